From an optimization exercise on the open Yosys and OpenROAD flow, aimed at small area, a short achievable clock period and few clock cycles; shortcuts taken in it are not production practice. At most, simulation tests tie the RTL to the original design; equivalence was not proved. Order is by start time. A run may have started before the one above it ended, and the first run may already hold edits. The series may have gaps, and a smaller design here may also do less where the tests do not look. Function not checked in runs 1 to 9, 11 and 23: the RTL went through the layout flow alone.

`flow/config.mk`:
```
export PLATFORM = sky130hd
export DESIGN_NAME = qb_crc
export DESIGN_NICKNAME = qb_crc
export VERILOG_FILES = /design/flow/design.v
export SDC_FILE = /design/flow/constraint.sdc
export NUM_CORES = 4
export LEC_CHECK = 0
export CAP_MARGIN = 20
export CORE_AREA = 10 10 290 290
export DIE_AREA = 0 0 300 300
export SLEW_MARGIN = 20
```
`flow/constraint.sdc`:
```
create_clock -name core_clock -period 10.0 [get_ports {clk}]
set_input_delay 2.0000 -clock core_clock [delete_from_list [all_inputs] [get_ports {clk}]]
set_output_delay 2.0000 -clock core_clock [all_outputs]
set_load 0.01 [all_outputs]
```
`flow/design.v`:
```
module qb_crc (
    input  wire         clk,
    input  wire         rst,
    input  wire         in_valid,
    output wire         in_ready,
    input  wire [31:0]  in_crc,
    input  wire [511:0] in_data,
    input  wire [63:0]  in_mask,
    output reg          out_valid,
    output reg  [31:0]  out_crc
);
    localparam [31:0] POLY = 32'h82F6_3B78;
    function [31:0] crc_byte(input [31:0] c_in, input [7:0] b);
        reg [31:0] c;
        integer t;
        begin
            c = c_in ^ {24'd0, b};
            for (t = 0; t < 8; t = t + 1)
                c = (c >> 1) ^ (POLY & {32{c[0]}});
            crc_byte = c;
        end
    endfunction
    reg         busy;
    reg [5:0]   idx;
    reg [511:0] data;
    reg [63:0]  mask;
    reg [31:0]  crc;
    assign in_ready = !busy;
    wire [7:0]  cur_byte = data[7:0];
    wire [31:0] crc_next = mask[0] ? crc_byte(crc, cur_byte) : crc;
    always @(posedge clk) begin
        if (rst) begin
            busy      <= 1'b0;
            out_valid <= 1'b0;
            out_crc   <= 32'd0;
            idx       <= 6'd0;
        end else begin
            out_valid <= 1'b0;
            if (busy) begin
                crc  <= crc_next;
                data <= data >> 8;
                mask <= mask >> 1;
                idx  <= idx + 6'd1;
                if (idx == 6'd63) begin
                    busy      <= 1'b0;
                    out_valid <= 1'b1;
                    out_crc   <= crc_next;
                end
            end else if (in_valid) begin
                busy <= 1'b1;
                idx  <= 6'd0;
                data <= in_data;
                mask <= in_mask;
                crc  <= in_crc;
            end
        end
    end
endmodule
```
`flow/run.sh`:
```
#!/bin/bash
# synth_recipe.tcl (not shown) runs the flow's synth.tcl, then flattens the netlist and writes it again
# the make line also repeats each setting of config.mk as NAME=value (left out here)
make -C /OpenROAD-flow-scripts/flow DESIGN_CONFIG=/design/flow/config.mk WORK_HOME=/design/flow/orfs CLKGATE_MAP_FILE= SYNTH_SCRIPT=/design/flow/synth_recipe.tcl finish
```
==> run summary, run 1 <==
CTS:
- The TritonCTS clock tree is done.
- The CTS H-tree depth is 3.
- The count of clock tree sinks is 648.
- The number of buffers between clock root and the deepest sink is 3.
- Counting the buffers created by CTS gives 74.
- The cell chosen for the clock root is sky130_fd_sc_hd__clkbuf_16.
- After clock tree synthesis, the clock-pin slew on the worst setup and hold paths is 0.06 ns.
- For this design, the CTS-stage hold fixing added 0 buffers.
- The setup fix buffers added after clock tree synthesis is 0.
- The clock insertion delay at the later pin of the skew report is 0.61 ns.
- Gates resized during post-CTS repair numbered 0.

Critical path:
- The critical path is of the flip-flop to output pin type.
- The startpoint type of the worst setup path is a flip-flop.
- The worst setup path is captured at an output pin.
- Counting cells, the worst reg-to-reg path comes to 3.
- Of all nets on the critical path, the largest fanout is 69.
- The data required time of the critical path is 8.00 ns.
- The startpoint of the most critical register-to-register path is busy.
- The critical path launch point is busy.
- At the worst endpoint, the arrival time is 2.41 ns.

Routing:
- The detail route stage leaves a number of antenna-violating nets equal to 0.
- In this run, the number of DRC markers left after iteration 0 of detailed routing was 1,091.
- For this block, the routed nets add up to 78,600 um of wire.
- Dividing the detail-routed wire length by the instance count gives 23.4 um.
- For this block, the via count after detailed routing is 16,104.
- After detailed routing, the number of vias per cell comes to 4.80.
- The number of DRC violations after detailed routing is 0.
- The first TritonRoute pass finished after 5 iterations.

Die:
- The die is 300 um wide.
- The area of the core is 77,600 um2.
- The full die area is 90,000 um2.
- The die is 300 um tall.
- The number of primary I/O pins is 645.
- The floorplan row count is 102.
- Once the floorplan was initialized, standard cells occupied 36.4% of the core.

Global routing:
- The initial antenna violation count is 40.
- The first global-routing pass estimated 114,000 um of wire.
- The total routing resource utilization after global routing is 16.9%.
- The leftover overflow at the end of global routing is 0.
- The via count of the first global-routing pass was 17,633.
- Entering global routing, the biggest net connects 189 pins.

Synthesis:
- The sequential cell area fraction in the yosys report is 67.4%.
- The net count after synthesis is 2,207.
- Synthesis handed over a netlist of 1,595 instances.
- The post-synthesis sequential element count is 648.
- In the post-synthesis netlist, the biggest area contributors are sky130_fd_sc_hd__edfxtp_1 65%, sky130_fd_sc_hd__mux2_2 23%, sky130_fd_sc_hd__dfxtp_1 2.8%.
- For this run, the number of Yosys warnings is 1.
- The average instance in the mapped netlist occupies 17.7 um2.
- The area share of the leading cell type in the synthesized netlist is 64.6%.
- Among all flip-flop cells after synthesis, the most frequent one is sky130_fd_sc_hd__edfxtp_1.
- Counting flops with an async set or reset pin after synthesis yields a share of 0%.
- The cell area that synthesis handed to floorplanning was 28,300 um2.
- The biggest area consumer among synthesized cells is sky130_fd_sc_hd__edfxtp_1.
- The number of different library cells used by synthesis comes to 38.
- The count of flip-flops with a built-in enable after synthesis is 608.

STA:
- The number of setup violations in the final report is 0.
- The worst path needs 4.41 ns of the cycle, external delays included.
- Measured against its own limit, the worst slew margin works out to 15.8%.
- The transition time at the pin with the least slew margin is 1.26 ns.
- The highest achievable clock rate is 227 MHz.
- Setup repair after global routing left no endpoint under its margin.
- The setup clock skew after layout is 0.0285 ns.
- Dividing the final minimum period by the clock period gives 44.1%.
- The worst hold slack across all endpoints is 0.467 ns.
- The final count of hold timing violations is 0.
- The count of final max-slew check failures is 0.

Final layout:
- The layout overhead on the synthesized area is 35.2%.
- The final design utilization is 49.3%.
- After filler insertion, the fill cell instance count of the layout stands at 6,689.
- Of the cells placed in the final design, the portion with a size suffix greater than 1 is 31.2%.
- The finished cells cover 38,200 um2.
- The final standard cell count with taps included and fillers excluded is 3,355.
- The layout net count is 2,853.

Min path:
- The min-delay analysis places its worst path in the category flip-flop to flip-flop.
- The startpoint identified for the worst hold timing path is out_crc[25].
- Counting instances, the worst hold path has a depth of 2.

Placed design:
- The total placed cells including tap cells is 3,205.
- Summing all placed instances gives a cell area of 35,900 um2.
- During placement, the flow inserted port buffers numbering 644.
- The half-perimeter wire length after placement is 57,100 um.
- The routability congestion estimate from global placement is 0.851.

Run status:
- The flow ran to the end and the layout has no timing, DRC or antenna violations.

Flow run:
- The tool flagged a number of max-cap violations equal to 0.
==> metal layers <==
metal,vias to the layer above,wire (um),track usage (%)
met1,7878,29900,19.0
met4,48,1590,4.57
met5,-,322,0
met2,529,39500,29.0
met3,137,7310,7.01
li1,7512,-,-
==> cell families after synthesis <==
kind of cell	count (synthesis)	synth area share, %
compound gates	76	1.87
xor+xnor	67	3.95
fa+ha+maj	1	0.0443
mux	591	23.5
flops	648	67.4
simple gates	123	2.01
buf+inv	89	1.20
==> worst max-delay path, stage by stage, from the launching register on <==
cell and delay (ns):
sky130_fd_sc_hd__dfxtp_4 0.87, sky130_fd_sc_hd__inv_1 0.33, sky130_fd_sc_hd__clkdlybuf4s50_1 0.61
==> state kept, by name (all words and copies together) (netlist names) <==
name,count
crc,32
out_valid,1
mask,64
data,512
idx,6
busy,1
out_crc,32
==> layout by cell type (no fill, tap or decap), types with 3 or more instances in the layout <==
| master | Yosys | final |
|---|---|---|
| sky130_fd_sc_hd__xnor2_1 | 20 | 20 |
| sky130_fd_sc_hd__nor2b_1 | 9 | 9 |
| sky130_fd_sc_hd__nor2_1 | 61 | 60 |
| sky130_fd_sc_hd__a311oi_1 | 9 | 9 |
| sky130_fd_sc_hd__clkbuf_1 | 75 | 22 |
| sky130_fd_sc_hd__nand2b_1 | 18 | 18 |
| sky130_fd_sc_hd__bufinv_16 | 0 | 6 |
| sky130_fd_sc_hd__nor3_1 | 3 | 3 |
| sky130_fd_sc_hd__nand2_1 | 23 | 23 |
| sky130_fd_sc_hd__xnor2_2 | 8 | 8 |
| sky130_fd_sc_hd__edfxtp_1 | 608 | 608 |
| sky130_fd_sc_hd__a311oi_2 | 5 | 5 |
| sky130_fd_sc_hd__clkbuf_16 | 0 | 74 |
| sky130_fd_sc_hd__diode_2 | 0 | 17 |
| sky130_fd_sc_hd__clkinv_1 | 0 | 11 |
| sky130_fd_sc_hd__buf_4 | 0 | 8 |
| sky130_fd_sc_hd__xnor3_1 | 24 | 24 |
| sky130_fd_sc_hd__buf_12 | 0 | 5 |
| sky130_fd_sc_hd__clkinv_2 | 0 | 12 |
| sky130_fd_sc_hd__xor2_1 | 6 | 6 |
| sky130_fd_sc_hd__clkdlybuf4s50_1 | 0 | 644 |
| sky130_fd_sc_hd__mux2i_1 | 11 | 11 |
| sky130_fd_sc_hd__nor3b_1 | 4 | 4 |
| sky130_fd_sc_hd__a31oi_1 | 16 | 16 |
| sky130_fd_sc_hd__mux2_2 | 579 | 579 |
| sky130_fd_sc_hd__a211oi_1 | 12 | 12 |
| sky130_fd_sc_hd__dfxtp_1 | 40 | 39 |
| sky130_fd_sc_hd__xor3_1 | 3 | 3 |
| sky130_fd_sc_hd__a21oi_1 | 27 | 27 |
| sky130_fd_sc_hd__clkinv_8 | 0 | 3 |
| sky130_fd_sc_hd__a21o_1 | 3 | 3 |
==> synth_stat cells (2+ instances only) <==
master,count
sky130_fd_sc_hd__a211oi_1,12
sky130_fd_sc_hd__a21o_1,3
sky130_fd_sc_hd__a21oi_1,27
sky130_fd_sc_hd__a311oi_1,9
sky130_fd_sc_hd__a311oi_2,5
sky130_fd_sc_hd__a31oi_1,16
sky130_fd_sc_hd__and3_1,2
sky130_fd_sc_hd__buf_1,9
sky130_fd_sc_hd__buf_2,3
sky130_fd_sc_hd__clkbuf_1,75
sky130_fd_sc_hd__dfxtp_1,40
sky130_fd_sc_hd__edfxtp_1,608
sky130_fd_sc_hd__inv_1,2
sky130_fd_sc_hd__mux2_2,579
sky130_fd_sc_hd__mux2i_1,11
sky130_fd_sc_hd__nand2_1,23
sky130_fd_sc_hd__nand2b_1,18
sky130_fd_sc_hd__nor2_1,61
sky130_fd_sc_hd__nor2b_1,9
sky130_fd_sc_hd__nor3_1,3
sky130_fd_sc_hd__nor3b_1,4
sky130_fd_sc_hd__o21ai_0,2
sky130_fd_sc_hd__xnor2_1,20
sky130_fd_sc_hd__xnor2_2,8
sky130_fd_sc_hd__xnor2_4,2
sky130_fd_sc_hd__xnor3_1,24
sky130_fd_sc_hd__xnor3_2,2
sky130_fd_sc_hd__xor2_1,6
sky130_fd_sc_hd__xor3_1,3
==> through the flow <==
stage / setup slack [ns] / TNS (ns)
floorplan: -1.66 / -1007.01
finish: 5.59 / 0
global route: 5.43 / 0
detailed placement: 5.26 / 0
global placement: 5.31 / 0
CTS: 5.48 / 0
==> area by class of cell <==
cell class                      count  area, um2  area share (%)
Tap cell                         1040       1300            3.40
Antenna cell                       17       42.5           0.111
Multi-Input combinational cell    858       8880            23.2
Timing Repair Buffer              657       6610            17.3
Inverter                            2       7.51          0.0196
Clock inverter                     36        375           0.982
Clock buffer                       97       1950            5.10
Sequential cell                   648      19100            49.9
==> path summary, 6_finish.rpt <==
check	end	slack (ns)
hold reg to reg	out_crc[25]	0.47
setup reg to reg	data[152]	6.45
hold / removal	out_crc[25]	0.47
setup / recovery	in_ready	5.59
Power of run 1 is not shown: the default activity estimate is doubtful for this run.
==> run 2, diff against run 1 <==
==> flow/design.v (replaced) <==
module qb_crc #(
    parameter integer K = 4                 
) (
    input  wire         clk,
    input  wire         rst,
    input  wire         in_valid,
    output wire         in_ready,
    input  wire [31:0]  in_crc,
    input  wire [511:0] in_data,
    input  wire [63:0]  in_mask,
    output reg          out_valid,
    output wire [31:0]  out_crc
);
    localparam [31:0] POLY = 32'h82F6_3B78;
    localparam integer N  = 64 / K;         
    localparam integer CW = $clog2(N);
    function [31:0] crc_byte(input [31:0] c_in, input [7:0] b);
        reg [31:0] c;
        integer t;
        begin
            c = c_in ^ {24'd0, b};
            for (t = 0; t < 8; t = t + 1)
                c = (c >> 1) ^ (POLY & {32{c[0]}});
            crc_byte = c;
        end
    endfunction
    reg [CW-1:0]  cnt;
    reg           rdy;
    reg [8*K-1:0] dreg;
    reg [K-1:0]   mreg;
    reg [31:0]    creg;
    reg           v1, first1, last1;
    assign in_ready = rdy;
    wire [8*K-1:0] dsel = in_data[cnt*8*K +: 8*K];
    wire [K-1:0]   msel = in_mask[cnt*K +: K];
    always @(posedge clk) begin
        dreg <= dsel;
        mreg <= msel;
        creg <= in_crc;
        first1 <= (cnt == {CW{1'b0}});
        last1  <= rdy;
        if (rst) begin
            cnt <= {CW{1'b0}};
            rdy <= 1'b0;
            v1  <= 1'b0;
        end else begin
            v1 <= in_valid;
            if (in_valid) begin
                cnt <= cnt + 1'b1;
                rdy <= (cnt == N - 2);
            end
        end
    end
    reg [31:0] crc;
    assign out_crc = crc;
    reg [31:0] c;
    integer j;
    always @(*) begin
        c = first1 ? creg : crc;
        for (j = 0; j < K; j = j + 1)
            if (mreg[j]) c = crc_byte(c, dreg[8*j +: 8]);
    end
    always @(posedge clk) begin
        if (v1) crc <= c;
        if (rst) out_valid <= 1'b0;
        else     out_valid <= v1 & last1;
    end
endmodule
==> run 2 against run 1 <==
Still clean; synthesized area fell by 52%; sequential share of layout area is 38 points lower; critical path depth grew 17; synthesized cell count down 33%; cell count is 19% lower; maximum frequency fell by 44%; highest routed layer unchanged.
==> run summary, run 2 <==
Final layout:
- In the layout the commonest cells are 644 x sky130_fd_sc_hd__clkdlybuf4s50_1, 195 x sky130_fd_sc_hd__xnor2_1, 180 x sky130_fd_sc_hd__mux4_2, 69 x sky130_fd_sc_hd__dfxtp_1, 66 x sky130_fd_sc_hd__xor2_1.
- The final design instance area without fill is 21,300 um2 (-44%).
- The layout overhead on the synthesized area is 58.3%.
- The final design utilization is 27.5% (-22 points).
- The total area of multi-input combinational cells is 10,600 um2 (+20%).
- The share of post-route cells with drive strength above 1 is 17.7% (-13 points).
- The total area of sequential cells is 2520 um2 (-87%).
- The leading cell type in the layout, fill and taps excluded is sky130_fd_sc_hd__clkdlybuf4s50_1.
- The largest registers in the layout are crc: 32 flops, creg: 32 flops, dreg: 32 flops.
- The layout net count was 2,278 (-20%).
- The total of fill cells in the finished design is 8,115 (+21%).

Critical path:
- The data required time of the critical path is 10.13 ns (+2.13 ns).
- The setup slack on the worst flop-to-flop path is 2.14 ns (-4.31 ns).
- STA classifies the critical path startpoint as a flip-flop.
- The worst setup path is captured at a flip-flop.
- The count of cells along the worst register-to-register path is 19 (+16).
- The endpoint identified for the worst register-to-register timing path is crc[22].
- The termination of the worst setup path is crc[22].
- The most critical setup path has its startpoint at first1.
- The critical path is of the flip-flop to flip-flop type.
- The highest fanout seen on the critical path is 23 (-67%).
- The worst endpoint data arrival time is 7.99 ns (+5.58 ns).
- The startpoint of the most critical register-to-register path is first1.

Global routing:
- The leftover overflow at the end of global routing is 0 (unchanged).
- The via count of the first global-routing pass was 13,483 (-24%).
- The initial antenna violation count is 45 (+13%).
- The largest net degree at the start of global routing is 69 (-63%).
- The global-route wire length before repair is 116,000 um (+2.3%).
- The total routing resource utilization after global routing is 18.8% (+2.0 points).

Flow run:
- The number of max-cap violations is 0 (unchanged).

Die:
- The initial standard-cell utilization of the core is 17.4% (-19 points).
- The number of primary I/O pins is 645 (unchanged).
- The area of the core is 77,600 um2 (unchanged).
- The height of the die is 300 um (unchanged).
- The horizontal die dimension is 300 um (unchanged).
- The full die area is 90,000 um2 (unchanged).
- The floorplan row count is 102 (unchanged).

STA:
- The number of setup violations in the final report came to 0 (unchanged).
- The highest achievable clock rate is 127 MHz (-44%).
- The clock period minus worst slack is 7.86 ns (+3.45 ns).
- The setup clock skew after layout was 0.0215 ns (-0.00701 ns).
- The summed negative setup slack over all endpoints is 0 ns (unchanged).
- The final count of hold timing violations is 0 (unchanged).
- Setup repair after global routing left no endpoint under its margin.
- The relative max-transition margin was 32.4% (+17 points).
- The share of the clock period used by the worst path after layout came to 78.6% (+35 points).
- The count of final max-slew check failures is 0 (unchanged).
- The transition time at the pin with the least slew margin is 1.01 ns (-0.256 ns).

Synthesis:
- By count the netlist is led by 195 x sky130_fd_sc_hd__xnor2_1, 180 x sky130_fd_sc_hd__mux4_2, 77 x sky130_fd_sc_hd__dfxtp_1, 66 x sky130_fd_sc_hd__xor2_1, 60 x sky130_fd_sc_hd__clkbuf_1.
- The average footprint of a synthesized cell came to 12.5 um2 (-29%).
- In the post-synthesis netlist, the biggest area contributors are sky130_fd_sc_hd__mux4_2 30%, sky130_fd_sc_hd__xnor2_1 13%, sky130_fd_sc_hd__dfxtp_1 11%.
- The async set or reset register ratio after synthesis is 0% (unchanged).
- The cell count after synthesis is 1,075 (-33%).
- sky130_fd_sc_hd__xnor2_1 is the most common cell in the netlist.
- The most used flip-flop cell after synthesis is sky130_fd_sc_hd__dfxtp_1.
- The count of flip-flops with a built-in enable after synthesis was 32 (-95%).
- The warning count from the yosys run is 1 (unchanged).
- The net count after synthesis was 1,689 (-23%).
- The number of different library cells in the post-synthesis netlist was 66 (+74%).
- The sequential cell area fraction in the yosys report was 18.6% (-49 points).
- The post-synthesis sequential element count is 109 (-83%).
- Summed over all instances, the cell type with the most area after synthesis is sky130_fd_sc_hd__mux4_2.
- The netlist area before placement was 13,500 um2 (-52%).
- The area share of the leading cell type in the synthesized netlist came to 30.1% (-35 points).

Routing:
- The routed wire length was 87,100 um (+11%).
- The routed wirelength normalized by instance count is 32.1 um (+37%).
- The ratio of routed vias to standard cells is 4.42 (-7.9%).
- The number of DRC violations after detailed routing came to 0 (unchanged).
- The post-route antenna net violation count is 0 (unchanged).
- The initial detailed-routing violation count is 728 (-33%).
- The vias after detailed routing is 11,996 (-26%).
- The number of iterations in the first detailed-routing pass is 7 (+2).

CTS:
- The clock insertion delay at the later pin of the skew report is 0.41 ns (-0.20 ns).
- The number of hold buffers added after CTS was 0 (unchanged).
- The cell chosen for the clock root is sky130_fd_sc_hd__clkbuf_16.
- The number of buffers between clock root and the deepest sink came to 2 (-1).
- The setup fix buffers added after clock tree synthesis was 0 (unchanged).
- The number of clock buffers inserted by TritonCTS is 9 (-88%).
- The count of clock tree sinks is 109 (-83%).
- The quantity of gates resized following cts came to 0 (unchanged).
- TritonCTS built the clock tree.
- The CTS H-tree depth is 3 (unchanged).
- The clock-pin slew on the worst setup and hold paths is 0.10 ns (+0.04 ns).

Placed design:
- The standard cell area after detailed placement came to 21,000 um2 (-41%).
- The half-perimeter wire length after placement is 77,900 um (+37%).
- The routability congestion estimate from global placement is 0.965 (+13%).
- The count of port buffers added during placement is 644 (unchanged).

Min path:
- The hold path startpoint is rdy.
- The class of the most critical hold timing path is flip-flop to flip-flop.

Run status:
- The flow ran to the end and the layout has no timing, DRC or antenna violations.
run 2: cell type report:
| type | instances | area share (%) |
|---|---|---|
| Tap cell | 1040 | 6.10 |
| Clock inverter | 7 | 0.364 |
| Antenna cell | 5 | 0.0587 |
| Sequential cell | 109 | 11.8 |
| Multi-Input combinational cell | 881 | 49.8 |
| Inverter | 6 | 0.106 |
| Clock buffer | 9 | 1.06 |
| Timing Repair Buffer | 657 | 30.7 |
run 2: worst min-delay path by stage:
stage,slack [ns],to,cells past startpoint
after CTS,0.39,last1,0
after global placement,0.37,last1,0
after floorplan,0.39,last1,0
final,0.39,last1,0
after global routing,0.40,last1,0
after detailed placement,0.37,last1,0
run 2: routing by layer:
layer / GRT usage [%] / up-vias / share of wire [%]
met5: 0 / - / 0.076
met1: 22.3 / 6062 / 40
met4: 2.70 / 10 / 1.3
met2: 34.4 / 602 / 52
met3: 4.61 / 78 / 6.9
li1: - / 5244 / -
run 2: critical path, stage by stage, from the launching register on:
cell	delay [ns]
sky130_fd_sc_hd__dfxtp_2	0.90
sky130_fd_sc_hd__mux2i_1	0.83
sky130_fd_sc_hd__xnor2_2	0.31
sky130_fd_sc_hd__xor3_1	0.35
sky130_fd_sc_hd__xnor3_1	0.30
sky130_fd_sc_hd__nor3_1	0.08
sky130_fd_sc_hd__nor4b_1	0.63
sky130_fd_sc_hd__nor3_1	0.20
sky130_fd_sc_hd__nor2_1	0.38
sky130_fd_sc_hd__xnor2_1	0.13
sky130_fd_sc_hd__mux2i_1	0.39
sky130_fd_sc_hd__xnor3_1	0.61
sky130_fd_sc_hd__xnor2_1	0.18
sky130_fd_sc_hd__mux2i_1	0.46
sky130_fd_sc_hd__xnor2_1	0.24
sky130_fd_sc_hd__xnor2_1	0.54
sky130_fd_sc_hd__xnor2_2	0.23
sky130_fd_sc_hd__xor3_2	0.52
sky130_fd_sc_hd__xnor3_1	0.21
sky130_fd_sc_hd__a21oi_1	0.07
run 2: cells by family (layout without fill, tap and decap cells):
family / count (synthesis) / after routing / share of synthesized area (%)
AND/OR/NAND/NOR: 150 / 150 / 5.01
multiplexers: 261 / 261 / 37.3
adder cells (fa/ha/maj): 3 / 3 / 0.279
flip-flops: 109 / 109 / 18.6
other: 0 / 5 / 0
buffers and inverters: 85 / 679 / 2.56
AO/OA/AOI/OAI: 119 / 119 / 5.30
XOR/XNOR: 348 / 348 / 31.0
run 2: through the flow:
step           instances  hold WS [ns]  worst slack [ns]
6_report            2714         0.394              2.14
5_1_grt             2709         0.398              1.71
4_1_cts             2709         0.385              2.12
3_5_place_dp        2693         0.370              2.16
3_3_place_gp        2693         0.367              2.10
2_1_floorplan       1075         0.394              3.66
Power of run 2 is left out: the tool's default activity adds up to more than one toggle a clock period on the data nets, which glitch-free logic cannot reach.
==> run 3, diff against run 2 <==
--- a/flow/design.v
+++ b/flow/design.v
@@ -1,4 +1,4 @@
 module qb_crc #(
-    parameter integer K = 4                 
+    parameter integer K = 8                 
 ) (
     input  wire         clk,
==> run 3 against run 2 <==
Now fails the layout checks on negative setup slack; critical path depth grew 23; hold slack lost 0.014 ns; flip-flop and latch count grew 35; non-clock buffer count grew 710; register-to-register slack lost 3.1 ns; routed wire length grew 22%; first-iteration DRC count grew 77%; cell count grew 57%; synthesized cell count grew 80%; critical endpoint is now crc[19].
==> run summary, run 3 <==
Run status:
- The flow ran to the end, but the layout failed its checks.
- The violated checks flagged are negative setup slack.

Critical path:
- The startpoint of the most critical register-to-register path is first1.
- The highest fanout seen on the critical path is 7 (-70%).
- The type of the setup path with the least slack is flip-flop to flip-flop.
- The worst endpoint data arrival time is 11.19 ns (+3.20 ns).
- The slowest stage of the critical path is the sky130_fd_sc_hd__xor3_4 cell.
- The startpoint type of the worst setup path is a flip-flop.
- The count of cells along the worst register-to-register path was 42 (+23).
- The data required time of the critical path came to 10.24 ns (+0.11 ns).
- STA classifies the critical path endpoint as a flip-flop.
- The setup slack on the worst flop-to-flop path is -0.95 ns (-3.09 ns).
- In this run the critical register-to-register path is captured at crc[19].
- The delay of the slowest cell on the worst path was 0.56 ns (-0.34 ns).

Routing:
- The number of DRC violations after detailed routing came to 0 (unchanged).
- The routed wirelength normalized by instance count was 25.0 um (-22%).
- The vias after detailed routing came to 20,323 (+69%).
- The number of iterations in the first detailed-routing pass is 5 (-2).
- The routed wire length is 107,000 um (+22%).
- The initial detailed-routing violation count is 1,286 (+77%).
- The post-route antenna net violation count is 0 (unchanged).
- The ratio of routed vias to standard cells is 4.77 (+7.9%).

Synthesis:
- The async set or reset register ratio after synthesis is 0% (unchanged).
- The adder and majority cell fraction of the synthesized area came to 0.177% (-0.10 points).
- The warning count from the yosys run is 1 (unchanged).
- The post-synthesis sequential element count is 144 (+32%).
- The average footprint of a synthesized cell came to 11.0 um2 (-12%).
- The cell count after synthesis is 1,935 (+80%).
- The count of flip-flops with a built-in enable after synthesis was 32 (unchanged).
- By area, the combinational part of the netlist is dominated by XOR/XNOR gates.
- The simple-gate share of the synthesized area is 7.15% (+2.1 points).
- The net count after synthesis is 2,549 (+51%).
- The compound-gate portion of the synthesized area is 7.83% (+2.5 points).
- The most frequently used cell type in the post-synthesis netlist is sky130_fd_sc_hd__xnor2_1.
- The proportion of synthesized area in mux cells is 27.5% (-9.8 points).
- Sorting the synthesized cells by how often they occur yields 409 x sky130_fd_sc_hd__xnor2_1, 144 x sky130_fd_sc_hd__mux4_2, 136 x sky130_fd_sc_hd__nor2_1, 127 x sky130_fd_sc_hd__mux2i_1, 126 x sky130_fd_sc_hd__xor2_1.
- Of all cell types, the one taking the most synthesized area is sky130_fd_sc_hd__xnor2_1.
- The xor and xnor fraction of the mapped netlist area is 39.9% (+8.9 points).
- The leading register cell type out of synthesis is sky130_fd_sc_hd__dfxtp_1.
- The area share of the leading cell type in the synthesized netlist came to 16.9% (-13 points).
- The netlist area before placement was 21,300 um2 (+58%).
- By area the synthesized netlist is led by sky130_fd_sc_hd__xnor2_1 17%, sky130_fd_sc_hd__mux4_2 15%, sky130_fd_sc_hd__dfxtp_1 11%.
- The sequential cell area fraction in the yosys report is 15.1% (-3.5 points).
- The number of different library cells in the post-synthesis netlist is 85 (+29%).

Min path:
- The sink of the worst hold path is last1.
- The number of cells traversed by the worst hold path came to 0 (unchanged).
- The class of the most critical hold timing path is flip-flop to flip-flop.
- The hold path startpoint is rdy.

STA:
- Setup repair after global routing could not meet its margin everywhere.
- The number of setup violations in the final report is 32 (+32).
- The share of the clock period used by the worst path after layout is 110% (+31 points).
- The highest achievable clock rate is 91.3 MHz (-28%).
- The relative max-transition margin is 34.8% (+2.4 points).
- The setup clock skew after layout is 0.0238 ns (+0.00233 ns).
- The count of final max-slew check failures came to 0 (unchanged).
- The transition time at the pin with the least slew margin came to 0.976 ns (-0.0304 ns).
- The final worst slack is -0.951 ns (-3.09 ns).
- The clock period minus worst slack is 10.95 ns (+3.09 ns).
- The final count of hold timing violations is 0 (unchanged).

Placed design:
- The count of port buffers added during placement is 644 (unchanged).
- The total placed cells including tap cells is 4,092 (+52%).
- The routability congestion estimate from global placement is 0.938 (-2.8%).
- The setup slack after placement was -1.31 ns (-3.47 ns).
- The half-perimeter wire length after placement came to 92,200 um (+18%).

Die:
- The number of primary I/O pins is 645 (unchanged).
- The floorplan row count is 102 (unchanged).
- The initial standard-cell utilization of the core is 27.4% (+10 points).
- The full die area is 90,000 um2 (unchanged).
- The horizontal die dimension came to 300 um (unchanged).
- The area of the core is 77,600 um2 (unchanged).
- The height of the die was 300 um (unchanged).

Global routing:
- The leftover overflow at the end of global routing is 0 (unchanged).
- The via count of the first global-routing pass came to 21,634 (+60%).
- The initial antenna violation count is 13 (-71%).
- The total routing resource utilization after global routing was 23.0% (+4.2 points).
- The largest net degree at the start of global routing is 105 (+52%).
- The global-route wire length before repair was 153,000 um (+31%).

Final layout:
- The layout net count is 3,820 (+68%).
- The total of fill cells in the finished design is 7,213 (-11%).
- The total area of multi-input combinational cells is 19,000 um2 (+79%).
- The largest registers in the layout are dreg: 64 flops, crc: 32 flops, creg: 32 flops.
- The leading cell type in the layout, fill and taps excluded is sky130_fd_sc_hd__buf_4.
- The register with the most flip-flops in the layout has 64 of them.
- The final design utilization is 47.1% (+20 points).
- The share of post-route cells with drive strength above 1 is 39.1% (+21 points).
- The layout overhead on the synthesized area is 71.9%.
- The total area of sequential cells was 3230 um2 (+28%).
- The largest register by flop count is dreg.
- The library cells used most frequently in the layout, excluding fill and tap cells, are 652 x sky130_fd_sc_hd__buf_4, 644 x sky130_fd_sc_hd__clkdlybuf4s50_1, 350 x sky130_fd_sc_hd__xnor2_1, 144 x sky130_fd_sc_hd__mux4_2, 134 x sky130_fd_sc_hd__nor2_1.
- The final standard cell count with taps included and fillers excluded is 4,260 (+57%).

CTS:
- The clock insertion delay at the later pin of the skew report came to 0.50 ns (+0.09 ns).
- The number of hold buffers added after CTS is 0 (unchanged).
- The count of clock tree sinks was 144 (+32%).
- The cell chosen for the clock root is sky130_fd_sc_hd__clkbuf_16.
- The TritonCTS clock tree is done.
- The number of buffers between clock root and the deepest sink came to 2 (unchanged).
- The clock-pin slew on the worst setup and hold paths is 0.07 ns (-0.03 ns).
- The CTS H-tree depth is 4 (+1).
- The number of clock buffers inserted by TritonCTS came to 17 (+8).

Flow run:
- The number of max-cap violations is 0 (unchanged).
[run 3: cell count changes in the layout (fill, tap and decap cells not counted), sizes merged, moves of 15 or more]
cell | previous run | this run
xnor3 | 46 | 107
nor3 | 5 | 20
mux2i | 70 | 145
nand2 | 53 | 71
buf | 13 | 723
mux2 | 11 | 89
nor2 | 59 | 137
dfxtp | 77 | 112
a21oi | 54 | 121
xor3 | 5 | 20
mux4 | 180 | 144
xnor2 | 222 | 441
xor2 | 75 | 138
[run 3: timing repair]
item | 4_1_cts | 5_1_grt
resized for setup | 92 | 107
setup buffers | 87 | 54
pin swaps | 67 | 51
setup endpoints to repair | 32 | 32
[run 3: cells by family after synthesis]
kind of cell	Yosys count
AOI/OAI and AO/OA	254
xor gates and xnor gates	706
adders and majority gates	3
buffers and inverters	131
DFF	144
muxes	378
and+or+nand+nor	319
[run 3: area by class of cell]
cell class,count,area share [%]
multi-input combinational,1660,52.0
timing repair buffer,1367,33.7
sequential,144,8.83
tap,1040,3.56
clock buffer,18,1.23
clock inverter,14,0.510
inverter,16,0.164
antenna,1,0.00685
[run 3: per-stage QoR]
stage                     cell area [um2]  TNS, ns  hold WS [ns]
after floorplan                     21800   -18.56         0.394
after global placement              33700   -24.45         0.360
after detailed placement            33700   -27.16         0.370
after CTS                           35500   -20.95         0.381
after global routing                36500   -35.00         0.392
final                               36500   -24.10         0.380
[run 3: routing by layer]
layer,share of wire (%),wire (um),global-route usage (%)
met5,0.032,34,0
met3,5.5,5880,4.33
met4,2.1,2250,4.41
met2,49,52500,40.1
met1,43,45800,29.4
[run 3: how the worst max path moves through the flow]
stage	from	endpoint	cells past startpoint
floorplan	first1	crc[9]	36
global route	first1	crc[19]	42
detailed placement	first1	crc[4]	39
finish	first1	crc[19]	42
global placement	first1	crc[4]	39
CTS	first1	crc[1]	41
[run 3: worst max-delay path: cells and delay by family, from the launching register on]
family          cells  cell delay (ns)
compound gates      5             1.51
mux                 3             0.66
simple gates        6             1.20
buf+inv             8             1.12
flops               1             0.37
xor+xnor           20             5.79
Power of run 3 is left out for the same reason.
==> run 4, diff against run 3 <==
--- a/flow/design.v
+++ b/flow/design.v
@@ -1,4 +1,4 @@
 module qb_crc #(
-    parameter integer K = 8                 
+    parameter integer K = 2                 
 ) (
     input  wire         clk,
==> run 4 against run 3 <==
Now clean on timing, DRC and antenna; clock skew is 0.011 ns lower; synthesized area is 53% lower; routed wire length is 33% lower; critical path type unchanged; largest cell class unchanged.
==> run summary, run 4 <==
Run status:
- The run finished with no timing, DRC or antenna violations.

STA:
- The summed negative setup slack over all endpoints is 0 ns (+24.10 ns).
- The number of setup violations in the final report is 0 (-100%).
- The highest achievable clock rate is 212 MHz (+130%).
- The final count of hold timing violations is 0 (unchanged).
- The relative max-transition margin is 29.8% (-5.0 points).
- The setup clock skew after layout came to 0.0133 ns (-0.0105 ns).
- The count of final max-slew check failures is 0 (unchanged).
- Setup repair after global routing left no endpoint under its margin.
- The clock period minus worst slack is 4.72 ns (-6.23 ns).
- The share of the clock period used by the worst path after layout is 47.2% (-62 points).
- The worst hold slack across all endpoints came to 0.391 ns (+0.0115 ns).
- The transition time at the pin with the least slew margin came to 1.05 ns (+0.0760 ns).

Placed design:
- The count of port buffers added during placement is 644 (unchanged).
- The half-perimeter wire length after placement is 64,400 um (-30%).
- The routability congestion estimate from global placement is 0.919 (-2.0%).
- The standard cell area after detailed placement was 17,600 um2 (-48%).

Final layout:
- The total area of sequential cells is 2180 um2 (-33%).
- The share of post-route cells with drive strength above 1 is 20.9% (-18 points).
- The final design instance area without fill is 17,900 um2 (-51%).
- The total area of multi-input combinational cells is 7540 um2 (-60%).
- The layout overhead on the synthesized area is 79.9%.
- The leading cell type in the layout, fill and taps excluded is sky130_fd_sc_hd__clkdlybuf4s50_1.
- The total of fill cells in the finished design came to 8,332 (+16%).
- The largest registers in the layout are crc: 32 flops, creg: 32 flops, dreg: 16 flops.
- The layout net count was 1,910 (-50%).
- The final design utilization is 23.1% (-24 points).
- In the layout the commonest cells are 644 x sky130_fd_sc_hd__clkdlybuf4s50_1, 180 x sky130_fd_sc_hd__mux4_2, 100 x sky130_fd_sc_hd__xnor2_1, 54 x sky130_fd_sc_hd__dfxtp_1, 49 x sky130_fd_sc_hd__mux2i_1.

Routing:
- The vias after detailed routing is 9,231 (-55%).
- The routed wire length is 71,500 um (-33%).
- The post-route antenna net violation count is 0 (unchanged).
- The number of DRC violations after detailed routing is 0 (unchanged).
- The number of iterations in the first detailed-routing pass is 4 (-1).
- The routed wirelength normalized by instance count is 30.5 um (+22%).
- The initial detailed-routing violation count is 540 (-58%).
- The ratio of routed vias to standard cells came to 3.93 (-18%).

Synthesis:
- The average footprint of a synthesized cell came to 14.4 um2 (+31%).
- The most frequently used cell type in the post-synthesis netlist is sky130_fd_sc_hd__mux4_2.
- The biggest area consumer among synthesized cells is sky130_fd_sc_hd__mux4_2.
- The sequential cell area fraction in the yosys report came to 21.7% (+6.7 points).
- The commonest cells after synthesis are 180 x sky130_fd_sc_hd__mux4_2, 100 x sky130_fd_sc_hd__xnor2_1, 60 x sky130_fd_sc_hd__dfxtp_1, 49 x sky130_fd_sc_hd__mux2i_1, 44 x sky130_fd_sc_hd__clkbuf_1.
- The post-synthesis sequential element count is 92 (-36%).
- The async set or reset register ratio after synthesis came to 0% (unchanged).
- The number of different library cells in the post-synthesis netlist came to 31 (-64%).
- The area share of the leading cell type in the synthesized netlist is 40.7% (+24 points).
- The warning count from the yosys run is 1 (unchanged).
- The netlist area before placement came to 9950 um2 (-53%).
- The net count after synthesis is 1,304 (-49%).
- The most used flip-flop cell after synthesis is sky130_fd_sc_hd__dfxtp_1.
- The count of flip-flops with a built-in enable after synthesis is 32 (unchanged).
- Sorting the synthesized cells by area gives the leading types as sky130_fd_sc_hd__mux4_2 41%, sky130_fd_sc_hd__dfxtp_1 12%, sky130_fd_sc_hd__edfxtp_1 9.7%.
- The cell count after synthesis is 690 (-64%).

Critical path:
- The startpoint of the most critical register-to-register path is first1.
- The most critical setup path has its startpoint at first1.
- The type of the setup path with the least slack is flip-flop to flip-flop.
- The data required time of the critical path is 10.20 ns (-0.04 ns).
- The setup slack on the worst flop-to-flop path was 5.28 ns (+6.23 ns).
- STA classifies the critical path endpoint as a flip-flop.
- The worst endpoint data arrival time is 4.92 ns (-6.27 ns).
- The endpoint of the lowest-slack register-to-register path is crc[0].
- The count of cells along the worst register-to-register path was 11 (-74%).
- STA classifies the critical path startpoint as a flip-flop.
- The termination of the worst setup path is crc[0].
- The highest fanout seen on the critical path is 38 (+31).

Global routing:
- The global-route wire length before repair came to 94,500 um (-38%).
- The leftover overflow at the end of global routing is 0 (unchanged).
- The largest net degree at the start of global routing came to 73 (-30%).
- The initial antenna violation count came to 57 (+44).
- The via count of the first global-routing pass came to 10,418 (-52%).
- The total routing resource utilization after global routing is 15.3% (-7.7 points).

CTS:
- The clock-pin slew on the worst setup and hold paths is 0.07 ns (about the same).
- The count of clock tree sinks is 92 (-36%).
- The tree is rooted in a sky130_fd_sc_hd__clkbuf_16.
- The number of buffers between clock root and the deepest sink came to 2 (unchanged).
- The setup fix buffers added after clock tree synthesis is 0 (-100%).
- The CTS H-tree depth is 3 (-1).
- The number of clock buffers inserted by TritonCTS is 9 (-8).
- The clock insertion delay at the later pin of the skew report is 0.36 ns (-0.14 ns).
- The TritonCTS clock tree is done.
- The quantity of gates resized following cts is 0 (-100%).
- The number of hold buffers added after CTS is 0 (unchanged).

Die:
- The initial standard-cell utilization of the core is 12.8% (-15 points).
- The full die area is 90,000 um2 (unchanged).
- The horizontal die dimension is 300 um (unchanged).
- The area of the core came to 77,600 um2 (unchanged).
- The floorplan row count was 102 (unchanged).
- The height of the die came to 300 um (unchanged).
- The number of primary I/O pins was 645 (unchanged).

Min path:
- The worst hold path belongs to the class flip-flop to flip-flop.

Flow run:
- The number of max-cap violations came to 0 (unchanged).
==> run 4: changes by cell type after synthesis, sizes merged, moves of 34 or more <==
cell	delta
xnor3	-84
mux2i	-93
mux2	-58
clkbuf	-34
a21oi	-95
xor2	-104
mux4	+36
nand2	-56
o21ai	-36
nor2	-103
dfxtp	-52
xnor2	-326
==> run 4: logic make-up (layout without fill, tap and decap cells) <==
| family | count (synthesis) | in the layout | synth area share [%] |
|---|---|---|---|
| DFF | 92 | 92 | 21.7 |
| xor gates and xnor gates | 176 | 176 | 21.5 |
| muxes | 263 | 263 | 49.7 |
| and+or+nand+nor | 53 | 53 | 2.12 |
| AOI/OAI and AO/OA | 38 | 38 | 2.10 |
| other | 0 | 7 | 0 |
| buffers and inverters | 65 | 676 | 2.53 |
| adders and majority gates | 3 | 3 | 0.377 |
==> run 4: how the worst min path moves through the flow <==
stage | depth (start not counted) | startpoint | end
after floorplan | 0 | rdy | last1
after global placement | 0 | rdy | last1
after detailed placement | 0 | rdy | last1
after CTS | 0 | rdy | last1
after global routing | 0 | rdy | last1
final | 0 | rdy | last1
==> run 4: layer usage <==
metal  part of all wire [%]  track usage (%)
met5                   0.18                0
met4                    1.8             2.68
met3                    8.9             5.55
met2                     51             27.3
met1                     38             17.5
==> run 4: area by class of cell <==
type	instances	area share, %
Sequential cell	92	12.2
Clock inverter	4	0.189
Clock buffer	12	1.56
Antenna cell	7	0.0978
Timing Repair Buffer	656	36.5
Inverter	4	0.0839
Multi-Input combinational cell	533	42.1
Tap cell	1040	7.27
==> run 4: critical path, cell delays in order (launching register included) <==
cell and delay [ns]:
sky130_fd_sc_hd__dfxtp_2 0.31, sky130_fd_sc_hd__buf_4 0.49, sky130_fd_sc_hd__mux2_2 0.46, sky130_fd_sc_hd__xor2_4 0.42, sky130_fd_sc_hd__xnor2_2 0.27, sky130_fd_sc_hd__xnor3_1 0.49, sky130_fd_sc_hd__mux2i_1 0.32, sky130_fd_sc_hd__xor2_2 0.46
sky130_fd_sc_hd__xnor2_1 0.25, sky130_fd_sc_hd__xor2_1 0.42, sky130_fd_sc_hd__xnor3_1 0.48, sky130_fd_sc_hd__mux2i_1 0.15
==> run 4: through the flow <==
stage	std cells	worst slack, ns
after floorplan	690	6.24
after global placement	2325	5.32
after detailed placement	2325	5.28
after CTS	2341	5.23
after global routing	2345	4.97
final	2348	5.28
Power of run 4 is not shown: the default activity estimate is doubtful for this run.
==> run 5, diff against run 4 <==
--- a/flow/design.v
+++ b/flow/design.v
@@ -1,4 +1,4 @@
 module qb_crc #(
-    parameter integer K = 2                 
+    parameter integer K = 4                 
 ) (
     input  wire         clk,
--- a/flow/config.mk
+++ b/flow/config.mk
@@ -9,3 +9,4 @@
 export CORE_AREA = 10 10 290 290
 export DIE_AREA = 0 0 300 300
+export SETUP_SLACK_MARGIN = 5
 export SLEW_MARGIN = 20
==> run 5 against run 4 <==
Still clean; global-route usage increased by 3.6 points; hold slack lost 0.015 ns; synthesized cell count grew 56%; core utilization increased by 8.0 points; die area stayed put; via count increased by 39%; cell count up 23%; register-to-register slack lost 1.4 ns; routed wire length grew 23%.
==> run summary, run 5 <==
STA:
- The count of final max-slew check failures was 0 (unchanged).
- The worst hold slack across all endpoints was 0.376 ns (-0.0154 ns).
- The relative max-transition margin was 36.7% (+6.8 points).
- The clock period minus worst slack came to 6.11 ns (+1.39 ns).
- The summed negative setup slack over all endpoints is 0 ns (unchanged).
- The setup clock skew after layout is 0.0177 ns (+0.00436 ns).
- The final count of hold timing violations is 0 (unchanged).
- Setup repair after global routing could not meet its margin everywhere.
- The share of the clock period used by the worst path after layout is 61.1% (+14 points).
- The transition time at the pin with the least slew margin is 0.950 ns (-0.103 ns).
- The number of setup violations in the final report is 0 (unchanged).
- The highest achievable clock rate is 164 MHz (-23%).

Global routing:
- The leftover overflow at the end of global routing is 0 (unchanged).
- The global-route wire length before repair came to 118,000 um (+24%).
- The total routing resource utilization after global routing is 19.0% (+3.6 points).
- The initial antenna violation count is 45 (-21%).
- The via count of the first global-routing pass came to 13,964 (+34%).
- The largest net degree at the start of global routing is 71 (-2.7%).

Routing:
- The number of iterations in the first detailed-routing pass is 5 (+1).
- The initial detailed-routing violation count came to 1,013 (+88%).
- The routed wire length is 88,100 um (+23%).
- The number of DRC violations after detailed routing is 0 (unchanged).
- The routed wirelength normalized by instance count is 30.5 um (about the same).
- The post-route antenna net violation count is 0 (unchanged).
- The ratio of routed vias to standard cells is 4.45 (+13%).
- The vias after detailed routing was 12,874 (+39%).

CTS:
- The TritonCTS clock tree is done.
- The clock insertion delay at the later pin of the skew report is 0.40 ns (+0.04 ns).
- The number of buffers between clock root and the deepest sink came to 2 (unchanged).
- The number of hold buffers added after CTS is 0 (unchanged).
- The clock-pin slew on the worst setup and hold paths came to 0.08 ns (about the same).
- The count of clock tree sinks is 109 (+18%).
- The number of clock buffers inserted by TritonCTS is 9 (unchanged).
- The root buffer cell chosen for the clock tree is sky130_fd_sc_hd__clkbuf_16.
- The CTS H-tree depth is 3 (unchanged).

Critical path:
- The highest fanout seen on the critical path was 6 (-84%).
- The worst endpoint data arrival time came to 6.25 ns (+1.33 ns).
- The startpoint of the most critical register-to-register path is first1.
- STA classifies the critical path startpoint as a flip-flop.
- The count of cells along the worst register-to-register path is 21 (+10).
- The data required time of the critical path is 10.15 ns (-0.05 ns).
- By startpoint and endpoint, the worst setup path is classified as flip-flop to flip-flop.
- The endpoint of the lowest-slack register-to-register path is crc[1].
- The critical path ends at crc[1].
- The setup slack on the worst flop-to-flop path is 3.89 ns (-1.39 ns).
- The kind of end point of the critical path is a flip-flop.
- The critical path launch point is first1.

Synthesis:
- The async set or reset register ratio after synthesis is 0% (unchanged).
- The average footprint of a synthesized cell is 12.5 um2 (-13%).
- The cell count after synthesis came to 1,075 (+56%).
- The post-synthesis sequential element count is 109 (+18%).
- After synthesis, the cell types taking the most area are sky130_fd_sc_hd__mux4_2 30%, sky130_fd_sc_hd__xnor2_1 13%, sky130_fd_sc_hd__dfxtp_1 11%.
- The leading register cell type out of synthesis is sky130_fd_sc_hd__dfxtp_1.
- The net count after synthesis is 1,689 (+30%).
- The count of flip-flops with a built-in enable after synthesis is 32 (unchanged).
- After synthesis, the most frequently instantiated cells are 195 x sky130_fd_sc_hd__xnor2_1, 180 x sky130_fd_sc_hd__mux4_2, 77 x sky130_fd_sc_hd__dfxtp_1, 66 x sky130_fd_sc_hd__xor2_1, 60 x sky130_fd_sc_hd__clkbuf_1.
- The most frequently used cell type in the post-synthesis netlist is sky130_fd_sc_hd__xnor2_1.
- The warning count from the yosys run is 1 (unchanged).
- The netlist area before placement is 13,500 um2 (+35%).
- The biggest area consumer among synthesized cells is sky130_fd_sc_hd__mux4_2.
- The sequential cell area fraction in the yosys report is 18.6% (-3.2 points).
- The number of different library cells in the post-synthesis netlist came to 66 (+110%).
- The area share of the leading cell type in the synthesized netlist was 30.1% (-11 points).

Min path:
- The number of cells traversed by the worst hold path is 0 (unchanged).
- The hold path startpoint is rdy.
- The class of the most critical hold timing path is flip-flop to flip-flop.

Placed design:
- The standard cell area after detailed placement came to 21,200 um2 (+21%).
- The routability congestion estimate from global placement is 0.922 (+0.36%).
- The half-perimeter wire length after placement is 76,700 um (+19%).
- The count of port buffers added during placement is 644 (unchanged).

Final layout:
- The final design instance area without fill is 24,100 um2 (+35%).
- The share of post-route cells with drive strength above 1 is 31.5% (+11 points).
- The layout overhead on the synthesized area is 78.8%.
- The largest registers in the layout are crc: 32 flops, creg: 32 flops, dreg: 32 flops.
- In the layout the commonest cells are 644 x sky130_fd_sc_hd__clkdlybuf4s50_1, 180 x sky130_fd_sc_hd__mux4_2, 150 x sky130_fd_sc_hd__xnor2_1, 142 x sky130_fd_sc_hd__buf_4, 68 x sky130_fd_sc_hd__dfxtp_1.
- Leaving out fill and tap cells, the most frequent cell in the layout is sky130_fd_sc_hd__clkdlybuf4s50_1.
- The total of fill cells in the finished design is 7,847 (-5.8%).
- The layout net count is 2,450 (+28%).

Die:
- The area of the core is 77,600 um2 (unchanged).
- The initial standard-cell utilization of the core was 17.4% (+4.5 points).
- The floorplan row count is 102 (unchanged).
- The horizontal die dimension is 300 um (unchanged).
- The height of the die is 300 um (unchanged).
- The number of primary I/O pins is 645 (unchanged).
- The full die area is 90,000 um2 (unchanged).

Flow run:
- The number of max-cap violations was 0 (unchanged).

Run status:
- The flow ran to the end and the layout has no timing, DRC or antenna violations.
## run 5: cell types whose count changed in the layout (fill, tap and decap cells not counted), moves of 22 or more
cell	previous run	this run
sky130_fd_sc_hd__buf_4	11	142
sky130_fd_sc_hd__nand2_1	15	48
sky130_fd_sc_hd__nor2_1	34	57
sky130_fd_sc_hd__mux2_2	31	9
sky130_fd_sc_hd__xor2_1	29	53
sky130_fd_sc_hd__xnor2_2	12	37
sky130_fd_sc_hd__xnor2_1	100	150
sky130_fd_sc_hd__buf_6	1	23
sky130_fd_sc_hd__xnor2_4	3	35
## run 5: worst max-delay path, cell delays in order, from the launching register on
cell,delay [ns]
sky130_fd_sc_hd__dfxtp_4,0.38
sky130_fd_sc_hd__buf_12,0.15
sky130_fd_sc_hd__mux2i_4,0.32
sky130_fd_sc_hd__xnor2_4,0.21
sky130_fd_sc_hd__xnor3_2,0.52
sky130_fd_sc_hd__xor2_2,0.23
sky130_fd_sc_hd__a211o_1,0.30
sky130_fd_sc_hd__buf_4,0.15
sky130_fd_sc_hd__a21oi_1,0.31
sky130_fd_sc_hd__nor4_4,0.09
sky130_fd_sc_hd__a211o_1,0.31
sky130_fd_sc_hd__a31oi_4,0.34
sky130_fd_sc_hd__xnor2_4,0.17
sky130_fd_sc_hd__xnor3_1,0.36
sky130_fd_sc_hd__xnor3_1,0.36
sky130_fd_sc_hd__mux2_4,0.28
sky130_fd_sc_hd__xnor3_2,0.46
sky130_fd_sc_hd__xor2_4,0.30
sky130_fd_sc_hd__xnor2_2,0.15
sky130_fd_sc_hd__xnor3_1,0.25
sky130_fd_sc_hd__nand2_2,0.11
sky130_fd_sc_hd__xnor2_2,0.09
## run 5: per-stage QoR
step                util [%]  std cells  setup slack, ns
floorplan                  -       1075             4.09
global placement        27.3       2693             2.98
detailed placement      27.3       2693             2.90
CTS                     30.3       2848             3.99
global route            31.0       2883             3.71
finish                  31.1       2891             3.89
## run 5: layout make-up
cell class,count,area [um2],area share (%)
multi-input cells,881,11800,48.8
repair buffers,828,8160,33.9
flip-flops and latches,109,2520,10.5
well taps,1040,1300,5.40
clock buffers,10,239,0.992
clock inverters,6,61.3,0.254
inverters,6,26.3,0.109
diodes,10,25.0,0.104
repair inverters,1,5.00,0.0208
## run 5: layer usage
layer / vias up / share of wire, % / global-route usage, %
met3: 117 / 9.9 / 6.00
li1: 5599 / - / -
met5: - / 0.11 / 0
met2: 699 / 50 / 32.8
met4: 14 / 2.9 / 5.67
met1: 6445 / 37 / 22.1
## run 5: kinds of logic after synthesis
family | after synthesis | synth area share [%]
and+or+nand+nor | 150 | 5.01
buffers and inverters | 85 | 2.56
muxes | 261 | 37.3
adders and majority gates | 3 | 0.279
DFF | 109 | 18.6
AOI/OAI and AO/OA | 119 | 5.30
xor gates and xnor gates | 348 | 31.0
## run 5: worst min-delay path by stage
| stage | endpoint |
|---|---|
| 2_1_floorplan | last1 |
| 3_3_place_gp | last1 |
| 3_5_place_dp | last1 |
| 4_1_cts | last1 |
| 5_1_grt | last1 |
| 6_report | last1 |
## run 5: repair_timing
item	4_1_cts	5_1_grt
gates resized for setup	124	52
endpoints found under the setup margin	32	32
pin swaps	61	37
gates cloned	1	0
setup buffers	138	33
hold endpoints to repair	0	0
Power of run 5 is left out: the tool's default activity adds up to more than one toggle a clock period on the data nets, which glitch-free logic cannot reach.
==> run 6, diff against run 5 <==
--- a/flow/design.v
+++ b/flow/design.v
@@ -1,4 +1,4 @@
 module qb_crc #(
-    parameter integer K = 4                 
+    parameter integer K = 2                 
 ) (
     input  wire         clk,
==> run 6 against run 5 <==
Hold slack better by 0.013 ns; global-route usage decreased by 3.6 points; flip-flop and latch count decreased by 17; synthesized area fell by 26%; die area unchanged.
==> run summary, run 6 <==
Run status:
- The flow ran to the end and the layout has no timing, DRC or antenna violations.

Routing:
- The number of DRC violations after detailed routing was 0 (unchanged).
- The post-route antenna net violation count came to 0 (unchanged).
- The ratio of routed vias to standard cells is 3.92 (-12%).
- The routed wire length is 71,500 um (-19%).
- The routed wirelength normalized by instance count is 30.4 um (about the same).
- The number of iterations in the first detailed-routing pass was 6 (+1).
- The initial detailed-routing violation count was 493 (-51%).
- The vias after detailed routing is 9,195 (-29%).

STA:
- The relative max-transition margin is 30.2% (-6.5 points).
- The count of final max-slew check failures is 0 (unchanged).
- The number of setup violations in the final report came to 0 (unchanged).
- The share of the clock period used by the worst path after layout is 47.4% (-14 points).
- Setup repair after global routing left no endpoint under its margin.
- The final count of hold timing violations was 0 (unchanged).
- The summed negative setup slack over all endpoints came to 0 ns (unchanged).
- The transition time at the pin with the least slew margin is 1.05 ns (+0.0972 ns).
- The clock period minus worst slack was 4.74 ns (-1.36 ns).
- The highest achievable clock rate is 211 MHz (+29%).
- The setup clock skew after layout came to 0.0130 ns (-0.00463 ns).

Synthesis:
- The biggest area consumer among synthesized cells is sky130_fd_sc_hd__mux4_2.
- The post-synthesis sequential element count was 92 (-16%).
- The compound-gate portion of the synthesized area was 2.10% (-3.2 points).
- The most frequently used cell type in the post-synthesis netlist is sky130_fd_sc_hd__mux4_2.
- The simple-gate share of the synthesized area is 2.12% (-2.9 points).
- The netlist area before placement is 9950 um2 (-26%).
- The commonest cells after synthesis are 180 x sky130_fd_sc_hd__mux4_2, 100 x sky130_fd_sc_hd__xnor2_1, 60 x sky130_fd_sc_hd__dfxtp_1, 49 x sky130_fd_sc_hd__mux2i_1, 44 x sky130_fd_sc_hd__clkbuf_1.
- Yosys attributes the largest share of cell area to sky130_fd_sc_hd__mux4_2 41%, sky130_fd_sc_hd__dfxtp_1 12%, sky130_fd_sc_hd__edfxtp_1 9.7%.
- The leading register cell type out of synthesis is sky130_fd_sc_hd__dfxtp_1.
- The sequential cell area fraction in the yosys report is 21.7% (+3.2 points).
- The adder and majority cell fraction of the synthesized area was 0.377% (+0.099 points).
- The area share of the leading cell type in the synthesized netlist is 40.7% (+11 points).
- The proportion of synthesized area in mux cells was 49.7% (+12 points).
- The async set or reset register ratio after synthesis came to 0% (unchanged).
- The cell count after synthesis is 690 (-36%).
- The net count after synthesis is 1,304 (-23%).
- The main combinational cell family by area after synthesis is multiplexers.
- The average footprint of a synthesized cell is 14.4 um2 (+15%).
- The warning count from the yosys run came to 1 (unchanged).
- The number of different library cells in the post-synthesis netlist is 31 (-53%).
- The count of flip-flops with a built-in enable after synthesis is 32 (unchanged).
- The xor and xnor fraction of the mapped netlist area is 21.5% (-9.5 points).

CTS:
- The clock insertion delay at the later pin of the skew report came to 0.36 ns (-0.04 ns).
- The CTS H-tree depth is 3 (unchanged).
- The number of hold buffers added after CTS is 0 (unchanged).
- The count of clock tree sinks is 92 (-16%).
- The number of clock buffers inserted by TritonCTS is 9 (unchanged).
- The clock-pin slew on the worst setup and hold paths is 0.07 ns (about the same).
- The quantity of gates resized following cts came to 0 (-100%).
- The TritonCTS clock tree is done.
- The number of buffers between clock root and the deepest sink is 2 (unchanged).
- The cell chosen for the clock root is sky130_fd_sc_hd__clkbuf_16.
- The setup fix buffers added after clock tree synthesis is 0 (-100%).

Critical path:
- The data required time of the critical path is 10.20 ns (+0.05 ns).
- The number of cells on the critical path is 11 (-48%).
- The total buffers and inverters traversed by the critical path is 1 (-1).
- The count of cells along the worst register-to-register path was 11 (-48%).
- The delay of the slowest cell on the worst path is 0.50 ns (-0.02 ns).
- The worst setup path is captured at a flip-flop.
- The slowest cell on the critical path is sky130_fd_sc_hd__buf_4.
- Walking the worst path, the cells encountered are buf_4, mux2_2, xor2_4, xnor2_2, xnor3_1, mux2i_1, xor2_2, xnor2_1, xor2_1, xnor3_1, mux2i_1.
- The worst endpoint data arrival time was 4.95 ns (-1.30 ns).
- The worst setup path is of the flip-flop to flip-flop kind.
- The highest fanout seen on the critical path is 38 (+32).
- Among cell families on the critical path, the largest total delay comes from XOR/XNOR gates.
- STA classifies the critical path startpoint as a flip-flop.

Die:
- The horizontal die dimension is 300 um (unchanged).
- The floorplan row count is 102 (unchanged).
- The height of the die came to 300 um (unchanged).
- The number of primary I/O pins is 645 (unchanged).
- The full die area is 90,000 um2 (unchanged).
- The area of the core came to 77,600 um2 (unchanged).
- The initial standard-cell utilization of the core is 12.8% (-4.5 points).

Global routing:
- The initial antenna violation count came to 57 (+27%).
- The total routing resource utilization after global routing is 15.3% (-3.6 points).
- The leftover overflow at the end of global routing is 0 (unchanged).
- The via count of the first global-routing pass is 10,418 (-25%).
- The global-route wire length before repair is 94,500 um (-20%).
- The largest net degree at the start of global routing is 73 (+2.8%).

Placed design:
- The total placed cells including tap cells is 2,325 (-14%).
- The count of port buffers added during placement is 644 (unchanged).
- The routability congestion estimate from global placement was 0.919 (-0.36%).
- The half-perimeter wire length after placement was 64,400 um (-16%).

Final layout:
- The final standard cell count with taps included and fillers excluded came to 2,347 (-19%).
- The leading cell type in the layout, fill and taps excluded is sky130_fd_sc_hd__clkdlybuf4s50_1.
- The share of post-route cells with drive strength above 1 is 21.0% (-11 points).
- In the layout the commonest cells are 644 x sky130_fd_sc_hd__clkdlybuf4s50_1, 180 x sky130_fd_sc_hd__mux4_2, 99 x sky130_fd_sc_hd__xnor2_1, 54 x sky130_fd_sc_hd__dfxtp_1, 49 x sky130_fd_sc_hd__mux2i_1.
- The layout overhead on the synthesized area is 79.9%.
- The largest registers in the layout are crc: 32 flops, creg: 32 flops, dreg: 16 flops.
- The final design utilization is 23.1% (-8.0 points).
- The layout net count came to 1,910 (-22%).

Min path:
- In this run the worst hold path is classified as flip-flop to flip-flop.
- The number of cells traversed by the worst hold path came to 0 (unchanged).

Flow run:
- The number of max-cap violations is 0 (unchanged).
==> run 6: kinds of logic (layout without fill, tap and decap cells) <==
group,count (synthesis),in the layout
AO/OA/AOI/OAI,38,38
XOR/XNOR,176,176
adder cells (fa/ha/maj),3,3
buffers and inverters,65,676
flip-flops,92,92
multiplexers,263,263
other,0,6
AND/OR/NAND/NOR,53,53
==> run 6: layout make-up <==
class | count | area [um2]
multi-input combinational | 533 | 7550
antenna | 6 | 15.0
timing repair buffer | 656 | 6540
tap | 1040 | 1300
clock inverter | 4 | 33.8
sequential | 92 | 2180
clock buffer | 12 | 279
fill | 8334 | 59700
inverter | 4 | 15.0
==> run 6: worst paths after layout <==
path / startpoint / to / slack, ns
max: first1 / crc[0] / 5.26
min: rdy / last1 / 0.39
max reg2reg: first1 / crc[0] / 5.26
min reg2reg: rdy / last1 / 0.39
==> run 6: worst register-to-register path: cells and delay by family, from the launching register on <==
kind                      cells  cell delay, ns
xor gates and xnor gates      7            2.82
buffers and inverters         1            0.50
DFF                           1            0.31
muxes                         3            0.96
==> run 6: through the flow <==
| step | instance area, um2 | hold WS (ns) | worst slack [ns] |
|---|---|---|---|
| 6_report | 17900 | 0.388 | 5.26 |
| 5_1_grt | 17900 | 0.404 | 5.02 |
| 4_1_cts | 17900 | 0.390 | 5.23 |
| 3_5_place_dp | 17600 | 0.380 | 5.28 |
| 3_3_place_gp | 17600 | 0.368 | 5.32 |
| 2_1_floorplan | 9950 | 0.393 | 6.24 |
==> run 6: per-layer routing <==
layer / up-vias / wire [um] / global-route usage (%)
li1: 3977 / - / -
met1: 4552 / 27500 / 17.5
met2: 543 / 36300 / 27.3
met3: 103 / 6280 / 5.55
met4: 20 / 1280 / 2.68
met5: - / 136 / 0
Power of run 6 is not shown: the default activity estimate is doubtful for this run.
==> run 7, diff against run 6 <==
==> flow/design.v (replaced) <==
module qb_crc #(
    parameter integer K = 4                 
) (
    input  wire         clk,
    input  wire         rst,
    input  wire         in_valid,
    output wire         in_ready,
    input  wire [31:0]  in_crc,
    input  wire [511:0] in_data,
    input  wire [63:0]  in_mask,
    output reg          out_valid,
    output reg  [31:0]  out_crc
);
    localparam [31:0] POLY = 32'h82F6_3B78;
    localparam integer N  = 64 / K;         
    localparam integer CW = $clog2(N);
    function [31:0] crc_byte(input [31:0] c_in, input [7:0] b);
        reg [31:0] c;
        integer t;
        begin
            c = c_in ^ {24'd0, b};
            for (t = 0; t < 8; t = t + 1)
                c = (c >> 1) ^ (POLY & {32{c[0]}});
            crc_byte = c;
        end
    endfunction
    reg [CW-1:0]  cnt;                      
    reg           rdy;                      
    reg [8*K-1:0] dreg;
    reg [K-1:0]   mreg;
    reg           v1, last1;
    assign in_ready = rdy | !in_valid;
    wire [8*K-1:0] dsel = in_data[cnt*8*K +: 8*K];
    wire [K-1:0]   msel = in_mask[cnt*K +: K];
    reg [N-1:0]  nz, cand;
    reg [CW-1:0] nxt;
    integer i;
    always @(*) begin
        for (i = 0; i < N; i = i + 1) begin
            nz[i]   = |in_mask[i*K +: K];
            cand[i] = nz[i] && (i > cnt);
        end
        nxt = cnt + 1'b1;
        for (i = N - 1; i >= 0; i = i - 1)
            if (cand[i]) nxt = i;
    end
    wire last_next = ((cand & (cand - 1'b1)) == {N{1'b0}});
    always @(posedge clk) begin
        dreg  <= dsel;
        mreg  <= msel;
        last1 <= rdy;
        if (rst) begin
            cnt <= {CW{1'b0}};
            rdy <= 1'b0;
            v1  <= 1'b0;
        end else begin
            v1 <= in_valid;
            if (in_valid && !rdy) begin
                cnt <= nxt;
                rdy <= last_next;
            end else begin
                cnt <= {CW{1'b0}};
                rdy <= 1'b0;
            end
        end
    end
    reg [31:0] crc;
    reg [31:0] c;
    integer j;
    always @(*) begin
        c = crc;
        for (j = 0; j < K; j = j + 1)
            if (mreg[j]) c = crc_byte(c, dreg[8*j +: 8]);
    end
    always @(posedge clk) begin
        crc     <= (cnt == {CW{1'b0}}) ? in_crc : c;
        out_crc <= c;
        if (rst) out_valid <= 1'b0;
        else     out_valid <= v1 & last1;
    end
endmodule
==> flow/flow/run.sh (new file) <==
#!/bin/bash
# Standard layout, with each port buffered by a buf_1 instead of ORFS's default
# port buffer cell. Extra ORFS settings come from flow/extra.env.
set -euo pipefail
export BUFFER_PORTS_ARGS="-buffer_cell sky130_fd_sc_hd__buf_1"
if [[ -f flow/extra.env ]]; then set -a; source flow/extra.env; set +a; fi
bash standard.sh > standard_make.log 2>&1
==> flow/flow/extra.env (new file) <==
SETUP_SLACK_MARGIN=5
==> flow/standard.sh (new file) <==
#!/bin/bash
# synth_recipe.tcl (not shown) runs the flow's synth.tcl, then flattens the netlist and writes it again
# the make line also repeats each setting of config.mk as NAME=value (left out here)
make -C /OpenROAD-flow-scripts/flow DESIGN_CONFIG=/design/flow/config.mk WORK_HOME=/design/flow/orfs CLKGATE_MAP_FILE= SYNTH_SCRIPT=/design/flow/synth_recipe.tcl "${@:-finish}"
--- a/flow/config.mk
+++ b/flow/config.mk
@@ -9,4 +9,3 @@
 export CORE_AREA = 10 10 290 290
 export DIE_AREA = 0 0 300 300
-export SETUP_SLACK_MARGIN = 5
 export SLEW_MARGIN = 20
removed: flow/run.sh
==> run 7 against run 6 <==
First-iteration DRC count increased to 2.9 times the previous value; clock skew increased by 0.0062 ns; flip-flop and latch count increased by 16; synthesized cell count increased by 100%; maximum frequency decreased by 20%; largest cell class unchanged; critical path depth increased by 9; register-to-register slack got worse by 1.2 ns; core utilization increased by 3.7 points; via count increased by 63%; cell count increased by 37%.
==> run summary, run 7 <==
Run status:
- The flow ran to the end and the layout has no timing, DRC or antenna violations.

Critical path:
- The kind of end point of the critical path is a flip-flop.
- The dominant cell type by count on the critical path is sky130_fd_sc_hd__xnor2_4.
- The delay of the slowest cell on the worst path is 0.51 ns (about the same).
- The total buffers and inverters traversed by the critical path came to 2 (+1).
- The startpoint type of the worst setup path is a flip-flop.
- The worst setup path is of the flip-flop to flip-flop kind.
- The highest fanout seen on the critical path was 4 (-89%).
- The data required time of the critical path is 10.27 ns (+0.07 ns).
- The cell type group with the largest total delay on the critical path is XOR/XNOR gates.
- The setup slack on the worst flop-to-flop path came to 4.07 ns (-1.18 ns).
- The critical path goes through xnor2_4, xnor3_2, xor3_1, mux2i_4, xnor2_4, buf_6, xor2_4, xnor2_2, xor3_2, xor3_2, a21oi_4, xnor3_1, xnor2_2, mux2_4, xnor2_4, xnor3_2, buf_4, xnor3_1, mux2i_1, mux2_4.
- The worst endpoint data arrival time is 6.20 ns (+1.25 ns).
- The slowest cell on the critical path is sky130_fd_sc_hd__xnor3_2.

Flow run:
- The number of max-cap violations is 0 (unchanged).

CTS:
- The CTS H-tree depth was 3 (unchanged).
- The number of clock buffers inserted by TritonCTS is 9 (unchanged).
- The number of buffers between clock root and the deepest sink is 2 (unchanged).
- The clock insertion delay at the later pin of the skew report is 0.39 ns (+0.03 ns).
- The number of hold buffers added after CTS came to 0 (unchanged).
- The count of clock tree sinks was 108 (+17%).
- The clock-pin slew on the worst setup and hold paths was 0.09 ns (+0.02 ns).
- TritonCTS built the clock tree.
- Clock tree synthesis selected as its root buffer the cell sky130_fd_sc_hd__clkbuf_16.

Global routing:
- The global-route wire length before repair is 118,000 um (+25%).
- The via count of the first global-routing pass came to 15,267 (+47%).
- The largest net degree at the start of global routing was 62 (-15%).
- The leftover overflow at the end of global routing is 0 (unchanged).
- The initial antenna violation count came to 37 (-35%).
- The total routing resource utilization after global routing came to 18.4% (+3.1 points).

Placed design:
- The count of port buffers added during placement was 644 (unchanged).
- The routability congestion estimate from global placement is 0.968 (+5.4%).
- The half-perimeter wire length after placement is 73,700 um (+14%).

STA:
- The setup clock skew after layout came to 0.0192 ns (+0.00620 ns).
- The relative max-transition margin is 23.7% (-6.5 points).
- The final count of hold timing violations is 0 (unchanged).
- The count of final max-slew check failures is 0 (unchanged).
- The number of setup violations in the final report is 0 (unchanged).
- Setup repair after global routing could not meet its margin everywhere.
- The highest achievable clock rate came to 169 MHz (-20%).
- The summed negative setup slack over all endpoints is 0 ns (unchanged).
- The clock period minus worst slack came to 5.93 ns (+1.18 ns).
- The transition time at the pin with the least slew margin was 1.13 ns (+0.0857 ns).
- The share of the clock period used by the worst path after layout is 59.3% (+12 points).

Routing:
- The number of iterations in the first detailed-routing pass is 5 (-1).
- The post-route antenna net violation count is 0 (unchanged).
- The number of DRC violations after detailed routing is 0 (unchanged).
- The routed wirelength normalized by instance count is 27.3 um (-10%).
- The initial detailed-routing violation count came to 1,433 (+190%).
- The ratio of routed vias to standard cells is 4.67 (+19%).
- The routed wire length is 87,800 um (+23%).
- The vias after detailed routing came to 15,016 (+63%).

Final layout:
- The leading cell type in the layout, fill and taps excluded is sky130_fd_sc_hd__buf_1.
- The final design utilization was 26.8% (+3.7 points).
- The total of fill cells in the finished design is 8,273 (-0.73%).
- The total area of sequential cells came to 2210 um2 (+1.6%).
- The layout net count is 2,771 (+45%).
- The total area of multi-input combinational cells is 12,600 um2 (+67%).
- The library cells used most frequently in the layout, excluding fill and tap cells, are 644 x sky130_fd_sc_hd__buf_1, 153 x sky130_fd_sc_hd__mux2i_1, 153 x sky130_fd_sc_hd__buf_4, 133 x sky130_fd_sc_hd__xnor2_1, 106 x sky130_fd_sc_hd__a21oi_1.
- The share of post-route cells with drive strength above 1 is 25.4% (+4.4 points).
- The layout overhead on the synthesized area is 50.7%.
- The largest registers in the layout are crc: 32 flops, dreg: 32 flops, out_crc: 32 flops.

Synthesis:
- The average footprint of a synthesized cell is 9.91 um2 (-31%).
- The post-synthesis sequential element count is 108 (+17%).
- The warning count from the yosys run is 1 (unchanged).
- The number of different library cells in the post-synthesis netlist is 60 (+94%).
- By area the synthesized netlist is led by sky130_fd_sc_hd__dfxtp_1 16%, sky130_fd_sc_hd__mux2i_1 12%, sky130_fd_sc_hd__mux4_2 12%.
- The count of flip-flops with a built-in enable after synthesis came to 0 (-100%).
- The cell count after synthesis is 1,393 (+100%).
- The async set or reset register ratio after synthesis is 0% (unchanged).
- The net count after synthesis came to 2,007 (+54%).
- The leading register cell type out of synthesis is sky130_fd_sc_hd__dfxtp_1.
- The netlist area before placement is 13,800 um2 (+39%).
- The sequential cell area fraction in the yosys report is 15.7% (-6.1 points).
- Yosys instantiated no cell more often than sky130_fd_sc_hd__xnor2_1.
- Sorting the synthesized cells by how often they occur yields 176 x sky130_fd_sc_hd__xnor2_1, 165 x sky130_fd_sc_hd__mux2i_1, 117 x sky130_fd_sc_hd__a21oi_1, 108 x sky130_fd_sc_hd__dfxtp_1, 92 x sky130_fd_sc_hd__nand2_1.
- The area share of the leading cell type in the synthesized netlist is 15.7% (-25 points).
- The biggest area consumer among synthesized cells is sky130_fd_sc_hd__dfxtp_1.

Die:
- The floorplan row count is 102 (unchanged).
- The horizontal die dimension is 300 um (unchanged).
- The initial standard-cell utilization of the core came to 17.8% (+5.0 points).
- The number of primary I/O pins came to 645 (unchanged).
- The full die area is 90,000 um2 (unchanged).
- The height of the die is 300 um (unchanged).
- The area of the core is 77,600 um2 (unchanged).

Min path:
- The class of the most critical hold timing path is flip-flop to flip-flop.
run 7: cell types whose count changed after synthesis, sizes merged, moves of 46 or more:
| cell | delta |
|---|---|
| nand2 | +77 |
| a21oi | +98 |
| xnor2 | +88 |
| nor2 | +46 |
| mux4 | -107 |
| o21ai | +63 |
| dfxtp | +48 |
| mux2i | +117 |
run 7: area by class of cell:
| cell class | instances | share of cell area [%] |
|---|---|---|
| antenna | 12 | 0.144 |
| clock buffer | 10 | 1.20 |
| clock inverter | 6 | 0.277 |
| inverter | 12 | 0.217 |
| multi-input combinational | 1176 | 60.6 |
| sequential | 108 | 10.6 |
| tap | 1040 | 6.26 |
| timing repair buffer | 850 | 20.7 |
run 7: worst paths after layout:
| kind | startpoint | endpoint | cells after the start |
|---|---|---|---|
| min reg2reg | rdy | last1 | 0 |
| max | crc[1] | crc[17] | 20 |
| max reg2reg | crc[1] | crc[17] | 20 |
| min | rdy | last1 | 0 |
run 7: timing repair:
item	4_1_cts	5_1_grt
gates resized for setup	148	51
endpoints found under the hold margin	0	0
pin swaps	89	54
setup buffers	129	57
endpoints found under the setup margin	64	64
run 7: cells by family (layout without fill, tap and decap cells):
logic type	count (synthesis)	count (layout)	synth area share [%]
adders and majority gates	5	5	0.417
other	0	12	0
buffers and inverters	109	878	3.02
and+or+nand+nor	224	224	7.00
AOI/OAI and AO/OA	309	309	13.7
DFF	108	108	15.7
xor gates and xnor gates	335	335	30.7
muxes	303	303	29.5
run 7: stage by stage:
step	worst slack, ns	area [um2]	instances	hold slack, ns
final	4.07	20800	3214	0.374
after floorplan	4.33	14300	1393	0.323
after detailed placement	3.42	17800	3000	0.351
after global routing	3.95	20800	3209	0.380
after global placement	3.54	17800	3000	0.358
after CTS	4.21	20000	3145	0.372
run 7: routing by layer:
layer | wire (um) | part of all wire [%] | GRT usage, %
met1 | 35500 | 40 | 23.0
met2 | 42800 | 49 | 31.3
met3 | 7080 | 8.1 | 4.15
met4 | 2440 | 2.8 | 5.08
met5 | 26 | 0.030 | 0
Power of run 7 is not shown: default switching activity piles up to over one toggle a cycle in this logic, so the estimate is an artifact.
==> run 8, diff against run 7 <==
==> flow/run.sh (new file) <==
#!/bin/bash
# synth_recipe.tcl (not shown) runs the flow's synth.tcl, then flattens the netlist and writes it again
# the make line also repeats each setting of config.mk as NAME=value (left out here)
make -C /OpenROAD-flow-scripts/flow DESIGN_CONFIG=/design/flow/config.mk WORK_HOME=/design/flow/orfs CLKGATE_MAP_FILE= SYNTH_SCRIPT=/design/flow/synth_recipe.tcl finish
--- a/flow/config.mk
+++ b/flow/config.mk
@@ -9,3 +9,4 @@
 export CORE_AREA = 10 10 290 290
 export DIE_AREA = 0 0 300 300
+export SETUP_SLACK_MARGIN = 5
 export SLEW_MARGIN = 20
removed: flow/flow/run.sh
removed: flow/flow/extra.env
removed: flow/standard.sh
==> run 8 against run 7 <==
Core utilization increased by 5.5 points; global-route usage is 0.62 points higher; final area grew 20%; cell count is 0.25% higher; highest routed layer is now met4; clock-buffer cell count rose by 2; register-to-register slack worse by 0.097 ns; still clean on timing, DRC and antenna.
==> run summary, run 8 <==
Critical path:
- The highest fanout seen on the critical path is 5 (+1).
- Broken down by cell family, the worst path's largest delay share belongs to XOR/XNOR gates.
- The data required time of the critical path is 10.28 ns (about the same).
- The delay of the slowest cell on the worst path came to 0.51 ns (about the same).
- The slowest stage of the critical path is the sky130_fd_sc_hd__xor3_2 cell.
- The worst endpoint data arrival time is 6.31 ns (+0.11 ns).
- Traced cell by cell, the critical path runs through xnor2_4, buf_6, buf_12, xnor2_4, buf_12, xnor2_4, or2_4, a211oi_4, buf_6, xor3_2, buf_6, xnor3_2, mux2i_4, buf_12, xnor2_4, xnor3_2, xnor2_2, mux2_4, xnor2_4, xnor3_2, xnor3_1, mux2_4, mux2_4.
- The kind of end point of the critical path is a flip-flop.
- STA classifies the critical path startpoint as a flip-flop.
- The critical path in this run is classified as flip-flop to flip-flop.
- The total buffers and inverters traversed by the critical path came to 6 (+4).
- The dominant cell type by count on the critical path is sky130_fd_sc_hd__xnor2_4.

Flow run:
- The number of max-cap violations is 0 (unchanged).

Placed design:
- The half-perimeter wire length after placement came to 75,800 um (+2.8%).
- The count of port buffers added during placement came to 644 (unchanged).
- The routability congestion estimate from global placement was 0.954 (-1.5%).

CTS:
- The TritonCTS clock tree is done.
- The CTS H-tree depth came to 3 (unchanged).
- The count of clock tree sinks is 108 (unchanged).
- The clock insertion delay at the later pin of the skew report came to 0.40 ns (about the same).
- The cell chosen for the clock root is sky130_fd_sc_hd__clkbuf_16.
- The number of buffers between clock root and the deepest sink is 2 (unchanged).
- The number of clock buffers inserted by TritonCTS is 9 (unchanged).
- The clock-pin slew on the worst setup and hold paths is 0.08 ns (about the same).

Routing:
- The initial detailed-routing violation count is 1,311 (-8.5%).
- The routed wirelength normalized by instance count is 28.2 um (+3.4%).
- The ratio of routed vias to standard cells is 4.64 (-0.77%).
- The number of iterations in the first detailed-routing pass came to 5 (unchanged).
- The vias after detailed routing is 14,938 (-0.52%).
- The routed wire length is 91,000 um (+3.6%).
- The number of DRC violations after detailed routing is 0 (unchanged).
- The post-route antenna net violation count is 0 (unchanged).

STA:
- The highest achievable clock rate is 166 MHz (-1.6%).
- The share of the clock period used by the worst path after layout is 60.3% (+0.97 points).
- The number of setup violations in the final report came to 0 (unchanged).
- The relative max-transition margin is 28.4% (+4.7 points).
- Setup repair after global routing could not meet its margin everywhere.
- The clock period minus worst slack was 6.03 ns (+0.0975 ns).
- The setup clock skew after layout is 0.0183 ns (-0.000921 ns).
- The final count of hold timing violations was 0 (unchanged).
- The worst hold slack across all endpoints is 0.375 ns (+0.000854 ns).
- The count of final max-slew check failures was 0 (unchanged).
- The summed negative setup slack over all endpoints is 0 ns (unchanged).
- The transition time at the pin with the least slew margin is 1.07 ns (-0.0585 ns).

Synthesis:
- The count of flip-flops with a built-in enable after synthesis is 0 (unchanged).
- The warning count from the yosys run is 1 (unchanged).
- The async set or reset register ratio after synthesis is 0% (unchanged).
- The simple-gate share of the synthesized area is 7.00% (unchanged).
- The leading register cell type out of synthesis is sky130_fd_sc_hd__dfxtp_1.
- After synthesis, the largest family of logic cells by area is XOR/XNOR gates.
- The proportion of synthesized area in mux cells was 29.5% (unchanged).
- The most common cell in the synthesized netlist is sky130_fd_sc_hd__xnor2_1.
- The cell count after synthesis is 1,393 (unchanged).
- The netlist area before placement came to 13,800 um2 (unchanged).
- Sorting the synthesized cells by area gives the leading types as sky130_fd_sc_hd__dfxtp_1 16%, sky130_fd_sc_hd__mux2i_1 12%, sky130_fd_sc_hd__mux4_2 12%.
- The area share of the leading cell type in the synthesized netlist is 15.7% (unchanged).
- The average footprint of a synthesized cell is 9.91 um2 (unchanged).
- The net count after synthesis is 2,007 (unchanged).
- The biggest area consumer among synthesized cells is sky130_fd_sc_hd__dfxtp_1.
- The sequential cell area fraction in the yosys report came to 15.7% (unchanged).
- The post-synthesis sequential element count is 108 (unchanged).
- By count the netlist is led by 176 x sky130_fd_sc_hd__xnor2_1, 165 x sky130_fd_sc_hd__mux2i_1, 117 x sky130_fd_sc_hd__a21oi_1, 108 x sky130_fd_sc_hd__dfxtp_1, 92 x sky130_fd_sc_hd__nand2_1.
- The adder and majority cell fraction of the synthesized area came to 0.417% (unchanged).
- The compound-gate portion of the synthesized area came to 13.7% (unchanged).
- The number of different library cells in the post-synthesis netlist is 60 (unchanged).
- The xor and xnor fraction of the mapped netlist area is 30.7% (unchanged).

Die:
- The horizontal die dimension was 300 um (unchanged).
- The height of the die is 300 um (unchanged).
- The floorplan row count came to 102 (unchanged).
- The initial standard-cell utilization of the core is 17.8% (unchanged).
- The area of the core is 77,600 um2 (unchanged).
- The full die area was 90,000 um2 (unchanged).
- The number of primary I/O pins was 645 (unchanged).

Min path:
- The worst hold path belongs to the class flip-flop to flip-flop.

Final layout:
- The layout net count is 2,782 (+0.40%).
- Compared with the post-synthesis result, the final layout area differs by 81.5%.
- The share of post-route cells with drive strength above 1 was 25.8% (+0.42 points).
- The final design utilization is 32.3% (+5.5 points).
- The library cell used most frequently in the layout, excluding fill and tap cells, is sky130_fd_sc_hd__clkdlybuf4s50_1.
- The library cells used most frequently in the layout, excluding fill and tap cells, are 643 x sky130_fd_sc_hd__clkdlybuf4s50_1, 161 x sky130_fd_sc_hd__buf_4, 154 x sky130_fd_sc_hd__mux2i_1, 130 x sky130_fd_sc_hd__xnor2_1, 104 x sky130_fd_sc_hd__a21oi_1.
- The largest registers in the layout are crc: 32 flops, dreg: 32 flops, out_crc: 32 flops.

Global routing:
- The global-route wire length before repair came to 122,000 um (+3.2%).
- The largest net degree at the start of global routing is 111 (+79%).
- The initial antenna violation count is 33 (-11%).
- The leftover overflow at the end of global routing is 0 (unchanged).
- The via count of the first global-routing pass was 15,254 (-0.085%).
- The total routing resource utilization after global routing is 19.0% (+0.62 points).

Run status:
- The flow ran to the end and the layout has no timing, DRC or antenna violations.
## run 8: routing by layer
layer  GRT usage (%)  vias up  share of wire [%]
li1                -     6703                  -
met1            23.8     7271                 40
met2            32.9      840                 50
met3            4.25      124                8.2
met4            4.10        0                2.4
met5               0        -                  0
## run 8: worst paths after layout
path          start      to  slack, ns  cells after the start
max          crc[1]  crc[8]       3.97                     23
min             rdy   last1       0.38                      0
max reg2reg  crc[1]  crc[8]       3.97                     23
min reg2reg     rdy   last1       0.38                      0
## run 8: final cells by class
class / count / area, um2
clock buffers: 12 / 258
fillers: 7913 / 52500
flip-flops and latches: 108 / 2200
clock inverters: 4 / 37.5
diodes: 9 / 22.5
well taps: 1040 / 1300
inverters: 12 / 45.0
repair buffers: 861 / 8520
multi-input cells: 1176 / 12700
## run 8: per-stage QoR
stage	std cells	cell area [um2]	setup WS, ns
5_1_grt	3220	25000	3.86
6_report	3222	25100	3.97
3_5_place_dp	2999	21800	3.48
4_1_cts	3159	24300	4.17
2_1_floorplan	1393	14300	4.33
3_3_place_gp	2999	21800	3.47
## run 8: cell families (layout without fill, tap and decap cells)
kind of cell,Yosys count,count (layout)
compound gates,309,309
xor+xnor,335,335
fa+ha+maj,5,5
buf+inv,109,889
flops,108,108
mux,303,303
other cells,0,9
simple gates,224,224
## run 8: what timing repair did
action,CTS,global route
setup buffers,144,54
hold buffers,0,0
gates resized for setup,130,61
setup endpoints to repair,65,64
pin swaps,83,61
Power of run 8 is left out for the same reason.
==> run 9, diff against run 8 <==
--- a/flow/design.v
+++ b/flow/design.v
@@ -13,6 +13,6 @@
 );
     localparam [31:0] POLY = 32'h82F6_3B78;
-    localparam integer N  = 64 / K;         
-    localparam integer CW = $clog2(N);
+    localparam integer N  = (64 + K - 1) / K;  
+    localparam integer CW = (N > 32) ? 6 : (N > 16) ? 5 : (N > 8) ? 4 : (N > 4) ? 3 : (N > 2) ? 2 : 1;
     function [31:0] crc_byte(input [31:0] c_in, input [7:0] b);
         reg [31:0] c;
@@ -31,6 +31,18 @@
     reg           v1, last1;
     assign in_ready = rdy | !in_valid;
-    wire [8*K-1:0] dsel = in_data[cnt*8*K +: 8*K];
-    wire [K-1:0]   msel = in_mask[cnt*K +: K];
+    wire [8*K*N-1:0] dpad = in_data;
+    wire [K*N-1:0]   mpad = in_mask;
+    reg [8*K-1:0] dsel;
+    reg [K-1:0]   msel;
+    integer q;
+    always @(*) begin
+        dsel = {8*K{1'b0}};
+        msel = {K{1'b0}};
+        for (q = 0; q < N; q = q + 1)
+            if (cnt == q) begin
+                dsel = dsel | dpad[q*8*K +: 8*K];
+                msel = msel | mpad[q*K +: K];
+            end
+    end
     reg [N-1:0]  nz, cand;
     reg [CW-1:0] nxt;
@@ -38,5 +50,5 @@
     always @(*) begin
         for (i = 0; i < N; i = i + 1) begin
-            nz[i]   = |in_mask[i*K +: K];
+            nz[i]   = |mpad[i*K +: K];
             cand[i] = nz[i] && (i > cnt);
         end
@@ -48,5 +60,5 @@
     always @(posedge clk) begin
         dreg  <= dsel;
-        mreg  <= msel;
+        mreg  <= msel & {K{in_valid}};      
         last1 <= rdy;
         if (rst) begin
@@ -56,10 +68,7 @@
         end else begin
             v1 <= in_valid;
-            if (in_valid && !rdy) begin
-                cnt <= nxt;
-                rdy <= last_next;
-            end else begin
-                cnt <= {CW{1'b0}};
-                rdy <= 1'b0;
+            if (in_valid) begin
+                cnt <= rdy ? {CW{1'b0}} : nxt;
+                rdy <= !rdy && last_next;
             end
         end
==> flow/flow/run.sh (new file) <==
#!/bin/bash
# Standard layout, with each port buffered by a buf_1 instead of ORFS's default
# port buffer cell. Extra ORFS settings come from flow/extra.env.
set -euo pipefail
export BUFFER_PORTS_ARGS="-buffer_cell sky130_fd_sc_hd__buf_1"
if [[ -f flow/extra.env ]]; then set -a; source flow/extra.env; set +a; fi
bash standard.sh > standard_make.log 2>&1
==> flow/flow/extra.env (new file) <==
SETUP_SLACK_MARGIN=5
==> flow/standard.sh (new file) <==
#!/bin/bash
# synth_recipe.tcl (not shown) runs the flow's synth.tcl, then flattens the netlist and writes it again
# the make line also repeats each setting of config.mk as NAME=value (left out here)
make -C /OpenROAD-flow-scripts/flow DESIGN_CONFIG=/design/flow/config.mk WORK_HOME=/design/flow/orfs CLKGATE_MAP_FILE= SYNTH_SCRIPT=/design/flow/synth_recipe.tcl "${@:-finish}"
--- a/flow/config.mk
+++ b/flow/config.mk
@@ -9,4 +9,3 @@
 export CORE_AREA = 10 10 290 290
 export DIE_AREA = 0 0 300 300
-export SETUP_SLACK_MARGIN = 5
 export SLEW_MARGIN = 20
removed: flow/run.sh
==> run 9 against run 8 <==
Sequential share of layout area up 2.1 points; synthesized cell count up 3.6%; cell count up 2.2%; clock-buffer cell count down 3; final area down 19%; register-to-register slack worse by 0.13 ns; via count up 9.0%; still clean; core utilization down 6.1 points; maximum frequency down 2.2%; clock skew down 0.0021 ns; synthesized area down 7.0%; routed wire length up 11%.
==> run summary, run 9 <==
STA:
- The summed negative setup slack over all endpoints is 0 ns (unchanged).
- The transition time at the pin with the least slew margin is 1.09 ns (+0.0146 ns).
- Setup repair after global routing could not meet its margin everywhere.
- The share of the clock period used by the worst path after layout came to 61.6% (+1.3 points).
- The highest achievable clock rate was 162 MHz (-2.2%).
- The relative max-transition margin is 25.5% (-2.9 points).
- The setup clock skew after layout is 0.0162 ns (-0.00210 ns).
- The count of final max-slew check failures was 0 (unchanged).
- The clock period minus worst slack was 6.16 ns (+0.133 ns).
- The number of setup violations in the final report is 0 (unchanged).
- The final count of hold timing violations is 0 (unchanged).

Die:
- The area of the core is 77,600 um2 (unchanged).
- The full die area is 90,000 um2 (unchanged).
- The number of primary I/O pins is 645 (unchanged).
- The horizontal die dimension was 300 um (unchanged).
- The initial standard-cell utilization of the core is 16.5% (-1.2 points).
- The height of the die was 300 um (unchanged).
- The floorplan row count came to 102 (unchanged).

CTS:
- The number of hold buffers added after CTS was 0 (unchanged).
- The CTS H-tree depth is 3 (unchanged).
- The clock insertion delay at the later pin of the skew report was 0.40 ns (about the same).
- The count of clock tree sinks is 108 (unchanged).
- The tree is rooted in a sky130_fd_sc_hd__clkbuf_16.
- TritonCTS built the clock tree.
- The number of clock buffers inserted by TritonCTS is 9 (unchanged).
- The clock-pin slew on the worst setup and hold paths was 0.10 ns (+0.02 ns).
- The number of buffers between clock root and the deepest sink is 2 (unchanged).

Final layout:
- The share of post-route cells with drive strength above 1 is 23.6% (-2.2 points).
- The layout overhead on the synthesized area is 57.9%.
- The layout net count came to 2,846 (+2.3%).
- The library cells used most frequently in the layout, excluding fill and tap cells, are 644 x sky130_fd_sc_hd__buf_1, 181 x sky130_fd_sc_hd__buf_4, 155 x sky130_fd_sc_hd__a22oi_1, 136 x sky130_fd_sc_hd__xnor2_1, 93 x sky130_fd_sc_hd__dfxtp_1.
- In the final layout, the registers with the most flip-flops are crc: 32 flops, dreg: 32 flops, out_crc: 32 flops.
- The leading cell type in the layout, fill and taps excluded is sky130_fd_sc_hd__buf_1.

Synthesis:
- For this run, the leading register cell type out of synthesis is sky130_fd_sc_hd__dfxtp_1.
- The synthesized design spends more area on one cell type than any other, namely sky130_fd_sc_hd__dfxtp_1.
- The net count after synthesis is 2,057 (+2.5%).
- The warning count from the yosys run is 1 (unchanged).
- sky130_fd_sc_hd__xnor2_1 is the most common cell in the netlist.
- The number of different library cells in the post-synthesis netlist is 79 (+32%).
- The average footprint of a synthesized cell was 8.90 um2 (-10%).
- By area the synthesized netlist is led by sky130_fd_sc_hd__dfxtp_1 17%, sky130_fd_sc_hd__xnor2_1 13%, sky130_fd_sc_hd__a22oi_1 9.1%.
- The async set or reset register ratio after synthesis is 0% (unchanged).
- The netlist area before placement came to 12,800 um2 (-7.0%).
- The area share of the leading cell type in the synthesized netlist is 16.8% (+1.2 points).
- The post-synthesis sequential element count is 108 (unchanged).
- The cell count after synthesis is 1,443 (+3.6%).
- The count of flip-flops with a built-in enable after synthesis is 0 (unchanged).
- The sequential cell area fraction in the yosys report is 16.8% (+1.2 points).
- Ranked by instance count, the synthesized netlist is headed by 185 x sky130_fd_sc_hd__xnor2_1, 156 x sky130_fd_sc_hd__a22oi_1, 108 x sky130_fd_sc_hd__dfxtp_1, 97 x sky130_fd_sc_hd__nor2_1, 89 x sky130_fd_sc_hd__clkbuf_1.

Critical path:
- The highest fanout seen on the critical path was 5 (unchanged).
- Counting stages on the worst path, the most repeated cell is sky130_fd_sc_hd__buf_6.
- The delay of the slowest cell on the worst path came to 0.56 ns (+0.05 ns).
- The worst endpoint data arrival time is 6.45 ns (+0.14 ns).
- The slowest cell on the critical path is sky130_fd_sc_hd__xnor3_2.
- The worst setup path is captured at a flip-flop.
- The data required time of the critical path was 10.29 ns (about the same).
- The worst setup path is launched from a flip-flop.
- The critical path is of the flip-flop to flip-flop type.
- The total buffers and inverters traversed by the critical path is 7 (+1).
- The cell type group with the largest total delay on the critical path is XOR/XNOR gates.

Routing:
- The routed wire length is 101,000 um (+11%).
- The initial detailed-routing violation count came to 1,768 (+35%).
- The vias after detailed routing is 16,281 (+9.0%).
- The routed wirelength normalized by instance count came to 30.6 um (+8.5%).
- The number of DRC violations after detailed routing is 0 (unchanged).
- The post-route antenna net violation count is 0 (unchanged).
- The number of iterations in the first detailed-routing pass came to 7 (+2).
- The ratio of routed vias to standard cells is 4.94 (+6.6%).

Global routing:
- The leftover overflow at the end of global routing is 0 (unchanged).
- The total routing resource utilization after global routing was 20.9% (+1.9 points).
- The largest net degree at the start of global routing came to 51 (-54%).
- The met1 global-route usage is 25.3% (+1.4 points).
- The most utilized layer in the global route result is met2.
- The global-route wire length before repair is 133,000 um (+9.0%).
- The initial antenna violation count came to 61 (+85%).
- The met3 routing resource usage after global routing came to 7.46% (+3.2 points).
- The met2 routing resource usage after global routing came to 34.3% (+1.4 points).
- The via count of the first global-routing pass came to 16,321 (+7.0%).

Placed design:
- The routability congestion estimate from global placement came to 0.981 (+2.9%).
- The count of port buffers added during placement is 644 (unchanged).
- The half-perimeter wire length after placement is 83,200 um (+9.8%).

Flow run:
- The number of max-cap violations is 0 (unchanged).

Min path:
- The class of the most critical hold timing path is flip-flop to flip-flop.

Run status:
- The run finished with no timing, DRC or antenna violations.
==> run 9: repair_timing <==
item | 4_1_cts | 5_1_grt
endpoints found under the setup margin | 64 | 64
pin swaps | 87 | 64
gates resized for setup | 191 | 86
setup buffers | 138 | 76
==> run 9: final cells by class <==
type | instances | area, um2
clock inverters | 7 | 93.8
well taps | 1040 | 1300
flip-flops and latches | 108 | 2200
fillers | 8390 | 57300
clock buffers | 9 | 225
diodes | 17 | 42.5
repair buffers | 887 | 4660
multi-input cells | 1215 | 11700
inverters | 11 | 42.5
==> run 9: worst paths after layout <==
check | start | to | slack, ns | depth (start not counted)
min reg2reg | rdy | last1 | 0.41 | 0
max reg2reg | crc[0] | crc[9] | 3.84 | 25
max | crc[0] | crc[9] | 3.84 | 25
min | rdy | last1 | 0.41 | 0
==> run 9: per-layer routing <==
| metal | up-vias | part of all wire, % |
|---|---|---|
| li1 | 7066 | - |
| met4 | 30 | 3.8 |
| met5 | - | 0.19 |
| met1 | 7914 | 40 |
| met2 | 1056 | 46 |
| met3 | 215 | 10 |
==> run 9: logic make-up after synthesis <==
family / Yosys count / synth area share (%)
XOR/XNOR: 325 / 31.4
multiplexers: 99 / 8.54
AO/OA/AOI/OAI: 454 / 26.5
adder cells (fa/ha/maj): 4 / 0.370
AND/OR/NAND/NOR: 333 / 12.7
buffers and inverters: 120 / 3.68
flip-flops: 108 / 16.8
==> run 9: stage by stage <==
step	area (um2)	setup slack [ns]	util, %	std cells	hold slack (ns)
finish	20300	3.84	26.1	3294	0.406
global route	20300	3.69	26.1	3284	0.416
CTS	19200	3.96	24.8	3201	0.396
detailed placement	16600	2.89	21.4	3047	0.385
global placement	16600	2.93	21.4	3047	0.386
floorplan	13000	3.82	-	1443	0.359
Power of run 9 is left out for the same reason.
==> run 10, diff against run 9 <==
--- a/flow/design.v
+++ b/flow/design.v
@@ -1,4 +1,4 @@
 module qb_crc #(
-    parameter integer K = 4                 
+    parameter integer K = 3                 
 ) (
     input  wire         clk,
==> flow/flow/extra.env (replaced) <==
SETUP_SLACK_MARGIN=6
==> run 10 against run 9 <==
Still clean; register-to-register slack better by 1.5 ns; clock-buffer cell count increased by 3; synthesized cell count decreased by 17%; final area down 14%; first-iteration DRC count increased by 27%; critical path depth shrank 6; hold slack better by 0.019 ns; flip-flop and latch count fell by 8; cell count shrank 7.9%; core utilization decreased by 3.7 points; non-clock buffer count is 54 lower; largest cell class unchanged.
==> run summary, run 10 <==
CTS:
- The clock insertion delay at the later pin of the skew report was 0.38 ns (-0.02 ns).
- TritonCTS built the clock tree.
- The number of buffers between clock root and the deepest sink came to 2 (unchanged).
- The number of hold buffers added after CTS came to 0 (unchanged).
- The cell chosen for the clock root is sky130_fd_sc_hd__clkbuf_16.
- The clock-pin slew on the worst setup and hold paths is 0.07 ns (-0.03 ns).
- The count of clock tree sinks is 100 (-7.4%).
- The CTS H-tree depth is 3 (unchanged).
- The number of clock buffers inserted by TritonCTS is 9 (unchanged).

Placed design:
- The routability congestion estimate from global placement is 1.00 (+2.2%).
- The count of port buffers added during placement is 644 (unchanged).
- The half-perimeter wire length after placement is 90,300 um (+8.5%).
- The setup slack after placement was 4.67 ns (+1.78 ns).
- The standard cell area after detailed placement is 14,600 um2 (-12%).

Routing:
- The number of iterations in the first detailed-routing pass is 7 (unchanged).
- The routed wire length came to 107,000 um (+5.8%).
- The routed wirelength normalized by instance count is 35.2 um (+15%).
- The number of DRC violations after detailed routing is 0 (unchanged).
- The post-route antenna net violation count is 0 (unchanged).
- The vias after detailed routing is 14,896 (-8.5%).
- The initial detailed-routing violation count is 2,250 (+27%).
- The ratio of routed vias to standard cells came to 4.91 (-0.70%).

Global routing:
- The total routing resource utilization after global routing is 22.2% (+1.3 points).
- The global-route wire length before repair is 136,000 um (+2.4%).
- The leftover overflow at the end of global routing is 0 (unchanged).
- The via count of the first global-routing pass is 14,588 (-11%).
- The initial antenna violation count is 87 (+43%).
- The largest net degree at the start of global routing is 65 (+27%).

STA:
- The share of the clock period used by the worst path after layout is 46.4% (-15 points).
- The number of setup violations in the final report is 0 (unchanged).
- The relative max-transition margin is 27.5% (+2.0 points).
- The final worst slack was 5.36 ns (+1.52 ns).
- The transition time at the pin with the least slew margin came to 1.09 ns (-0.00201 ns).
- The highest achievable clock rate came to 215 MHz (+33%).
- Setup repair after global routing could not meet its margin everywhere.
- The count of final max-slew check failures is 0 (unchanged).
- The final count of hold timing violations was 0 (unchanged).
- The clock period minus worst slack is 4.64 ns (-1.52 ns).
- The setup clock skew after layout was 0.0126 ns (-0.00364 ns).
- The summed negative setup slack over all endpoints was 0 ns (unchanged).

Synthesis:
- The netlist area before placement is 10,700 um2 (-17%).
- In the post-synthesis netlist, the biggest area contributors are sky130_fd_sc_hd__dfxtp_1 19%, sky130_fd_sc_hd__xnor2_1 10%, sky130_fd_sc_hd__a22oi_1 10%.
- The biggest area consumer among synthesized cells is sky130_fd_sc_hd__dfxtp_1.
- The cell count after synthesis is 1,195 (-17%).
- The most used flip-flop cell after synthesis is sky130_fd_sc_hd__dfxtp_1.
- The number of different library cells in the post-synthesis netlist is 81 (+2.5%).
- The sequential cell area fraction in the yosys report was 18.8% (+1.9 points).
- The warning count from the yosys run came to 1 (unchanged).
- The async set or reset register ratio after synthesis is 0% (unchanged).
- The average footprint of a synthesized cell came to 8.93 um2 (+0.30%).
- By count the netlist is led by 145 x sky130_fd_sc_hd__a22oi_1, 125 x sky130_fd_sc_hd__xnor2_1, 103 x sky130_fd_sc_hd__nor2_1, 100 x sky130_fd_sc_hd__dfxtp_1, 72 x sky130_fd_sc_hd__a222oi_1.
- The area share of the leading cell type in the synthesized netlist is 18.8% (+1.9 points).
- The post-synthesis sequential element count came to 100 (-7.4%).
- The count of flip-flops with a built-in enable after synthesis is 0 (unchanged).
- The net count after synthesis is 1,809 (-12%).
- The most frequently used cell type in the post-synthesis netlist is sky130_fd_sc_hd__a22oi_1.

Final layout:
- The largest registers in the layout are crc: 32 flops, out_crc: 32 flops, dreg: 24 flops.
- The layout net count was 2,572 (-9.6%).
- The total of fill cells in the finished design was 8,733 (+4.1%).
- The final design instance area without fill was 17,400 um2 (-14%).
- The leading cell type in the layout, fill and taps excluded is sky130_fd_sc_hd__buf_1.
- In the layout the commonest cells are 641 x sky130_fd_sc_hd__buf_1, 148 x sky130_fd_sc_hd__buf_4, 145 x sky130_fd_sc_hd__a22oi_1, 94 x sky130_fd_sc_hd__xnor2_1, 84 x sky130_fd_sc_hd__nor2_1.
- The layout overhead on the synthesized area is 63.4%.
- The share of post-route cells with drive strength above 1 is 23.0% (-0.63 points).

Die:
- The full die area is 90,000 um2 (unchanged).
- The initial standard-cell utilization of the core is 13.7% (-2.8 points).
- The floorplan row count is 102 (unchanged).
- The area of the core was 77,600 um2 (unchanged).
- The height of the die was 300 um (unchanged).
- The number of primary I/O pins is 645 (unchanged).
- The horizontal die dimension is 300 um (unchanged).

Flow run:
- The number of max-cap violations is 0 (unchanged).

Min path:
- The worst hold path belongs to the class flip-flop to flip-flop.

Critical path:
- The type of the setup path with the least slack is flip-flop to flip-flop.
- The worst endpoint data arrival time is 4.91 ns (-1.54 ns).
- The data required time of the critical path came to 10.27 ns (-0.02 ns).
- The worst setup path is captured at a flip-flop.
- The setup slack on the worst flop-to-flop path is 5.36 ns (+1.52 ns).
- STA classifies the critical path startpoint as a flip-flop.
- The highest fanout seen on the critical path is 5 (unchanged).

Run status:
- The run finished with no timing, DRC or antenna violations.
## run 10: cell count changes after synthesis, moves of 14 or more
cell / delta
sky130_fd_sc_hd__a222oi_1: +41
sky130_fd_sc_hd__a21oi_1: -21
sky130_fd_sc_hd__a22o_1: -23
sky130_fd_sc_hd__a211oi_1: -18
sky130_fd_sc_hd__xnor3_1: -23
sky130_fd_sc_hd__mux2i_1: -25
sky130_fd_sc_hd__xnor2_1: -60
sky130_fd_sc_hd__nor4_1: -14
sky130_fd_sc_hd__clkbuf_1: -19
## run 10: cell type report
| cell class | instances | area, um2 | area share, % |
|---|---|---|---|
| diodes | 32 | 80.1 | 0.459 |
| clock buffers | 12 | 246 | 1.41 |
| clock inverters | 4 | 56.3 | 0.323 |
| inverters | 12 | 77.6 | 0.445 |
| multi-input cells | 1002 | 9510 | 54.6 |
| flip-flops and latches | 100 | 2050 | 11.8 |
| well taps | 1040 | 1300 | 7.46 |
| repair buffers | 833 | 4110 | 23.6 |
## run 10: metrics by stage
step           cells  hold slack (ns)  util, %
2_1_floorplan   1195            0.384        -
3_3_place_gp    2825            0.407     18.8
3_5_place_dp    2825            0.403     18.8
4_1_cts         2963            0.412     21.5
5_1_grt         3024            0.431     22.4
6_report        3035            0.426     22.5
## run 10: worst max-delay path: stages, from the launching register on
cell                        delay [ns]
sky130_fd_sc_hd__dfxtp_2          0.35
sky130_fd_sc_hd__xnor2_4          0.15
sky130_fd_sc_hd__buf_4            0.16
sky130_fd_sc_hd__xnor2_4          0.18
sky130_fd_sc_hd__buf_4            0.16
sky130_fd_sc_hd__xnor3_1          0.34
sky130_fd_sc_hd__mux2i_4          0.25
sky130_fd_sc_hd__xnor2_4          0.17
sky130_fd_sc_hd__xnor3_4          0.50
sky130_fd_sc_hd__xor2_4           0.23
sky130_fd_sc_hd__buf_6            0.13
sky130_fd_sc_hd__nor4b_4          0.12
sky130_fd_sc_hd__a2111oi_4        0.43
sky130_fd_sc_hd__buf_4            0.21
sky130_fd_sc_hd__a21o_4           0.15
sky130_fd_sc_hd__nand2_4          0.07
sky130_fd_sc_hd__buf_6            0.13
sky130_fd_sc_hd__xnor3_1          0.41
sky130_fd_sc_hd__a21oi_2          0.08
sky130_fd_sc_hd__mux2_4           0.29
## run 10: what timing repair did
action / 4_1_cts / 5_1_grt
pin swaps: 71 / 46
gates cloned: 0 / 0
setup buffers: 122 / 40
resized for setup: 131 / 76
setup endpoints to repair: 70 / 67
## run 10: path summary, 6_finish.rpt
check	start	depth (start not counted)	to
worst max register to register	crc[7]	19	crc[9]
worst max-delay path	crc[7]	19	crc[9]
worst min register to register	last1	2	out_valid
worst min-delay path	last1	2	out_valid
## run 10: cell families after synthesis
kind of cell    after synthesis  share of synthesized area, %
xor+xnor                    229                          27.2
mux                          71                          7.93
compound gates              397                          28.6
fa+ha+maj                     4                         0.446
simple gates                301                          13.5
buf+inv                      93                          3.60
flops                       100                          18.8
## run 10: per-layer routing
metal,global-route usage (%),part of all wire [%],vias up
li1,-,-,6239
met4,8.94,3.3,36
met1,27.0,38,7209
met3,7.45,12,215
met2,35.6,47,1197
met5,0,0.23,-
Testbench counts for the RTL of run 10, summed over its fixed seeds: cycles 46,056.
Power of run 10 is left out for the same reason.
==> run 11, diff against run 10 <==
--- a/flow/design.v
+++ b/flow/design.v
@@ -1,4 +1,4 @@
 module qb_crc #(
-    parameter integer K = 3                 
+    parameter integer K = 2                 
 ) (
     input  wire         clk,
==> run 11 against run 10 <==
Still clean on timing, DRC and antenna; routed wire length shrank 4.7%; largest cell class unchanged; global-route usage shrank 0.99 points; core utilization shrank 4.2 points; critical path depth shrank 16; register-to-register slack gained 0.60 ns; worst setup slack gained 0.38 ns; flip-flop and latch count shrank 9.
==> run summary, run 11 <==
Synthesis:
- The sequential cell area fraction in the yosys report is 19.2% (+0.47 points).
- By area the synthesized netlist is led by sky130_fd_sc_hd__dfxtp_1 19%, sky130_fd_sc_hd__a22oi_1 14%, sky130_fd_sc_hd__xnor2_1 9.2%.
- The average footprint of a synthesized cell is 8.40 um2 (-5.9%).
- The area share of the leading cell type in the synthesized netlist was 19.2% (+0.47 points).
- The number of different library cells in the post-synthesis netlist is 75 (-7.4%).
- The commonest cells after synthesis are 180 x sky130_fd_sc_hd__a22oi_1, 100 x sky130_fd_sc_hd__xnor2_1, 91 x sky130_fd_sc_hd__dfxtp_1, 89 x sky130_fd_sc_hd__nor2_1, 67 x sky130_fd_sc_hd__clkbuf_1.
- Among all flip-flop cells after synthesis, the most frequent one is sky130_fd_sc_hd__dfxtp_1.
- The cell count after synthesis is 1,127 (-5.7%).
- The net count after synthesis came to 1,742 (-3.7%).
- The count of flip-flops with a built-in enable after synthesis is 0 (unchanged).
- The post-synthesis sequential element count is 91 (-9.0%).
- The warning count from the yosys run was 1 (unchanged).
- The netlist area before placement is 9470 um2 (-11%).
- The async set or reset register ratio after synthesis is 0% (unchanged).
- The most frequently used cell type in the post-synthesis netlist is sky130_fd_sc_hd__a22oi_1.
- The biggest area consumer among synthesized cells is sky130_fd_sc_hd__dfxtp_1.

Routing:
- The initial detailed-routing violation count came to 2,015 (-10%).
- The vias after detailed routing is 13,827 (-7.2%).
- The routed wire length is 102,000 um (-4.7%).
- The routed wirelength normalized by instance count was 35.8 um (+1.7%).
- The ratio of routed vias to standard cells is 4.86 (-0.91%).
- The post-route antenna net violation count is 0 (unchanged).
- The number of DRC violations after detailed routing is 0 (unchanged).
- The number of iterations in the first detailed-routing pass is 6 (-1).

Die:
- The number of primary I/O pins is 645 (unchanged).
- The area of the core is 77,600 um2 (unchanged).
- The height of the die was 300 um (unchanged).
- The horizontal die dimension is 300 um (unchanged).
- The full die area is 90,000 um2 (unchanged).
- The floorplan row count is 102 (unchanged).
- The initial standard-cell utilization of the core is 12.2% (-1.5 points).

STA:
- The highest achievable clock rate is 235 MHz (+8.8%).
- The final count of hold timing violations is 0 (unchanged).
- The setup clock skew after layout is 0.0146 ns (+0.00204 ns).
- The share of the clock period used by the worst path after layout came to 42.6% (-3.8 points).
- The transition time at the pin with the least slew margin is 1.13 ns (+0.0385 ns).
- The clock period minus worst slack is 4.26 ns (-0.377 ns).
- The summed negative setup slack over all endpoints is 0 ns (unchanged).
- Setup repair after global routing could not meet its margin everywhere.
- The relative max-transition margin is 24.4% (-3.1 points).
- The number of setup violations in the final report is 0 (unchanged).
- The count of final max-slew check failures was 0 (unchanged).

Critical path:
- The worst endpoint data arrival time is 2.26 ns (-2.65 ns).
- STA classifies the critical path startpoint as an input port.
- The setup slack on the worst flop-to-flop path is 5.96 ns (+0.60 ns).
- The data required time of the critical path came to 8.00 ns (-2.27 ns).
- The highest fanout seen on the critical path was 2 (-3).
- The count of cells along the worst register-to-register path is 13 (-6).
- The critical path is of the input port to output pin type.
- The worst setup path is captured at an output pin.

Final layout:
- The leading cell type in the layout, fill and taps excluded is sky130_fd_sc_hd__buf_1.
- The total area of sequential cells was 1830 um2 (-11%).
- Relative to the synthesized area, the layout overhead comes to 49.4%.
- The total of fill cells in the finished design was 8,992 (+3.0%).
- The total area of multi-input combinational cells was 7670 um2 (-19%).
- The layout net count is 2,387 (-7.2%).
- The share of post-route cells with drive strength above 1 is 11.8% (-11 points).
- Leaving out fill and tap cells, the most frequent cells in the layout are 642 x sky130_fd_sc_hd__buf_1, 180 x sky130_fd_sc_hd__a22oi_1, 93 x sky130_fd_sc_hd__xnor2_1, 87 x sky130_fd_sc_hd__dfxtp_1, 66 x sky130_fd_sc_hd__nand2_1.
- The largest registers in the layout are crc: 32 flops, out_crc: 32 flops, dreg: 16 flops.

Global routing:
- The total routing resource utilization after global routing came to 21.2% (-0.99 points).
- The via count of the first global-routing pass came to 13,633 (-6.5%).
- The largest net degree at the start of global routing is 52 (-20%).
- The global-route wire length before repair is 130,000 um (-4.4%).
- The initial antenna violation count is 85 (-2.3%).
- The leftover overflow at the end of global routing is 0 (unchanged).

Placed design:
- The count of port buffers added during placement is 644 (unchanged).
- The routability congestion estimate from global placement is 1.00 (+0.14%).
- The half-perimeter wire length after placement was 86,700 um (-3.9%).

CTS:
- The number of buffers between clock root and the deepest sink is 2 (unchanged).
- The number of hold buffers added after CTS is 0 (unchanged).
- The CTS H-tree depth is 3 (unchanged).
- The number of clock buffers inserted by TritonCTS came to 9 (unchanged).
- The count of clock tree sinks was 91 (-9.0%).
- The clock-pin slew on the worst setup and hold paths is 0.08 ns (about the same).
- The TritonCTS clock tree is done.
- The clock insertion delay at the later pin of the skew report came to 0.37 ns (about the same).
- The cell chosen for the clock root is sky130_fd_sc_hd__clkbuf_16.

Flow run:
- The number of max-cap violations is 0 (unchanged).

Min path:
- The worst hold path belongs to the class flip-flop to flip-flop.
- The number of cells traversed by the worst hold path is 2 (unchanged).

Run status:
- The flow ran to the end and the layout has no timing, DRC or antenna violations.
## run 11: changes by cell type in the layout (fill, tap and decap cells not counted), sizes merged, moves of 13 or more
cell,before,now
xnor2,150,118
xnor3,33,13
a222oi,72,36
o21ai,37,50
nor2,103,89
buf,832,706
a21oi,50,33
a22oi,145,180
## run 11: final timing paths
check | start | end
worst max-delay path | in_valid | in_ready
worst min-delay path | last1 | out_valid
worst max register to register | cnt[0] | rdy
worst min register to register | last1 | out_valid
## run 11: critical path, cell delays in order
cell,delay (ns)
sky130_fd_sc_hd__buf_8,0.10
sky130_fd_sc_hd__nand2b_4,0.06
sky130_fd_sc_hd__buf_6,0.10
## run 11: routing by layer
layer,wire length (um),share of wire (%),track usage (%)
met1,40500,40,26.8
met2,46000,45,33.5
met3,12100,12,7.44
met4,2710,2.7,6.35
met5,367,0.36,0
## run 11: repair_timing
item / 4_1_cts / 5_1_grt
setup buffers: 9 / 11
setup endpoints to repair: 15 / 14
cloned: 0 / 0
resized for setup: 17 / 20
pin swaps: 3 / 4
endpoints found under the hold margin: 0 / 0
## run 11: cell families after synthesis
logic type | after synthesis | synth area share [%]
buf+inv | 86 | 3.42
flops | 91 | 19.2
compound gates | 415 | 32.8
fa+ha+maj | 4 | 0.529
simple gates | 302 | 15.3
mux | 62 | 7.41
xor+xnor | 167 | 21.3
## run 11: final cells by class
type	count	area share [%]
antenna	26	0.460
clock buffer	9	1.59
clock inverter	7	0.655
inverter	14	0.372
multi-input combinational	950	54.2
sequential	91	12.9
tap	1040	9.20
timing repair buffer	706	20.6
## run 11: metrics by stage
step / hold WS, ns / utilization (%) / instance area, um2 / setup WS, ns / instances
3_3_place_gp: 0.401 / 17.2 / 13400 / 5.43 / 2781
3_5_place_dp: 0.413 / 17.2 / 13400 / 5.41 / 2781
4_1_cts: 0.426 / 17.9 / 13900 / 5.74 / 2806
2_1_floorplan: 0.364 / - / 9500 / 5.93 / 1127
5_1_grt: 0.451 / 18.2 / 14100 / 5.73 / 2831
6_report: 0.422 / 18.2 / 14100 / 5.74 / 2843
Power of run 11 is not shown: the default activity estimate is doubtful for this run.
==> run 12, diff against run 11 <==
--- a/flow/design.v
+++ b/flow/design.v
@@ -1,4 +1,4 @@
 module qb_crc #(
-    parameter integer K = 2                 
+    parameter integer K = 3                 
 ) (
     input  wire         clk,
==> flow/flow/extra.env (replaced) <==
SETUP_SLACK_MARGIN=4
--- a/flow/config.mk
+++ b/flow/config.mk
@@ -7,5 +7,5 @@
 export LEC_CHECK = 0
 export CAP_MARGIN = 20
-export CORE_AREA = 10 10 290 290
-export DIE_AREA = 0 0 300 300
+export CORE_AREA = 5 5 175 175
+export DIE_AREA = 0 0 180 180
 export SLEW_MARGIN = 20
==> run 12 against run 11 <==
The flow now stops in I/O pin placement; synthesized cell count grew 6.0%; synthesized area increased by 13%.
==> run summary, run 12 <==
Synthesis:
- The net count after synthesis is 1,809 (+3.8%).
- The cell count after synthesis is 1,195 (+6.0%).
- The proportion of synthesized area in mux cells is 7.93% (+0.52 points).
- The sequential cell area fraction in the yosys report came to 18.8% (-0.47 points).
- The xor and xnor fraction of the mapped netlist area was 27.2% (+5.8 points).
- The netlist area before placement is 10,700 um2 (+13%).
- The leading register cell type out of synthesis is sky130_fd_sc_hd__dfxtp_1.
- The warning count from the yosys run was 1 (unchanged).
- The post-synthesis sequential element count is 100 (+9.9%).
- The average footprint of a synthesized cell is 8.93 um2 (+6.2%).
- The compound-gate portion of the synthesized area is 28.6% (-4.2 points).
- The area share of the leading cell type in the synthesized netlist came to 18.8% (-0.47 points).
- The number of different library cells in the post-synthesis netlist is 81 (+8.0%).
- In the post-synthesis netlist, the biggest area contributors are sky130_fd_sc_hd__dfxtp_1 19%, sky130_fd_sc_hd__xnor2_1 10%, sky130_fd_sc_hd__a22oi_1 10%.
- The biggest area consumer among synthesized cells is sky130_fd_sc_hd__dfxtp_1.
- The simple-gate share of the synthesized area is 13.5% (-1.8 points).
- After synthesis, the most frequently instantiated cells are 145 x sky130_fd_sc_hd__a22oi_1, 125 x sky130_fd_sc_hd__xnor2_1, 103 x sky130_fd_sc_hd__nor2_1, 100 x sky130_fd_sc_hd__dfxtp_1, 72 x sky130_fd_sc_hd__a222oi_1.
- The async set or reset register ratio after synthesis was 0% (unchanged).
- The most frequently used cell type in the post-synthesis netlist is sky130_fd_sc_hd__a22oi_1.
- By area, the combinational part of the netlist is dominated by compound AO/OA/AOI/OAI gates.
- The count of flip-flops with a built-in enable after synthesis is 0 (unchanged).
- The adder and majority cell fraction of the synthesized area is 0.446% (-0.083 points).

Die:
- The height of the die is 180 um (-40%).
- The floorplan row count was 62 (-39%).
- The initial standard-cell utilization of the core was 37.3% (+25 points).
- The horizontal die dimension is 180 um (-40%).

Run status:
- The tool reported: "[ERROR PPL-0024] Number of IO pins (645) exceeds maximum number of available positions (644). Increase the die perimeter from 720.00um to 877.20um".
- The flow did not finish.
- The flow stopped in I/O pin placement.
==> run 12: cell count changes after synthesis, moves of 7 or more <==
cell,before,now
sky130_fd_sc_hd__a21oi_1,31,49
sky130_fd_sc_hd__o21ai_0,49,34
sky130_fd_sc_hd__dfxtp_1,91,100
sky130_fd_sc_hd__xnor2_1,100,125
sky130_fd_sc_hd__a22oi_1,180,145
sky130_fd_sc_hd__xnor3_2,3,10
sky130_fd_sc_hd__nand3_1,31,18
sky130_fd_sc_hd__a221oi_1,28,21
sky130_fd_sc_hd__xor2_1,26,38
sky130_fd_sc_hd__a222oi_1,36,72
sky130_fd_sc_hd__nor3_1,33,25
sky130_fd_sc_hd__xnor3_1,10,22
sky130_fd_sc_hd__nor2_1,89,103
==> run 12: kinds of logic after synthesis <==
logic type | after synthesis
compound gates | 397
xor+xnor | 229
fa+ha+maj | 4
buf+inv | 93
flops | 100
mux | 71
simple gates | 301
Testbench counts for the RTL of run 12, summed over its fixed seeds: cycles 46,056.
==> run 13, diff against run 12 <==
==> flow/flow/extra.env (replaced) <==
SETUP_SLACK_MARGIN=5
==> run 13 against run 12 <==
Synthesized area unchanged; synthesized cell count unchanged; the run again fails in I/O pin placement.
==> run summary, run 13 <==
Run status:
- The flow did not finish.
- The terminating stage of the flow is I/O pin placement.
- The first error in the log reads "[ERROR PPL-0024] Number of IO pins (645) exceeds maximum number of available positions (644). Increase the die perimeter from 720.00um to 877.20um".

Die:
- The horizontal die dimension is 180 um (unchanged).
- The initial standard-cell utilization of the core is 37.3% (unchanged).
- The floorplan row count is 62 (unchanged).
- The height of the die is 180 um (unchanged).

Synthesis:
- The biggest area consumer among synthesized cells is sky130_fd_sc_hd__dfxtp_1.
- By area the synthesized netlist is led by sky130_fd_sc_hd__dfxtp_1 19%, sky130_fd_sc_hd__xnor2_1 10%, sky130_fd_sc_hd__a22oi_1 10%.
- The average footprint of a synthesized cell came to 8.93 um2 (unchanged).
- The sequential cell area fraction in the yosys report is 18.8% (unchanged).
- The count of flip-flops with a built-in enable after synthesis is 0 (unchanged).
- The number of different library cells in the post-synthesis netlist is 81 (unchanged).
- The leading register cell type out of synthesis is sky130_fd_sc_hd__dfxtp_1.
- The most frequently used cell type in the post-synthesis netlist is sky130_fd_sc_hd__a22oi_1.
- The net count after synthesis is 1,809 (unchanged).
- The post-synthesis sequential element count was 100 (unchanged).
- The area share of the leading cell type in the synthesized netlist is 18.8% (unchanged).
- The async set or reset register ratio after synthesis is 0% (unchanged).
- The commonest cells after synthesis are 145 x sky130_fd_sc_hd__a22oi_1, 125 x sky130_fd_sc_hd__xnor2_1, 103 x sky130_fd_sc_hd__nor2_1, 100 x sky130_fd_sc_hd__dfxtp_1, 72 x sky130_fd_sc_hd__a222oi_1.
- The warning count from the yosys run is 1 (unchanged).
- The cell count after synthesis is 1,195 (unchanged).
- The netlist area before placement is 10,700 um2 (unchanged).
==> run 13: cell counts after synthesis <==
No cell type changed its count.
==> run 13: logic make-up after synthesis <==
| logic type | share of synthesized area [%] |
|---|---|
| compound gates | 28.6 |
| simple gates | 13.5 |
| xor+xnor | 27.2 |
| flops | 18.8 |
| buf+inv | 3.60 |
| mux | 7.93 |
| fa+ha+maj | 0.446 |
==> run 14, diff against run 13 <==
--- a/flow/config.mk
+++ b/flow/config.mk
@@ -7,5 +7,5 @@
 export LEC_CHECK = 0
 export CAP_MARGIN = 20
-export CORE_AREA = 5 5 175 175
-export DIE_AREA = 0 0 180 180
+export CORE_AREA = 5 5 225 225
+export DIE_AREA = 0 0 230 230
 export SLEW_MARGIN = 20
==> run 14 against run 13 <==
The run now finishes clean; synthesized cell count unchanged; synthesized area unchanged.
==> run summary, run 14 <==
Placed design:
- The total placed cells including tap cells is 2,400.
- The half-perimeter wire length after placement is 72,000 um.
- During placement, the flow inserted port buffers numbering 644.
- The routability congestion estimate from global placement is 1.01.
- Before CTS, the worst setup slack after placement is 4.65 ns.

Critical path:
- The delay of the slowest cell on the worst path is 0.51 ns.
- The critical path launch point is crc[0].
- STA puts the critical path data required time at 10.26 ns.
- The worst register-to-register path begins at crc[0].
- In this run the number of cells on the critical path is 15.
- By instance count, the cell type seen most on the critical path is sky130_fd_sc_hd__xnor2_4.
- Of all nets on the critical path, the largest fanout is 5.
- The startpoint type of the worst setup path is a flip-flop.
- The setup slack on the worst flop-to-flop path is 5.09 ns.
- The worst register-to-register path ends at crc[5].
- Counting cells, the worst reg-to-reg path comes to 15.
- The termination of the worst setup path is crc[5].
- The worst setup path is captured at a flip-flop.
- The slowest stage of the critical path belongs to the cell sky130_fd_sc_hd__xnor3_1.
- The critical path is of the flip-flop to flip-flop type.
- Data arrives at the worst endpoint at 5.17 ns.
- The cell type group with the largest total delay on the critical path is XOR/XNOR gates.
- The total buffers and inverters traversed by the critical path is 1.
- The critical path goes through xnor2_4, xnor3_2, xor3_1, mux2i_4, buf_4, xor2_1, xnor3_1, xnor3_1, a21oi_4, xnor2_4, xnor2_4, xnor3_2, xnor2_1, mux2_4, mux2_4.

Synthesis:
- The leading register cell type out of synthesis is sky130_fd_sc_hd__dfxtp_1.
- The net count after synthesis was 1,809 (unchanged).
- The number of different library cells in the post-synthesis netlist is 81 (unchanged).
- The cell count after synthesis is 1,195 (unchanged).
- The count of flip-flops with a built-in enable after synthesis is 0 (unchanged).
- The post-synthesis sequential element count is 100 (unchanged).
- The warning count from the yosys run is 1 (unchanged).
- The average footprint of a synthesized cell is 8.93 um2 (unchanged).
- Among all cell types in the netlist, the one instantiated most often is sky130_fd_sc_hd__a22oi_1.
- The netlist area before placement was 10,700 um2 (unchanged).
- Ranked by total cell area, the synthesized netlist is headed by sky130_fd_sc_hd__dfxtp_1 19%, sky130_fd_sc_hd__xnor2_1 10%, sky130_fd_sc_hd__a22oi_1 10%.
- The area share of the leading cell type in the synthesized netlist was 18.8% (unchanged).
- The synthesized design spends more area on one cell type than any other, namely sky130_fd_sc_hd__dfxtp_1.
- The sequential cell area fraction in the yosys report is 18.8% (unchanged).
- By count the netlist is led by 145 x sky130_fd_sc_hd__a22oi_1, 125 x sky130_fd_sc_hd__xnor2_1, 103 x sky130_fd_sc_hd__nor2_1, 100 x sky130_fd_sc_hd__dfxtp_1, 72 x sky130_fd_sc_hd__a222oi_1.
- The async set or reset register ratio after synthesis is 0% (unchanged).

Global routing:
- The initial antenna violation count is 29.
- The global-route wire length before repair is 114,000 um.
- After global routing the overflow that remains totals 0.
- Global routing used 30.4% of the available tracks across all layers.
- The via count of the first global-routing pass is 14,036.
- Entering global routing, the biggest net connects 65 pins.

Final layout:
- Leaving out fill and tap cells, the most frequent cell in the layout is sky130_fd_sc_hd__buf_1.
- In the final layout, the registers with the most flip-flops are crc: 32 flops, out_crc: 32 flops, dreg: 24 flops.
- In the final design database the tool counted 2,453 nets.
- The total area of sequential cells is 2010 um2.
- The final standard cell count with taps included and fillers excluded is 2,482.
- The post-route netlist has 12.7% of its cells at a drive strength greater than 1.
- The multi-input combinational cells in the finished layout cover a total of 8770 um2.
- The layout has 5,242 filler cells.
- The top cell types in the final layout, fill and taps aside, are 644 x sky130_fd_sc_hd__buf_1, 145 x sky130_fd_sc_hd__a22oi_1, 118 x sky130_fd_sc_hd__xnor2_1, 90 x sky130_fd_sc_hd__dfxtp_1, 87 x sky130_fd_sc_hd__nor2_1.
- Relative to the synthesized area, the layout overhead comes to 40.3%.

Die:
- The die covers 52,900 um2.
- The floorplan row count is 80 (+29%).
- The height of the die was 230 um (+28%).
- The area of the core is 47,800 um2.
- The initial standard-cell utilization of the core came to 22.3% (-15 points).
- The number of primary I/O pins is 645.
- The horizontal die dimension is 230 um (+28%).

Routing:
- The routed wire length is 86,000 um.
- Dividing the detail-routed wire length by the instance count gives 34.7 um.
- Once detail routing completed, the nets flagged for antenna violations numbered 0.
- The number of DRC violations after detailed routing is 0.
- For this block, the initial DRC count from the detailed router was 1,975.
- The ratio of routed vias to standard cells is 5.60.
- The first TritonRoute pass finished after 7 iterations.
- For this block, the via count after detailed routing is 13,903.

STA:
- The clock period minus worst slack is 4.91 ns.
- After layout, the worst path uses 49.1% of the clock period.
- The number of setup violations in the final report is 0.
- The worst path meets setup with 5.09 ns of slack.
- The setup clock skew after layout is 0.0156 ns.
- For the pin with the worst max-slew slack, the measured transition is 0.974 ns.
- Setup repair after global routing left no endpoint under its margin.
- Based on the critical path, the design can be clocked at up to 204 MHz.
- The count of final max-slew check failures was 0.
- The relative max-transition margin is 34.4%.
- In the final timing run, aggregate negative setup slack is 0 ns.
- The final count of hold timing violations is 0.

CTS:
- The CTS H-tree depth is 3.
- CTS placed an instance of sky130_fd_sc_hd__clkbuf_16 at the clock tree root.
- The number of clock buffers inserted by TritonCTS is 9.
- The number of buffers between clock root and the deepest sink is 2.
- The TritonCTS clock tree is done.
- At the later pin of the worst-skew pair, clock insertion delay measures 0.37 ns.
- CTS saw 100 sinks.
- After clock tree synthesis, the clock-pin slew on the worst setup and hold paths is 0.08 ns.
- Hold repair after CTS inserted 0 buffers.

Run status:
- The run finished with no timing, DRC or antenna violations.

Flow run:
- The number of max-cap violations is 0.

Min path:
- The class of the most critical hold timing path is flip-flop to flip-flop.
==> run 14: timing repair <==
action	in CTS	in global routing
setup buffers	16	27
pin swaps	10	17
endpoints found under the hold margin	0	0
setup endpoints to repair	44	29
resized for setup	29	26
==> run 14: how the worst min path moves through the flow <==
stage | from | end | slack (ns) | depth (start not counted)
detailed placement | rdy | last1 | 0.37 | 0
global placement | rdy | last1 | 0.37 | 0
floorplan | rdy | last1 | 0.35 | 0
CTS | rdy | last1 | 0.40 | 0
global route | rdy | last1 | 0.40 | 0
finish | rdy | last1 | 0.40 | 0
==> run 14: through the flow <==
stage | util [%] | hold WS (ns) | instance area, um2
finish | 31.3 | 0.402 | 15000
CTS | 30.4 | 0.397 | 14500
global placement | 28.9 | 0.366 | 13800
global route | 31.2 | 0.402 | 15000
detailed placement | 28.9 | 0.367 | 13800
floorplan | - | 0.351 | 10700
==> run 14: final cells by class <==
type                    instances  area share (%)
multi-input cells            1002            58.6
well taps                     615            5.14
inverters                      12           0.309
clock inverters                 7           0.685
clock buffers                   9            1.50
flip-flops and latches        100            13.5
repair buffers                714            19.9
diodes                         23           0.385
==> run 14: routing by layer <==
layer,vias up,track usage [%],part of all wire (%)
li1,6000,-,-
met1,6809,38.9,39
met2,943,48.9,46
met3,145,7.83,10
met4,6,12.7,4.3
met5,-,0,0.040
==> run 14: kinds of logic (layout without fill, tap and decap cells) <==
kind of cell / count (synthesis) / after routing / share of synthesized area (%)
xor gates and xnor gates: 229 / 229 / 27.2
adders and majority gates: 4 / 4 / 0.446
muxes: 71 / 71 / 7.93
AOI/OAI and AO/OA: 397 / 397 / 28.6
DFF: 100 / 100 / 18.8
other: 0 / 23 / 0
and+or+nand+nor: 301 / 301 / 13.5
buffers and inverters: 93 / 742 / 3.60
Power of run 14 is left out: the tool's default activity adds up to more than one toggle a clock period on the data nets, which glitch-free logic cannot reach.
==> run 15, diff against run 14 <==
==> flow/flow/extra.env (replaced) <==
SETUP_SLACK_MARGIN=4
==> run 15 against run 14 <==
Still clean on timing, DRC and antenna; worst setup slack worse by 0.49 ns; synthesized area did not move; maximum frequency fell by 9.1%; final area shrank 4.9%; global-route usage is 0.14 points lower; flip-flop and latch count is the same; critical path depth shrank 1; clock-buffer cell count unchanged; largest cell class unchanged; highest routed layer unchanged.
==> run summary, run 15 <==
Die:
- The height of the die was 230 um (unchanged).
- The initial standard-cell utilization of the core is 22.3% (unchanged).
- The area of the core is 47,800 um2 (unchanged).
- The floorplan row count is 80 (unchanged).
- The horizontal die dimension is 230 um (unchanged).
- The full die area is 52,900 um2 (unchanged).
- The number of primary I/O pins is 645 (unchanged).

Final layout:
- The final standard cell count with taps included and fillers excluded is 2,440 (-1.7%).
- The layout overhead on the synthesized area is 33.5%.
- The final design utilization is 29.8% (-1.5 points).
- The share of post-route cells with drive strength above 1 is 8.94% (-3.8 points).
- The layout net count is 2,410 (-1.8%).
- The largest registers in the layout are crc: 32 flops, out_crc: 32 flops, dreg: 24 flops.
- In the layout the commonest cells are 644 x sky130_fd_sc_hd__buf_1, 145 x sky130_fd_sc_hd__a22oi_1, 125 x sky130_fd_sc_hd__xnor2_1, 97 x sky130_fd_sc_hd__dfxtp_1, 88 x sky130_fd_sc_hd__nor2_1.
- The library cell used most frequently in the layout, excluding fill and tap cells, is sky130_fd_sc_hd__buf_1.

Synthesis:
- The count of flip-flops with a built-in enable after synthesis is 0 (unchanged).
- The most common cell in the synthesized netlist is sky130_fd_sc_hd__a22oi_1.
- The number of different library cells in the post-synthesis netlist came to 81 (unchanged).
- The netlist area before placement came to 10,700 um2 (unchanged).
- By area the synthesized netlist is led by sky130_fd_sc_hd__dfxtp_1 19%, sky130_fd_sc_hd__xnor2_1 10%, sky130_fd_sc_hd__a22oi_1 10%.
- The average footprint of a synthesized cell is 8.93 um2 (unchanged).
- After synthesis, the most frequently instantiated cells are 145 x sky130_fd_sc_hd__a22oi_1, 125 x sky130_fd_sc_hd__xnor2_1, 103 x sky130_fd_sc_hd__nor2_1, 100 x sky130_fd_sc_hd__dfxtp_1, 72 x sky130_fd_sc_hd__a222oi_1.
- The biggest area consumer among synthesized cells is sky130_fd_sc_hd__dfxtp_1.
- The sequential cell area fraction in the yosys report is 18.8% (unchanged).
- The net count after synthesis is 1,809 (unchanged).
- The cell count after synthesis is 1,195 (unchanged).
- The area share of the leading cell type in the synthesized netlist is 18.8% (unchanged).
- The post-synthesis sequential element count is 100 (unchanged).
- The warning count from the yosys run is 1 (unchanged).
- The leading register cell type out of synthesis is sky130_fd_sc_hd__dfxtp_1.
- The async set or reset register ratio after synthesis is 0% (unchanged).

Critical path:
- The worst setup path is launched from a flip-flop.
- For this design, the slowest cell found on the critical path is sky130_fd_sc_hd__xnor3_2.
- The worst setup path is captured at a flip-flop.
- The type of the setup path with the least slack is flip-flop to flip-flop.
- The highest fanout seen on the critical path is 7 (+2).
- Traced cell by cell, the critical path runs through xnor2_2, xnor3_2, xnor3_1, mux2i_1, xnor2_2, xnor3_4, xor3_1, mux2i_4, xor2_4, a21o_1, nand2_4, xnor3_2, and3b_1, nor3_1.
- The delay of the slowest cell on the worst path is 0.63 ns (+0.12 ns).
- The worst endpoint data arrival time was 5.63 ns (+0.46 ns).
- The data required time of the critical path is 10.22 ns (-0.04 ns).

CTS:
- The count of clock tree sinks is 100 (unchanged).
- The setup fix buffers added after clock tree synthesis came to 0 (-16).
- The number of hold buffers added after CTS came to 0 (unchanged).
- CTS placed an instance of sky130_fd_sc_hd__clkbuf_16 at the clock tree root.
- TritonCTS built the clock tree.
- The number of buffers between clock root and the deepest sink is 2 (unchanged).
- The clock-pin slew on the worst setup and hold paths came to 0.08 ns (about the same).
- The clock insertion delay at the later pin of the skew report is 0.37 ns (about the same).
- The quantity of gates resized following cts is 0 (-100%).
- The number of clock buffers inserted by TritonCTS is 9 (unchanged).
- The CTS H-tree depth came to 3 (unchanged).

Global routing:
- The leftover overflow at the end of global routing is 0 (unchanged).
- The initial antenna violation count is 31 (+6.9%).
- The via count of the first global-routing pass is 13,932 (-0.74%).
- The global-route wire length before repair is 113,000 um (-0.61%).
- The total routing resource utilization after global routing is 30.3% (-0.14 points).
- The largest net degree at the start of global routing came to 65 (unchanged).

STA:
- The share of the clock period used by the worst path after layout came to 54.1% (+4.9 points).
- The final count of hold timing violations is 0 (unchanged).
- The setup clock skew after layout was 0.0169 ns (+0.00124 ns).
- The clock period minus worst slack is 5.41 ns (+0.491 ns).
- Setup repair after global routing left no endpoint under its margin.
- The summed negative setup slack over all endpoints was 0 ns (unchanged).
- The highest achievable clock rate is 185 MHz (-9.1%).
- The transition time at the pin with the least slew margin is 1.00 ns (+0.0304 ns).
- The count of final max-slew check failures is 0 (unchanged).
- The number of setup violations in the final report was 0 (unchanged).
- The relative max-transition margin is 33.0% (-1.3 points).

Routing:
- The post-route antenna net violation count was 0 (unchanged).
- The routed wirelength normalized by instance count came to 34.9 um (+0.72%).
- The initial detailed-routing violation count is 1,917 (-2.9%).
- The number of iterations in the first detailed-routing pass is 9 (+2).
- The vias after detailed routing is 13,719 (-1.3%).
- The routed wire length is 85,200 um (-0.98%).
- The number of DRC violations after detailed routing came to 0 (unchanged).
- The ratio of routed vias to standard cells is 5.62 (+0.38%).

Placed design:
- The routability congestion estimate from global placement is 1.01 (unchanged).
- The half-perimeter wire length after placement is 72,000 um (unchanged).
- The count of port buffers added during placement is 644 (unchanged).
- The total placed cells including tap cells came to 2,400 (unchanged).

Flow run:
- The number of max-cap violations is 0 (unchanged).

Run status:
- The run finished with no timing, DRC or antenna violations.

Min path:
- The worst hold path belongs to the class flip-flop to flip-flop.
run 15: changes by cell type in the layout (fill, tap and decap cells not counted), moves of 3 or more:
cell / delta
sky130_fd_sc_hd__buf_4: -40
sky130_fd_sc_hd__xnor2_4: -13
sky130_fd_sc_hd__dfxtp_1: +7
sky130_fd_sc_hd__dfxtp_2: -7
sky130_fd_sc_hd__xnor2_1: +7
sky130_fd_sc_hd__xnor2_2: +6
sky130_fd_sc_hd__xor2_4: -4
sky130_fd_sc_hd__buf_12: -3
run 15: metal layers:
metal,up-vias,part of all wire [%],wire length [um],global-route usage [%]
met5,-,0.040,34,0
met4,6,4.7,4020,12.7
met3,160,9.6,8150,8.36
met2,949,46,39000,48.6
met1,6693,40,34000,38.4
li1,5911,-,-,-
run 15: kinds of logic (layout without fill, tap and decap cells):
logic type,after synthesis,after routing,share of synthesized area [%]
adders and majority gates,4,4,0.446
other,0,24,0
and+or+nand+nor,301,301,13.5
AOI/OAI and AO/OA,397,397,28.6
xor gates and xnor gates,229,229,27.2
buffers and inverters,93,699,3.60
DFF,100,100,18.8
muxes,71,71,7.93
run 15: cell type report:
cell class / count / area (um2)
inverters: 12 / 45.0
well taps: 615 / 769
clock inverters: 7 / 103
repair buffers: 671 / 2620
flip-flops and latches: 100 / 2010
multi-input cells: 1002 / 8410
clock buffers: 9 / 225
fillers: 5293 / 33600
diodes: 24 / 60.1
run 15: through the flow:
| step | hold slack [ns] | area [um2] | worst slack [ns] |
|---|---|---|---|
| 4_1_cts | 0.387 | 14200 | 4.61 |
| 3_5_place_dp | 0.367 | 13800 | 4.65 |
| 6_report | 0.391 | 14200 | 4.59 |
| 2_1_floorplan | 0.351 | 10700 | 5.24 |
| 3_3_place_gp | 0.366 | 13800 | 4.71 |
| 5_1_grt | 0.391 | 14200 | 4.33 |
run 15: critical path: cells and delay by family, from the launching register on:
kind	cells	cell delay, ns
flops	1	0.33
compound gates	1	0.22
mux	2	0.44
simple gates	3	0.68
xor+xnor	8	3.57
run 15: worst paths after layout:
path / startpoint / cells past startpoint / slack (ns) / end
max: dreg[7] / 14 / 4.59 / crc[4]
min reg2reg: rdy / 0 / 0.39 / last1
min: rdy / 0 / 0.39 / last1
max reg2reg: dreg[7] / 14 / 4.59 / crc[4]
Power of run 15 is left out for the same reason.
==> run 16, diff against run 15 <==
--- a/flow/design.v
+++ b/flow/design.v
@@ -45,7 +45,11 @@
             end
     end
+    localparam integer NP = (N > 32) ? 64 : (N > 16) ? 32 : (N > 8) ? 16 : (N > 4) ? 8 : 4;
     reg [N-1:0]  nz, cand;
+    reg [NP-1:0] pre;                       
+    reg [NP-1:0] one, any, mul;             
     reg [CW-1:0] nxt;
-    integer i;
+    reg          last_next;
+    integer i, s, l;
     always @(*) begin
         for (i = 0; i < N; i = i + 1) begin
@@ -53,9 +57,25 @@
             cand[i] = nz[i] && (i > cnt);
         end
-        nxt = cnt + 1'b1;
-        for (i = N - 1; i >= 0; i = i - 1)
-            if (cand[i]) nxt = i;
+        pre = {NP{1'b0}};
+        pre[N-1:0] = cand;
+        for (s = 1; s < NP; s = s * 2)
+            pre = pre | (pre << s);
+        pre = pre << 1;
+        one = {NP{1'b0}};
+        one[N-1:0] = cand & ~pre[N-1:0];
+        nxt = {CW{1'b0}};
+        for (i = 0; i < N; i = i + 1)
+            if (one[i]) nxt = nxt | i;
+        if (!pre[N]) nxt = cnt + 1'b1;
+        any = {NP{1'b0}};
+        any[N-1:0] = cand;
+        mul = {NP{1'b0}};
+        for (l = 1; l < NP; l = l * 2)
+            for (i = 0; i < NP; i = i + 2 * l) begin
+                mul[i] = mul[i] | mul[i+l] | (any[i] & any[i+l]);
+                any[i] = any[i] | any[i+l];
+            end
+        last_next = !mul[0];
     end
-    wire last_next = ((cand & (cand - 1'b1)) == {N{1'b0}});
     always @(posedge clk) begin
         dreg  <= dsel;
==> flow/flow/extra.env (replaced) <==
SETUP_SLACK_MARGIN=5
--- a/flow/config.mk
+++ b/flow/config.mk
@@ -7,5 +7,5 @@
 export LEC_CHECK = 0
 export CAP_MARGIN = 20
-export CORE_AREA = 5 5 225 225
-export DIE_AREA = 0 0 230 230
+export CORE_AREA = 10 10 290 290
+export DIE_AREA = 0 0 300 300
 export SLEW_MARGIN = 20
==> run 16 against run 15 <==
Still clean; first-iteration DRC count rose by 1.0%; sequential share of layout area fell by 1.4 points; worst setup slack improved by 0.48 ns; final area rose by 12%; hold slack improved by 0.028 ns; non-clock buffer count rose by 65; flip-flop and latch count did not move; via count rose by 3.5%.
==> run summary, run 16 <==
Run status:
- The flow ran to the end and the layout has no timing, DRC or antenna violations.

Final layout:
- The top cell types in the final layout, fill and taps aside, are 643 x sky130_fd_sc_hd__buf_1, 212 x sky130_fd_sc_hd__a22oi_1, 119 x sky130_fd_sc_hd__xnor2_1, 87 x sky130_fd_sc_hd__dfxtp_1.
- The largest registers in the layout are crc: 32 flops, out_crc: 32 flops, dreg: 24 flops.
- The layout net count came to 2,509 (+4.1%).
- The share of post-route cells with drive strength above 1 is 13.5% (+4.5 points).
- The area growth from synthesis to layout is 47.9%.
- Leaving out fill and tap cells, the most frequent cell in the layout is sky130_fd_sc_hd__buf_1.

Critical path:
- The highest fanout seen on the critical path came to 7 (unchanged).
- STA classifies the critical path startpoint as a flip-flop.
- The count of cells along the worst register-to-register path is 16 (+2).
- The delay of the slowest cell on the worst path was 0.51 ns (-0.12 ns).
- The total buffers and inverters traversed by the critical path is 2 (+2).
- The type of the setup path with the least slack is flip-flop to flip-flop.
- Following the worst setup path forward leads to its endpoint at crc[19].
- The largest individual stage delay along the critical path comes from the cell sky130_fd_sc_hd__xor3_2.
- The endpoint of the lowest-slack register-to-register path is crc[19].
- The number of cells on the critical path is 16 (+2).
- The kind of end point of the critical path is a flip-flop.
- The startpoint of the most critical register-to-register path is crc[5].
- The signal on the critical path passes through xnor2_4, buf_6, xnor3_1, xnor3_1, mux2i_4, xnor2_4, buf_6, xnor3_1, xnor3_1, a21oi_4, xnor2_4, xor3_2, xnor3_1, xor2_1, mux2_2, mux2_2.
- The cell type group with the largest total delay on the critical path is XOR/XNOR gates.
- The worst endpoint data arrival time is 5.19 ns (-0.44 ns).
- In this design, the critical path's most frequently occurring cell is sky130_fd_sc_hd__xnor3_1.
- The setup slack on the worst flop-to-flop path was 5.07 ns (+0.48 ns).
- The data required time of the critical path came to 10.26 ns (+0.04 ns).
- The most critical setup path has its startpoint at crc[5].

Synthesis:
- The compound-gate portion of the synthesized area came to 27.2% (-1.4 points).
- The async set or reset register ratio after synthesis is 0% (unchanged).
- The count of flip-flops with a built-in enable after synthesis is 0 (unchanged).
- The average footprint of a synthesized cell is 8.76 um2 (-1.8%).
- For this run, the leading register cell type out of synthesis is sky130_fd_sc_hd__dfxtp_1.
- The xor and xnor fraction of the mapped netlist area is 28.3% (+1.2 points).
- The net count after synthesis is 1,841 (+1.8%).
- The main combinational cell family by area after synthesis is XOR/XNOR gates.
- The adder and majority cell fraction of the synthesized area is 0.442% (-0.0035 points).
- The most frequently used cell type in the post-synthesis netlist is sky130_fd_sc_hd__a22oi_1.
- The post-synthesis sequential element count is 100 (unchanged).
- The area share of the leading cell type in the synthesized netlist is 18.6% (-0.15 points).
- The warning count from the yosys run came to 1 (unchanged).
- After synthesis, the most frequently instantiated cells are 212 x sky130_fd_sc_hd__a22oi_1, 131 x sky130_fd_sc_hd__xnor2_1, 105 x sky130_fd_sc_hd__nor2_1, 100 x sky130_fd_sc_hd__dfxtp_1, 72 x sky130_fd_sc_hd__clkbuf_1.
- The netlist area before placement is 10,800 um2 (+0.79%).
- The sequential cell area fraction in the yosys report is 18.6% (-0.15 points).
- The cell count after synthesis is 1,227 (+2.7%).
- The synthesized design spends more area on one cell type than any other, namely sky130_fd_sc_hd__dfxtp_1.
- By area the synthesized netlist is led by sky130_fd_sc_hd__dfxtp_1 19%, sky130_fd_sc_hd__a22oi_1 15%, sky130_fd_sc_hd__xnor2_1 11%.
- The proportion of synthesized area in mux cells is 8.39% (+0.46 points).
- The simple-gate share of the synthesized area was 13.7% (+0.22 points).
- The number of different library cells in the post-synthesis netlist came to 62 (-23%).

CTS:
- The CTS H-tree depth is 3 (unchanged).
- The number of buffers between clock root and the deepest sink was 2 (unchanged).
- The number of hold buffers added after CTS is 0 (unchanged).
- The count of clock tree sinks is 100 (unchanged).
- The clock insertion delay at the later pin of the skew report is 0.37 ns (about the same).
- The TritonCTS clock tree is done.
- The clock-pin slew on the worst setup and hold paths is 0.08 ns (about the same).
- The cell chosen for the clock root is sky130_fd_sc_hd__clkbuf_16.
- The number of clock buffers inserted by TritonCTS is 9 (unchanged).

Min path:
- In this run the worst hold path is classified as flip-flop to flip-flop.

Flow run:
- The number of max-cap violations is 0 (unchanged).

Die:
- The number of primary I/O pins is 645 (unchanged).
- The horizontal die dimension is 300 um (+30%).
- The height of the die is 300 um (+30%).
- The initial standard-cell utilization of the core came to 13.9% (-8.4 points).
- The floorplan row count is 102 (+28%).
- The full die area is 90,000 um2 (+70%).
- The area of the core is 77,600 um2 (+62%).

Global routing:
- The via count of the first global-routing pass is 13,788 (-1.0%).
- The global-route wire length before repair is 126,000 um (+11%).
- The initial antenna violation count is 67 (+120%).
- The leftover overflow at the end of global routing came to 0 (unchanged).
- The largest net degree at the start of global routing came to 56 (-14%).
- The total routing resource utilization after global routing is 20.4% (-9.9 points).

Routing:
- The vias after detailed routing was 14,200 (+3.5%).
- The routed wirelength normalized by instance count is 33.0 um (-5.5%).
- The initial detailed-routing violation count is 1,937 (+1.0%).
- The routed wire length came to 97,900 um (+15%).
- The post-route antenna net violation count came to 0 (unchanged).
- The number of DRC violations after detailed routing is 0 (unchanged).
- The number of iterations in the first detailed-routing pass is 9 (unchanged).
- The ratio of routed vias to standard cells is 4.78 (-15%).

STA:
- The count of final max-slew check failures is 0 (unchanged).
- The setup clock skew after layout is 0.00788 ns (-0.00898 ns).
- The number of setup violations in the final report is 0 (unchanged).
- The clock period minus worst slack was 4.93 ns (-0.476 ns).
- The share of the clock period used by the worst path after layout is 49.3% (-4.8 points).
- The summed negative setup slack over all endpoints came to 0 ns (unchanged).
- The highest achievable clock rate is 203 MHz (+9.6%).
- The transition time at the pin with the least slew margin is 1.04 ns (+0.0347 ns).
- The final count of hold timing violations is 0 (unchanged).
- Setup repair after global routing could not meet its margin everywhere.
- The relative max-transition margin came to 30.7% (-2.3 points).

Placed design:
- The routability congestion estimate from global placement is 0.980 (-3.5%).
- The count of port buffers added during placement is 644 (unchanged).
- The half-perimeter wire length after placement is 83,100 um (+15%).
run 16: changes by cell type after synthesis, moves of 7 or more:
cell,change
sky130_fd_sc_hd__a21oi_1,-7
sky130_fd_sc_hd__a221oi_1,+8
sky130_fd_sc_hd__a222oi_1,-54
sky130_fd_sc_hd__a22oi_1,+67
sky130_fd_sc_hd__mux2_2,+11
sky130_fd_sc_hd__nand2_1,-21
sky130_fd_sc_hd__nand3_1,+32
sky130_fd_sc_hd__o31ai_1,-7
sky130_fd_sc_hd__xnor3_1,+13
sky130_fd_sc_hd__xor2_1,+7
run 16: layout make-up:
class                   instances  area (um2)
clock buffers                   9         225
diodes                         28        70.1
fillers                      8900       61700
repair buffers                736        3150
clock inverters                 7        70.1
inverters                      13        48.8
flip-flops and latches        100        2020
well taps                    1040        1300
multi-input cells            1035        9020
run 16: kinds of logic after synthesis:
group / count (synthesis)
DFF: 100
muxes: 81
and+or+nand+nor: 307
adders and majority gates: 4
AOI/OAI and AO/OA: 398
xor gates and xnor gates: 245
buffers and inverters: 92
run 16: per-stage QoR:
stage	std cells	worst slack, ns	utilization, %	hold WS, ns	instance area (um2)
floorplan	1227	5.12	-	0.379	10800
global placement	2858	4.14	18.7	0.400	14500
detailed placement	2858	4.06	18.7	0.409	14500
global route	2956	4.94	20.5	0.440	15900
CTS	2900	4.97	19.7	0.426	15300
finish	2968	5.07	20.5	0.419	15900
run 16: layer usage:
layer	track usage, %	up-vias	part of all wire, %	routed length (um)
li1	-	6103	-	-
met1	25.0	6867	40	38900
met2	32.6	1031	46	44700
met3	6.91	157	11	10600
met4	7.43	42	3.5	3460
met5	0	-	0.29	282
run 16: worst min path at each step:
stage                      from   endpoint  depth (start not counted)
after floorplan             rdy      last1                          0
after global placement    last1  out_valid                          2
after detailed placement  last1  out_valid                          2
after CTS                 last1  out_valid                          2
after global routing      last1  out_valid                          2
final                     last1  out_valid                          2
run 16: tightest hold or removal path, stage by stage, from the launching register on:
cell	delay, ns
sky130_fd_sc_hd__dfxtp_1	0.30
sky130_fd_sc_hd__nand2_1	0.05
sky130_fd_sc_hd__nor2_1	0.03
run 16: timing repair:
action                     in CTS  in global routing
pin swaps                      15                 23
setup buffers                  26                 40
setup endpoints to repair      55                 21
gates resized for setup        46                 33
Testbench counts for the RTL of run 16, summed over its fixed seeds: cycles 46,056.
Power of run 16 is left out for the same reason.
==> run 17, diff against run 16 <==
--- a/flow/design.v
+++ b/flow/design.v
@@ -45,11 +45,7 @@
             end
     end
-    localparam integer NP = (N > 32) ? 64 : (N > 16) ? 32 : (N > 8) ? 16 : (N > 4) ? 8 : 4;
     reg [N-1:0]  nz, cand;
-    reg [NP-1:0] pre;                       
-    reg [NP-1:0] one, any, mul;             
     reg [CW-1:0] nxt;
-    reg          last_next;
-    integer i, s, l;
+    integer i;
     always @(*) begin
         for (i = 0; i < N; i = i + 1) begin
@@ -57,25 +53,9 @@
             cand[i] = nz[i] && (i > cnt);
         end
-        pre = {NP{1'b0}};
-        pre[N-1:0] = cand;
-        for (s = 1; s < NP; s = s * 2)
-            pre = pre | (pre << s);
-        pre = pre << 1;
-        one = {NP{1'b0}};
-        one[N-1:0] = cand & ~pre[N-1:0];
-        nxt = {CW{1'b0}};
-        for (i = 0; i < N; i = i + 1)
-            if (one[i]) nxt = nxt | i;
-        if (!pre[N]) nxt = cnt + 1'b1;
-        any = {NP{1'b0}};
-        any[N-1:0] = cand;
-        mul = {NP{1'b0}};
-        for (l = 1; l < NP; l = l * 2)
-            for (i = 0; i < NP; i = i + 2 * l) begin
-                mul[i] = mul[i] | mul[i+l] | (any[i] & any[i+l]);
-                any[i] = any[i] | any[i+l];
-            end
-        last_next = !mul[0];
+        nxt = cnt + 1'b1;
+        for (i = N - 1; i >= 0; i = i - 1)
+            if (cand[i]) nxt = i;
     end
+    wire last_next = ((cand & (cand - 1'b1)) == {N{1'b0}});
     always @(posedge clk) begin
         dreg  <= dsel;
==> run 17 against run 16 <==
Flip-flop and latch count unchanged; synthesized cell count decreased by 2.6%; clock-buffer cell count unchanged; register-to-register slack about the same; first-iteration DRC count increased by 22%; critical path depth unchanged; maximum frequency increased by 0.12%; non-clock buffer count decreased by 27; highest routed layer unchanged.
==> run summary, run 17 <==
Critical path:
- The kind of end point of the critical path is a flip-flop.
- The setup slack on the worst flop-to-flop path was 5.08 ns (about the same).
- By startpoint and endpoint, the worst setup path is classified as flip-flop to flip-flop.
- The slowest cell on the critical path is sky130_fd_sc_hd__xnor3_2.
- The delay of the slowest cell on the worst path is 0.50 ns (about the same).
- The endpoint identified for the worst register-to-register timing path is crc[3].
- The count of cells along the worst register-to-register path came to 16 (unchanged).
- STA classifies the critical path startpoint as a flip-flop.
- The critical path goes through xnor2_4, buf_4, xnor3_2, xnor3_1, mux2i_4, xnor2_4, xnor2_4, buf_4, xnor3_2, mux2i_4, xnor2_4, xnor2_4, xor2_4, xnor3_2, mux2_4, mux2_4.
- The highest fanout seen on the critical path is 7 (unchanged).
- The data required time of the critical path is 10.27 ns (about the same).
- The worst endpoint data arrival time was 5.19 ns (about the same).
- The most critical setup path has its endpoint at crc[3].
- In this run the critical register-to-register path is launched from crc[2].
- In this design, the critical path's most frequently occurring cell is sky130_fd_sc_hd__xnor2_4.
- The most critical setup path has its startpoint at crc[2].

STA:
- The count of final max-slew check failures is 0 (unchanged).
- The final count of hold timing violations was 0 (unchanged).
- The clock period minus worst slack came to 4.92 ns (-0.00593 ns).
- The share of the clock period used by the worst path after layout is 49.2% (-0.059 points).
- The setup clock skew after layout came to 0.0102 ns (+0.00237 ns).
- The relative max-transition margin is 28.2% (-2.5 points).
- Setup repair after global routing could not meet its margin everywhere.
- The highest achievable clock rate is 203 MHz (+0.12%).
- The transition time at the pin with the least slew margin is 1.08 ns (+0.0380 ns).
- The summed negative setup slack over all endpoints is 0 ns (unchanged).
- The number of setup violations in the final report is 0 (unchanged).

Global routing:
- The via count of the first global-routing pass was 14,122 (+2.4%).
- The total routing resource utilization after global routing is 22.6% (+2.3 points).
- The most utilized layer in the global route result is met2.
- The leftover overflow at the end of global routing is 0 (unchanged).
- The initial antenna violation count is 85 (+27%).
- The met3 routing resource usage after global routing is 9.69% (+2.8 points).
- The met1 global-route usage is 26.2% (+1.2 points).
- The met2 routing resource usage after global routing came to 35.0% (+2.4 points).
- The global-route wire length before repair is 137,000 um (+9.2%).
- The largest net degree at the start of global routing is 65 (+16%).

Routing:
- The routed wirelength normalized by instance count is 36.8 um (+12%).
- The routed wire length is 108,000 um (+10%).
- The vias after detailed routing is 14,432 (+1.6%).
- The number of iterations in the first detailed-routing pass is 10 (+1).
- The initial detailed-routing violation count is 2,367 (+22%).
- The number of DRC violations after detailed routing was 0 (unchanged).
- The post-route antenna net violation count is 0 (unchanged).
- The ratio of routed vias to standard cells is 4.93 (+3.1%).

Synthesis:
- In the synthesized netlist the dominant register cell turns out to be sky130_fd_sc_hd__dfxtp_1.
- The count of flip-flops with a built-in enable after synthesis is 0 (unchanged).
- The post-synthesis sequential element count is 100 (unchanged).
- By instance count, the leading cell after synthesis is sky130_fd_sc_hd__a22oi_1.
- The proportion of synthesized area in mux cells is 7.93% (-0.46 points).
- The warning count from the yosys run was 1 (unchanged).
- The cell count after synthesis is 1,195 (-2.6%).
- The sequential cell area fraction in the yosys report came to 18.8% (+0.15 points).
- The netlist area before placement was 10,700 um2 (-0.78%).
- The biggest area consumer among synthesized cells is sky130_fd_sc_hd__dfxtp_1.
- Yosys attributes the largest share of cell area to sky130_fd_sc_hd__dfxtp_1 19%, sky130_fd_sc_hd__xnor2_1 10%, sky130_fd_sc_hd__a22oi_1 10%.
- The async set or reset register ratio after synthesis was 0% (unchanged).
- The compound-gate portion of the synthesized area is 28.6% (+1.4 points).
- The area share of the leading cell type in the synthesized netlist is 18.8% (+0.15 points).
- The xor and xnor fraction of the mapped netlist area is 27.2% (-1.2 points).
- The average footprint of a synthesized cell is 8.93 um2 (+1.9%).
- The adder and majority cell fraction of the synthesized area is 0.446% (+0.0035 points).
- The number of different library cells in the post-synthesis netlist is 81 (+31%).
- The net count after synthesis is 1,809 (-1.7%).
- The simple-gate share of the synthesized area is 13.5% (-0.22 points).
- The main combinational cell family by area after synthesis is compound AO/OA/AOI/OAI gates.
- By count the netlist is led by 145 x sky130_fd_sc_hd__a22oi_1, 125 x sky130_fd_sc_hd__xnor2_1, 103 x sky130_fd_sc_hd__nor2_1, 100 x sky130_fd_sc_hd__dfxtp_1, 72 x sky130_fd_sc_hd__a222oi_1.

Flow run:
- The number of max-cap violations came to 0 (unchanged).

Die:
- The initial standard-cell utilization of the core is 13.7% (-0.11 points).
- The area of the core is 77,600 um2 (unchanged).
- The number of primary I/O pins is 645 (unchanged).
- The floorplan row count is 102 (unchanged).
- The full die area is 90,000 um2 (unchanged).
- The horizontal die dimension is 300 um (unchanged).
- The height of the die is 300 um (unchanged).

Run status:
- The run finished with no timing, DRC or antenna violations.

CTS:
- The number of buffers between clock root and the deepest sink is 2 (unchanged).
- The TritonCTS clock tree is done.
- The count of clock tree sinks is 100 (unchanged).
- The number of hold buffers added after CTS is 0 (unchanged).
- The number of clock buffers inserted by TritonCTS is 9 (unchanged).
- The clock insertion delay at the later pin of the skew report is 0.38 ns (about the same).
- The clock-pin slew on the worst setup and hold paths is 0.08 ns (about the same).
- The cell sitting at the root of the clock tree is a sky130_fd_sc_hd__clkbuf_16.
- The CTS H-tree depth is 3 (unchanged).

Final layout:
- The largest registers in the layout are crc: 32 flops, out_crc: 32 flops, dreg: 24 flops.
- The final design instance area without fill is 15,400 um2 (-3.0%).
- The share of post-route cells with drive strength above 1 is 12.2% (-1.2 points).
- Compared with the post-synthesis result, the final layout area differs by 44.6%.
- In the layout the commonest cells are 644 x sky130_fd_sc_hd__buf_1, 145 x sky130_fd_sc_hd__a22oi_1, 120 x sky130_fd_sc_hd__xnor2_1, 91 x sky130_fd_sc_hd__dfxtp_1, 87 x sky130_fd_sc_hd__nor2_1.
- The layout net count is 2,448 (-2.4%).
- The library cell used most frequently in the layout, excluding fill and tap cells, is sky130_fd_sc_hd__buf_1.

Min path:
- The class of the most critical hold timing path is flip-flop to flip-flop.
- The number of cells traversed by the worst hold path was 0 (-2).

Placed design:
- The half-perimeter wire length after placement is 92,800 um (+12%).
- The routability congestion estimate from global placement was 1.02 (+3.6%).
- The count of port buffers added during placement is 644 (unchanged).
- The standard cell area after detailed placement is 14,400 um2 (-0.94%).
[run 17: cell count changes in the layout (fill, tap and decap cells not counted), moves of 7 or more]
| cell | previous run | this run |
|---|---|---|
| sky130_fd_sc_hd__a22oi_1 | 212 | 145 |
| sky130_fd_sc_hd__a222oi_1 | 18 | 72 |
| sky130_fd_sc_hd__nand3_1 | 50 | 18 |
| sky130_fd_sc_hd__buf_4 | 86 | 64 |
| sky130_fd_sc_hd__nand2_1 | 49 | 70 |
| sky130_fd_sc_hd__diode_2 | 28 | 46 |
| sky130_fd_sc_hd__mux2_2 | 36 | 25 |
| sky130_fd_sc_hd__xnor3_1 | 29 | 19 |
| sky130_fd_sc_hd__a221oi_1 | 29 | 21 |
| sky130_fd_sc_hd__a21oi_1 | 41 | 48 |
| sky130_fd_sc_hd__o31ai_1 | 0 | 7 |
[run 17: cell type report]
type                            instances  area, um2
Tap cell                             1040       1300
Clock buffer                            9        225
Sequential cell                       100       2010
Clock inverter                          7       71.3
Fill cell                            9006      62200
Timing Repair Buffer                  709       2920
Inverter                               12       48.8
Antenna cell                           46        115
Multi-Input combinational cell       1002       8730
[run 17: what timing repair did]
item	in CTS	in global routing
resized for setup	26	20
setup buffers	23	14
setup endpoints to repair	42	27
gates cloned	0	0
endpoints found under the hold margin	0	0
pin swaps	12	8
[run 17: logic make-up (layout without fill, tap and decap cells)]
family | after synthesis | in the layout
AO/OA/AOI/OAI | 397 | 397
XOR/XNOR | 229 | 229
adder cells (fa/ha/maj) | 4 | 4
buffers and inverters | 93 | 737
flip-flops | 100 | 100
multiplexers | 71 | 71
other | 0 | 46
AND/OR/NAND/NOR | 301 | 301
[run 17: stage by stage]
step / setup WS [ns] / util, % / hold slack (ns) / std cells
after global placement: 4.65 / 18.6 / 0.359 / 2826
after global routing: 4.98 / 19.8 / 0.419 / 2906
after floorplan: 5.24 / - / 0.351 / 1195
after detailed placement: 4.62 / 18.6 / 0.359 / 2826
final: 5.08 / 19.9 / 0.409 / 2925
after CTS: 5.01 / 19.4 / 0.381 / 2865
[run 17: worst max-delay path: cells and delay by family (launching register included)]
family	cells	cell delay, ns
flip-flops	1	0.37
multiplexers	4	1.04
XOR/XNOR	10	3.07
buffers and inverters	2	0.34
[run 17: per-layer routing]
layer / wire length [um] / up-vias
met3: 13600 / 208
met5: 282 / -
met4: 4420 / 42
met1: 39600 / 7054
met2: 49700 / 1115
li1: - / 6013
[run 17: worst min-delay path by stage]
stage / start / endpoint / slack [ns]
5_1_grt: rdy / last1 / 0.42
3_3_place_gp: rdy / last1 / 0.36
4_1_cts: rdy / last1 / 0.38
2_1_floorplan: rdy / last1 / 0.35
6_report: rdy / last1 / 0.41
3_5_place_dp: rdy / last1 / 0.36
Testbench counts for the RTL of run 17, summed over its fixed seeds: cycles 46,056.
Power of run 17 is left out for the same reason.
==> run 18, diff against run 17 <==
--- a/flow/design.v
+++ b/flow/design.v
@@ -45,7 +45,11 @@
             end
     end
+    localparam integer NP = (N > 32) ? 64 : (N > 16) ? 32 : (N > 8) ? 16 : (N > 4) ? 8 : 4;
     reg [N-1:0]  nz, cand;
+    reg [NP-1:0] pre;                       
+    reg [NP-1:0] one, any, mul;             
     reg [CW-1:0] nxt;
-    integer i;
+    reg          last_next;
+    integer i, s, l;
     always @(*) begin
         for (i = 0; i < N; i = i + 1) begin
@@ -53,9 +57,25 @@
             cand[i] = nz[i] && (i > cnt);
         end
-        nxt = cnt + 1'b1;
-        for (i = N - 1; i >= 0; i = i - 1)
-            if (cand[i]) nxt = i;
+        pre = {NP{1'b0}};
+        pre[N-1:0] = cand;
+        for (s = 1; s < NP; s = s * 2)
+            pre = pre | (pre << s);
+        pre = pre << 1;
+        one = {NP{1'b0}};
+        one[N-1:0] = cand & ~pre[N-1:0];
+        nxt = {CW{1'b0}};
+        for (i = 0; i < N; i = i + 1)
+            if (one[i]) nxt = nxt | i;
+        if (!pre[N]) nxt = cnt + 1'b1;
+        any = {NP{1'b0}};
+        any[N-1:0] = cand;
+        mul = {NP{1'b0}};
+        for (l = 1; l < NP; l = l * 2)
+            for (i = 0; i < NP; i = i + 2 * l) begin
+                mul[i] = mul[i] | mul[i+l] | (any[i] & any[i+l]);
+                any[i] = any[i] | any[i+l];
+            end
+        last_next = !mul[0];
     end
-    wire last_next = ((cand & (cand - 1'b1)) == {N{1'b0}});
     always @(posedge clk) begin
         dreg  <= dsel;
--- a/flow/config.mk
+++ b/flow/config.mk
@@ -6,4 +6,5 @@
 export NUM_CORES = 4
 export LEC_CHECK = 0
+export ABC_AREA = 1
 export CAP_MARGIN = 20
 export CORE_AREA = 10 10 290 290
==> run 18 against run 17 <==
Hold slack better by 0.0035 ns; cell count up 39%; synthesized cell count grew 99%; maximum frequency increased by 1.7%; routed wire length grew 17%; clock-buffer cell count did not move; largest cell class unchanged.
==> run summary, run 18 <==
STA:
- Setup repair after global routing could not meet its margin everywhere.
- The relative max-transition margin is 23.7% (-4.5 points).
- The highest achievable clock rate was 207 MHz (+1.7%).
- The transition time at the pin with the least slew margin came to 1.14 ns (+0.0638 ns).
- The worst hold slack across all endpoints is 0.413 ns (+0.00348 ns).
- The final count of hold timing violations came to 0 (unchanged).
- The count of final max-slew check failures is 0 (unchanged).
- The summed negative setup slack over all endpoints is 0 ns (unchanged).
- The setup clock skew after layout is 0.0131 ns (+0.00287 ns).
- The number of setup violations in the final report came to 0 (unchanged).
- The share of the clock period used by the worst path after layout is 48.4% (-0.82 points).
- The clock period minus worst slack is 4.84 ns (-0.0818 ns).

Synthesis:
- The xor and xnor fraction of the mapped netlist area is 6.10% (-21 points).
- By area the synthesized netlist is led by sky130_fd_sc_hd__nand2_1 25%, sky130_fd_sc_hd__dfxtp_1 15%, sky130_fd_sc_hd__nand3_1 13%.
- By count the netlist is led by 920 x sky130_fd_sc_hd__nand2_1, 348 x sky130_fd_sc_hd__nand3_1, 168 x sky130_fd_sc_hd__inv_1, 100 x sky130_fd_sc_hd__dfxtp_1, 87 x sky130_fd_sc_hd__nor2_1.
- Among all flip-flop cells after synthesis, the most frequent one is sky130_fd_sc_hd__dfxtp_1.
- The warning count from the yosys run came to 1 (unchanged).
- The async set or reset register ratio after synthesis is 0% (unchanged).
- The area share of the leading cell type in the synthesized netlist is 25.4% (+6.6 points).
- The compound-gate portion of the synthesized area is 17.6% (-11 points).
- The simple-gate share of the synthesized area is 52.1% (+39 points).
- The main combinational cell family by area after synthesis is simple AND/OR/NAND/NOR gates.
- The cell count after synthesis is 2,384 (+99%).
- sky130_fd_sc_hd__nand2_1 takes more of the synthesized area than any other cell.
- The proportion of synthesized area in mux cells is 0.0735% (-7.9 points).
- The count of flip-flops with a built-in enable after synthesis was 0 (unchanged).
- In the post-synthesis netlist, the cell with the most instances is sky130_fd_sc_hd__nand2_1.
- The average footprint of a synthesized cell came to 5.71 um2 (-36%).
- The netlist area before placement was 13,600 um2 (+28%).
- The number of different library cells in the post-synthesis netlist is 54 (-33%).
- The net count after synthesis is 2,998 (+66%).
- The sequential cell area fraction in the yosys report is 14.7% (-4.1 points).
- The post-synthesis sequential element count is 100 (unchanged).
- The adder and majority cell fraction of the synthesized area is 0.276% (-0.17 points).

CTS:
- The clock-pin slew on the worst setup and hold paths is 0.08 ns (about the same).
- The tree is rooted in a sky130_fd_sc_hd__clkbuf_16.
- The TritonCTS clock tree is done.
- The number of buffers between clock root and the deepest sink is 2 (unchanged).
- The number of hold buffers added after CTS is 0 (unchanged).
- The CTS H-tree depth is 3 (unchanged).
- The number of clock buffers inserted by TritonCTS is 9 (unchanged).
- The count of clock tree sinks is 100 (unchanged).
- The clock insertion delay at the later pin of the skew report came to 0.40 ns (+0.02 ns).

Routing:
- The number of DRC violations after detailed routing is 0 (unchanged).
- The routed wirelength normalized by instance count is 31.0 um (-16%).
- The vias after detailed routing is 20,897 (+45%).
- The ratio of routed vias to standard cells is 5.13 (+4.0%).
- The post-route antenna net violation count came to 0 (unchanged).
- The initial detailed-routing violation count is 2,382 (+0.63%).
- The number of iterations in the first detailed-routing pass is 6 (-4).
- The routed wire length came to 126,000 um (+17%).

Final layout:
- The share of post-route cells with drive strength above 1 is 8.19% (-4.0 points).
- The final design utilization is 23.0% (+3.1 points).
- The layout net count was 3,599 (+47%).
- The total of fill cells in the finished design is 9,280 (+3.0%).
- The library cell used most frequently in the layout, excluding fill and tap cells, is sky130_fd_sc_hd__nand2_1.
- The total area of multi-input combinational cells is 10,600 um2 (+22%).
- The total area of sequential cells came to 2010 um2 (-0.31%).
- The top cell types in the final layout, fill and taps aside, are 910 x sky130_fd_sc_hd__nand2_1, 642 x sky130_fd_sc_hd__buf_1, 346 x sky130_fd_sc_hd__nand3_1, 168 x sky130_fd_sc_hd__inv_1, 96 x sky130_fd_sc_hd__dfxtp_1.
- The final design instance area without fill came to 17,900 um2 (+16%).
- From synthesis to final layout, the design area changed by 31.2%.
- The largest registers in the layout are crc: 32 flops, out_crc: 32 flops, dreg: 24 flops.

Die:
- The horizontal die dimension is 300 um (unchanged).
- The full die area is 90,000 um2 (unchanged).
- The area of the core is 77,600 um2 (unchanged).
- The floorplan row count is 102 (unchanged).
- The initial standard-cell utilization of the core is 17.5% (+3.8 points).
- The height of the die is 300 um (unchanged).
- The number of primary I/O pins was 645 (unchanged).

Global routing:
- The total routing resource utilization after global routing was 26.6% (+4.0 points).
- The global-route wire length before repair is 166,000 um (+21%).
- The largest net degree at the start of global routing is 53 (-18%).
- The initial antenna violation count is 94 (+11%).
- The leftover overflow at the end of global routing is 0 (unchanged).
- The via count of the first global-routing pass is 19,854 (+41%).

Critical path:
- The kind of end point of the critical path is an output pin.
- STA classifies the critical path startpoint as an input port.
- The worst endpoint data arrival time came to 2.84 ns (-2.35 ns).
- The data required time of the critical path is 8.00 ns (-2.27 ns).
- The highest fanout seen on the critical path is 10 (+3).
- The type of the setup path with the least slack is input port to output pin.

Flow run:
- The number of max-cap violations is 0 (unchanged).

Run status:
- The run finished with no timing, DRC or antenna violations.

Placed design:
- The count of port buffers added during placement is 644 (unchanged).
- The half-perimeter wire length after placement is 109,000 um (+18%).
- The standard cell area after detailed placement was 17,200 um2 (+20%).
- The routability congestion estimate from global placement is 1.03 (+1.8%).

Min path:
- The class of the most critical hold timing path is flip-flop to flip-flop.
run 18: cell count changes in the layout (fill, tap and decap cells not counted), sizes merged, moves of 30 or more:
cell	before	now
a221oi	21	78
a222oi	72	0
a22oi	145	19
inv	12	194
mux2	30	0
mux2i	41	1
nand2	72	1003
nand3	19	373
xnor2	150	17
xnor3	33	0
xor2	43	77
run 18: metal layers:
layer	routed length, um	track usage, %	vias up
li1	-	-	9329
met1	46200	29.6	9856
met2	60200	45.2	1398
met3	11700	7.32	288
met4	7910	15.3	26
met5	161	0	-
run 18: cell families (layout without fill, tap and decap cells):
logic type                 count (synthesis)  count (layout)
AOI/OAI and AO/OA                        322             322
xor gates and xnor gates                  94              94
adders and majority gates                  3               3
buffers and inverters                    296             902
DFF                                      100             100
muxes                                      1               1
other                                      0              41
and+or+nand+nor                         1568            1568
run 18: cell type report:
class,instances,area share (%)
multi-input cells,1988,59.6
repair buffers,687,15.5
flip-flops and latches,100,11.2
well taps,1040,7.29
inverters,199,4.23
clock buffers,9,1.26
diodes,41,0.575
clock inverters,7,0.315
run 18: what timing repair did:
item | CTS | global route
pin swaps | 0 | 3
setup buffers | 0 | 9
gates resized for setup | 13 | 32
endpoints found under the setup margin | 54 | 57
endpoints found under the hold margin | 0 | 0
run 18: worst max-delay path: stages:
cell                       delay, ns
sky130_fd_sc_hd__clkbuf_2       0.15
sky130_fd_sc_hd__clkinv_4       0.13
sky130_fd_sc_hd__nor2_4         0.18
sky130_fd_sc_hd__inv_1          0.15
sky130_fd_sc_hd__clkbuf_2       0.22
run 18: path summary, 6_finish.rpt:
kind	from	to	slack [ns]	depth (start not counted)
setup reg to reg	dreg[5]	crc[5]	5.24	28
hold reg to reg	rdy	last1	0.41	0
hold / removal	rdy	last1	0.41	0
setup / recovery	in_valid	in_ready	5.16	5
run 18: stage by stage:
stage | worst slack (ns) | instances
final | 5.16 | 4071
after global routing | 4.98 | 4056
after CTS | 5.00 | 4021
after detailed placement | 4.55 | 4005
after global placement | 4.53 | 4005
after floorplan | 5.47 | 2384
Testbench counts for the RTL of run 18, summed over its fixed seeds: cycles 46,056.
Power of run 18 is not shown: the default activity estimate is doubtful for this run.
==> run 19, diff against run 18 <==
--- a/flow/design.v
+++ b/flow/design.v
@@ -25,4 +25,12 @@
         end
     endfunction
+    function [31:0] tbl(input [7:0] x);
+        integer t;
+        begin
+            tbl = 32'd0;
+            for (t = 0; t < 8; t = t + 1)
+                if (x[t]) tbl = tbl ^ crc_byte(32'd0, 8'd1 << t);
+        end
+    endfunction
     reg [CW-1:0]  cnt;                      
     reg           rdy;                      
@@ -45,11 +53,7 @@
             end
     end
-    localparam integer NP = (N > 32) ? 64 : (N > 16) ? 32 : (N > 8) ? 16 : (N > 4) ? 8 : 4;
     reg [N-1:0]  nz, cand;
-    reg [NP-1:0] pre;                       
-    reg [NP-1:0] one, any, mul;             
     reg [CW-1:0] nxt;
-    reg          last_next;
-    integer i, s, l;
+    integer i;
     always @(*) begin
         for (i = 0; i < N; i = i + 1) begin
@@ -57,25 +61,9 @@
             cand[i] = nz[i] && (i > cnt);
         end
-        pre = {NP{1'b0}};
-        pre[N-1:0] = cand;
-        for (s = 1; s < NP; s = s * 2)
-            pre = pre | (pre << s);
-        pre = pre << 1;
-        one = {NP{1'b0}};
-        one[N-1:0] = cand & ~pre[N-1:0];
-        nxt = {CW{1'b0}};
-        for (i = 0; i < N; i = i + 1)
-            if (one[i]) nxt = nxt | i;
-        if (!pre[N]) nxt = cnt + 1'b1;
-        any = {NP{1'b0}};
-        any[N-1:0] = cand;
-        mul = {NP{1'b0}};
-        for (l = 1; l < NP; l = l * 2)
-            for (i = 0; i < NP; i = i + 2 * l) begin
-                mul[i] = mul[i] | mul[i+l] | (any[i] & any[i+l]);
-                any[i] = any[i] | any[i+l];
-            end
-        last_next = !mul[0];
+        nxt = cnt + 1'b1;
+        for (i = N - 1; i >= 0; i = i - 1)
+            if (cand[i]) nxt = i;
     end
+    wire last_next = ((cand & (cand - 1'b1)) == {N{1'b0}});
     always @(posedge clk) begin
         dreg  <= dsel;
@@ -96,9 +84,13 @@
     reg [31:0] crc;
     reg [31:0] c;
+    reg [7:0]  x;
     integer j;
     always @(*) begin
         c = crc;
-        for (j = 0; j < K; j = j + 1)
-            if (mreg[j]) c = crc_byte(c, dreg[8*j +: 8]);
+        x = crc[7:0] ^ dreg[7:0];
+        for (j = 0; j < K; j = j + 1) begin
+            if (mreg[j]) c = ({8'd0, c[31:8]}) ^ tbl(x);
+            if (j + 1 < K) x = c[7:0] ^ dreg[8*(j+1) +: 8];
+        end
     end
     always @(posedge clk) begin
--- a/flow/config.mk
+++ b/flow/config.mk
@@ -6,5 +6,4 @@
 export NUM_CORES = 4
 export LEC_CHECK = 0
-export ABC_AREA = 1
 export CAP_MARGIN = 20
 export CORE_AREA = 10 10 290 290
==> run 19 against run 18 <==
Via count shrank 35%; global-route usage fell by 7.0 points; first-iteration DRC count decreased by 24%; flip-flop and latch count unchanged; non-clock buffer count rose by 18; hold slack got worse by 0.029 ns; clock-buffer cell count stayed put; highest routed layer unchanged; still clean on timing, DRC and antenna; core utilization is 3.8 points lower; worst setup slack worse by 0.11 ns; clock skew down 0.0044 ns.
==> run summary, run 19 <==
Run status:
- The flow ran to the end and the layout has no timing, DRC or antenna violations.

STA:
- The relative max-transition margin is 26.0% (+2.3 points).
- The final count of hold timing violations came to 0 (unchanged).
- The number of setup violations in the final report is 0 (unchanged).
- The transition time at the pin with the least slew margin is 1.11 ns (-0.0307 ns).
- The clock period minus worst slack was 4.95 ns (+0.112 ns).
- The highest achievable clock rate is 202 MHz (-2.3%).
- The share of the clock period used by the worst path after layout is 49.5% (+1.1 points).
- The count of final max-slew check failures was 0 (unchanged).
- The setup clock skew after layout is 0.00873 ns (-0.00439 ns).
- The summed negative setup slack over all endpoints is 0 ns (unchanged).
- Setup repair after global routing could not meet its margin everywhere.

Routing:
- The ratio of routed vias to standard cells is 4.71 (-8.2%).
- The number of iterations in the first detailed-routing pass is 9 (+3).
- The vias after detailed routing is 13,582 (-35%).
- The routed wire length was 93,700 um (-26%).
- The initial detailed-routing violation count is 1,802 (-24%).
- The post-route antenna net violation count is 0 (unchanged).
- The number of DRC violations after detailed routing was 0 (unchanged).
- The routed wirelength normalized by instance count came to 32.5 um (+4.9%).

Critical path:
- The highest fanout seen on the critical path was 5 (-5).
- On the critical path, the stage with the largest delay is an instance of sky130_fd_sc_hd__xnor3_1.
- The worst setup path is captured at a flip-flop.
- The count of cells along the worst register-to-register path was 16 (-43%).
- By startpoint and endpoint, the worst setup path is classified as flip-flop to flip-flop.
- The endpoint of the lowest-slack register-to-register path is crc[2].
- The startpoint of the most critical register-to-register path is crc[3].
- The critical path launch point is crc[3].
- The delay of the slowest cell on the worst path is 0.48 ns (+0.26 ns).
- STA classifies the critical path startpoint as a flip-flop.
- The critical path goes through xnor2_4, buf_4, xor2_1, xnor3_1, mux2_2, xnor2_4, buf_4, xnor3_1, xnor2_1, mux2_2, xor2_4, xor2_2, xnor3_2, xnor3_1, mux2_4, mux2_4.
- The setup slack on the worst flop-to-flop path is 5.05 ns (-0.19 ns).
- The worst endpoint data arrival time came to 5.22 ns (+2.38 ns).
- The dominant cell type by count on the critical path is sky130_fd_sc_hd__xnor3_1.
- The termination of the worst setup path is crc[2].
- The data required time of the critical path was 10.26 ns (+2.26 ns).

Die:
- The area of the core came to 77,600 um2 (unchanged).
- The full die area was 90,000 um2 (unchanged).
- The horizontal die dimension is 300 um (unchanged).
- The height of the die is 300 um (unchanged).
- The number of primary I/O pins was 645 (unchanged).
- The floorplan row count is 102 (unchanged).
- The initial standard-cell utilization of the core is 13.2% (-4.4 points).

Final layout:
- The leading cell type in the layout, fill and taps excluded is sky130_fd_sc_hd__buf_1.
- From synthesis to final layout, the design area changed by 46.1%.
- The share of post-route cells with drive strength above 1 was 11.3% (+3.1 points).
- The library cells used most frequently in the layout, excluding fill and tap cells, are 644 x sky130_fd_sc_hd__buf_1, 130 x sky130_fd_sc_hd__a22oi_1, 120 x sky130_fd_sc_hd__xnor2_1, 94 x sky130_fd_sc_hd__dfxtp_1, 91 x sky130_fd_sc_hd__nand2_1.
- The largest registers in the layout are crc: 32 flops, out_crc: 32 flops, dreg: 24 flops.
- The total of fill cells in the finished design was 8,972 (-3.3%).
- The layout net count is 2,429 (-33%).

Global routing:
- The total routing resource utilization after global routing is 19.6% (-7.0 points).
- The global-route wire length before repair is 122,000 um (-27%).
- The initial antenna violation count is 59 (-37%).
- The via count of the first global-routing pass is 13,784 (-31%).
- The largest net degree at the start of global routing came to 52 (-1.9%).
- The leftover overflow at the end of global routing is 0 (unchanged).

CTS:
- CTS placed an instance of sky130_fd_sc_hd__clkbuf_16 at the clock tree root.
- TritonCTS built the clock tree.
- The number of clock buffers inserted by TritonCTS is 9 (unchanged).
- The number of hold buffers added after CTS came to 0 (unchanged).
- The clock insertion delay at the later pin of the skew report is 0.37 ns (-0.03 ns).
- The count of clock tree sinks came to 100 (unchanged).
- The CTS H-tree depth came to 3 (unchanged).
- The number of buffers between clock root and the deepest sink is 2 (unchanged).
- The clock-pin slew on the worst setup and hold paths is 0.08 ns (about the same).

Placed design:
- The count of port buffers added during placement is 644 (unchanged).
- The half-perimeter wire length after placement is 81,500 um (-26%).
- The routability congestion estimate from global placement is 0.977 (-5.5%).

Synthesis:
- The count of flip-flops with a built-in enable after synthesis was 0 (unchanged).
- sky130_fd_sc_hd__a22oi_1 is the most common cell in the netlist.
- The average footprint of a synthesized cell is 8.67 um2 (+52%).
- Ranked by total cell area, the synthesized netlist is headed by sky130_fd_sc_hd__dfxtp_1 20%, sky130_fd_sc_hd__xnor2_1 11%, sky130_fd_sc_hd__a22oi_1 9.6%.
- The area share of the leading cell type in the synthesized netlist came to 19.6% (-5.8 points).
- The leading register cell type out of synthesis is sky130_fd_sc_hd__dfxtp_1.
- The net count after synthesis came to 1,792 (-40%).
- The number of different library cells in the post-synthesis netlist is 61 (+13%).
- The cell count after synthesis came to 1,178 (-51%).
- The biggest area consumer among synthesized cells is sky130_fd_sc_hd__dfxtp_1.
- The warning count from the yosys run came to 1 (unchanged).
- The post-synthesis sequential element count is 100 (unchanged).
- Counting instances in the post-synthesis netlist gives the leading cell types as 130 x sky130_fd_sc_hd__a22oi_1, 128 x sky130_fd_sc_hd__xnor2_1, 100 x sky130_fd_sc_hd__dfxtp_1, 91 x sky130_fd_sc_hd__nand2_1, 88 x sky130_fd_sc_hd__nor2_1.
- The netlist area before placement was 10,200 um2 (-25%).
- The async set or reset register ratio after synthesis is 0% (unchanged).
- The sequential cell area fraction in the yosys report is 19.6% (+4.9 points).

Min path:
- The class of the most critical hold timing path is flip-flop to flip-flop.

Flow run:
- The number of max-cap violations is 0 (unchanged).
==> run 19: changes by cell type after synthesis, moves of 44 or more <==
cell and delta:
sky130_fd_sc_hd__nand2_1 -829, sky130_fd_sc_hd__nand3_1 -301, sky130_fd_sc_hd__inv_1 -157, sky130_fd_sc_hd__a22oi_1 +111
sky130_fd_sc_hd__xnor2_1 +111, sky130_fd_sc_hd__nand2_2 -59, sky130_fd_sc_hd__a222oi_1 +54, sky130_fd_sc_hd__a221oi_1 -44
==> run 19: worst min path at each step <==
stage	from	endpoint	slack (ns)	depth (start not counted)
final	rdy	last1	0.38	0
after global routing	rdy	last1	0.40	0
after CTS	rdy	last1	0.38	0
after detailed placement	rdy	last1	0.37	0
after global placement	rdy	last1	0.37	0
after floorplan	rdy	last1	0.35	0
==> run 19: final cells by class <==
class,instances,area (um2),area share [%]
Antenna cell,22,55.1,0.369
Clock buffer,9,225,1.51
Clock inverter,7,95.1,0.637
Inverter,13,48.8,0.327
Multi-Input combinational cell,986,8290,55.6
Sequential cell,100,2010,13.5
Tap cell,1040,1300,8.72
Timing Repair Buffer,705,2890,19.4
==> run 19: cell families (layout without fill, tap and decap cells) <==
| kind of cell | after synthesis | in the layout | synth area share, % |
|---|---|---|---|
| AO/OA/AOI/OAI | 376 | 376 | 28.1 |
| AND/OR/NAND/NOR | 299 | 299 | 13.2 |
| XOR/XNOR | 231 | 231 | 26.8 |
| flip-flops | 100 | 100 | 19.6 |
| buffers and inverters | 92 | 734 | 3.38 |
| multiplexers | 77 | 77 | 8.53 |
| adder cells (fa/ha/maj) | 3 | 3 | 0.368 |
| other | 0 | 22 | 0 |
==> run 19: per-layer routing <==
layer  wire length, um  global-route usage, %  share of wire (%)
met4              2890                   6.00                3.1
met1             37000                   24.6                 39
met2             42800                   31.6                 46
met3             10900                   6.03                 12
met5               169                      0               0.18
==> run 19: through the flow <==
step	cells	instance area (um2)	util [%]	worst slack, ns	hold WS (ns)
2_1_floorplan	1178	10200	-	5.07	0.351
3_3_place_gp	2814	14000	18.1	4.39	0.369
3_5_place_dp	2814	14000	18.1	4.31	0.369
4_1_cts	2849	14700	18.9	5.01	0.382
5_1_grt	2868	14900	19.2	4.93	0.401
6_report	2882	14900	19.2	5.05	0.383
==> run 19: repair_timing <==
action,CTS,global route
setup buffers,19,11
resized for setup,21,14
endpoints found under the setup margin,37,22
pin swaps,10,5
==> run 19: worst max-delay path, delay by kind of cell (launching register included) <==
kind	cells	cell delay, ns
flops	1	0.37
xor+xnor	10	2.88
mux	4	1.25
buf+inv	2	0.33
Testbench counts for the RTL of run 19, summed over its fixed seeds: cycles 46,056.
Power of run 19 is not shown: the default activity estimate is doubtful for this run.
==> run 20, diff against run 19 <==
--- a/flow/config.mk
+++ b/flow/config.mk
@@ -8,4 +8,5 @@
 export CAP_MARGIN = 20
 export CORE_AREA = 10 10 290 290
+export CTS_BUF_LIST = sky130_fd_sc_hd__clkbuf_4 sky130_fd_sc_hd__clkbuf_8
 export DIE_AREA = 0 0 300 300
 export SLEW_MARGIN = 20
==> run 20 against run 19 <==
Still clean; final area grew 0.46%; flip-flop and latch count stayed put; register-to-register slack gained 0.05 ns; via count grew 0.22%; first-iteration DRC count is 0.17% lower; routed wire length is 0.16% higher; worst setup slack better by 0.052 ns; cell count up 0.56%; maximum frequency up 1.1%; non-clock buffer count increased by 14; clock skew rose by 0.0071 ns; synthesized cell count unchanged.
==> run summary, run 20 <==
Run status:
- The run finished with no timing, DRC or antenna violations.

Critical path:
- The worst endpoint data arrival time is 5.21 ns (about the same).
- The termination of the worst setup path is crc[2].
- The count of cells along the worst register-to-register path came to 15 (-1).
- The setup slack on the worst flop-to-flop path is 5.10 ns (+0.05 ns).
- The startpoint of the most critical register-to-register path is crc[4].
- The startpoint type of the worst setup path is a flip-flop.
- Among cell families on the critical path, the largest total delay comes from XOR/XNOR gates.
- The slowest cell on the critical path is sky130_fd_sc_hd__xnor3_2.
- The critical path goes through xnor2_4, xnor3_2, buf_4, buf_4, xnor3_1, mux2i_2, xnor2_2, xnor3_2, xor3_1, mux2i_4, xnor2_4, xor2_4, xnor3_1, mux2_4, mux2_4.
- The highest fanout seen on the critical path is 6 (+1).
- The most critical setup path has its startpoint at crc[4].
- The total buffers and inverters traversed by the critical path is 2 (unchanged).
- The data required time of the critical path is 10.31 ns (+0.05 ns).
- The worst setup path is captured at a flip-flop.
- The number of cells on the critical path is 15 (-1).
- The delay of the slowest cell on the worst path was 0.49 ns (about the same).
- The worst setup path is of the flip-flop to flip-flop kind.
- The endpoint of the lowest-slack register-to-register path is crc[2].

STA:
- The clock period minus worst slack is 4.90 ns (-0.0523 ns).
- The summed negative setup slack over all endpoints is 0 ns (unchanged).
- The worst hold slack across all endpoints is 0.388 ns (+0.00487 ns).
- The transition time at the pin with the least slew margin is 1.09 ns (-0.0191 ns).
- The share of the clock period used by the worst path after layout is 49.0% (-0.52 points).
- The final count of hold timing violations is 0 (unchanged).
- The count of final max-slew check failures is 0 (unchanged).
- The highest achievable clock rate is 204 MHz (+1.1%).
- Setup repair after global routing could not meet its margin everywhere.
- The setup clock skew after layout is 0.0158 ns (+0.00707 ns).
- The number of setup violations in the final report is 0 (unchanged).
- The relative max-transition margin was 27.3% (+1.3 points).

Min path:
- The class of the most critical hold timing path is flip-flop to flip-flop.

CTS:
- The number of clock buffers inserted by TritonCTS is 9 (unchanged).
- The TritonCTS clock tree is done.
- The clock-pin slew on the worst setup and hold paths is 0.11 ns (+0.03 ns).
- The number of buffers between clock root and the deepest sink is 2 (unchanged).
- The clock insertion delay at the later pin of the skew report came to 0.41 ns (+0.04 ns).
- The count of clock tree sinks is 100 (unchanged).
- The cell chosen for the clock root is sky130_fd_sc_hd__clkbuf_8.
- The CTS H-tree depth was 3 (unchanged).

Synthesis:
- The area share of the leading cell type in the synthesized netlist came to 19.6% (unchanged).
- The xor and xnor fraction of the mapped netlist area was 26.8% (unchanged).
- The proportion of synthesized area in mux cells is 8.53% (unchanged).
- The main combinational cell family by area after synthesis is compound AO/OA/AOI/OAI gates.
- The leading register cell type out of synthesis is sky130_fd_sc_hd__dfxtp_1.
- The sequential cell area fraction in the yosys report is 19.6% (unchanged).
- The adder and majority cell fraction of the synthesized area is 0.368% (unchanged).
- The cell count after synthesis is 1,178 (unchanged).
- The compound-gate portion of the synthesized area is 28.1% (unchanged).
- The average footprint of a synthesized cell came to 8.67 um2 (unchanged).
- The simple-gate share of the synthesized area came to 13.2% (unchanged).
- The count of flip-flops with a built-in enable after synthesis is 0 (unchanged).
- By count the netlist is led by 130 x sky130_fd_sc_hd__a22oi_1, 128 x sky130_fd_sc_hd__xnor2_1, 100 x sky130_fd_sc_hd__dfxtp_1, 91 x sky130_fd_sc_hd__nand2_1, 88 x sky130_fd_sc_hd__nor2_1.
- The netlist area before placement is 10,200 um2 (unchanged).
- The number of different library cells in the post-synthesis netlist is 61 (unchanged).
- The warning count from the yosys run is 1 (unchanged).
- The biggest area consumer among synthesized cells is sky130_fd_sc_hd__dfxtp_1.
- The net count after synthesis came to 1,792 (unchanged).
- By area the synthesized netlist is led by sky130_fd_sc_hd__dfxtp_1 20%, sky130_fd_sc_hd__xnor2_1 11%, sky130_fd_sc_hd__a22oi_1 9.6%.
- The post-synthesis sequential element count is 100 (unchanged).
- In the post-synthesis netlist, the cell with the most instances is sky130_fd_sc_hd__a22oi_1.
- The async set or reset register ratio after synthesis is 0% (unchanged).

Routing:
- The number of DRC violations after detailed routing is 0 (unchanged).
- The post-route antenna net violation count is 0 (unchanged).
- The vias after detailed routing is 13,612 (+0.22%).
- The number of iterations in the first detailed-routing pass was 10 (+1).
- The initial detailed-routing violation count is 1,799 (-0.17%).
- The routed wire length on met3 is 10,400 um (-4.3%).
- The sum of met2 wire segment lengths after detailed routing is 42,900 um (+0.25%).
- The ratio of routed vias to standard cells is 4.70 (-0.33%).
- The routed wirelength normalized by instance count is 32.4 um (-0.39%).
- The length of routed wiring on met1 came to 37,500 um (+1.3%).
- The routed wire length is 93,900 um (+0.16%).
- The highest layer used for signal routing is met5.

Placed design:
- The routability congestion estimate from global placement is 0.977 (unchanged).
- The count of port buffers added during placement is 644 (unchanged).
- The half-perimeter wire length after placement was 81,500 um (unchanged).

Global routing:
- The via count of the first global-routing pass is 13,792 (+0.058%).
- The global-route wire length before repair was 122,000 um (-0.20%).
- The leftover overflow at the end of global routing came to 0 (unchanged).
- The initial antenna violation count came to 58 (-1.7%).
- The largest net degree at the start of global routing is 52 (unchanged).
- The total routing resource utilization after global routing is 19.5% (-0.038 points).

Final layout:
- The share of post-route cells with drive strength above 1 is 12.0% (+0.73 points).
- Compared with the post-synthesis result, the final layout area differs by 46.7%.
- The layout net count is 2,443 (+0.58%).
- The total of fill cells in the finished design is 8,964 (-0.089%).
- Leaving out fill and tap cells, the most frequent cell in the layout is sky130_fd_sc_hd__buf_1.
- The final design utilization came to 19.3% (+0.089 points).
- The top cell types in the final layout, fill and taps aside, are 644 x sky130_fd_sc_hd__buf_1, 130 x sky130_fd_sc_hd__a22oi_1, 120 x sky130_fd_sc_hd__xnor2_1, 94 x sky130_fd_sc_hd__dfxtp_1, 91 x sky130_fd_sc_hd__nand2_1.
- The largest registers in the layout are crc: 32 flops, out_crc: 32 flops, dreg: 24 flops.

Die:
- The number of primary I/O pins is 645 (unchanged).
- The height of the die is 300 um (unchanged).
- The floorplan row count came to 102 (unchanged).
- The initial standard-cell utilization of the core was 13.2% (unchanged).
- The full die area was 90,000 um2 (unchanged).
- The horizontal die dimension is 300 um (unchanged).
- The area of the core is 77,600 um2 (unchanged).

Flow run:
- The number of max-cap violations was 0 (unchanged).
run 20: cell types whose count changed in the layout (fill, tap and decap cells not counted), sizes merged:
cell,delta
buf,+14
diode,+2
run 20: cell type report:
| type | count | area, um2 | share of cell area (%) |
|---|---|---|---|
| antenna | 24 | 60.1 | 0.401 |
| clock buffer | 9 | 124 | 0.827 |
| clock inverter | 7 | 95.1 | 0.635 |
| inverter | 13 | 48.8 | 0.326 |
| multi-input combinational | 986 | 8340 | 55.6 |
| sequential | 100 | 2010 | 13.4 |
| tap | 1040 | 1300 | 8.68 |
| timing repair buffer | 719 | 3010 | 20.1 |
run 20: logic make-up after synthesis:
kind of cell | after synthesis
muxes | 77
xor gates and xnor gates | 231
DFF | 100
adders and majority gates | 3
buffers and inverters | 92
and+or+nand+nor | 299
AOI/OAI and AO/OA | 376
run 20: worst min-delay path by stage:
stage / start / end / cells after the start
2_1_floorplan: rdy / last1 / 0
3_3_place_gp: rdy / last1 / 0
3_5_place_dp: rdy / last1 / 0
4_1_cts: rdy / last1 / 0
5_1_grt: rdy / last1 / 0
6_report: rdy / last1 / 0
run 20: repair_timing:
item                       in CTS  in global routing
hold buffers                    0                  0
setup buffers                  18                 26
setup endpoints to repair      40                 26
pin swaps                       8                 12
resized for setup              21                 20
gates cloned                    0                  0
run 20: worst reg2reg max path, stage by stage (launching register included):
cell	delay, ns
sky130_fd_sc_hd__dfxtp_2	0.38
sky130_fd_sc_hd__xnor2_4	0.26
sky130_fd_sc_hd__xnor3_2	0.49
sky130_fd_sc_hd__buf_4	0.16
sky130_fd_sc_hd__buf_4	0.13
sky130_fd_sc_hd__xnor3_1	0.37
sky130_fd_sc_hd__mux2i_2	0.30
sky130_fd_sc_hd__xnor2_2	0.23
sky130_fd_sc_hd__xnor3_2	0.38
sky130_fd_sc_hd__xor3_1	0.42
sky130_fd_sc_hd__mux2i_4	0.24
sky130_fd_sc_hd__xnor2_4	0.23
sky130_fd_sc_hd__xor2_4	0.25
sky130_fd_sc_hd__xnor3_1	0.40
sky130_fd_sc_hd__mux2_4	0.30
sky130_fd_sc_hd__mux2_4	0.25
run 20: layer usage:
metal | global-route usage, % | vias to the layer above
li1 | - | 5891
met1 | 24.6 | 6561
met2 | 31.6 | 969
met3 | 6.01 | 165
met4 | 5.91 | 26
met5 | 0 | -
run 20: metrics by stage:
step | instance area [um2] | setup WS, ns | std cells
6_report | 15000 | 5.10 | 2898
5_1_grt | 14900 | 4.94 | 2882
4_1_cts | 14600 | 4.95 | 2848
3_5_place_dp | 14000 | 4.31 | 2814
3_3_place_gp | 14000 | 4.39 | 2814
2_1_floorplan | 10200 | 5.07 | 1178
Power of run 20 is not shown: the default activity estimate is doubtful for this run.
==> run 21, diff against run 20 <==
==> flow/flow/extra.env (replaced) <==
SETUP_SLACK_MARGIN=5.5
--- a/flow/config.mk
+++ b/flow/config.mk
@@ -8,5 +8,4 @@
 export CAP_MARGIN = 20
 export CORE_AREA = 10 10 290 290
-export CTS_BUF_LIST = sky130_fd_sc_hd__clkbuf_4 sky130_fd_sc_hd__clkbuf_8
 export DIE_AREA = 0 0 300 300
 export SLEW_MARGIN = 20
==> run 21 against run 20 <==
Clock-buffer cell count unchanged; synthesized cell count unchanged; synthesized area unchanged; first-iteration DRC count increased by 6.7%; non-clock buffer count increased by 61; flip-flop and latch count unchanged; critical path type unchanged; critical endpoint is now crc[6].
==> run summary, run 21 <==
Run status:
- The flow ran to the end and the layout has no timing, DRC or antenna violations.

Final layout:
- The library cell used most frequently in the layout, excluding fill and tap cells, is sky130_fd_sc_hd__buf_1.
- Leaving out fill and tap cells, the most frequent cells in the layout are 642 x sky130_fd_sc_hd__buf_1, 130 x sky130_fd_sc_hd__a22oi_1, 114 x sky130_fd_sc_hd__buf_4, 108 x sky130_fd_sc_hd__xnor2_1, 90 x sky130_fd_sc_hd__nand2_1.
- The final design instance area without fill is 16,100 um2 (+7.4%).
- The share of post-route cells with drive strength above 1 is 16.8% (+4.8 points).
- In the final layout, the registers with the most flip-flops are crc: 32 flops, out_crc: 32 flops, dreg: 24 flops.
- The layout overhead on the synthesized area is 57.6%.
- The layout net count is 2,504 (+2.5%).

STA:
- The final worst slack was 5.40 ns (+0.298 ns).
- The relative max-transition margin came to 25.9% (-1.3 points).
- Setup repair after global routing could not meet its margin everywhere.
- The number of setup violations in the final report is 0 (unchanged).
- The transition time at the pin with the least slew margin was 1.11 ns (+0.0201 ns).
- The final count of hold timing violations is 0 (unchanged).
- The summed negative setup slack over all endpoints was 0 ns (unchanged).
- The setup clock skew after layout was 0.0179 ns (+0.00210 ns).
- The count of final max-slew check failures is 0 (unchanged).
- The highest achievable clock rate was 217 MHz (+6.5%).
- The clock period minus worst slack is 4.60 ns (-0.298 ns).
- The share of the clock period used by the worst path after layout is 46.0% (-3.0 points).

Placed design:
- The half-perimeter wire length after placement was 83,300 um (+2.2%).
- The setup slack after placement was 4.77 ns (+0.466 ns).
- The standard cell area after detailed placement is 14,200 um2 (+1.2%).
- The routability congestion estimate from global placement is 0.988 (+1.1%).
- The count of port buffers added during placement is 644 (unchanged).

Critical path:
- STA classifies the critical path endpoint as a flip-flop.
- The highest fanout seen on the critical path was 4 (-2).
- The data required time of the critical path is 10.26 ns (-0.05 ns).
- The worst endpoint data arrival time is 4.86 ns (-0.35 ns).
- The critical path in this run is classified as flip-flop to flip-flop.
- The startpoint type of the worst setup path is a flip-flop.

CTS:
- The tree is rooted in a sky130_fd_sc_hd__clkbuf_16.
- The count of clock tree sinks is 100 (unchanged).
- The number of buffers between clock root and the deepest sink is 2 (unchanged).
- The CTS H-tree depth is 3 (unchanged).
- The number of clock buffers inserted by TritonCTS is 9 (unchanged).
- The clock insertion delay at the later pin of the skew report is 0.37 ns (-0.04 ns).
- TritonCTS built the clock tree.
- The clock-pin slew on the worst setup and hold paths is 0.08 ns (-0.03 ns).
- The number of hold buffers added after CTS is 0 (unchanged).

Global routing:
- The largest net degree at the start of global routing was 52 (unchanged).
- The initial antenna violation count came to 62 (+6.9%).
- The global-route wire length before repair is 127,000 um (+3.7%).
- The leftover overflow at the end of global routing is 0 (unchanged).
- The total routing resource utilization after global routing is 20.4% (+0.85 points).
- The via count of the first global-routing pass was 14,201 (+3.0%).

Die:
- The floorplan row count is 102 (unchanged).
- The horizontal die dimension is 300 um (unchanged).
- The area of the core is 77,600 um2 (unchanged).
- The initial standard-cell utilization of the core was 13.2% (unchanged).
- The height of the die came to 300 um (unchanged).
- The number of primary I/O pins is 645 (unchanged).
- The full die area is 90,000 um2 (unchanged).

Routing:
- The routed wire length came to 97,600 um (+4.0%).
- The vias after detailed routing is 14,066 (+3.3%).
- The number of DRC violations after detailed routing is 0 (unchanged).
- The routed wirelength normalized by instance count was 33.0 um (+1.8%).
- The initial detailed-routing violation count is 1,919 (+6.7%).
- The post-route antenna net violation count is 0 (unchanged).
- The number of iterations in the first detailed-routing pass was 10 (unchanged).
- The ratio of routed vias to standard cells is 4.75 (+1.2%).

Synthesis:
- The warning count from the yosys run is 1 (unchanged).
- Yosys instantiated no cell more often than sky130_fd_sc_hd__a22oi_1.
- The count of flip-flops with a built-in enable after synthesis is 0 (unchanged).
- The cell count after synthesis is 1,178 (unchanged).
- Yosys attributes the largest share of cell area to sky130_fd_sc_hd__dfxtp_1 20%, sky130_fd_sc_hd__xnor2_1 11%, sky130_fd_sc_hd__a22oi_1 9.6%.
- The net count after synthesis is 1,792 (unchanged).
- The async set or reset register ratio after synthesis was 0% (unchanged).
- The number of different library cells in the post-synthesis netlist was 61 (unchanged).
- The average footprint of a synthesized cell is 8.67 um2 (unchanged).
- The sequential cell area fraction in the yosys report is 19.6% (unchanged).
- The netlist area before placement is 10,200 um2 (unchanged).
- The biggest area consumer among synthesized cells is sky130_fd_sc_hd__dfxtp_1.
- After synthesis, the most frequently instantiated cells are 130 x sky130_fd_sc_hd__a22oi_1, 128 x sky130_fd_sc_hd__xnor2_1, 100 x sky130_fd_sc_hd__dfxtp_1, 91 x sky130_fd_sc_hd__nand2_1, 88 x sky130_fd_sc_hd__nor2_1.
- The area share of the leading cell type in the synthesized netlist came to 19.6% (unchanged).
- The post-synthesis sequential element count came to 100 (unchanged).
- The leading register cell type out of synthesis is sky130_fd_sc_hd__dfxtp_1.

Flow run:
- The number of max-cap violations is 0 (unchanged).

Min path:
- The class of the most critical hold timing path is flip-flop to flip-flop.
run 21: cell counts after synthesis:
Identical to the previous run, type by type.
run 21: routing by layer:
layer  track usage [%]  share of wire, %
met1              25.2                38
met2              33.2                46
met3              6.02                11
met4              7.31               3.8
met5                 0              0.27
run 21: final timing paths:
check,from,endpoint,slack [ns],cells after the start
setup / recovery,crc[2],crc[6],5.40,16
hold reg to reg,last1,out_valid,0.41,2
setup reg to reg,crc[2],crc[6],5.40,16
hold / removal,last1,out_valid,0.41,2
run 21: logic make-up (layout without fill, tap and decap cells):
kind of cell	count (synthesis)	in the layout	share of synthesized area (%)
AO/OA/AOI/OAI	376	376	28.1
XOR/XNOR	231	231	26.8
adder cells (fa/ha/maj)	3	3	0.368
buffers and inverters	92	809	3.38
flip-flops	100	100	19.6
multiplexers	77	77	8.53
other	0	24	0
AND/OR/NAND/NOR	299	299	13.2
run 21: cell type report:
| type | instances | area [um2] |
|---|---|---|
| Fill cell | 8838 | 61500 |
| Multi-Input combinational cell | 986 | 8720 |
| Timing Repair Buffer | 780 | 3620 |
| Sequential cell | 100 | 2030 |
| Tap cell | 1040 | 1300 |
| Clock buffer | 9 | 225 |
| Clock inverter | 7 | 85.1 |
| Antenna cell | 24 | 60.1 |
| Inverter | 13 | 53.8 |
run 21: per-stage QoR:
stage	hold WS (ns)	cells	util, %
6_report	0.414	2959	20.7
5_1_grt	0.439	2946	20.7
4_1_cts	0.420	2893	19.9
3_5_place_dp	0.378	2813	18.3
3_3_place_gp	0.367	2813	18.3
2_1_floorplan	0.351	1178	-
run 21: worst max-delay path, cell delays in order, from the launching register on:
cell and delay, ns:
sky130_fd_sc_hd__dfxtp_4 0.38, sky130_fd_sc_hd__xnor2_4 0.31, sky130_fd_sc_hd__xnor2_4 0.17, sky130_fd_sc_hd__xnor3_1 0.46, sky130_fd_sc_hd__mux2i_4 0.26, sky130_fd_sc_hd__xnor2_4 0.19
sky130_fd_sc_hd__buf_6 0.15, sky130_fd_sc_hd__xor3_2 0.47, sky130_fd_sc_hd__xor3_1 0.42, sky130_fd_sc_hd__mux2i_4 0.24, sky130_fd_sc_hd__xnor2_4 0.14, sky130_fd_sc_hd__buf_12 0.16
sky130_fd_sc_hd__buf_4 0.14, sky130_fd_sc_hd__xnor2_2 0.25, sky130_fd_sc_hd__xnor2_1 0.18, sky130_fd_sc_hd__mux2_2 0.31, sky130_fd_sc_hd__mux2_2 0.26
run 21: repair_timing:
item,in CTS,in global routing
gates resized for setup,55,42
endpoints found under the setup margin,57,34
pin swaps,40,24
setup buffers,64,42
hold endpoints to repair,0,0
Power of run 21 is not shown: default switching activity piles up to over one toggle a cycle in this logic, so the estimate is an artifact.
==> run 22, diff against run 21 <==
==> flow/flow/extra.env (replaced) <==
SETUP_SLACK_MARGIN=5
--- a/flow/config.mk
+++ b/flow/config.mk
@@ -10,2 +10,3 @@
 export DIE_AREA = 0 0 300 300
 export SLEW_MARGIN = 20
+export TNS_END_PERCENT = 10
==> run 22 against run 21 <==
Still clean; critical path depth fell by 2; sequential share of layout area rose by 0.89 points; maximum frequency fell by 7.0%; global-route usage fell by 0.81 points; routed wire length fell by 4.0%; final area fell by 7.7%; synthesized area did not move; worst setup slack got worse by 0.35 ns; die area did not move; cell count fell by 2.7%; hold slack got worse by 0.030 ns; critical path type unchanged.
==> run summary, run 22 <==
Die:
- The horizontal die dimension is 300 um (unchanged).
- The floorplan row count is 102 (unchanged).
- The area of the core is 77,600 um2 (unchanged).
- The initial standard-cell utilization of the core came to 13.2% (unchanged).
- The number of primary I/O pins is 645 (unchanged).
- The height of the die is 300 um (unchanged).
- The full die area is 90,000 um2 (unchanged).

CTS:
- CTS placed an instance of sky130_fd_sc_hd__clkbuf_16 at the clock tree root.
- The number of buffers between clock root and the deepest sink came to 2 (unchanged).
- The number of clock buffers inserted by TritonCTS is 9 (unchanged).
- The number of hold buffers added after CTS came to 0 (unchanged).
- The CTS H-tree depth is 3 (unchanged).
- The clock-pin slew on the worst setup and hold paths is 0.08 ns (about the same).
- The clock insertion delay at the later pin of the skew report is 0.37 ns (about the same).
- The TritonCTS clock tree is done.
- The count of clock tree sinks is 100 (unchanged).

STA:
- The relative max-transition margin is 15.5% (-10 points).
- Setup repair after global routing could not meet its margin everywhere.
- The highest achievable clock rate is 202 MHz (-7.0%).
- The setup clock skew after layout was 0.00889 ns (-0.00900 ns).
- The clock period minus worst slack is 4.95 ns (+0.348 ns).
- The final count of hold timing violations came to 0 (unchanged).
- The transition time at the pin with the least slew margin came to 1.27 ns (+0.156 ns).
- The share of the clock period used by the worst path after layout is 49.5% (+3.5 points).
- The count of final max-slew check failures is 0 (unchanged).
- The summed negative setup slack over all endpoints is 0 ns (unchanged).
- The worst hold slack across all endpoints is 0.383 ns (-0.0303 ns).
- The number of setup violations in the final report is 0 (unchanged).

Synthesis:
- Sorting the synthesized cells by how often they occur yields 130 x sky130_fd_sc_hd__a22oi_1, 128 x sky130_fd_sc_hd__xnor2_1, 100 x sky130_fd_sc_hd__dfxtp_1, 91 x sky130_fd_sc_hd__nand2_1, 88 x sky130_fd_sc_hd__nor2_1.
- Sorting the synthesized cells by area gives the leading types as sky130_fd_sc_hd__dfxtp_1 20%, sky130_fd_sc_hd__xnor2_1 11%, sky130_fd_sc_hd__a22oi_1 9.6%.
- The count of flip-flops with a built-in enable after synthesis is 0 (unchanged).
- The biggest area consumer among synthesized cells is sky130_fd_sc_hd__dfxtp_1.
- The async set or reset register ratio after synthesis is 0% (unchanged).
- The netlist area before placement was 10,200 um2 (unchanged).
- The average footprint of a synthesized cell was 8.67 um2 (unchanged).
- The net count after synthesis was 1,792 (unchanged).
- The number of different library cells in the post-synthesis netlist is 61 (unchanged).
- The most frequently used cell type in the post-synthesis netlist is sky130_fd_sc_hd__a22oi_1.
- The cell count after synthesis is 1,178 (unchanged).
- The area share of the leading cell type in the synthesized netlist is 19.6% (unchanged).
- The most used flip-flop cell after synthesis is sky130_fd_sc_hd__dfxtp_1.
- The post-synthesis sequential element count is 100 (unchanged).
- The warning count from the yosys run is 1 (unchanged).
- The sequential cell area fraction in the yosys report is 19.6% (unchanged).

Routing:
- The routed wire length came to 93,700 um (-4.0%).
- The highest layer touched by signal routing is met5.
- The post-route antenna net violation count is 0 (unchanged).
- The number of DRC violations after detailed routing is 0 (unchanged).
- The length of routed wiring on met1 was 38,500 um (+2.9%).
- The vias after detailed routing is 13,534 (-3.8%).
- The ratio of routed vias to standard cells came to 4.70 (-1.1%).
- The sum of met2 wire segment lengths after detailed routing came to 43,000 um (-5.1%).
- The number of iterations in the first detailed-routing pass is 9 (-1).
- The routed wirelength normalized by instance count was 32.5 um (-1.3%).
- The routed wire length on met3 is 9180 um (-15%).
- The initial detailed-routing violation count was 1,986 (+3.5%).

Global routing:
- The initial antenna violation count is 59 (-4.8%).
- The total routing resource utilization after global routing is 19.6% (-0.81 points).
- The largest net degree at the start of global routing is 52 (unchanged).
- The global-route wire length before repair came to 122,000 um (-3.4%).
- The via count of the first global-routing pass is 13,773 (-3.0%).
- The leftover overflow at the end of global routing is 0 (unchanged).

Critical path:
- The worst setup path is of the flip-flop to flip-flop kind.
- The delay of the slowest cell on the worst path is 0.62 ns (+0.15 ns).
- Traced cell by cell, the critical path runs through xnor2_4, xnor3_2, xnor3_1, mux2i_4, xnor2_4, xnor3_1, xnor2_1, mux2i_1, xnor2_2, xnor2_2, xnor2_1, xnor2_1, mux2_2, mux2_2.
- The worst endpoint data arrival time is 5.21 ns (+0.35 ns).
- The data required time of the critical path came to 10.26 ns (about the same).
- STA classifies the critical path startpoint as a flip-flop.
- The highest fanout seen on the critical path is 8 (+4).
- By instance count, the cell type seen most on the critical path is sky130_fd_sc_hd__xnor2_1.
- On the critical path, the stage with the largest delay is an instance of sky130_fd_sc_hd__xnor2_2.
- STA classifies the critical path endpoint as a flip-flop.

Placed design:
- The routability congestion estimate from global placement came to 0.977 (-1.1%).
- The count of port buffers added during placement is 644 (unchanged).
- The half-perimeter wire length after placement was 81,500 um (-2.1%).

Final layout:
- The layout overhead on the synthesized area is 45.4%.
- Leaving out fill and tap cells, the most frequent cells in the layout are 644 x sky130_fd_sc_hd__buf_1, 130 x sky130_fd_sc_hd__a22oi_1, 123 x sky130_fd_sc_hd__xnor2_1, 95 x sky130_fd_sc_hd__dfxtp_1, 91 x sky130_fd_sc_hd__nand2_1.
- The layout net count is 2,426 (-3.1%).
- The share of post-route cells with drive strength above 1 came to 10.8% (-6.0 points).
- The total of fill cells in the finished design is 8,978 (+1.6%).
- The largest registers in the layout are crc: 32 flops, out_crc: 32 flops, dreg: 24 flops.
- The leading cell type in the layout, fill and taps excluded is sky130_fd_sc_hd__buf_1.

Run status:
- The flow ran to the end and the layout has no timing, DRC or antenna violations.

Min path:
- The min-delay analysis places its worst path in the category flip-flop to flip-flop.

Flow run:
- The number of max-cap violations was 0 (unchanged).
run 22: final timing paths:
kind	startpoint	cells past startpoint	to	slack, ns
max	dreg[3]	14	crc[6]	5.05
min	rdy	0	last1	0.38
max reg2reg	dreg[3]	14	crc[6]	5.05
min reg2reg	rdy	0	last1	0.38
run 22: layout make-up:
| class | count | area (um2) | share of cell area (%) |
|---|---|---|---|
| clock inverters | 7 | 95.1 | 0.640 |
| multi-input cells | 986 | 8260 | 55.6 |
| clock buffers | 9 | 225 | 1.52 |
| inverters | 13 | 48.8 | 0.329 |
| diodes | 21 | 52.6 | 0.354 |
| well taps | 1040 | 1300 | 8.76 |
| repair buffers | 702 | 2870 | 19.3 |
| flip-flops and latches | 100 | 2010 | 13.5 |
run 22: cells by family (layout without fill, tap and decap cells):
kind of cell	Yosys count	count (layout)	share of synthesized area (%)
DFF	100	100	19.6
buffers and inverters	92	731	3.38
and+or+nand+nor	299	299	13.2
muxes	77	77	8.53
other	0	21	0
AOI/OAI and AO/OA	376	376	28.1
adders and majority gates	3	3	0.368
xor gates and xnor gates	231	231	26.8
run 22: routing by layer:
layer / vias up / GRT usage [%]
met3: 153 / 6.03
li1: 5844 / -
met1: 6579 / 24.6
met4: 28 / 6.00
met5: - / 0
met2: 930 / 31.6
run 22: worst max-delay path: cells and delay by family (launching register included):
family,cells,cell delay (ns)
xor gates and xnor gates,10,3.34
DFF,1,0.44
muxes,4,1.06
run 22: through the flow:
step / instance area (um2) / utilization [%] / worst slack (ns) / instances
after detailed placement: 14000 / 18.1 / 4.31 / 2814
final: 14900 / 19.1 / 5.05 / 2878
after floorplan: 10200 / - / 5.07 / 1178
after CTS: 14700 / 18.9 / 4.99 / 2849
after global routing: 14800 / 19.1 / 4.87 / 2865
after global placement: 14000 / 18.1 / 4.39 / 2814
run 22: timing repair:
item                       4_1_cts  5_1_grt
setup buffers                   19        8
setup endpoints to repair       37       21
hold endpoints to repair         0        0
pin swaps                       10        3
gates resized for setup         20        9
Power of run 22 is not shown: the default activity estimate is doubtful for this run.
==> run 23, diff against run 22 <==
--- a/flow/design.v
+++ b/flow/design.v
@@ -37,5 +37,5 @@
     reg [8*K-1:0] dreg;
     reg [K-1:0]   mreg;
-    reg           v1, last1;
+    reg           acc1;                     
     assign in_ready = rdy | !in_valid;
     wire [8*K*N-1:0] dpad = in_data;
@@ -69,11 +69,10 @@
         dreg  <= dsel;
         mreg  <= msel & {K{in_valid}};      
-        last1 <= rdy;
         if (rst) begin
             cnt <= {CW{1'b0}};
             rdy <= 1'b0;
-            v1  <= 1'b0;
+            acc1 <= 1'b0;
         end else begin
-            v1 <= in_valid;
+            acc1 <= in_valid & rdy;
             if (in_valid) begin
                 cnt <= rdy ? {CW{1'b0}} : nxt;
@@ -98,5 +97,5 @@
         out_crc <= c;
         if (rst) out_valid <= 1'b0;
-        else     out_valid <= v1 & last1;
+        else     out_valid <= acc1;
     end
 endmodule
--- a/flow/config.mk
+++ b/flow/config.mk
@@ -10,3 +10,2 @@
 export DIE_AREA = 0 0 300 300
 export SLEW_MARGIN = 20
-export TNS_END_PERCENT = 10
==> run 23 against run 22 <==
Still clean; hold slack gained 0.064 ns; register-to-register slack improved by 0.09 ns; synthesized cell count is 0.76% lower; clock-buffer cell count is the same; clock skew grew 0.012 ns; non-clock buffer count rose by 19; routed wire length up 13%; sequential share of layout area shrank 0.40 points; maximum frequency is 1.7% higher; first-iteration DRC count rose by 25%.
==> run summary, run 23 <==
Run status:
- The flow ran to the end and the layout has no timing, DRC or antenna violations.

STA:
- The share of the clock period used by the worst path after layout is 48.7% (-0.84 points).
- The number of setup violations in the final report is 0 (unchanged).
- The clock period minus worst slack is 4.87 ns (-0.0841 ns).
- The transition time at the pin with the least slew margin came to 1.04 ns (-0.227 ns).
- The summed negative setup slack over all endpoints is 0 ns (unchanged).
- The final count of hold timing violations came to 0 (unchanged).
- The highest achievable clock rate came to 205 MHz (+1.7%).
- The count of final max-slew check failures was 0 (unchanged).
- Setup repair after global routing could not meet its margin everywhere.
- The relative max-transition margin came to 30.6% (+15 points).
- The setup clock skew after layout was 0.0205 ns (+0.0116 ns).

Synthesis:
- The average footprint of a synthesized cell is 8.79 um2 (+1.4%).
- Ranked by total cell area, the synthesized netlist is headed by sky130_fd_sc_hd__dfxtp_1 19%, sky130_fd_sc_hd__xnor2_1 11%, sky130_fd_sc_hd__a22oi_1 9.6%.
- The net count after synthesis was 1,783 (-0.50%).
- The synthesized design spends more area on one cell type than any other, namely sky130_fd_sc_hd__dfxtp_1.
- The post-synthesis sequential element count is 99 (-1.0%).
- The cell count after synthesis was 1,169 (-0.76%).
- The most common cell in the synthesized netlist is sky130_fd_sc_hd__xnor2_1.
- The sequential cell area fraction in the yosys report came to 19.3% (-0.31 points).
- The area share of the leading cell type in the synthesized netlist is 19.3% (-0.31 points).
- The leading register cell type out of synthesis is sky130_fd_sc_hd__dfxtp_1.
- The async set or reset register ratio after synthesis was 0% (unchanged).
- The netlist area before placement is 10,300 um2 (+0.58%).
- By count the netlist is led by 133 x sky130_fd_sc_hd__xnor2_1, 131 x sky130_fd_sc_hd__a22oi_1, 100 x sky130_fd_sc_hd__nor2_1, 99 x sky130_fd_sc_hd__dfxtp_1.
- The count of flip-flops with a built-in enable after synthesis is 0 (unchanged).
- The number of different library cells in the post-synthesis netlist is 66 (+8.2%).
- The warning count from the yosys run is 1 (unchanged).

Placed design:
- The routability congestion estimate from global placement is 1.01 (+2.9%).
- The count of port buffers added during placement is 644 (unchanged).
- The half-perimeter wire length after placement was 92,200 um (+13%).
- The standard cell area after detailed placement was 14,100 um2 (+0.39%).

Die:
- The horizontal die dimension is 300 um (unchanged).
- The area of the core came to 77,600 um2 (unchanged).
- The floorplan row count is 102 (unchanged).
- The height of the die is 300 um (unchanged).
- The number of primary I/O pins is 645 (unchanged).
- The full die area was 90,000 um2 (unchanged).
- The initial standard-cell utilization of the core is 13.2% (+0.076 points).

Critical path:
- Walking the worst path, the cells encountered are buf_1, clkinv_1, nor2_2, inv_1, buf_1.
- The slowest cell on the critical path is sky130_fd_sc_hd__nor2_2.
- The highest fanout seen on the critical path came to 9 (+1).
- The dominant cell type by count on the critical path is sky130_fd_sc_hd__buf_1.
- The worst endpoint data arrival time is 2.87 ns (-2.34 ns).
- By startpoint and endpoint, the worst setup path is classified as input port to output pin.
- STA classifies the critical path endpoint as an output pin.
- The data required time of the critical path is 8.00 ns (-2.26 ns).
- The startpoint type of the worst setup path is an input port.
- The delay of the slowest cell on the worst path was 0.26 ns (-0.36 ns).

Routing:
- The initial detailed-routing violation count is 2,487 (+25%).
- The vias after detailed routing is 14,315 (+5.8%).
- The number of iterations in the first detailed-routing pass was 9 (unchanged).
- The ratio of routed vias to standard cells was 4.93 (+4.8%).
- The routed wirelength normalized by instance count was 36.6 um (+12%).
- The routed wire length is 106,000 um (+13%).
- The number of DRC violations after detailed routing is 0 (unchanged).
- The post-route antenna net violation count was 0 (unchanged).

Global routing:
- The global-route wire length before repair is 134,000 um (+9.8%).
- The total routing resource utilization after global routing is 22.2% (+2.6 points).
- The largest net degree at the start of global routing was 58 (+12%).
- The leftover overflow at the end of global routing is 0 (unchanged).
- The via count of the first global-routing pass is 13,727 (-0.33%).
- The initial antenna violation count came to 104 (+76%).

Flow run:
- The number of max-cap violations is 0 (unchanged).

Final layout:
- The layout net count is 2,437 (+0.45%).
- The final design instance area without fill is 15,200 um2 (+2.2%).
- The top cell types in the final layout, fill and taps aside, are 644 x sky130_fd_sc_hd__buf_1, 131 x sky130_fd_sc_hd__a22oi_1, 124 x sky130_fd_sc_hd__xnor2_1, 92 x sky130_fd_sc_hd__dfxtp_1, 83 x sky130_fd_sc_hd__nor2_1.
- The leading cell type in the layout, fill and taps excluded is sky130_fd_sc_hd__buf_1.
- Relative to the synthesized area, the layout overhead comes to 47.8%.
- The share of post-route cells with drive strength above 1 is 12.6% (+1.8 points).
- The total of fill cells in the finished design is 8,887 (-1.0%).
- The largest registers in the layout are crc: 32 flops, out_crc: 32 flops, dreg: 24 flops.

CTS:
- The cell chosen for the clock root is sky130_fd_sc_hd__clkbuf_16.
- The count of clock tree sinks was 99 (-1.0%).
- The CTS H-tree depth came to 3 (unchanged).
- The clock-pin slew on the worst setup and hold paths is 0.08 ns (about the same).
- The clock insertion delay at the later pin of the skew report was 0.38 ns (about the same).
- The number of clock buffers inserted by TritonCTS is 9 (unchanged).
- TritonCTS built the clock tree.
- The number of buffers between clock root and the deepest sink is 2 (unchanged).
- The number of hold buffers added after CTS is 0 (unchanged).

Min path:
- The class of the most critical hold timing path is flip-flop to flip-flop.
## run 23: cell type report
cell class | count | area [um2] | area share, %
clock inverters | 7 | 92.6 | 0.610
inverters | 14 | 52.6 | 0.346
repair buffers | 721 | 3010 | 19.8
multi-input cells | 978 | 8410 | 55.4
diodes | 37 | 92.6 | 0.610
well taps | 1040 | 1300 | 8.57
flip-flops and latches | 99 | 1990 | 13.1
clock buffers | 9 | 225 | 1.48
## run 23: path summary, 6_finish.rpt
check,start,end,slack [ns],cells past startpoint
setup / recovery,in_valid,in_ready,5.13,5
hold / removal,acc1,out_valid,0.45,1
setup reg to reg,dreg[2],crc[15],5.14,15
hold reg to reg,acc1,out_valid,0.45,1
## run 23: critical path, delay by kind of cell
kind,cells,cell delay (ns)
buffers and inverters,4,0.60
AND/OR/NAND/NOR,1,0.26
## run 23: cells by family (layout without fill, tap and decap cells)
kind of cell | count (synthesis) | count (layout) | share of synthesized area, %
AND/OR/NAND/NOR | 282 | 282 | 12.8
flip-flops | 99 | 99 | 19.3
multiplexers | 74 | 74 | 8.28
buffers and inverters | 92 | 751 | 3.37
other | 0 | 37 | 0
XOR/XNOR | 230 | 230 | 26.6
AO/OA/AOI/OAI | 384 | 384 | 28.8
adder cells (fa/ha/maj) | 8 | 8 | 0.853
## run 23: stage by stage
| stage | hold slack (ns) | cells | util, % | worst slack, ns |
|---|---|---|---|---|
| final | 0.447 | 2905 | 19.6 | 5.13 |
| after global routing | 0.467 | 2890 | 19.5 | 4.97 |
| after CTS | 0.451 | 2835 | 18.9 | 5.01 |
| after detailed placement | 0.428 | 2807 | 18.2 | 4.75 |
| after global placement | 0.418 | 2807 | 18.2 | 4.81 |
| after floorplan | 0.414 | 1169 | - | 5.25 |
## run 23: repair_timing
action / 4_1_cts / 5_1_grt
resized for setup: 22 / 22
pin swaps: 7 / 21
setup buffers: 12 / 33
endpoints found under the setup margin: 22 / 24
## run 23: metal layers
layer	part of all wire, %	up-vias	global-route usage, %
li1	-	5902	-
met1	38	6923	27.1
met2	45	1211	34.8
met3	12	231	7.19
met4	5.0	48	11.0
met5	0.27	-	0
Power of run 23 is not shown: the default activity estimate is doubtful for this run.

[separate check: timing with driven ports]
No port has a modelled driver above. Below, the same layouts with a new extraction and two added sets of constraints. Step 1 (the two cells are an assumption about what drives the block):
set clk [get_ports {clk}]
set_driving_cell -lib_cell sky130_fd_sc_hd__clkbuf_16 $clk
set_driving_cell -lib_cell sky130_fd_sc_hd__buf_2 [delete_from_list [all_inputs] $clk]
Step 2 adds t to the input delays and takes it off the output delays; t is the mean of the earliest and latest rising clock arrival at the registers after step 1. Input paths then give back, and output paths get back, about the clock's delay inside the block. Three values: ideal, step 1, step 2; two values: the first two.
run	shift t [ns]	setup slack, ns	hold slack, ns	slew at the worst register clock pin (ns)
run 1	0.657	5.588 / 5.524 / 5.090	0.467 / 0.467 / 0.467	0.06 / 0.06
run 2	0.459	2.137 / 2.137 / 2.137	0.394 / 0.394 / 0.394	0.10 / 0.10
run 3	0.550	-0.951 / -0.951 / -0.951	0.380 / 0.380 / 0.380	0.08 / 0.08
run 4	0.393	5.279 / 5.279 / 5.279	0.391 / 0.391 / 0.391	0.08 / 0.08
run 5	0.447	3.893 / 3.893 / 3.893	0.376 / 0.376 / 0.376	0.09 / 0.09
run 6	0.393	5.255 / 5.255 / 5.255	0.388 / 0.388 / 0.388	0.08 / 0.08
run 7	0.444	4.071 / 4.071 / 4.071	0.374 / 0.374 / 0.374	0.09 / 0.09
run 8	0.449	3.974 / 3.974 / 3.974	0.375 / 0.375 / 0.375	0.09 / 0.09
run 9	0.463	3.841 / 3.841 / 3.841	0.406 / 0.406 / 0.406	0.10 / 0.10
run 10	0.427	5.359 / 5.359 / 5.359	0.426 / 0.426 / 0.426	0.08 / 0.08
run 11	0.413	5.736 / 5.682 / 5.538	0.422 / 0.422 / 0.422	0.08 / 0.08
run 14	0.399	5.086 / 5.014 / 4.988	0.402 / 0.402 / 0.402	0.08 / 0.08
run 15	0.400	4.594 / 4.594 / 4.594	0.391 / 0.391 / 0.391	0.08 / 0.08
run 16	0.419	5.070 / 5.070 / 5.070	0.419 / 0.419 / 0.419	0.08 / 0.08
run 17	0.425	5.076 / 4.996 / 4.996	0.409 / 0.409 / 0.409	0.08 / 0.08
run 18	0.450	5.158 / 4.986 / 4.776	0.413 / 0.413 / 0.413	0.09 / 0.09
run 19	0.414	5.046 / 5.046 / 5.046	0.383 / 0.383 / 0.383	0.08 / 0.08
run 20	0.446	5.098 / 5.098 / 5.098	0.388 / 0.388 / 0.388	0.12 / 0.12
run 21	0.408	5.397 / 5.397 / 5.392	0.414 / 0.414 / 0.414	0.09 / 0.09
run 22	0.415	5.049 / 5.049 / 5.049	0.383 / 0.383 / 0.383	0.08 / 0.08
run 23	0.421	5.133 / 5.095 / 5.095	0.447 / 0.447 / 0.447	0.09 / 0.09
For run 1, which loses most, drivers alone change the setup slack by -0.064 ns; drivers and shift together by -0.498 ns.
